What follows belongs to an exercise in optimizing a design on an open flow for small area; a production flow would make more cautious choices.
Where RTL was checked, it was by simulation tests only, not by an equivalence proof against the original.
Runs are listed by start time; runs that overlapped did not see each other's results, and the first one shown may already differ from the original design.
Not every run is shown, and edits may drop behaviour that the tests do not exercise.
No functional check of the RTL was part of runs 4, 5 and 8.
Power is estimated from default activity; no workload was simulated.

`flow/config.mk`:
```
export PLATFORM = sky130hd
export DESIGN_NAME = sd_decim
export DESIGN_NICKNAME = sd_decim
export VERILOG_FILES = /design/flow/design.v
export SDC_FILE = /design/flow/constraint.sdc
export NUM_CORES = 4
export LEC_CHECK = 0
export CAP_MARGIN = 20
export CORE_MARGIN = 2
export CORE_UTILIZATION = 40
export PLACE_DENSITY = 0.6
export SLEW_MARGIN = 20
```
`flow/constraint.sdc`:
```
create_clock -name core_clock -period 10.0 [get_ports {clk}]
set_input_delay 2.0000 -clock core_clock [delete_from_list [all_inputs] [get_ports {clk}]]
set_output_delay 2.0000 -clock core_clock [all_outputs]
set_load 0.01 [all_outputs]
```
`flow/design.v`:
```
module sd_sinc3 (
    input  wire        clk,
    input  wire        clr,        
    input  wire        tick,       
    input  wire        bit_in,     
    input  wire        win_end,    
    input  wire [8:0]  osr,        
    output reg  [24:0] sample,
    output reg         clip
);
    reg  [24:0] integ1, integ2, integ3;
    reg  [24:0] comb1_z, comb2_z, comb3_z;
    reg  [8:0]  ones;
    reg         dec_pend;          
    reg  [8:0]  ones_win;          
    wire [24:0] integ1_n = integ1 + {24'd0, bit_in};
    wire [24:0] integ2_n = integ2 + integ1_n;
    wire [24:0] integ3_n = integ3 + integ2_n;
    wire [24:0] comb1 = integ3 - comb1_z;
    wire [24:0] comb2 = comb1 - comb2_z;
    wire [24:0] comb3 = comb2 - comb3_z;
    wire [15:0] ones_x100 = ones_win * 7'd100;
    wire [15:0] hi_lim    = osr * 7'd95;
    wire [15:0] lo_lim    = osr * 7'd5;
    wire        clip_n    = (ones_x100 > hi_lim) || (ones_x100 < lo_lim);
    always @(posedge clk) begin
        if (clr) begin
            integ1   <= 25'd0;
            integ2   <= 25'd0;
            integ3   <= 25'd0;
            comb1_z  <= 25'd0;
            comb2_z  <= 25'd0;
            comb3_z  <= 25'd0;
            ones     <= 9'd0;
            ones_win <= 9'd0;
            dec_pend <= 1'b0;
            sample   <= 25'd0;
            clip     <= 1'b0;
        end else begin
            dec_pend <= tick && win_end;
            if (tick) begin
                integ1 <= integ1_n;
                integ2 <= integ2_n;
                integ3 <= integ3_n;
                if (win_end) begin
                    ones     <= 9'd0;
                    ones_win <= ones + {8'd0, bit_in};
                end else begin
                    ones     <= ones + {8'd0, bit_in};
                end
            end
            if (dec_pend) begin
                comb1_z <= integ3;
                comb2_z <= comb1;
                comb3_z <= comb2;
                sample  <= comb3;
                clip    <= clip_n;
            end
        end
    end
endmodule
module sd_sinc2 (
    input  wire       clk,
    input  wire       clr,
    input  wire       tick,
    input  wire       bit_in,
    input  wire       win_end,     
    input  wire [6:0] oc_thr,
    output reg  [8:0] sample,
    output reg        oc_trip      
);
    reg  [8:0] integ1, integ2;
    reg  [8:0] comb1_z, comb2_z;
    reg        dec_pend;
    reg        primed;             
    wire [8:0] integ1_n = integ1 + {8'd0, bit_in};
    wire [8:0] integ2_n = integ2 + integ1_n;
    wire [8:0] comb1 = integ2 - comb1_z;
    wire [8:0] comb2 = comb1 - comb2_z;
    wire [8:0] hi_lim = 9'd128 + {2'd0, oc_thr};
    wire [8:0] lo_lim = 9'd128 - {2'd0, oc_thr};
    wire       over   = (comb2 >= hi_lim) || (comb2 <= lo_lim);
    always @(posedge clk) begin
        if (clr) begin
            integ1   <= 9'd0;
            integ2   <= 9'd0;
            comb1_z  <= 9'd0;
            comb2_z  <= 9'd0;
            dec_pend <= 1'b0;
            primed   <= 1'b0;
            sample   <= 9'd0;
            oc_trip  <= 1'b0;
        end else begin
            dec_pend <= tick && win_end;
            if (tick) begin
                integ1 <= integ1_n;
                integ2 <= integ2_n;
            end
            if (dec_pend) begin
                comb1_z <= integ2;
                comb2_z <= comb1;
                sample  <= comb2;
                primed  <= 1'b1;
                if (primed && over)
                    oc_trip <= 1'b1;
            end
        end
    end
endmodule
module sd_lossdet (
    input  wire clk,
    input  wire clr,
    input  wire tick,
    input  wire bit_in,
    output reg  lost
);
    reg       last_bit;
    reg [6:0] run;                 
    always @(posedge clk) begin
        if (clr) begin
            last_bit <= 1'b0;
            run      <= 7'd0;
            lost     <= 1'b0;
        end else if (tick) begin
            last_bit <= bit_in;
            if (run != 7'd0 && bit_in == last_bit) begin
                if (run != 7'd64)
                    run <= run + 7'd1;
                if (run == 7'd63)
                    lost <= 1'b1;
            end else begin
                run <= 7'd1;
            end
        end
    end
endmodule
module sd_decim (
    input  wire         clk,
    input  wire         rst,         
    input  wire         enable,
    input  wire [1:0]   osr_sel,     
    input  wire [6:0]   oc_thr,
    input  wire         mod_tick,
    input  wire [5:0]   sd_in,
    output reg          main_valid,
    output wire [149:0] main_data,
    output wire [5:0]   main_clip,
    output reg          fast_valid,
    output wire [26:0]  fast_data,
    output wire [2:0]   oc_trip,
    output wire [5:0]   sd_loss
);
    wire clr  = rst || !enable;
    wire tick = mod_tick && !clr;
    reg  [7:0] phase;                
    wire [8:0] osr = 9'd32 << osr_sel;
    wire       main_end = (phase == osr[7:0] - 8'd1);
    wire       fast_end = (phase[3:0] == 4'd15);
    reg        main_pend, fast_pend;
    always @(posedge clk) begin
        if (clr) begin
            phase      <= 8'd0;
            main_pend  <= 1'b0;
            fast_pend  <= 1'b0;
            main_valid <= 1'b0;
            fast_valid <= 1'b0;
        end else begin
            if (tick)
                phase <= main_end ? 8'd0 : phase + 8'd1;
            main_pend  <= tick && main_end;
            fast_pend  <= tick && fast_end;
            main_valid <= main_pend;
            fast_valid <= fast_pend;
        end
    end
    genvar c;
    generate
        for (c = 0; c < 6; c = c + 1) begin : ch
            sd_sinc3 u_main (
                .clk(clk), .clr(clr), .tick(tick), .bit_in(sd_in[c]),
                .win_end(main_end), .osr(osr),
                .sample(main_data[25*c +: 25]), .clip(main_clip[c])
            );
            sd_lossdet u_loss (
                .clk(clk), .clr(clr), .tick(tick), .bit_in(sd_in[c]),
                .lost(sd_loss[c])
            );
        end
        for (c = 0; c < 3; c = c + 1) begin : ph
            sd_sinc2 u_fast (
                .clk(clk), .clr(clr), .tick(tick), .bit_in(sd_in[c]),
                .win_end(fast_end), .oc_thr(oc_thr),
                .sample(fast_data[9*c +: 9]), .oc_trip(oc_trip[c])
            );
        end
    endgenerate
endmodule
```
`flow/run.sh`:
```
#!/bin/bash
# synth_recipe.tcl (not shown) runs the flow's synth.tcl, then flattens the netlist and writes it again
# the make line also repeats each setting of config.mk as NAME=value (left out here)
make -C /OpenROAD-flow-scripts/flow DESIGN_CONFIG=/design/flow/config.mk WORK_HOME=/design/flow/orfs CLKGATE_MAP_FILE= SYNTH_SCRIPT=/design/flow/synth_recipe.tcl finish
```
==> flow_metrics.py, run 1 <==
metrics = {
    "drt": {
        "viasPerCell": 5.19,
        "finalWirelength_um": 225000,
        "drt-initial-drc-count": 3230,
        "drc": 0,
        "firstDrtPassIters": 6,
        "antenna_left": 0,
        "vias": 77344,
        "wl_per_cell_um": 15.1,
    },
    "yosys": {
        "postSynthAreaPerCell_um2": 8.37,
        "syn_nets": 12772,
        "synth_edf_count": 0,
        "synth_comb_area_leader": "adder cells",
        "synthAdderAreaFrac_pct": 16.9,
        "yosysUniqueCellTypes": 100,
        "synth-seq-cells": 1369,
        "synth_mux_area_share_pct": 7.38,
        "syn-instance-count": 11495,
        "synth-xor-area-share_pct": 10.3,
        "synth-simple-area-share_pct": 15.8,
        "synthFlopType": "dfxtp_1",
        "yosysSeqAreaShare_pct": 28.5,
        "syn_area_um2": 96200,
        "yosysWarnings": 4,
        "synth_compound_gate_area_share_pct": 16.0,
        "async_flop_share_pct": 0,
    },
    "clock_tree": {
        "cts_hold_buf": 0,
        "cts_buffers": 167,
        "postCtsSetupBuffers": 0,
        "root_buffer": "clkbuf_16",
        "path_clk_slew_ns": 0.06,
        "clock-sinks": 1369,
        "cts_resized": 0,
        "cts_max_level": 4,
        "clk_latency_ns": 0.84,
        "cts_tree": "built",
        "clk_path_buf_depth": 3,
    },
    "floorplan": {
        "die_w_um": 494,
        "core_area_um2": 240000,
        "die_area_um2": 244000,
        "die-height_um": 494,
        "io_pins": 213,
        "start_util_pct": 40.1,
        "rows": 180,
    },
    "finish": {
        "fin_area_um2": 107000,
        "drive_above_1_share_pct": 3.68,
        "fin_nets": 12832,
        "synthToLayoutAreaGrowth_pct": 11.4,
        "final_common_cell": "nor2_1",
        "final_cell_mix": "nor2_1, dfxtp_1, ha_1, inv_1, mux2i_1",
    },
    "worst_setup_path": {
        "critPathSlowestCell": "a2111oi_0",
        "start_kind": "primary input",
        "cp_top_family": "simple AND/OR/NAND/NOR gates",
        "worstSetupEndpointType": "flop",
        "critPathBufInv": 1,
        "crit-reg2reg-launch": "ch[1].u_main.integ3[0]$_SDFFE_PP0P_",
        "required_ns": 10.75,
        "worstPathArrival_ns": 8.37,
        "slowest_delay_ns": 0.76,
        "crit_type": "in -> reg",
        "crit_fanout": 5,
        "worstSetupStartpoint": "sd_in[5]",
    },
    "global_route": {
        "grt_pass1_vias": 75749,
        "antenna_found_initial": 10,
        "grt_use_total_pct": 18.0,
        "grt_max_degree": 175,
        "grt-ovfl-total": 0,
        "grt_first_pass_wirelength_um": 374000,
    },
    "power": {
        "p_sw_mw": 4.35,
        "p_clk_share_pct": 42.7,
        "power_density_nw_per_um2": 140,
        "internal-power_mw": 10.6,
        "ir_worst_vdd_v": 0.000131,
        "p_total_mw": 15.0,
        "comb_power_share_pct": 20.7,
        "p_seq_share_pct": 36.6,
        "p_sw_share_pct": 29.0,
        "power_leakage_nw": 44.9,
    },
    "sta": {
        "rsz0062_at_grt": "no",
        "hold_viol_final": 0,
        "max_slew_margin_pct": 26.3,
        "fmax_mhz": 131,
        "period_minus_slack_ns": 7.62,
        "finalSetupTns_ns": 0,
        "period_share_pct": 76.2,
        "tightest_slew_ns": 1.08,
        "setup_viol_count_final": 0,
        "report.final.slew_viol_count": 0,
        "finalClockSkew_ns": 0.0344,
    },
    "run_status": {
        "status": "timing/DRC/antenna clean",
    },
    "job": {
        "drv_cap": 0,
    },
    "min_path": {
        "hp-start": "ch[2].u_main.sample[21]$_SDFFE_PP0P_",
        "hp-class": "reg -> reg",
    },
    "place": {
        "io_buffers": 212,
        "dp_hpwl_um": 165000,
        "placed_cell_area_um2": 101000,
        "place.gp.congestion": 0.848,
    },
}
kinds of logic after synthesis:
| group | after synthesis |
|---|---|
| AO/OA/AOI/OAI | 2383 |
| XOR/XNOR | 1120 |
| adder cells (fa/ha/maj) | 1258 |
| buffers and inverters | 1290 |
| flip-flops | 1369 |
| multiplexers | 709 |
| other | 1 |
| AND/OR/NAND/NOR | 3365 |
sequential cells by signal, indices dropped and copies added (netlist names), 8 cells and up:
register,count
ch.u_main.ones_win,54
ch.u_main.sample,150
ch.u_main.comb2_z,150
ch.u_main.comb3_z,150
ch.u_loss.run,42
ch.u_main.integ2,150
ph.u_fast.integ2,27
ch.u_main.integ1,150
ch.u_main.comb1_z,150
ph.u_fast.sample,27
ph.u_fast.comb2_z,27
ph.u_fast.integ1,27
ch.u_main.ones,54
ch.u_main.integ3,150
ph.u_fast.comb1_z,27
phase,8
cell type report:
| cell class | count | area, um^2 |
|---|---|---|
| diodes | 10 | 25.0 |
| inverters | 917 | 3450 |
| clock buffers | 238 | 5010 |
| well taps | 3185 | 3990 |
| multi-input cells | 8836 | 63800 |
| clock inverters | 71 | 852 |
| fillers | 23285 | 133000 |
| repair buffers | 264 | 2600 |
| flip-flops and latches | 1369 | 27400 |
cell usage after synthesis (108+ instances only):
master	instances	area share, %
xor2_1	484	4.4
dfxtp_1	1369	28
xnor2_1	628	5.7
ha_1	1195	16
nor2b_1	129	0.84
clkbuf_1	303	1.2
a211oi_1	170	1.3
nand2_1	621	2.4
a21o_1	296	2.3
and3_1	151	0.98
nor3_1	165	0.86
o21ai_0	505	2.6
nand4_1	108	0.70
mux2i_1	708	7.4
o21a_1	143	1.1
nand3_1	217	1.1
nor2_1	1624	6.3
inv_1	916	3.6
a21oi_1	659	3.4
per-layer routing:
layer	vias up	share of wire [%]	global-route usage (%)
met5	-	0.0058	0
met4	2	2.2	4.93
met3	297	2.8	2.21
met2	903	47	31.3
met1	36162	48	23.4
li1	39980	-	-
tightest hold or removal path: stages, from the launching register on:
cell and delay [ns]:
dfxtp_1 0.33, nand2_1 0.04, o21ai_0 0.05
power by group through the flow:
| stage | Combinational (mW) | Clock [mW] | Sequential (mW) |
|---|---|---|---|
| floorplan | 2.36 | 0 | 5.60 |
| global placement | 3.05 | 0 | 5.60 |
| detailed placement | 3.10 | 0 | 5.60 |
| CTS | 3.12 | 6.60 | 5.48 |
| global route | 3.46 | 6.81 | 5.48 |
| finish | 3.10 | 6.41 | 5.48 |
metrics by stage:
step / hold slack, ns / setup slack [ns] / util (%) / cells
CTS: 0.466 / 2.49 / 44.7 / 14880
detailed placement: 0.447 / 1.63 / 42.2 / 14571
global route: 0.485 / 1.79 / 44.7 / 14888
finish: 0.457 / 2.38 / 44.7 / 14890
global placement: 0.447 / 1.58 / 42.2 / 14571
floorplan: 0.432 / 3.11 / - / 11495
final timing paths:
path	slack, ns	to	cells after the start
max	2.38	ch[5].u_main.integ3[24]$_SDFFE_PP0P_	25
min reg2reg	0.46	ch[2].u_main.sample[21]$_SDFFE_PP0P_	2
max reg2reg	2.63	ch[1].u_main.sample[24]$_SDFFE_PP0P_	31
min	0.46	ch[2].u_main.sample[21]$_SDFFE_PP0P_	2
==> run 2, diff against run 1 <==
==> flow/design.v (replaced) <==
module sd_sinc3 #(
    parameter FAST = 0
) (
    input  wire        clk,
    input  wire        zero,       
    input  wire        act,        
    input  wire        x,          
    input  wire        main_end,   
    input  wire        fast_end,   
    input  wire [1:0]  osr_sel,
    input  wire [15:0] hf,         
    input  wire [15:0] hm,         
    input  wire [14:0] hl,         
    input  wire [3:0]  fp,         
    input  wire [8:0]  hi_lim,
    input  wire [8:0]  lo_lim,
    output wire [24:0] sum,        
    output wire        clip,
    output wire        lost,       
    output wire [8:0]  fsum,       
    output wire        fover
);
    localparam FW = FAST ? 15 : 0;
    localparam W  = 24 + 24 + 22 + 8 + 6 + 1 + FW;
    reg  [W-1:0] s0, s1, s2;
    wire [W-1:0] head = zero ? {W{1'b0}} : s2;
    wire [W-1:0] nxt;
    always @(posedge clk) begin
        s0 <= nxt;
        s1 <= s0;
        s2 <= s1;
    end
    wire [23:0] a    = head[23:0];
    wire [23:0] b    = head[47:24];
    wire [21:0] c    = head[69:48];
    wire [7:0]  ones = head[77:70];
    wire [5:0]  run  = head[83:78];
    wire        last = head[84];
    wire xa = x && act;
    wire me = act && main_end;
    wire [24:0] sa = {1'b0, a} + (xa ? {9'd0, hf} : 25'd0);
    wire [23:0] sb = b + (xa ? {8'd0, hm} : 24'd0);
    wire [21:0] sc = c + (xa ? {7'd0, hl} : 22'd0);
    wire [8:0]  n  = {1'b0, ones} + {8'd0, xa};
    assign sum = sa;
    wire [23:0] a_n    = me ? sb : sa[23:0];
    wire [23:0] b_n    = me ? {2'd0, sc} : sb;
    wire [21:0] c_n    = me ? 22'd0 : sc;
    wire [7:0]  ones_n = me ? 8'd0 : n[7:0];
    reg [8:0] clip_hi, clip_lo;
    always @(*) begin
        case (osr_sel)
            2'd0:    begin clip_hi = 9'd31;  clip_lo = 9'd1;  end
            2'd1:    begin clip_hi = 9'd61;  clip_lo = 9'd3;  end
            2'd2:    begin clip_hi = 9'd122; clip_lo = 9'd6;  end
            default: begin clip_hi = 9'd244; clip_lo = 9'd12; end
        endcase
    end
    assign clip = (n >= clip_hi) || (n <= clip_lo);
    wire [5:0] run_n;
    wire       last_n;
    sd_lossdet u_loss (
        .act(act), .x(x), .run(run), .last(last),
        .run_n(run_n), .last_n(last_n), .lost(lost)
    );
    generate
        if (FAST) begin : g_fast
            wire [7:0] fa = head[92:85];
            wire [6:0] fb = head[99:93];
            wire [7:0] fa_n;
            wire [6:0] fb_n;
            sd_sinc2 u_fast (
                .act(act), .x(x), .win_end(fast_end), .fp(fp),
                .fa(fa), .fb(fb), .hi_lim(hi_lim), .lo_lim(lo_lim),
                .fa_n(fa_n), .fb_n(fb_n), .sample(fsum), .over(fover)
            );
            assign nxt = {fb_n, fa_n, last_n, run_n, ones_n, c_n, b_n, a_n};
        end else begin : g_nofast
            assign fsum  = 9'd0;
            assign fover = 1'b0;
            assign nxt = {last_n, run_n, ones_n, c_n, b_n, a_n};
        end
    endgenerate
endmodule
module sd_sinc2 (
    input  wire       act,
    input  wire       x,
    input  wire       win_end,     
    input  wire [3:0] fp,          
    input  wire [7:0] fa,
    input  wire [6:0] fb,
    input  wire [8:0] hi_lim,
    input  wire [8:0] lo_lim,
    output wire [7:0] fa_n,
    output wire [6:0] fb_n,
    output wire [8:0] sample,      
    output wire       over
);
    wire xa = x && act;
    wire we = act && win_end;
    wire [8:0] sa = {1'b0, fa} + (xa ? 9'd16 - {5'd0, fp} : 9'd0);
    wire [6:0] sb = fb + (xa ? {3'd0, fp} : 7'd0);
    assign sample = sa;
    assign fa_n   = we ? {1'b0, sb} : sa[7:0];
    assign fb_n   = we ? 7'd0 : sb;
    assign over   = (sa >= hi_lim) || (sa <= lo_lim);
endmodule
module sd_lossdet (
    input  wire       act,
    input  wire       x,
    input  wire [5:0] run,
    input  wire       last,
    output wire [5:0] run_n,
    output wire       last_n,
    output wire       lost
);
    wire same = (run != 6'd0) && (x == last);
    assign run_n  = !act ? run : same ? run + 6'd1 : 6'd1;
    assign last_n = act ? x : last;
    assign lost   = act && same && (run == 6'd63);
endmodule
module sd_decim (
    input  wire         clk,
    input  wire         rst,         
    input  wire         enable,
    input  wire [1:0]   osr_sel,     
    input  wire [6:0]   oc_thr,
    input  wire         mod_tick,
    input  wire [5:0]   sd_in,
    output reg          main_valid,
    output reg  [149:0] main_data,
    output reg  [5:0]   main_clip,
    output reg          fast_valid,
    output reg  [26:0]  fast_data,
    output reg  [2:0]   oc_trip,
    output reg  [5:0]   sd_loss
);
    wire clr  = rst || !enable;
    wire tick = mod_tick && !clr;
    reg        p1, p2, p3;
    reg        clr_d1, clr_d2;       
    reg  [1:0] hc;                   
    reg  [5:0] xcap;                 
    reg  [7:0] phase;                
    reg        primed;               
    wire       act  = (p1 || p2 || p3) && !clr;
    wire       zero = clr || clr_d1 || clr_d2;
    wire [8:0] osr      = 9'd32 << osr_sel;
    wire       main_end = (phase == osr[7:0] - 8'd1);
    wire       fast_end = (phase[3:0] == 4'd15);
    reg  [15:0] hf, hm;
    reg  [14:0] hl;
    reg  [15:0] hf0, hm0;
    always @(*) begin
        case (osr_sel)
            2'd0:    begin hf0 = 16'd528;   hm0 = 16'd496;   end
            2'd1:    begin hf0 = 16'd2080;  hm0 = 16'd2016;  end
            2'd2:    begin hf0 = 16'd8256;  hm0 = 16'd8128;  end
            default: begin hf0 = 16'd32896; hm0 = 16'd32640; end
        endcase
    end
    wire [8:0] n_i = osr - {1'b0, phase};           
    always @(posedge clk) begin
        clr_d1 <= clr;
        clr_d2 <= clr_d1;
        if (clr) begin
            p1     <= 1'b0;
            p2     <= 1'b0;
            p3     <= 1'b0;
            hc     <= 2'd0;
            phase  <= 8'd0;
            primed <= 1'b0;
            hf     <= hf0;
            hm     <= hm0;
            hl     <= 15'd0;
            main_valid <= 1'b0;
            fast_valid <= 1'b0;
        end else begin
            p1 <= tick;
            p2 <= p1;
            p3 <= p2;
            hc <= (hc == 2'd2) ? 2'd0 : hc + 2'd1;
            main_valid <= p3 && main_end;
            fast_valid <= p3 && fast_end;
            if (p3) begin
                if (fast_end)
                    primed <= 1'b1;
                if (main_end) begin
                    phase <= 8'd0;
                    hf    <= hf0;
                    hm    <= hm0;
                    hl    <= 15'd0;
                end else begin
                    phase <= phase + 8'd1;
                    hf    <= hf - {7'd0, n_i};
                    hm    <= hm + {7'd0, n_i} - {8'd0, phase};
                    hl    <= hl + {7'd0, phase};
                end
            end
        end
        if (tick)
            xcap <= sd_in;
    end
    wire [8:0] hi_lim = 9'd128 + {2'd0, oc_thr};
    wire [8:0] lo_lim = 9'd128 - {2'd0, oc_thr};
    wire [24:0] sum0, sum1;
    wire        clip0, clip1, lost0, lost1;
    wire [8:0]  fsum;
    wire        fover;
    sd_sinc3 #(.FAST(1)) u_lane0 (
        .clk(clk), .zero(zero), .act(act), .x(xcap[hc]),
        .main_end(main_end), .fast_end(fast_end), .osr_sel(osr_sel),
        .hf(hf), .hm(hm), .hl(hl), .fp(phase[3:0]),
        .hi_lim(hi_lim), .lo_lim(lo_lim),
        .sum(sum0), .clip(clip0), .lost(lost0), .fsum(fsum), .fover(fover)
    );
    sd_sinc3 #(.FAST(0)) u_lane1 (
        .clk(clk), .zero(zero), .act(act), .x(xcap[3 + hc]),
        .main_end(main_end), .fast_end(fast_end), .osr_sel(osr_sel),
        .hf(hf), .hm(hm), .hl(hl), .fp(phase[3:0]),
        .hi_lim(hi_lim), .lo_lim(lo_lim),
        .sum(sum1), .clip(clip1), .lost(lost1), .fsum(), .fover()
    );
    wire ld_main = act && main_end;
    wire ld_fast = act && fast_end;
    integer j;
    always @(posedge clk) begin
        for (j = 0; j < 3; j = j + 1) begin
            if (clr) begin
                main_data[25*j +: 25]     <= 25'd0;
                main_data[25*j + 75 +: 25] <= 25'd0;
                main_clip[j]     <= 1'b0;
                main_clip[j + 3] <= 1'b0;
                fast_data[9*j +: 9] <= 9'd0;
                oc_trip[j]       <= 1'b0;
                sd_loss[j]       <= 1'b0;
                sd_loss[j + 3]   <= 1'b0;
            end else if (hc == j) begin
                if (ld_main) begin
                    main_data[25*j +: 25]      <= sum0;
                    main_data[25*j + 75 +: 25] <= sum1;
                    main_clip[j]     <= clip0;
                    main_clip[j + 3] <= clip1;
                end
                if (ld_fast) begin
                    fast_data[9*j +: 9] <= fsum;
                    if (primed && fover)
                        oc_trip[j] <= 1'b1;
                end
                if (lost0)
                    sd_loss[j] <= 1'b1;
                if (lost1)
                    sd_loss[j + 3] <= 1'b1;
            end
        end
    end
endmodule
==> run 2 against run 1 <==
- synthesized cell count down 71%
- critical path depth down 7
- global-route usage up 2.8 points
- utilization up 3.5 points
- area after synthesis down 67%
- cell count down 69%
- clock skew up 0.0022 ns
- critical path type unchanged
- critical endpoint is now main_data[44]$_SDFFE_PP0P_
- largest power group is now registers
==> flow_metrics.py, run 2 <==
metrics = {
    "run_status": {
        "status": "timing/DRC/antenna clean",
    },
    "yosys": {
        "yosysSeqAreaShare_pct": 52.4,
        "syn-instance-count": 3330,
        "syn_nets": 3551,
        "syn_area_um2": 31900,
        "synthFlopType": "dfxtp_1",
        "yosysUniqueCellTypes": 84,
        "postSynthAreaPerCell_um2": 9.59,
        "synth_area_leader_cell": "dfxtp_1",
        "synth_top_area_share_pct": 48.9,
        "synth_area_leaders": "dfxtp_1, ha_1, nand2_1",
        "yosysWarnings": 3,
        "synth.most_common_cell": "dfxtp_1",
        "async_flop_share_pct": 0,
        "synth_edf_count": 37,
        "synth_commonest_cells": "dfxtp_1, nand2_1, nor2_1",
        "synth-seq-cells": 817,
    },
    "floorplan": {
        "die_area_um2": 82100,
        "die-height_um": 287,
        "rows": 103,
        "io_pins": 213,
        "core_area_um2": 79000,
        "start_util_pct": 40.4,
        "die_w_um": 287,
    },
    "power": {
        "p_total_mw": 7.04,
        "ir_worst_vdd_v": 0.000118,
        "power_leakage_nw": 15.5,
        "power_density_nw_per_um2": 185,
    },
    "worst_setup_path": {
        "worstPathArrival_ns": 7.26,
        "worstSetupEndpointType": "flop",
        "start_kind": "primary input",
        "required_ns": 10.58,
        "critPathSlowestCell": "xnor2_1",
        "crit_type": "in -> reg",
        "path_cells": "clkdlybuf4s50_1, nor2b_4, inv_6, nor2_4, nand2_1, inv_1, nand2_1, inv_1, ha_1, a21o_1, a41oi_1, a31oi_1, a21oi_1, a31oi_1, o21ai_0, xnor2_1, nand3_1, a21oi_1",
        "slowest_delay_ns": 0.60,
        "crit_fanout": 82,
    },
    "drt": {
        "finalWirelength_um": 86900,
        "antenna_left": 0,
        "firstDrtPassIters": 5,
        "viasPerCell": 5.05,
        "vias": 23382,
        "drc": 0,
        "drt-initial-drc-count": 1653,
        "wl_per_cell_um": 18.8,
    },
    "clock_tree": {
        "cts_buffers": 86,
        "cts_tree": "built",
        "cts_hold_buf": 0,
        "root_buffer": "clkbuf_16",
        "path_clk_slew_ns": 0.06,
        "clk_latency_ns": 0.66,
        "postCtsSetupBuffers": 0,
        "clk_path_buf_depth": 3,
        "clock-sinks": 817,
        "cts_max_level": 3,
        "cts_resized": 0,
    },
    "place": {
        "io_buffers": 212,
        "dp_slack_ns": 2.64,
        "dp_hpwl_um": 62400,
        "place.gp.congestion": 0.909,
    },
    "sta": {
        "setup_viol_count_final": 0,
        "period_minus_slack_ns": 6.69,
        "finalSetupTns_ns": 0,
        "fmax_mhz": 150,
        "finalClockSkew_ns": 0.0366,
        "setup_ws_ns": 3.31,
        "rsz0062_at_grt": "no",
        "hold_viol_final": 0,
        "max_slew_margin_pct": 30.3,
        "tightest_slew_ns": 1.04,
        "period_share_pct": 66.9,
        "report.final.slew_viol_count": 0,
    },
    "finish": {
        "fillerInstances": 7416,
        "final_cell_mix": "dfxtp_1, nand2_1, nor2_1, a21oi_1, clkdlybuf4s50_1",
        "synthToLayoutAreaGrowth_pct": 19.1,
        "regArea_um2": 16700,
        "regMostFlops": "main_data",
        "final_common_cell": "dfxtp_1",
        "drive_above_1_share_pct": 5.98,
        "multi_input_area_um2": 14300,
        "largest_reg_flops": 150,
        "fin_nets": 3732,
    },
    "global_route": {
        "grt-ovfl-total": 0,
        "gr-max-usage-layer": "met2",
        "grt_max_degree": 90,
        "grt_pass1_vias": 22265,
        "antenna_found_initial": 2,
        "use_met1_pct": 28.9,
        "met2_usage_pct": 32.5,
        "grt_first_pass_wirelength_um": 132000,
        "grt_use_total_pct": 20.8,
        "met3_usage_pct": 3.67,
    },
    "min_path": {
        "hp-class": "reg -> reg",
    },
    "job": {
        "drv_cap": 0,
    },
}
-- run 2: cell types whose count changed after synthesis, sizes merged, moves of 522 or more --
cell	change
mux2i	-691
inv	-811
xnor2	-522
ha	-1006
nor2	-1343
dfxtp	-589
-- run 2: logic make-up (layout without fill, tap and decap cells) --
group,count (synthesis),after routing,synth area share [%]
flops,817,817,52.4
mux,25,25,0.850
simple gates,1183,1183,17.5
xor+xnor,199,199,5.52
fa+ha+maj,202,202,8.22
buf+inv,249,498,3.05
other cells,1,3,0.0117
compound gates,654,654,12.5
-- run 2: critical path: cells and delay by family --
family,cells,cell delay [ns]
adder cells (fa/ha/maj),1,0.27
AO/OA/AOI/OAI,7,1.66
XOR/XNOR,1,0.60
buffers and inverters,4,1.41
AND/OR/NAND/NOR,5,1.28
-- run 2: cell type report --
| cell class | instances | share of cell area [%] |
|---|---|---|
| clock inverters | 38 | 1.41 |
| well taps | 1050 | 3.45 |
| repair buffers | 236 | 6.05 |
| inverters | 106 | 1.06 |
| flip-flops and latches | 817 | 44.0 |
| multi-input cells | 2264 | 37.5 |
| clock buffers | 118 | 6.51 |
| diodes | 2 | 0.0132 |
-- run 2: where the power goes --
| part | switching, mW | internal (mW) |
|---|---|---|
| Sequential | 0.0356 | 3.32 |
| Combinational | 0.222 | 0.151 |
| Clock | 1.35 | 1.96 |
-- run 2: final timing paths --
kind | endpoint | startpoint | cells past startpoint | slack (ns)
max | main_data[44]$_SDFFE_PP0P_ | rst | 18 | 3.31
min | u_lane0.s2[54]$_DFF_P_ | u_lane0.s1[54]$_DFF_P_ | 0 | 0.29
max reg2reg | main_data[44]$_SDFFE_PP0P_ | hc[0]$_SDFF_PP0_ | 16 | 4.68
min reg2reg | u_lane0.s2[54]$_DFF_P_ | u_lane0.s1[54]$_DFF_P_ | 0 | 0.29
-- run 2: per-layer routing --
layer	part of all wire, %	vias up
met5	0	-
met4	3.2	0
met3	6.1	144
met2	44	615
met1	47	10900
li1	-	11723
-- run 2: per-stage QoR --
stage          util (%)  std cells  instance area (um^2)  hold slack, ns
6_report           48.2       4631                 38000           0.288
3_5_place_dp       44.3       4473                 35000           0.312
3_3_place_gp       44.3       4473                 35000           0.310
5_1_grt            48.1       4629                 38000           0.302
2_1_floorplan         -       3330                 31900           0.310
4_1_cts            48.1       4629                 38000           0.290
==> run 3, diff against run 2 <==
--- a/flow/design.v
+++ b/flow/design.v
@@ -8,8 +8,8 @@
     input  wire        main_end,   
     input  wire        fast_end,   
+    input  wire        take_b,     
+    input  wire [23:0] b_in,
     input  wire [1:0]  osr_sel,
     input  wire [15:0] hf,         
-    input  wire [15:0] hm,         
-    input  wire [14:0] hl,         
     input  wire [3:0]  fp,         
     input  wire [8:0]  hi_lim,
@@ -22,5 +22,5 @@
 );
     localparam FW = FAST ? 15 : 0;
-    localparam W  = 24 + 24 + 22 + 8 + 6 + 1 + FW;
+    localparam W  = 24 + 8 + 6 + 1 + FW;
     reg  [W-1:0] s0, s1, s2;
     wire [W-1:0] head = zero ? {W{1'b0}} : s2;
@@ -32,19 +32,13 @@
     end
     wire [23:0] a    = head[23:0];
-    wire [23:0] b    = head[47:24];
-    wire [21:0] c    = head[69:48];
-    wire [7:0]  ones = head[77:70];
-    wire [5:0]  run  = head[83:78];
-    wire        last = head[84];
+    wire [7:0]  ones = head[31:24];
+    wire [5:0]  run  = head[37:32];
+    wire        last = head[38];
     wire xa = x && act;
     wire me = act && main_end;
     wire [24:0] sa = {1'b0, a} + (xa ? {9'd0, hf} : 25'd0);
-    wire [23:0] sb = b + (xa ? {8'd0, hm} : 24'd0);
-    wire [21:0] sc = c + (xa ? {7'd0, hl} : 22'd0);
     wire [8:0]  n  = {1'b0, ones} + {8'd0, xa};
     assign sum = sa;
-    wire [23:0] a_n    = me ? sb : sa[23:0];
-    wire [23:0] b_n    = me ? {2'd0, sc} : sb;
-    wire [21:0] c_n    = me ? 22'd0 : sc;
+    wire [23:0] a_n    = take_b ? b_in : sa[23:0];
     wire [7:0]  ones_n = me ? 8'd0 : n[7:0];
     reg [8:0] clip_hi, clip_lo;
@@ -66,6 +60,6 @@
     generate
         if (FAST) begin : g_fast
-            wire [7:0] fa = head[92:85];
-            wire [6:0] fb = head[99:93];
+            wire [7:0] fa = head[46:39];
+            wire [6:0] fb = head[53:47];
             wire [7:0] fa_n;
             wire [6:0] fb_n;
@@ -75,11 +69,39 @@
                 .fa_n(fa_n), .fb_n(fb_n), .sample(fsum), .over(fover)
             );
-            assign nxt = {fb_n, fa_n, last_n, run_n, ones_n, c_n, b_n, a_n};
+            assign nxt = {fb_n, fa_n, last_n, run_n, ones_n, a_n};
         end else begin : g_nofast
             assign fsum  = 9'd0;
             assign fover = 1'b0;
-            assign nxt = {last_n, run_n, ones_n, c_n, b_n, a_n};
+            assign nxt = {last_n, run_n, ones_n, a_n};
         end
     endgenerate
+endmodule
+module sd_sinc3_bc (
+    input  wire        clk,
+    input  wire        zero,       
+    input  wire        act,        
+    input  wire        x,          
+    input  wire        main_end,   
+    input  wire [15:0] hm,         
+    input  wire [14:0] hl,         
+    output wire [23:0] b_out       
+);
+    reg  [45:0] s0, s1, s2, s3, s4, s5;
+    wire [45:0] head = zero ? 46'd0 : s5;
+    wire [23:0] b = head[23:0];
+    wire [21:0] c = head[45:24];
+    wire xa = x && act;
+    wire me = act && main_end;
+    wire [23:0] sb = b + (xa ? {8'd0, hm} : 24'd0);
+    wire [21:0] sc = c + (xa ? {7'd0, hl} : 22'd0);
+    assign b_out = sb;
+    always @(posedge clk) begin
+        s0 <= me ? {22'd0, 2'd0, sc} : {sc, sb};
+        s1 <= s0;
+        s2 <= s1;
+        s3 <= s2;
+        s4 <= s3;
+        s5 <= s4;
+    end
 endmodule
 module sd_sinc2 (
@@ -138,12 +160,16 @@
     wire clr  = rst || !enable;
     wire tick = mod_tick && !clr;
-    reg        p1, p2, p3;
-    reg        clr_d1, clr_d2;       
-    reg  [1:0] hc;                   
+    reg        p1, p2, p3, p4, p5, p6;
+    reg  [2:0] zc;                   
+    reg  [2:0] bc;                   
     reg  [5:0] xcap;                 
     reg  [7:0] phase;                
     reg        primed;               
-    wire       act  = (p1 || p2 || p3) && !clr;
-    wire       zero = clr || clr_d1 || clr_d2;
+    wire       act    = (p1 || p2 || p3) && !clr;
+    wire       act_bc = (p1 || p2 || p3 || p4 || p5 || p6) && !clr;
+    wire       zero   = clr || zc[2];            
+    wire       zero_bc = clr || zc != 3'd0;      
+    wire       bc_hi  = bc[2] || bc[1] && bc[0];   
+    wire [1:0] hc     = bc_hi ? bc[1:0] - 2'd3 : bc[1:0];
     wire [8:0] osr      = 9'd32 << osr_sel;
     wire       main_end = (phase == osr[7:0] - 8'd1);
@@ -162,11 +188,13 @@
     wire [8:0] n_i = osr - {1'b0, phase};           
     always @(posedge clk) begin
-        clr_d1 <= clr;
-        clr_d2 <= clr_d1;
         if (clr) begin
             p1     <= 1'b0;
             p2     <= 1'b0;
             p3     <= 1'b0;
-            hc     <= 2'd0;
+            p4     <= 1'b0;
+            p5     <= 1'b0;
+            p6     <= 1'b0;
+            zc     <= 3'd5;
+            bc     <= 3'd0;
             phase  <= 8'd0;
             primed <= 1'b0;
@@ -180,10 +208,15 @@
             p2 <= p1;
             p3 <= p2;
-            hc <= (hc == 2'd2) ? 2'd0 : hc + 2'd1;
+            p4 <= p3;
+            p5 <= p4;
+            p6 <= p5;
+            if (zc != 3'd0)
+                zc <= zc - 3'd1;
+            bc <= (bc == 3'd5) ? 3'd0 : bc + 3'd1;
             main_valid <= p3 && main_end;
             fast_valid <= p3 && fast_end;
-            if (p3) begin
-                if (fast_end)
-                    primed <= 1'b1;
+            if (p3 && fast_end)
+                primed <= 1'b1;
+            if (p6) begin
                 if (main_end) begin
                     phase <= 8'd0;
@@ -208,49 +241,54 @@
     wire [8:0]  fsum;
     wire        fover;
+    wire [23:0] b_out;
+    wire        take = act_bc && main_end;
+    sd_sinc3_bc u_bc (
+        .clk(clk), .zero(zero_bc), .act(act_bc), .x(xcap[bc]),
+        .main_end(main_end), .hm(hm), .hl(hl), .b_out(b_out)
+    );
     sd_sinc3 #(.FAST(1)) u_lane0 (
         .clk(clk), .zero(zero), .act(act), .x(xcap[hc]),
-        .main_end(main_end), .fast_end(fast_end), .osr_sel(osr_sel),
-        .hf(hf), .hm(hm), .hl(hl), .fp(phase[3:0]),
-        .hi_lim(hi_lim), .lo_lim(lo_lim),
+        .main_end(main_end), .fast_end(fast_end),
+        .take_b(take && !bc_hi), .b_in(b_out), .osr_sel(osr_sel),
+        .hf(hf), .fp(phase[3:0]), .hi_lim(hi_lim), .lo_lim(lo_lim),
         .sum(sum0), .clip(clip0), .lost(lost0), .fsum(fsum), .fover(fover)
     );
     sd_sinc3 #(.FAST(0)) u_lane1 (
         .clk(clk), .zero(zero), .act(act), .x(xcap[3 + hc]),
-        .main_end(main_end), .fast_end(fast_end), .osr_sel(osr_sel),
-        .hf(hf), .hm(hm), .hl(hl), .fp(phase[3:0]),
-        .hi_lim(hi_lim), .lo_lim(lo_lim),
+        .main_end(main_end), .fast_end(fast_end),
+        .take_b(take && bc_hi), .b_in(b_out), .osr_sel(osr_sel),
+        .hf(hf), .fp(phase[3:0]), .hi_lim(hi_lim), .lo_lim(lo_lim),
         .sum(sum1), .clip(clip1), .lost(lost1), .fsum(), .fover()
     );
     wire ld_main = act && main_end;
     wire ld_fast = act && fast_end;
+    wire [24:0] bus0 = clr ? 25'd0 : sum0;
+    wire [24:0] bus1 = clr ? 25'd0 : sum1;
+    wire        cb0  = clip0 && !clr;
+    wire        cb1  = clip1 && !clr;
+    wire [8:0]  fbus = clr ? 9'd0 : fsum;
     integer j;
     always @(posedge clk) begin
         for (j = 0; j < 3; j = j + 1) begin
-            if (clr) begin
-                main_data[25*j +: 25]     <= 25'd0;
-                main_data[25*j + 75 +: 25] <= 25'd0;
-                main_clip[j]     <= 1'b0;
-                main_clip[j + 3] <= 1'b0;
-                fast_data[9*j +: 9] <= 9'd0;
-                oc_trip[j]       <= 1'b0;
-                sd_loss[j]       <= 1'b0;
-                sd_loss[j + 3]   <= 1'b0;
-            end else if (hc == j) begin
-                if (ld_main) begin
-                    main_data[25*j +: 25]      <= sum0;
-                    main_data[25*j + 75 +: 25] <= sum1;
-                    main_clip[j]     <= clip0;
-                    main_clip[j + 3] <= clip1;
-                end
-                if (ld_fast) begin
-                    fast_data[9*j +: 9] <= fsum;
-                    if (primed && fover)
-                        oc_trip[j] <= 1'b1;
-                end
-                if (lost0)
-                    sd_loss[j] <= 1'b1;
-                if (lost1)
-                    sd_loss[j + 3] <= 1'b1;
+            if (clr || (ld_main && hc == j)) begin
+                main_data[25*j +: 25]      <= bus0;
+                main_data[25*j + 75 +: 25] <= bus1;
+                main_clip[j]     <= cb0;
+                main_clip[j + 3] <= cb1;
             end
+            if (clr || (ld_fast && hc == j))
+                fast_data[9*j +: 9] <= fbus;
+            if (clr)
+                oc_trip[j] <= 1'b0;
+            else if (ld_fast && hc == j && primed && fover)
+                oc_trip[j] <= 1'b1;
+            if (clr)
+                sd_loss[j] <= 1'b0;
+            else if (lost0 && hc == j)
+                sd_loss[j] <= 1'b1;
+            if (clr)
+                sd_loss[j + 3] <= 1'b0;
+            else if (lost1 && hc == j)
+                sd_loss[j + 3] <= 1'b1;
         end
     end
==> run 3 against run 2 <==
- total power increased by 3.1%
- hold slack improved by 0.027 ns
- sequential share of layout area increased by 7.8 points
- cell count decreased by 17%
- sequential cell count increased by 5
- area after synthesis decreased by 6.7%
- clock-buffer cell count decreased by 10
- setup slack improved by 0.090 ns
- maximum frequency increased by 1.4%
- combinational power increased by 25%
- sequential power increased by 5%
- final area decreased by 5.3%
- still clean on timing, DRC and antenna
==> flow_metrics.py, run 3 <==
metrics = {
    "clock_tree": {
        "cts_tree": "built",
        "cts_resized": 0,
        "path_clk_slew_ns": 0.06,
        "cts_max_level": 3,
        "postCtsSetupBuffers": 0,
        "cts_buffers": 83,
        "cts_hold_buf": 0,
        "clk_path_buf_depth": 3,
        "clock-sinks": 822,
        "root_buffer": "clkbuf_16",
        "clk_latency_ns": 0.63,
    },
    "finish": {
        "fin_nets": 2985,
        "final_cell_mix": "dfxtp_1, edfxtp_1, clkdlybuf4s50_1, nor2_1, nand2_1",
        "fin_area_um2": 36000,
        "largest_reg_flops": 150,
        "fillerInstances": 6535,
        "final_cells": 3832,
        "n_antenna_cell": 0,
        "regMostFlops": "main_data",
        "synthToLayoutAreaGrowth_pct": 20.9,
        "drive_above_1_share_pct": 7.20,
        "final_common_cell": "dfxtp_1",
    },
    "sta": {
        "setup_viol_count_final": 0,
        "rsz0062_at_grt": "no",
        "finalSetupTns_ns": 0,
        "finalClockSkew_ns": 0.0131,
        "hold_viol_final": 0,
        "tightest_slew_ns": 1.06,
        "period_minus_slack_ns": 6.60,
        "max_slew_margin_pct": 29.6,
        "report.final.slew_viol_count": 0,
        "period_share_pct": 66.0,
        "fmax_mhz": 152,
    },
    "worst_setup_path": {
        "setup.worst_path.end": "oc_trip[1]$_SDFFE_PN0P_",
        "required_ns": 10.57,
        "rrSetupSlack_ns": 3.42,
        "crit-reg2reg-launch": "bc[0]$_SDFF_PP0_",
        "start_kind": "primary input",
        "crit_type": "in -> reg",
        "worstRegToRegCells": 27,
        "worstPathArrival_ns": 7.17,
        "worstSetupStartpoint": "rst",
        "reg2reg_to": "oc_trip[1]$_SDFFE_PN0P_",
        "crit_fanout": 37,
        "worstSetupEndpointType": "flop",
    },
    "place": {
        "placed_cells": 3679,
        "dp_hpwl_um": 48000,
        "place.gp.congestion": 0.862,
        "io_buffers": 212,
        "placed_cell_area_um2": 33000,
    },
    "drt": {
        "drc": 0,
        "wl_per_cell_um": 17.7,
        "firstDrtPassIters": 6,
        "finalWirelength_um": 67700,
        "antenna_left": 0,
        "viasPerCell": 5.00,
        "drt-initial-drc-count": 1309,
        "vias": 19142,
    },
    "floorplan": {
        "die-height_um": 277,
        "die_area_um2": 76700,
        "die_w_um": 277,
        "rows": 100,
        "core_area_um2": 74100,
        "io_pins": 213,
        "start_util_pct": 40.2,
    },
    "yosys": {
        "synth-seq-cells": 822,
        "synth_top_area_share_pct": 40.5,
        "syn_area_um2": 29800,
        "postSynthAreaPerCell_um2": 11.7,
        "yosysUniqueCellTypes": 79,
        "yosysSeqAreaShare_pct": 62.6,
        "synth_edf_count": 220,
        "synth.most_common_cell": "dfxtp_1",
        "synthFlopType": "dfxtp_1",
        "synth_area_leader_cell": "dfxtp_1",
        "synth_commonest_cells": "dfxtp_1, edfxtp_1, nor2_1",
        "async_flop_share_pct": 0,
        "yosysWarnings": 4,
        "syn-instance-count": 2551,
        "syn_nets": 2741,
        "synth_area_leaders": "dfxtp_1, edfxtp_1, ha_1",
    },
    "power": {
        "p_seq_share_pct": 48.6,
        "p_sw_share_pct": 22.1,
        "power_density_nw_per_um2": 202,
        "comb_power_share_pct": 6.4,
        "internal-power_mw": 5.65,
        "power_leakage_nw": 14.8,
        "ir_worst_vdd_v": 0.000108,
        "p_clk_share_pct": 44.9,
        "p_sw_mw": 1.61,
    },
    "global_route": {
        "grt_first_pass_wirelength_um": 106000,
        "grt_use_total_pct": 17.5,
        "grt-ovfl-total": 0,
        "grt_max_degree": 51,
        "antenna_found_initial": 0,
        "grt_pass1_vias": 19210,
    },
    "min_path": {
        "hp-class": "reg -> reg",
    },
    "job": {
        "drv_cap": 0,
    },
    "run_status": {
        "status": "timing/DRC/antenna clean",
    },
}
run 3: area by class of cell:
class | count | area [um^2] | share of cell area, %
tap | 969 | 1210 | 3.37
inverter | 99 | 372 | 1.03
sequential | 822 | 18700 | 51.8
clock inverter | 45 | 576 | 1.60
multi-input combinational | 1550 | 10500 | 29.1
timing repair buffer | 239 | 2320 | 6.45
clock buffer | 108 | 2390 | 6.64
run 3: power by group through the flow:
stage	registers (mW)	clock network (mW)	logic, mW
2_1_floorplan	3.62	0	0.265
3_3_place_gp	3.60	0	0.456
3_5_place_dp	3.60	0	0.463
4_1_cts	3.53	3.34	0.466
5_1_grt	3.54	3.48	0.513
6_report	3.53	3.26	0.467
run 3: logic make-up (layout without fill, tap and decap cells):
family / after synthesis / count (layout) / synth area share [%]
DFF: 822 / 822 / 62.6
and+or+nand+nor: 785 / 785 / 13.1
AOI/OAI and AO/OA: 400 / 400 / 8.45
buffers and inverters: 179 / 491 / 2.30
adders and majority gates: 171 / 171 / 7.49
xor gates and xnor gates: 168 / 168 / 5.05
muxes: 25 / 25 / 0.907
other: 1 / 1 / 0.0126
run 3: metrics by stage:
step	hold slack, ns	util [%]	total power, mW	worst slack (ns)
CTS	0.312	48.6	7.34	3.42
finish	0.314	48.6	7.26	3.40
global route	0.311	48.6	7.53	2.85
detailed placement	0.312	44.6	4.07	2.81
global placement	0.310	44.6	4.06	2.99
floorplan	0.310	-	3.88	3.69
run 3: routing by layer:
metal  up-vias  part of all wire, %  GRT usage [%]
li1       9407                    -              -
met1      9203                   47           23.6
met2       421                   47           29.0
met3       111                  4.3           2.83
met4         0                  2.1           4.89
met5         -                    0              0
run 3: worst min-delay path by stage:
stage                                 from                     end  slack, ns  cells past startpoint
CTS                 u_lane0.s1[53]$_DFF_P_  u_lane0.s2[53]$_DFF_P_       0.31                      0
global route        u_lane0.s1[53]$_DFF_P_  u_lane0.s2[53]$_DFF_P_       0.31                      0
finish                  u_bc.s1[2]$_DFF_P_      u_bc.s2[2]$_DFF_P_       0.31                      0
detailed placement     u_bc.s1[18]$_DFF_P_     u_bc.s2[18]$_DFF_P_       0.31                      0
global placement       u_bc.s4[30]$_DFF_P_     u_bc.s5[30]$_DFF_P_       0.31                      0
floorplan               u_bc.s0[0]$_DFF_P_      u_bc.s1[0]$_DFF_P_       0.31                      0
run 3: worst max-delay path, cell delays in order:
cell	delay, ns
clkdlybuf4s50_1	0.45
nand2b_2	0.27
nor2_1	0.12
buf_4	0.29
and2_1	0.36
inv_1	0.20
nor2_1	0.19
ha_1	0.20
inv_1	0.06
fa_1	0.40
nor2b_1	0.17
o21ai_0	0.10
nand2b_1	0.12
xnor2_1	0.19
inv_1	0.10
ha_1	0.33
nand4_1	0.13
nor2_1	0.05
a211o_1	0.28
a21o_1	0.18
a221oi_1	0.25
a211oi_1	0.08
a211oi_1	0.43
a22o_1	0.19
==> run 4, diff against run 3 <==
--- a/flow/design.v
+++ b/flow/design.v
@@ -37,5 +37,8 @@
     wire xa = x && act;
     wire me = act && main_end;
-    wire [24:0] sa = {1'b0, a} + (xa ? {9'd0, hf} : 25'd0);
+    wire [24:0] sa;
+    sd_rca #(.W(24)) u_add_a (
+        .a(a), .b({8'd0, hf & {16{xa}}}), .ci(1'b0), .s(sa[23:0]), .co(sa[24])
+    );
     wire [8:0]  n  = {1'b0, ones} + {8'd0, xa};
     assign sum = sa;
@@ -93,6 +96,12 @@
     wire xa = x && act;
     wire me = act && main_end;
-    wire [23:0] sb = b + (xa ? {8'd0, hm} : 24'd0);
-    wire [21:0] sc = c + (xa ? {7'd0, hl} : 22'd0);
+    wire [23:0] sb;
+    wire [21:0] sc;
+    sd_rca #(.W(24)) u_add_b (
+        .a(b), .b({8'd0, hm & {16{xa}}}), .ci(1'b0), .s(sb), .co()
+    );
+    sd_rca #(.W(22)) u_add_c (
+        .a(c), .b({7'd0, hl & {15{xa}}}), .ci(1'b0), .s(sc), .co()
+    );
     assign b_out = sb;
     always @(posedge clk) begin
@@ -105,4 +114,24 @@
     end
 endmodule
+module sd_rca #(
+    parameter W = 8
+) (
+    input  wire [W-1:0] a,
+    input  wire [W-1:0] b,
+    input  wire         ci,
+    output wire [W-1:0] s,
+    output wire         co
+);
+    wire [W:0] c;
+    assign c[0] = ci;
+    genvar i;
+    generate
+        for (i = 0; i < W; i = i + 1) begin : bit_
+            assign s[i]     = a[i] ^ b[i] ^ c[i];
+            assign c[i + 1] = (a[i] & b[i]) | (c[i] & (a[i] ^ b[i]));
+        end
+    endgenerate
+    assign co = c[W];
+endmodule
 module sd_sinc2 (
     input  wire       act,
@@ -263,9 +292,9 @@
     wire ld_main = act && main_end;
     wire ld_fast = act && fast_end;
-    wire [24:0] bus0 = clr ? 25'd0 : sum0;
-    wire [24:0] bus1 = clr ? 25'd0 : sum1;
+    wire [24:0] bus0 = sum0;
+    wire [24:0] bus1 = sum1;
     wire        cb0  = clip0 && !clr;
     wire        cb1  = clip1 && !clr;
-    wire [8:0]  fbus = clr ? 9'd0 : fsum;
+    wire [8:0]  fbus = fsum;
     integer j;
     always @(posedge clk) begin
--- a/flow/config.mk
+++ b/flow/config.mk
@@ -8,5 +8,8 @@
 export CAP_MARGIN = 20
 export CORE_MARGIN = 2
-export CORE_UTILIZATION = 40
-export PLACE_DENSITY = 0.6
+export CORE_UTILIZATION = 65
+export CTS_BUF_LIST = sky130_fd_sc_hd__clkbuf_8
+export CTS_CLUSTER_DIAMETER = 60
+export CTS_CLUSTER_SIZE = 18
+export PLACE_DENSITY = 0.75
 export SLEW_MARGIN = 20
==> run 4 against run 3 <==
- still clean on timing, DRC and antenna
- clock-buffer cell count is 51 lower
- largest power group unchanged
- clock power is 52% lower
- total power is 24% lower
- sequential cell count stayed put
==> flow_metrics.py, run 4 <==
metrics = {
    "run_status": {
        "status": "timing/DRC/antenna clean",
    },
    "finish": {
        "synthToLayoutAreaGrowth_pct": 14.1,
        "multi_input_area_um2": 9160,
        "final_cell_mix": "dfxtp_1, edfxtp_1, clkdlybuf4s50_1, nand2_1, and2_1",
        "final_common_cell": "dfxtp_1",
        "fin_nets": 2610,
        "fillerInstances": 2842,
        "regArea_um2": 18700,
        "largest_reg_flops": 150,
        "fin_util_pct": 75.0,
        "drive_above_1_share_pct": 8.00,
        "regMostFlops": "main_data",
        "n_antenna_cell": 0,
    },
    "sta": {
        "fmax_mhz": 102,
        "tightest_slew_ns": 1.02,
        "report.final.slew_viol_count": 0,
        "period_minus_slack_ns": 9.78,
        "finalSetupTns_ns": 0,
        "period_share_pct": 97.8,
        "max_slew_margin_pct": 31.8,
        "hold_viol_final": 0,
        "holdWs_ns": 0.315,
        "setup_viol_count_final": 0,
        "finalClockSkew_ns": 0.0480,
    },
    "drt": {
        "wl_per_cell_um": 18.5,
        "firstDrtPassIters": 5,
        "finalWirelength_um": 55600,
        "vias": 16287,
        "drc": 0,
        "viasPerCell": 5.41,
        "antenna_left": 0,
        "drt-initial-drc-count": 1144,
    },
    "global_route": {
        "grt_pass1_vias": 16029,
        "grt-ovfl-total": 0,
        "grt_use_total_pct": 25.0,
        "met3_usage_pct": 4.09,
        "grt_first_pass_wirelength_um": 86600,
        "grt_max_degree": 56,
        "antenna_found_initial": 0,
        "met2_usage_pct": 39.3,
        "gr-max-usage-layer": "met2",
        "use_met1_pct": 36.1,
    },
    "worst_setup_path": {
        "crit_type": "in -> reg",
        "worstSetupEndpointType": "flop",
        "critPathSlowestCell": "clkdlybuf4s50_1",
        "slowest_delay_ns": 0.48,
        "required_ns": 10.58,
        "worstPathArrival_ns": 10.36,
        "crit_fanout": 4,
        "start_kind": "primary input",
    },
    "clock_tree": {
        "clk_path_buf_depth": 3,
        "clock-sinks": 822,
        "cts_tree": "built",
        "root_buffer": "clkbuf_8",
        "path_clk_slew_ns": 0.11,
        "clk_latency_ns": 0.69,
        "cts_buffers": 55,
        "cts_max_level": 2,
    },
    "power": {
        "ir_worst_vdd_v": 0.000214,
        "power_leakage_nw": 13.5,
        "power_density_nw_per_um2": 171,
    },
    "floorplan": {
        "die-height_um": 213,
        "die_area_um2": 45200,
        "die_w_um": 213,
        "io_pins": 213,
        "core_area_um2": 43100,
        "rows": 76,
        "start_util_pct": 65.7,
    },
    "yosys": {
        "synth_area_leader_cell": "dfxtp_1",
        "yosysSeqAreaShare_pct": 65.9,
        "syn-instance-count": 2147,
        "yosysUniqueCellTypes": 73,
        "synth_top_area_share_pct": 42.6,
        "postSynthAreaPerCell_um2": 13.2,
        "synth_edf_count": 220,
        "synth.most_common_cell": "dfxtp_1",
        "async_flop_share_pct": 0,
        "synth-seq-cells": 822,
        "synth_commonest_cells": "dfxtp_1, edfxtp_1, nand2_1",
        "syn_area_um2": 28300,
        "yosysWarnings": 4,
        "synthFlopType": "dfxtp_1",
        "syn_nets": 2365,
        "synth_area_leaders": "dfxtp_1, edfxtp_1, ha_1",
    },
    "job": {
        "drv_cap": 0,
    },
    "place": {
        "io_buffers": 212,
        "dp_hpwl_um": 39900,
        "place.gp.congestion": 0.862,
    },
    "min_path": {
        "hp-class": "reg -> reg",
    },
}
run 4: cell types whose count changed in the layout (fill, tap and decap cells not counted), moves of 24 or more:
cell	change
nor2_1	-98
clkbuf_16	-88
and2_1	+77
and3_1	-72
o21ai_0	-61
a21oi_1	-59
xnor2_1	-51
clkbuf_8	+46
xor2_1	-44
fa_1	+38
nand3_1	-31
ha_1	-28
mux2_2	+24
run 4: kinds of logic after synthesis:
family	after synthesis	share of synthesized area (%)
buffers and inverters	152	2.18
adder cells (fa/ha/maj)	199	10.6
AND/OR/NAND/NOR	600	10.9
multiplexers	61	2.60
other	1	0.0132
flip-flops	822	65.9
XOR/XNOR	72	2.23
AO/OA/AOI/OAI	240	5.57
run 4: what timing repair did:
item | 4_1_cts | 5_1_grt
gates cloned | 0 | 0
hold buffers | 0 | 0
setup endpoints to repair | 4 | 22
setup buffers | 1 | 0
resized for setup | 2 | 17
pin swaps | 0 | 0
run 4: final timing paths:
path / cells after the start / slack [ns] / endpoint / from
setup / recovery: 33 / 0.22 / u_lane1.s0[23]$_DFF_P_ / rst
setup reg to reg: 35 / 0.60 / u_lane1.s0[23]$_DFF_P_ / bc[1]$_SDFF_PP0_
hold reg to reg: 0 / 0.32 / u_lane1.s1[17]$_DFF_P_ / u_lane1.s0[17]$_DFF_P_
hold / removal: 0 / 0.32 / u_lane1.s1[17]$_DFF_P_ / u_lane1.s0[17]$_DFF_P_
run 4: cell type report:
cell class / count / area share (%)
clock inverters: 34 / 0.670
well taps: 585 / 2.27
multi-input cells: 1173 / 28.4
clock buffers: 57 / 2.43
flip-flops and latches: 822 / 57.7
repair buffers: 249 / 7.49
inverters: 91 / 1.06
run 4: metrics by stage:
step                worst slack (ns)  area (um^2)  std cells  power (mW)
CTS                           0.0328        32200       3010        5.58
global placement              -0.641        31200       2918        4.03
detailed placement            -0.824        31200       2918        4.05
global route                -0.00297        32300       3011        5.75
finish                         0.218        32300       3011        5.54
floorplan                    0.00648        28300       2147        3.88
run 4: power breakdown:
part	leakage, nW	internal (mW)	total [mW]	switching (mW)
combinational	5.69	0.204	0.458	0.254
clock	0.596	0.571	1.56	0.991
sequential	7.26	3.48	3.52	0.0336
total	13.5	4.26	5.54	1.28
run 4: per-layer routing:
metal / wire, um / part of all wire (%)
met3: 2850 / 5.1
met1: 26000 / 47
met4: 1240 / 2.2
met2: 25500 / 46
met5: 0 / 0
run 4: worst max-delay path, delay by kind of cell:
family	cells	cell delay (ns)
AND/OR/NAND/NOR	4	0.36
AO/OA/AOI/OAI	1	0.05
adder cells (fa/ha/maj)	24	7.22
buffers and inverters	4	0.74
==> run 5, diff against run 4 <==
==> flow/config.mk (replaced) <==
export PLATFORM = sky130hd
export DESIGN_NAME = sd_decim
export DESIGN_NICKNAME = sd_decim
export VERILOG_FILES = /design/flow/design.v
export SDC_FILE = /design/flow/constraint.sdc
export NUM_CORES = 4
export LEC_CHECK = 0
export CAP_MARGIN = 20
export CORE_MARGIN = 2
export CORE_UTILIZATION = 75
export CTS_BUF_LIST = sky130_fd_sc_hd__clkbuf_16
export CTS_CLUSTER_DIAMETER = 100
export CTS_CLUSTER_SIZE = 30
export PLACE_DENSITY = 0.85
export SLEW_MARGIN = 20
==> run 5 against run 4 <==
- combinational power increased by 1%
- clock-buffer cell count shrank 26
- area after synthesis did not move
- first-iteration DRC count rose by 6.8%
- sequential cell count did not move
- routed wire length is 15% higher
- register-to-register slack got worse by 0.05 ns
- critical path depth is the same
- die area decreased by 13%
- synthesized cell count is the same
- global-route usage up 7.5 points
- largest power group unchanged
==> flow_metrics.py, run 5 <==
metrics = {
    "global_route": {
        "grt_pass1_vias": 17219,
        "grt_first_pass_wirelength_um": 96800,
        "antenna_found_initial": 1,
        "grt_max_degree": 53,
        "grt-ovfl-total": 0,
        "grt_use_total_pct": 32.4,
    },
    "sta": {
        "period_minus_slack_ns": 9.82,
        "setup_viol_count_final": 0,
        "tightest_slew_ns": 1.10,
        "finalClockSkew_ns": 0.0170,
        "setup_ws_ns": 0.176,
        "report.final.slew_viol_count": 0,
        "fmax_mhz": 102,
        "hold_viol_final": 0,
        "period_share_pct": 98.2,
        "max_slew_margin_pct": 26.7,
    },
    "power": {
        "ir_worst_vdd_v": 0.000197,
        "power_density_nw_per_um2": 172,
        "power_leakage_nw": 13.4,
    },
    "worst_setup_path": {
        "critPathSlowestCell": "clkdlybuf4s50_1",
        "crit_type": "in -> reg",
        "slowest_delay_ns": 0.51,
        "worstPathArrival_ns": 10.39,
        "path_common_cell": "fa_2",
        "start_kind": "primary input",
        "required_ns": 10.56,
        "crit_fanout": 4,
        "worstSetupEndpointType": "flop",
    },
    "yosys": {
        "synth_edf_count": 220,
        "synth_top_area_share_pct": 42.6,
        "yosysUniqueCellTypes": 73,
        "async_flop_share_pct": 0,
        "postSynthAreaPerCell_um2": 13.2,
        "synth-seq-cells": 822,
        "synth.most_common_cell": "dfxtp_1",
        "syn_nets": 2365,
        "synth_commonest_cells": "dfxtp_1, edfxtp_1, nand2_1",
        "syn-instance-count": 2147,
        "synth_area_leaders": "dfxtp_1, edfxtp_1, ha_1",
        "synthFlopType": "dfxtp_1",
        "synth_area_leader_cell": "dfxtp_1",
        "yosysSeqAreaShare_pct": 65.9,
        "syn_area_um2": 28300,
        "yosysWarnings": 4,
    },
    "drt": {
        "drt-initial-drc-count": 1222,
        "finalWirelength_um": 64000,
        "firstDrtPassIters": 5,
        "antenna_left": 0,
        "wl_per_cell_um": 22.0,
        "vias": 17076,
        "viasPerCell": 5.88,
        "drc": 0,
    },
    "floorplan": {
        "start_util_pct": 75.7,
        "core_area_um2": 37400,
        "die_area_um2": 39300,
        "die-height_um": 198,
        "io_pins": 213,
        "rows": 71,
        "die_w_um": 198,
    },
    "clock_tree": {
        "cts_hold_buf": 0,
        "cts_buffers": 31,
        "path_clk_slew_ns": 0.12,
        "cts_tree": "built",
        "clk_latency_ns": 0.65,
        "clock-sinks": 822,
        "cts_max_level": 1,
        "clk_path_buf_depth": 3,
        "root_buffer": "clkbuf_16",
    },
    "place": {
        "dp_slack_ns": -0.929,
        "dp_hpwl_um": 42300,
        "io_buffers": 212,
        "place.gp.congestion": 0.920,
        "placed_cell_area_um2": 31100,
    },
    "finish": {
        "fin_util_pct": 86.1,
        "synthToLayoutAreaGrowth_pct": 13.7,
        "largest_reg_flops": 150,
        "drive_above_1_share_pct": 7.24,
        "fin_nets": 2588,
        "final_cell_mix": "dfxtp_1, edfxtp_1, clkdlybuf4s50_1, nand2_1, and2_1",
        "fin_area_um2": 32200,
        "fillerInstances": 1758,
        "regMostFlops": "main_data",
        "final_common_cell": "dfxtp_1",
    },
    "job": {
        "drv_cap": 0,
    },
    "run_status": {
        "status": "timing/DRC/antenna clean",
    },
    "min_path": {
        "hp-class": "reg -> reg",
    },
}
run 5: cell count changes in the layout (fill, tap and decap cells not counted), moves of 4 or more:
cell | before | now
fa_2 | 17 | 24
clkbuf_16 | 0 | 31
ha_1 | 131 | 127
inv_6 | 5 | 0
fa_1 | 50 | 43
clkbuf_8 | 57 | 0
run 5: layer usage:
metal	global-route usage, %	vias up	wire, um
li1	-	7772	-
met1	44.6	8407	26200
met2	54.9	769	31500
met3	3.80	128	4670
met4	9.69	0	1650
met5	0	-	0
run 5: critical path: cells and delay by family:
family                   cells  cell delay [ns]
AO/OA/AOI/OAI                1             0.12
adder cells (fa/ha/maj)     24             7.17
buffers and inverters        3             0.64
AND/OR/NAND/NOR              5             0.46
run 5: report_power, final:
part | switching, mW | total, mW | internal [mW] | leakage [nW]
clock network | 0.971 | 1.55 | 0.579 | 0.513
registers | 0.0370 | 3.52 | 3.48 | 7.26
logic | 0.258 | 0.463 | 0.205 | 5.68
run 5: cell families after synthesis:
group | Yosys count | synth area share, %
DFF | 822 | 65.9
and+or+nand+nor | 600 | 10.9
AOI/OAI and AO/OA | 240 | 5.57
adders and majority gates | 199 | 10.6
buffers and inverters | 152 | 2.18
xor gates and xnor gates | 72 | 2.23
muxes | 61 | 2.60
other | 1 | 0.0132
run 5: metrics by stage:
step / hold slack (ns) / instances / power, mW / setup TNS, ns
6_report: 0.332 / 2903 / 5.53 / 0
5_1_grt: 0.335 / 2903 / 5.70 / -0.0256
4_1_cts: 0.325 / 2900 / 5.53 / 0
3_5_place_dp: 0.312 / 2846 / 4.05 / -23.57
3_3_place_gp: 0.310 / 2846 / 4.03 / -14.01
2_1_floorplan: 0.310 / 2147 / 3.88 / 0
run 5: repair_timing:
item,in CTS,in global routing
resized for setup,15,20
setup endpoints to repair,17,25
setup buffers,0,1
run 5: final cells by class:
type	count	area, um^2	share of cell area [%]
sequential	822	18700	57.9
multi-input combinational	1173	9230	28.7
timing repair buffer	251	2430	7.55
clock buffer	31	776	2.41
tap	511	639	1.99
inverter	91	342	1.06
clock inverter	23	119	0.369
antenna	1	2.50	0.00777
run 5: final timing paths:
path              cells after the start  slack [ns]                   start                     end
setup / recovery                     33        0.18                     rst  u_lane0.s0[23]$_DFF_P_
hold / removal                        0        0.33  u_lane0.s1[32]$_DFF_P_  u_lane0.s2[32]$_DFF_P_
setup reg to reg                     35        0.55        bc[1]$_SDFF_PP0_  u_lane1.s0[23]$_DFF_P_
hold reg to reg                       0        0.33  u_lane0.s1[32]$_DFF_P_  u_lane0.s2[32]$_DFF_P_
==> run 6, diff against run 5 <==
--- a/flow/design.v
+++ b/flow/design.v
@@ -13,6 +13,6 @@
     input  wire [15:0] hf,         
     input  wire [3:0]  fp,         
-    input  wire [8:0]  hi_lim,
-    input  wire [8:0]  lo_lim,
+    input  wire [4:0]  fw,         
+    input  wire [6:0]  oc_thr,
     output wire [24:0] sum,        
     output wire        clip,
@@ -24,8 +24,8 @@
     localparam W  = 24 + 8 + 6 + 1 + FW;
     reg  [W-1:0] s0, s1, s2;
-    wire [W-1:0] head = zero ? {W{1'b0}} : s2;
+    wire [W-1:0] head = ~(s2 | {W{zero}});
     wire [W-1:0] nxt;
     always @(posedge clk) begin
-        s0 <= nxt;
+        s0 <= ~nxt;
         s1 <= s0;
         s2 <= s1;
@@ -68,6 +68,6 @@
             wire [6:0] fb_n;
             sd_sinc2 u_fast (
-                .act(act), .x(x), .win_end(fast_end), .fp(fp),
-                .fa(fa), .fb(fb), .hi_lim(hi_lim), .lo_lim(lo_lim),
+                .act(act), .x(x), .win_end(fast_end), .fp(fp), .fw(fw),
+                .fa(fa), .fb(fb), .oc_thr(oc_thr),
                 .fa_n(fa_n), .fb_n(fb_n), .sample(fsum), .over(fover)
             );
@@ -91,5 +91,5 @@
 );
     reg  [45:0] s0, s1, s2, s3, s4, s5;
-    wire [45:0] head = zero ? 46'd0 : s5;
+    wire [45:0] head = ~(s5 | {46{zero}});
     wire [23:0] b = head[23:0];
     wire [21:0] c = head[45:24];
@@ -106,5 +106,5 @@
     assign b_out = sb;
     always @(posedge clk) begin
-        s0 <= me ? {22'd0, 2'd0, sc} : {sc, sb};
+        s0 <= ~(me ? {22'd0, 2'd0, sc} : {sc, sb});
         s1 <= s0;
         s2 <= s1;
@@ -139,8 +139,8 @@
     input  wire       win_end,     
     input  wire [3:0] fp,          
+    input  wire [4:0] fw,          
     input  wire [7:0] fa,
     input  wire [6:0] fb,
-    input  wire [8:0] hi_lim,
-    input  wire [8:0] lo_lim,
+    input  wire [6:0] oc_thr,
     output wire [7:0] fa_n,
     output wire [6:0] fb_n,
@@ -150,10 +150,18 @@
     wire xa = x && act;
     wire we = act && win_end;
-    wire [8:0] sa = {1'b0, fa} + (xa ? 9'd16 - {5'd0, fp} : 9'd0);
-    wire [6:0] sb = fb + (xa ? {3'd0, fp} : 7'd0);
+    wire [8:0] sa;
+    wire [6:0] sb;
+    sd_rca #(.W(8)) u_add_a (
+        .a(fa), .b({3'd0, fw & {5{xa}}}), .ci(1'b0), .s(sa[7:0]), .co(sa[8])
+    );
+    sd_rca #(.W(7)) u_add_b (
+        .a(fb), .b({3'd0, fp & {4{xa}}}), .ci(1'b0), .s(sb), .co()
+    );
     assign sample = sa;
     assign fa_n   = we ? {1'b0, sb} : sa[7:0];
     assign fb_n   = we ? 7'd0 : sb;
-    assign over   = (sa >= hi_lim) || (sa <= lo_lim);
+    wire [7:0] lo_sum = {1'b0, sa[6:0]} + {1'b0, oc_thr};
+    assign over = sa[8] || (sa[7] ? (sa[6:0] >= oc_thr)
+                                  : (!lo_sum[7] || lo_sum[6:0] == 7'd0));
 endmodule
 module sd_lossdet (
@@ -195,8 +203,8 @@
     reg  [7:0] phase;                
     reg        primed;               
-    wire       act    = (p1 || p2 || p3) && !clr;
-    wire       act_bc = (p1 || p2 || p3 || p4 || p5 || p6) && !clr;
-    wire       zero   = clr || zc[2];            
-    wire       zero_bc = clr || zc != 3'd0;      
+    wire       act    = p1 || p2 || p3;
+    wire       act_bc = p1 || p2 || p3 || p4 || p5 || p6;
+    wire       zero   = zc[2];                   
+    wire       zero_bc = zc != 3'd0;             
     wire       bc_hi  = bc[2] || bc[1] && bc[0];   
     wire [1:0] hc     = bc_hi ? bc[1:0] - 2'd3 : bc[1:0];
@@ -216,4 +224,16 @@
     end
     wire [8:0] n_i = osr - {1'b0, phase};           
+    wire [9:0] n_2i = {1'b0, osr} - {1'b0, phase, 1'b0};    
+    wire [15:0] hf_n, hm_n;
+    wire [14:0] hl_n;
+    sd_rca #(.W(16)) u_add_hf (
+        .a(hf), .b(~{7'd0, n_i}), .ci(1'b1), .s(hf_n), .co()
+    );
+    sd_rca #(.W(16)) u_add_hm (
+        .a(hm), .b({{6{n_2i[9]}}, n_2i}), .ci(1'b0), .s(hm_n), .co()
+    );
+    sd_rca #(.W(15)) u_add_hl (
+        .a(hl), .b({7'd0, phase}), .ci(1'b0), .s(hl_n), .co()
+    );
     always @(posedge clk) begin
         if (clr) begin
@@ -224,5 +244,5 @@
             p5     <= 1'b0;
             p6     <= 1'b0;
-            zc     <= 3'd5;
+            zc     <= 3'd6;
             bc     <= 3'd0;
             phase  <= 8'd0;
@@ -255,7 +275,7 @@
                 end else begin
                     phase <= phase + 8'd1;
-                    hf    <= hf - {7'd0, n_i};
-                    hm    <= hm + {7'd0, n_i} - {8'd0, phase};
-                    hl    <= hl + {7'd0, phase};
+                    hf    <= hf_n;
+                    hm    <= hm_n;
+                    hl    <= hl_n;
                 end
             end
@@ -264,6 +284,5 @@
             xcap <= sd_in;
     end
-    wire [8:0] hi_lim = 9'd128 + {2'd0, oc_thr};
-    wire [8:0] lo_lim = 9'd128 - {2'd0, oc_thr};
+    wire [4:0] fw = 5'd16 - {1'b0, phase[3:0]};    
     wire [24:0] sum0, sum1;
     wire        clip0, clip1, lost0, lost1;
@@ -280,5 +299,5 @@
         .main_end(main_end), .fast_end(fast_end),
         .take_b(take && !bc_hi), .b_in(b_out), .osr_sel(osr_sel),
-        .hf(hf), .fp(phase[3:0]), .hi_lim(hi_lim), .lo_lim(lo_lim),
+        .hf(hf), .fp(phase[3:0]), .fw(fw), .oc_thr(oc_thr),
         .sum(sum0), .clip(clip0), .lost(lost0), .fsum(fsum), .fover(fover)
     );
@@ -287,14 +306,14 @@
         .main_end(main_end), .fast_end(fast_end),
         .take_b(take && bc_hi), .b_in(b_out), .osr_sel(osr_sel),
-        .hf(hf), .fp(phase[3:0]), .hi_lim(hi_lim), .lo_lim(lo_lim),
+        .hf(hf), .fp(phase[3:0]), .fw(fw), .oc_thr(oc_thr),
         .sum(sum1), .clip(clip1), .lost(lost1), .fsum(), .fover()
     );
     wire ld_main = act && main_end;
     wire ld_fast = act && fast_end;
-    wire [24:0] bus0 = sum0;
-    wire [24:0] bus1 = sum1;
+    wire [24:0] bus0 = clr ? 25'd0 : sum0;
+    wire [24:0] bus1 = clr ? 25'd0 : sum1;
     wire        cb0  = clip0 && !clr;
     wire        cb1  = clip1 && !clr;
-    wire [8:0]  fbus = fsum;
+    wire [8:0]  fbus = clr ? 9'd0 : fsum;
     integer j;
     always @(posedge clk) begin
--- a/flow/config.mk
+++ b/flow/config.mk
@@ -11,5 +11,5 @@
 export CTS_BUF_LIST = sky130_fd_sc_hd__clkbuf_16
 export CTS_CLUSTER_DIAMETER = 100
-export CTS_CLUSTER_SIZE = 30
+export CTS_CLUSTER_SIZE = 24
 export PLACE_DENSITY = 0.85
 export SLEW_MARGIN = 20
==> run 6 against run 5 <==
- sequential share of layout area increased by 1.9 points
- hold slack got worse by 0.0076 ns
- cell count decreased by 7.7%
- largest power group unchanged
==> flow_metrics.py, run 6 <==
metrics = {
    "yosys": {
        "synth_comb_area_leader": "adder cells",
        "synth-simple-area-share_pct": 9.30,
        "yosysUniqueCellTypes": 67,
        "synth_area_leaders": "dfxtp_1, edfxtp_1, fa_1",
        "yosysSeqAreaShare_pct": 68.2,
        "syn-instance-count": 1985,
        "synth_area_leader_cell": "dfxtp_1",
        "synth_commonest_cells": "dfxtp_1, edfxtp_1, nor2_1",
        "synth.most_common_cell": "dfxtp_1",
        "synth_edf_count": 220,
        "synth_mux_area_share_pct": 3.17,
        "synth-xor-area-share_pct": 1.28,
        "synthAdderAreaFrac_pct": 12.3,
        "synth_top_area_share_pct": 44.0,
        "synth-seq-cells": 822,
        "syn_nets": 2216,
        "postSynthAreaPerCell_um2": 13.8,
        "synth_compound_gate_area_share_pct": 3.38,
        "syn_area_um2": 27400,
        "synthFlopType": "dfxtp_1",
        "async_flop_share_pct": 0,
        "yosysWarnings": 4,
    },
    "worst_setup_path": {
        "crit_fanout": 9,
        "worstRegToRegCells": 33,
        "worstPathArrival_ns": 10.13,
        "critPathBufInv": 3,
        "required_ns": 10.32,
        "slowest_delay_ns": 0.43,
        "cp_top_family": "adder cells",
        "critical_path_depth": 33,
        "critPathSlowestCell": "fa_1",
        "crit_type": "reg -> reg",
        "worstSetupEndpointType": "flop",
        "path_common_cell": "fa_1",
        "start_kind": "flop",
    },
    "sta": {
        "hold_viol_final": 0,
        "tightest_slew_ns": 0.966,
        "finalClockSkew_ns": 0.0199,
        "report.final.slew_viol_count": 0,
        "fmax_mhz": 102,
        "period_minus_slack_ns": 9.81,
        "max_slew_margin_pct": 35.4,
        "period_share_pct": 98.1,
        "setup_viol_count_final": 0,
    },
    "floorplan": {
        "start_util_pct": 76.6,
        "io_pins": 213,
        "rows": 69,
        "die-height_um": 195,
        "core_area_um2": 35700,
        "die_area_um2": 38000,
        "die_w_um": 195,
    },
    "finish": {
        "synthToLayoutAreaGrowth_pct": 13.9,
        "final_common_cell": "dfxtp_1",
        "largest_reg_flops": 150,
        "drive_above_1_share_pct": 7.48,
        "fillerInstances": 1575,
        "regArea_um2": 18700,
        "final_cell_mix": "dfxtp_1, edfxtp_1, clkdlybuf4s50_1, nor2_1, nand2_1",
        "fin_area_um2": 31200,
        "regMostFlops": "main_data",
        "n_antenna_cell": 0,
        "multi_input_area_um2": 8170,
        "fin_nets": 2427,
    },
    "drt": {
        "antenna_left": 0,
        "drt-initial-drc-count": 1288,
        "wl_per_cell_um": 23.4,
        "drc": 0,
        "vias": 15744,
        "finalWirelength_um": 62700,
        "wl_met1_um": 24300,
        "viasPerCell": 5.88,
        "firstDrtPassIters": 6,
        "top_layer": "met4",
        "wl_met3_um": 4210,
        "route.met2.wl_um": 31800,
    },
    "place": {
        "dp_hpwl_um": 40300,
        "io_buffers": 212,
        "place.gp.congestion": 0.865,
        "placed_cell_area_um2": 30000,
    },
    "clock_tree": {
        "cts_tree": "built",
        "clk_latency_ns": 0.59,
        "root_buffer": "clkbuf_16",
        "cts_hold_buf": 0,
        "cts_buffers": 40,
        "path_clk_slew_ns": 0.10,
        "cts_max_level": 2,
        "clk_path_buf_depth": 3,
        "clock-sinks": 822,
    },
    "min_path": {
        "hp-class": "reg -> reg",
        "holdPathStages": 0,
    },
    "global_route": {
        "grt_pass1_vias": 16563,
        "antenna_found_initial": 0,
        "grt_first_pass_wirelength_um": 96800,
        "grt-ovfl-total": 0,
        "grt_use_total_pct": 33.7,
        "grt_max_degree": 82,
    },
    "run_status": {
        "status": "timing/DRC/antenna clean",
    },
    "job": {
        "drv_cap": 0,
    },
    "power": {
        "power_leakage_nw": 12.1,
        "ir_worst_vdd_v": 0.000180,
        "power_density_nw_per_um2": 179,
        "p_total_mw": 5.58,
    },
}
## run 6: cell types whose count changed in the layout (fill, tap and decap cells not counted), moves of 24 or more
| cell | previous run | this run |
|---|---|---|
| fa_1 | 43 | 95 |
| and2_1 | 142 | 46 |
| fa_2 | 24 | 0 |
| or2_2 | 8 | 38 |
| and3_1 | 50 | 8 |
| nor2_1 | 91 | 158 |
## run 6: final cells by class
cell class / instances / share of cell area, %
multi-input cells: 1004 / 26.2
well taps: 461 / 1.85
inverters: 91 / 1.10
clock inverters: 23 / 0.329
repair buffers: 237 / 7.41
flip-flops and latches: 822 / 59.8
clock buffers: 41 / 3.29
## run 6: worst register-to-register path, delay by kind of cell (launching register included)
family / cells / cell delay (ns)
AO/OA/AOI/OAI: 1 / 0.22
adder cells (fa/ha/maj): 25 / 7.98
buffers and inverters: 3 / 0.34
flip-flops: 1 / 0.33
AND/OR/NAND/NOR: 4 / 0.68
## run 6: logic make-up after synthesis
kind of cell	after synthesis
flops	822
xor+xnor	40
mux	77
buf+inv	159
other cells	1
fa+ha+maj	212
simple gates	529
compound gates	145
## run 6: report_power, final
| part | switching, mW | internal, mW | total [mW] |
|---|---|---|---|
| clock | 1.00 | 0.753 | 1.76 |
| combinational | 0.165 | 0.128 | 0.293 |
| sequential | 0.0395 | 3.49 | 3.53 |
## run 6: path summary, 6_finish.rpt
check        slack [ns]          startpoint                        to
max                0.19    bc[0]$_SDFF_PP0_  main_data[148]$_DFFE_PP_
min reg2reg        0.32  u_bc.s1[3]$_DFF_P_        u_bc.s2[3]$_DFF_P_
min                0.32  u_bc.s1[3]$_DFF_P_        u_bc.s2[3]$_DFF_P_
max reg2reg        0.19    bc[0]$_SDFF_PP0_  main_data[148]$_DFFE_PP_
## run 6: metal layers
layer,up-vias,track usage [%]
met5,-,0
met4,0,13.2
met3,161,5.23
met2,715,58.7
met1,7828,42.8
li1,7040,-
## run 6: what timing repair did
| action | in CTS | in global routing |
|---|---|---|
| setup buffers | 0 | 2 |
| pin swaps | 0 | 2 |
| gates resized for setup | 1 | 8 |
| setup endpoints to repair | 3 | 20 |
## run 6: stage by stage
| step | cells | hold WS [ns] | utilization, % | setup WS (ns) | TNS, ns |
|---|---|---|---|---|---|
| final | 2679 | 0.324 | 87.3 | 0.195 | 0 |
| after global routing | 2679 | 0.326 | 87.3 | -0.0553 | -0.234 |
| after CTS | 2677 | 0.325 | 87.1 | 0.0828 | 0 |
| after detailed placement | 2613 | 0.312 | 83.9 | 0.262 | 0 |
| after global placement | 2613 | 0.310 | 83.9 | 0.517 | 0 |
| after floorplan | 1985 | 0.310 | - | 0.770 | 0 |
==> run 7, diff against run 6 <==
--- a/flow/design.v
+++ b/flow/design.v
@@ -38,6 +38,6 @@
     wire me = act && main_end;
     wire [24:0] sa;
-    sd_rca #(.W(24)) u_add_a (
-        .a(a), .b({8'd0, hf & {16{xa}}}), .ci(1'b0), .s(sa[23:0]), .co(sa[24])
+    sd_addinc #(.W(24), .K(16)) u_add_a (
+        .a(a), .b(hf & {16{xa}}), .s(sa[23:0]), .co(sa[24])
     );
     wire [8:0]  n  = {1'b0, ones} + {8'd0, xa};
@@ -98,9 +98,9 @@
     wire [23:0] sb;
     wire [21:0] sc;
-    sd_rca #(.W(24)) u_add_b (
-        .a(b), .b({8'd0, hm & {16{xa}}}), .ci(1'b0), .s(sb), .co()
+    sd_addinc #(.W(24), .K(16)) u_add_b (
+        .a(b), .b(hm & {16{xa}}), .s(sb), .co()
     );
-    sd_rca #(.W(22)) u_add_c (
-        .a(c), .b({7'd0, hl & {15{xa}}}), .ci(1'b0), .s(sc), .co()
+    sd_addinc #(.W(22), .K(15)) u_add_c (
+        .a(c), .b(hl & {15{xa}}), .s(sc), .co()
     );
     assign b_out = sb;
@@ -134,4 +134,26 @@
     assign co = c[W];
 endmodule
+module sd_addinc #(
+    parameter W = 24,
+    parameter K = 16
+) (
+    input  wire [W-1:0] a,
+    input  wire [K-1:0] b,
+    output wire [W-1:0] s,
+    output wire         co
+);
+    wire         ck;
+    wire [W-K:0] p;
+    sd_rca #(.W(K)) u_low (.a(a[K-1:0]), .b(b), .ci(1'b0), .s(s[K-1:0]), .co(ck));
+    assign p[0] = 1'b1;
+    genvar i;
+    generate
+        for (i = K; i < W; i = i + 1) begin : inc_
+            assign p[i - K + 1] = p[i - K] & a[i];
+            assign s[i] = a[i] ^ (ck & p[i - K]);
+        end
+    endgenerate
+    assign co = ck & p[W - K];
+endmodule
 module sd_sinc2 (
     input  wire       act,
@@ -199,6 +221,7 @@
     reg        p1, p2, p3, p4, p5, p6;
     reg  [2:0] zc;                   
-    reg  [2:0] bc;                   
-    reg  [5:0] xcap;                 
+    reg  [1:0] hc;                   
+    reg        bc_hi;                
+    reg  [2:0] xr0, xr1;             
     reg  [7:0] phase;                
     reg        primed;               
@@ -207,6 +230,4 @@
     wire       zero   = zc[2];                   
     wire       zero_bc = zc != 3'd0;             
-    wire       bc_hi  = bc[2] || bc[1] && bc[0];   
-    wire [1:0] hc     = bc_hi ? bc[1:0] - 2'd3 : bc[1:0];
     wire [8:0] osr      = 9'd32 << osr_sel;
     wire       main_end = (phase == osr[7:0] - 8'd1);
@@ -245,5 +266,6 @@
             p6     <= 1'b0;
             zc     <= 3'd6;
-            bc     <= 3'd0;
+            hc     <= 2'd0;
+            bc_hi  <= 1'b0;
             phase  <= 8'd0;
             primed <= 1'b0;
@@ -262,5 +284,7 @@
             if (zc != 3'd0)
                 zc <= zc - 3'd1;
-            bc <= (bc == 3'd5) ? 3'd0 : bc + 3'd1;
+            hc <= (hc == 2'd2) ? 2'd0 : hc + 2'd1;
+            if (hc == 2'd2)
+                bc_hi <= !bc_hi;
             main_valid <= p3 && main_end;
             fast_valid <= p3 && fast_end;
@@ -282,5 +306,16 @@
         end
         if (tick)
-            xcap <= sd_in;
+            case (hc)
+                2'd0:    begin xr0 <= {sd_in[0], sd_in[2], sd_in[1]};
+                               xr1 <= {sd_in[3], sd_in[5], sd_in[4]}; end
+                2'd1:    begin xr0 <= {sd_in[1], sd_in[0], sd_in[2]};
+                               xr1 <= {sd_in[4], sd_in[3], sd_in[5]}; end
+                default: begin xr0 <= sd_in[2:0];
+                               xr1 <= sd_in[5:3]; end
+            endcase
+        else begin
+            xr0 <= {xr0[0], xr0[2:1]};
+            xr1 <= {xr1[0], xr1[2:1]};
+        end
     end
     wire [4:0] fw = 5'd16 - {1'b0, phase[3:0]};    
@@ -292,9 +327,9 @@
     wire        take = act_bc && main_end;
     sd_sinc3_bc u_bc (
-        .clk(clk), .zero(zero_bc), .act(act_bc), .x(xcap[bc]),
+        .clk(clk), .zero(zero_bc), .act(act_bc), .x(bc_hi ? xr1[0] : xr0[0]),
         .main_end(main_end), .hm(hm), .hl(hl), .b_out(b_out)
     );
     sd_sinc3 #(.FAST(1)) u_lane0 (
-        .clk(clk), .zero(zero), .act(act), .x(xcap[hc]),
+        .clk(clk), .zero(zero), .act(act), .x(xr0[0]),
         .main_end(main_end), .fast_end(fast_end),
         .take_b(take && !bc_hi), .b_in(b_out), .osr_sel(osr_sel),
@@ -303,5 +338,5 @@
     );
     sd_sinc3 #(.FAST(0)) u_lane1 (
-        .clk(clk), .zero(zero), .act(act), .x(xcap[3 + hc]),
+        .clk(clk), .zero(zero), .act(act), .x(xr1[0]),
         .main_end(main_end), .fast_end(fast_end),
         .take_b(take && bc_hi), .b_in(b_out), .osr_sel(osr_sel),
==> flow/flow/run.sh (new file) <==
#!/bin/bash
# The standard layout (standard.sh, unchanged synthesis and steps), with
# two changes: the port buffers are the smallest buffer, buf_1, and clock
# tree synthesis inserts no dummy loads. The whole ORFS output goes to
# standard.log in this folder; ORFS's per-step logs stay under orfs/logs.
export BUFFER_PORTS_ARGS="-buffer_cell sky130_fd_sc_hd__buf_1"
export CTS_ARGS="-sink_clustering_enable -repair_clock_nets -sink_clustering_size 24 -sink_clustering_max_diameter 100 -buf_list sky130_fd_sc_hd__clkbuf_16 -dont_use_dummy_load"
bash standard.sh > standard.log 2>&1
==> flow/standard.sh (new file) <==
#!/bin/bash
# synth_recipe.tcl (not shown) runs the flow's synth.tcl, then flattens the netlist and writes it again
# the make line also repeats each setting of config.mk as NAME=value (left out here)
make -C /OpenROAD-flow-scripts/flow DESIGN_CONFIG=/design/flow/config.mk WORK_HOME=/design/flow/orfs CLKGATE_MAP_FILE= SYNTH_SCRIPT=/design/flow/synth_recipe.tcl "${@:-finish}"
--- a/flow/config.mk
+++ b/flow/config.mk
@@ -8,8 +8,8 @@
 export CAP_MARGIN = 20
 export CORE_MARGIN = 2
-export CORE_UTILIZATION = 75
+export CORE_UTILIZATION = 80
 export CTS_BUF_LIST = sky130_fd_sc_hd__clkbuf_16
 export CTS_CLUSTER_DIAMETER = 100
 export CTS_CLUSTER_SIZE = 24
-export PLACE_DENSITY = 0.85
+export PLACE_DENSITY = 0.88
 export SLEW_MARGIN = 20
removed: flow/run.sh
==> run 7 against run 6 <==
- still clean on timing, DRC and antenna
- synthesized cell count grew 4.3%
- setup slack gained 0.32 ns
- register-to-register slack gained 0.32 ns
- final area shrank 5.4%
- routed wire length shrank 0.39%
- sequential share of layout area grew 3.2 points
- die area shrank 6.5%
- largest cell class unchanged
- largest power group unchanged
==> flow_metrics.py, run 7 <==
metrics = {
    "yosys": {
        "synth_area_leader_cell": "dfxtp_1",
        "synthFlopType": "dfxtp_1",
        "synth_commonest_cells": "dfxtp_1, nand2_1, edfxtp_1",
        "postSynthAreaPerCell_um2": 13.2,
        "synth_edf_count": 214,
        "synth_area_leaders": "dfxtp_1, edfxtp_1, fa_1",
        "yosysUniqueCellTypes": 66,
        "yosysSeqAreaShare_pct": 68.3,
        "synth.most_common_cell": "dfxtp_1",
        "yosysWarnings": 4,
        "synth-seq-cells": 822,
        "syn-instance-count": 2070,
        "async_flop_share_pct": 0,
        "synth_top_area_share_pct": 44.7,
        "syn_area_um2": 27200,
        "syn_nets": 2276,
    },
    "global_route": {
        "antenna_found_initial": 2,
        "grt-ovfl-total": 0,
        "grt_use_total_pct": 35.7,
        "grt_first_pass_wirelength_um": 95900,
        "grt_max_degree": 60,
        "grt_pass1_vias": 16871,
    },
    "clock_tree": {
        "clock-sinks": 822,
        "cts_buffers": 40,
        "cts_tree": "built",
        "clk_latency_ns": 0.56,
        "clk_path_buf_depth": 3,
        "cts_hold_buf": 0,
        "cts_max_level": 2,
        "cts_resized": 0,
        "root_buffer": "clkbuf_16",
        "postCtsSetupBuffers": 0,
        "path_clk_slew_ns": 0.09,
    },
    "worst_setup_path": {
        "slowest_delay_ns": 0.62,
        "crit-reg2reg-launch": "zc[0]$_SDFFE_PN0P_",
        "crit_fanout": 30,
        "rrSetupSlack_ns": 0.52,
        "worstPathArrival_ns": 9.93,
        "crit_type": "reg -> reg",
        "required_ns": 10.45,
        "path_common_cell": "fa_1",
        "start_kind": "flop",
        "worstSetupStartpoint": "zc[0]$_SDFFE_PN0P_",
        "critPathSlowestCell": "or4b_1",
        "worstRegToRegCells": 25,
        "worstSetupEndpointType": "flop",
    },
    "place": {
        "place.gp.congestion": 0.914,
        "placed_cells": 2678,
        "io_buffers": 212,
        "dp_hpwl_um": 39700,
    },
    "power": {
        "ir_worst_vdd_v": 0.000187,
        "power_leakage_nw": 11.1,
        "power_density_nw_per_um2": 186,
    },
    "floorplan": {
        "start_util_pct": 81.2,
        "die_w_um": 189,
        "die_area_um2": 35500,
        "rows": 67,
        "io_pins": 213,
        "die-height_um": 189,
        "core_area_um2": 33500,
    },
    "drt": {
        "antenna_left": 0,
        "vias": 16609,
        "finalWirelength_um": 62400,
        "firstDrtPassIters": 6,
        "drc": 0,
        "viasPerCell": 6.11,
        "wl_per_cell_um": 23.0,
        "drt-initial-drc-count": 1998,
    },
    "finish": {
        "regArea_um2": 18600,
        "final_cell_mix": "dfxtp_1, nand2_1, edfxtp_1, buf_1, nor2_1",
        "largest_reg_flops": 150,
        "fillerInstances": 1351,
        "final_common_cell": "dfxtp_1",
        "synthToLayoutAreaGrowth_pct": 8.28,
        "regMostFlops": "main_data",
        "final_cells": 2718,
        "drive_above_1_share_pct": 5.77,
        "n_antenna_cell": 0,
        "multi_input_area_um2": 8030,
        "fin_nets": 2478,
    },
    "min_path": {
        "hp-start": "u_lane0.s0[30]$_DFF_P_",
        "holdPathStages": 0,
        "hp-class": "reg -> reg",
    },
    "run_status": {
        "status": "timing/DRC/antenna clean",
    },
    "sta": {
        "max_slew_margin_pct": 23.7,
        "tightest_slew_ns": 1.14,
        "finalSetupTns_ns": 0,
        "hold_viol_final": 0,
        "fmax_mhz": 105,
        "finalClockSkew_ns": 0.0597,
        "setup_viol_count_final": 0,
        "period_minus_slack_ns": 9.48,
        "report.final.slew_viol_count": 0,
        "period_share_pct": 94.8,
        "rsz0062_at_grt": "no",
    },
    "job": {
        "drv_cap": 0,
    },
}
==> run 7: cell count changes in the layout (fill, tap and decap cells not counted), moves of 14 or more <==
cell and delta:
buf_1 +212, clkdlybuf4s50_1 -212, nand2_1 +87, mux2_2 -26, inv_1 -25, ha_1 -23
and2_1 -21, mux2i_1 -21, xnor2_1 +14
==> run 7: where the power goes <==
part           leakage (nW)  total [mW]  switching (mW)  internal, mW
clock                 0.493        1.67           0.956         0.718
combinational          3.43       0.270           0.185        0.0852
sequential             7.20        3.55          0.0446          3.50
total                  11.1        5.49            1.19          4.30
==> run 7: layout make-up <==
class	instances	share of cell area [%]
tap	448	1.90
sequential	822	63.1
timing repair buffer	236	3.31
inverter	87	1.11
multi-input combinational	1085	27.2
clock buffer	40	3.39
==> run 7: metal layers <==
| layer | vias to the layer above | routed length, um | GRT usage (%) |
|---|---|---|---|
| met1 | 8084 | 23700 | 46.9 |
| li1 | 7236 | - | - |
| met4 | 4 | 2590 | 14.5 |
| met3 | 215 | 5090 | 4.82 |
| met2 | 1070 | 31100 | 60.8 |
| met5 | - | 22 | 0 |
==> run 7: worst paths after layout <==
kind,end
hold reg to reg,u_lane0.s1[30]$_DFF_P_
hold / removal,u_lane0.s1[30]$_DFF_P_
setup / recovery,u_lane0.s0[23]$_DFF_P_
setup reg to reg,u_lane0.s0[23]$_DFF_P_
==> run 7: stage by stage <==
stage | power [mW] | hold slack (ns) | util [%] | setup WS (ns) | instance area (um^2)
floorplan | 3.77 | 0.310 | - | 1.33 | 27200
global placement | 3.85 | 0.310 | 85.0 | 1.22 | 28500
detailed placement | 3.88 | 0.312 | 85.0 | 1.02 | 28500
CTS | 5.49 | 0.280 | 88.0 | 0.676 | 29500
global route | 5.63 | 0.284 | 88.0 | 0.377 | 29500
finish | 5.49 | 0.280 | 88.0 | 0.517 | 29500
==> run 7: cell families after synthesis <==
| kind of cell | share of synthesized area (%) |
|---|---|
| other | 0.0138 |
| AO/OA/AOI/OAI | 3.82 |
| adder cells (fa/ha/maj) | 11.2 |
| XOR/XNOR | 2.03 |
| flip-flops | 68.3 |
| AND/OR/NAND/NOR | 11.1 |
| multiplexers | 1.23 |
| buffers and inverters | 2.37 |
==> run 7: critical path, delay by kind of cell (launching register included) <==
kind | cells | cell delay [ns]
adders and majority gates | 15 | 6.16
and+or+nand+nor | 5 | 2.03
buffers and inverters | 3 | 0.45
AOI/OAI and AO/OA | 2 | 0.35
DFF | 1 | 0.31
==> run 8, diff against run 7 <==
--- a/flow/design.v
+++ b/flow/design.v
@@ -197,7 +197,8 @@
 );
     wire same = (run != 6'd0) && (x == last);
-    assign run_n  = !act ? run : same ? run + 6'd1 : 6'd1;
+    wire [5:0] step = {run[4:0], run[5] ^ run[4]};
+    assign run_n  = !act ? run : same ? step : 6'd1;
     assign last_n = act ? x : last;
-    assign lost   = act && same && (run == 6'd63);
+    assign lost   = act && same && (run == 6'd32);
 endmodule
 module sd_decim (
==> flow/flow/run.sh (replaced) <==
#!/bin/bash
# The standard layout (standard.sh, unchanged synthesis and steps), with
# two changes: the port buffers are the smallest buffer, buf_1, and clock
# tree synthesis inserts no dummy loads. The whole ORFS output goes to
# standard.log in this folder; ORFS's per-step logs stay under orfs/logs.
export BUFFER_PORTS_ARGS="-buffer_cell sky130_fd_sc_hd__buf_1"
export CTS_ARGS="-sink_clustering_enable -repair_clock_nets -sink_clustering_size 28 -sink_clustering_max_diameter 100 -buf_list sky130_fd_sc_hd__clkbuf_16 -dont_use_dummy_load"
bash standard.sh > standard.log 2>&1
--- a/flow/config.mk
+++ b/flow/config.mk
@@ -8,8 +8,9 @@
 export CAP_MARGIN = 20
 export CORE_MARGIN = 2
-export CORE_UTILIZATION = 80
+export CORE_UTILIZATION = 85
 export CTS_BUF_LIST = sky130_fd_sc_hd__clkbuf_16
 export CTS_CLUSTER_DIAMETER = 100
-export CTS_CLUSTER_SIZE = 24
-export PLACE_DENSITY = 0.88
+export CTS_CLUSTER_SIZE = 28
+export GPL_TIMING_DRIVEN = 0
+export PLACE_DENSITY = 0.9
 export SLEW_MARGIN = 20
==> run 8 against run 7 <==
- the layout now fails its checks (negative setup slack)
- area after synthesis shrank 0.35%
- sequential cell count did not move
- setup slack got worse by 0.83 ns
- sequential share of layout area shrank 0.061 points
- combinational power grew about 20%
- final area barely moved
- hold slack improved by 0.024 ns
- register-to-register slack worse by 0.83 ns
- first-iteration DRC count rose by 42%
- die area decreased by 6.1%
- synthesized cell count hardly changed
- via count rose by 13%
==> flow_metrics.py, run 8 <==
metrics = {
    "clock_tree": {
        "clock-sinks": 822,
        "root_buffer": "clkbuf_16",
        "cts_tree": "built",
        "clk_path_buf_depth": 3,
        "clk_latency_ns": 0.57,
        "cts_buffers": 35,
        "cts_max_level": 2,
        "path_clk_slew_ns": 0.11,
    },
    "yosys": {
        "yosysSeqAreaShare_pct": 68.5,
        "synth_commonest_cells": "dfxtp_1, nand2_1, edfxtp_1",
        "synth_mux_area_share_pct": 0.558,
        "synth_comb_area_leader": "simple AND/OR/NAND/NOR gates",
        "syn_nets": 2277,
        "yosysUniqueCellTypes": 70,
        "synthFlopType": "dfxtp_1",
        "synth_edf_count": 214,
        "synth_area_leader_cell": "dfxtp_1",
        "yosysWarnings": 4,
        "syn_area_um2": 27100,
        "synthAdderAreaFrac_pct": 11.2,
        "postSynthAreaPerCell_um2": 13.1,
        "synth.most_common_cell": "dfxtp_1",
        "syn-instance-count": 2071,
        "synth-xor-area-share_pct": 1.94,
        "synth-simple-area-share_pct": 11.5,
        "synth-seq-cells": 822,
        "synth_area_leaders": "dfxtp_1, edfxtp_1, fa_1",
        "synth_compound_gate_area_share_pct": 3.89,
        "synth_top_area_share_pct": 44.8,
        "async_flop_share_pct": 0,
    },
    "global_route": {
        "grt_pass1_vias": 18890,
        "grt-ovfl-total": 0,
        "antenna_found_initial": 2,
        "gr-max-usage-layer": "met2",
        "use_met1_pct": 53.6,
        "grt_first_pass_wirelength_um": 112000,
        "grt_max_degree": 52,
        "met2_usage_pct": 74.4,
        "grt_use_total_pct": 45.4,
        "met3_usage_pct": 11.1,
    },
    "place": {
        "placed_cell_area_um2": 28600,
        "place.gp.congestion": 0.896,
        "dp_hpwl_um": 46400,
        "dp_slack_ns": -0.0217,
        "io_buffers": 212,
        "placed_cells": 2690,
    },
    "power": {
        "power_leakage_nw": 11.3,
        "power_density_nw_per_um2": 186,
        "ir_worst_vdd_v": 0.000193,
        "p_total_mw": 5.50,
    },
    "sta": {
        "max_slew_margin_pct": 16.3,
        "hold_viol_final": 0,
        "period_share_pct": 103,
        "report.final.slew_viol_count": 0,
        "setup_viol_count_final": 15,
        "setup_ws_ns": -0.313,
        "finalClockSkew_ns": 0.0405,
        "period_minus_slack_ns": 10.31,
        "tightest_slew_ns": 1.25,
        "fmax_mhz": 97.0,
        "rsz0062_at_grt": "yes",
    },
    "min_path": {
        "hp-class": "reg -> reg",
        "holdPathStages": 0,
        "hp-start": "u_bc.s1[44]$_DFF_P_",
        "min_to": "u_bc.s2[44]$_DFF_P_",
    },
    "drt": {
        "wl_per_cell_um": 29.7,
        "drt-initial-drc-count": 2837,
        "antenna_left": 0,
        "firstDrtPassIters": 8,
        "vias": 18795,
        "drc": 0,
        "viasPerCell": 6.89,
        "finalWirelength_um": 80900,
    },
    "worst_setup_path": {
        "start_kind": "flop",
        "required_ns": 10.44,
        "crit_type": "reg -> reg",
        "reg2reg_to": "u_lane0.s0[23]$_DFF_P_",
        "worstSetupEndpointType": "flop",
        "rrSetupSlack_ns": -0.31,
        "crit-reg2reg-launch": "p6$_SDFF_PN0_",
        "crit_fanout": 10,
        "worstPathArrival_ns": 10.75,
        "worstRegToRegCells": 26,
    },
    "job": {
        "drv_cap": 0,
    },
    "floorplan": {
        "start_util_pct": 86.2,
        "die-height_um": 183,
        "rows": 65,
        "io_pins": 213,
        "die_w_um": 183,
        "core_area_um2": 31500,
        "die_area_um2": 33400,
    },
    "finish": {
        "drive_above_1_share_pct": 6.11,
        "fillerInstances": 813,
        "final_common_cell": "dfxtp_1",
        "synthToLayoutAreaGrowth_pct": 8.75,
        "final_cells": 2727,
        "largest_reg_flops": 150,
        "fin_nets": 2531,
        "fin_util_pct": 93.8,
        "final_cell_mix": "dfxtp_1, nand2_1, buf_1, edfxtp_1, nor2_1",
        "regMostFlops": "main_data",
        "fin_area_um2": 29500,
    },
    "run_status": {
        "status": "complete, but fails checks",
        "so_faults": "negative setup slack",
    },
}
## run 8: changes by cell type after synthesis, moves of 8 or more
| cell | change |
|---|---|
| a31oi_1 | -8 |
| nand2b_1 | +26 |
| nor2_1 | -17 |
| clkbuf_1 | -21 |
| nand3_1 | -10 |
| nand2_1 | +57 |
| buf_2 | +13 |
| or3_1 | -27 |
## run 8: through the flow
stage          TNS, ns  hold WS [ns]
3_3_place_gp         0         0.310
6_report         -2.32         0.304
3_5_place_dp   -0.0648         0.312
2_1_floorplan        0         0.310
4_1_cts              0         0.292
5_1_grt          -2.61         0.285
## run 8: critical path: stages (launching register included)
cell,delay (ns)
dfxtp_1,0.35
clkbuf_1,0.51
or4_4,0.32
and2_1,0.13
buf_2,0.27
buf_2,0.32
nand2_1,0.12
fa_1,0.43
fa_1,0.42
fa_1,0.42
fa_1,0.42
fa_1,0.41
fa_1,0.51
fa_1,0.44
fa_1,0.40
fa_1,0.40
fa_1,0.43
fa_1,0.42
fa_1,0.53
fa_1,0.51
fa_1,0.58
or3_4,0.42
or4b_4,0.56
nor3_4,0.22
xor2_1,0.13
nor2_2,0.35
o21ai_1,0.14
## run 8: what timing repair did
item | 4_1_cts | 5_1_grt
hold buffers | 0 | 0
setup buffers | 0 | 2
cloned | 0 | 0
pin swaps | 0 | 1
setup endpoints to repair | 16 | 38
gates resized for setup | 2 | 13
## run 8: worst max-delay path by stage
| stage | startpoint | depth (start not counted) | to |
|---|---|---|---|
| 2_1_floorplan | zc[2]$_SDFFE_PN1P_ | 25 | main_data[23]$_DFFE_PP_ |
| 3_3_place_gp | zc[2]$_SDFFE_PN1P_ | 25 | main_data[99]$_DFFE_PP_ |
| 3_5_place_dp | zc[2]$_SDFFE_PN1P_ | 25 | main_data[99]$_DFFE_PP_ |
| 4_1_cts | zc[2]$_SDFFE_PN1P_ | 23 | main_data[99]$_DFFE_PP_ |
| 5_1_grt | p6$_SDFF_PN0_ | 26 | u_lane0.s0[23]$_DFF_P_ |
| 6_report | p6$_SDFF_PN0_ | 26 | u_lane0.s0[23]$_DFF_P_ |
## run 8: layout make-up
type | instances | area [um^2] | area share (%)
multi-input cells | 1096 | 7990 | 27.1
diodes | 2 | 5.00 | 0.0170
well taps | 402 | 503 | 1.70
repair buffers | 219 | 918 | 3.11
plain buffers | 69 | 320 | 1.09
flip-flops and latches | 822 | 18600 | 63.0
inverters | 82 | 308 | 1.04
clock buffers | 35 | 876 | 2.97
## run 8: routing by layer
metal	share of wire, %	vias up
met1	31	8820
li1	-	7293
met5	0.015	-
met4	9.6	2
met2	46	2028
met3	13	652
## run 8: cells by family (layout without fill, tap and decap cells)
group / Yosys count / in the layout
compound gates: 168 / 168
xor+xnor: 60 / 60
fa+ha+maj: 187 / 187
buf+inv: 153 / 405
flops: 822 / 822
mux: 15 / 15
other cells: 1 / 3
simple gates: 665 / 665
## run 8: power by group
group	internal [mW]	switching (mW)
clock	0.636	0.987
sequential	3.50	0.0515
combinational	0.0978	0.225
total	4.24	1.26
==> run 9, diff against run 8 <==
--- a/flow/design.v
+++ b/flow/design.v
@@ -222,4 +222,5 @@
     reg        p1, p2, p3, p4, p5, p6;
     reg  [2:0] zc;                   
+    reg        za, zb;               
     reg  [1:0] hc;                   
     reg        bc_hi;                
@@ -229,6 +230,6 @@
     wire       act    = p1 || p2 || p3;
     wire       act_bc = p1 || p2 || p3 || p4 || p5 || p6;
-    wire       zero   = zc[2];                   
-    wire       zero_bc = zc != 3'd0;             
+    wire       zero   = za;                      
+    wire       zero_bc = zb;                     
     wire [8:0] osr      = 9'd32 << osr_sel;
     wire       main_end = (phase == osr[7:0] - 8'd1);
@@ -259,4 +260,6 @@
     );
     always @(posedge clk) begin
+        za <= clr || zc[2] && (zc[1] || zc[0]);    
+        zb <= clr || zc[2] || zc[1];               
         if (clr) begin
             p1     <= 1'b0;
==> flow/flow/run.sh (replaced) <==
#!/bin/bash
# The standard layout (standard.sh, unchanged synthesis and steps), with
# two changes: the port buffers are the smallest buffer, buf_1, and clock
# tree synthesis inserts no dummy loads. The whole ORFS output goes to
# standard.log in this folder; ORFS's per-step logs stay under orfs/logs.
export BUFFER_PORTS_ARGS="-buffer_cell sky130_fd_sc_hd__buf_1"
export CTS_ARGS="-sink_clustering_enable -repair_clock_nets -sink_clustering_size 24 -sink_clustering_max_diameter 100 -buf_list sky130_fd_sc_hd__clkbuf_16 -dont_use_dummy_load"
bash standard.sh > standard.log 2>&1
--- a/flow/config.mk
+++ b/flow/config.mk
@@ -8,9 +8,8 @@
 export CAP_MARGIN = 20
 export CORE_MARGIN = 2
-export CORE_UTILIZATION = 85
+export CORE_UTILIZATION = 80
 export CTS_BUF_LIST = sky130_fd_sc_hd__clkbuf_16
 export CTS_CLUSTER_DIAMETER = 100
-export CTS_CLUSTER_SIZE = 28
-export GPL_TIMING_DRIVEN = 0
-export PLACE_DENSITY = 0.9
+export CTS_CLUSTER_SIZE = 24
+export PLACE_DENSITY = 0.88
 export SLEW_MARGIN = 20
==> run 9 against run 8 <==
- now clean on timing, DRC and antenna
- clock power rose by 2%
- maximum frequency grew 6.0%
- total power shrank 0.43%
- via count fell by 12%
- largest cell class unchanged
- largest power group unchanged
==> flow_metrics.py, run 9 <==
metrics = {
    "finish": {
        "regArea_um2": 18600,
        "fin_area_um2": 29400,
        "fillerInstances": 1421,
        "largest_reg_flops": 150,
        "final_cell_mix": "dfxtp_1, nand2_1, edfxtp_1, buf_1, nor2_1",
        "final_common_cell": "dfxtp_1",
        "synthToLayoutAreaGrowth_pct": 8.03,
        "drive_above_1_share_pct": 6.77,
        "regMostFlops": "main_data",
        "fin_nets": 2484,
        "multi_input_area_um2": 7950,
        "final_cells": 2724,
    },
    "drt": {
        "drt-initial-drc-count": 1654,
        "finalWirelength_um": 61500,
        "viasPerCell": 6.04,
        "vias": 16464,
        "wl_per_cell_um": 22.6,
        "drc": 0,
        "antenna_left": 0,
        "firstDrtPassIters": 6,
    },
    "yosys": {
        "synth_commonest_cells": "dfxtp_1, nand2_1, edfxtp_1",
        "synth_area_leaders": "dfxtp_1, edfxtp_1, fa_1",
        "postSynthAreaPerCell_um2": 13.1,
        "synth.most_common_cell": "dfxtp_1",
        "synth_top_area_share_pct": 44.9,
        "yosysUniqueCellTypes": 65,
        "yosysWarnings": 4,
        "synth-seq-cells": 824,
        "yosysSeqAreaShare_pct": 68.5,
        "synth_edf_count": 214,
        "syn-instance-count": 2079,
        "async_flop_share_pct": 0,
        "synthFlopType": "dfxtp_1",
        "syn_area_um2": 27200,
        "syn_nets": 2286,
        "synth_area_leader_cell": "dfxtp_1",
    },
    "place": {
        "placed_cells": 2683,
        "dp_slack_ns": 0.454,
        "place.gp.congestion": 0.839,
        "io_buffers": 212,
        "dp_hpwl_um": 38200,
        "placed_cell_area_um2": 28400,
    },
    "power": {
        "p_clk_share_pct": 30.3,
        "ir_worst_vdd_v": 0.000254,
        "power_leakage_nw": 11.1,
        "p_seq_share_pct": 64.9,
        "internal-power_mw": 4.31,
        "p_sw_mw": 1.16,
        "comb_power_share_pct": 4.8,
        "p_sw_share_pct": 21.3,
        "p_total_mw": 5.48,
        "power_density_nw_per_um2": 186,
    },
    "sta": {
        "finalClockSkew_ns": 0.0415,
        "rsz0062_at_grt": "no",
        "setup_viol_count_final": 0,
        "finalSetupTns_ns": 0,
        "hold_viol_final": 0,
        "report.final.slew_viol_count": 0,
        "setup_ws_ns": 0.271,
        "tightest_slew_ns": 1.06,
        "period_minus_slack_ns": 9.73,
        "fmax_mhz": 103,
        "max_slew_margin_pct": 29.1,
        "period_share_pct": 97.3,
    },
    "global_route": {
        "grt_use_total_pct": 35.4,
        "antenna_found_initial": 0,
        "grt-ovfl-total": 0,
        "grt_first_pass_wirelength_um": 95200,
        "grt_max_degree": 65,
        "grt_pass1_vias": 17014,
    },
    "worst_setup_path": {
        "worstRegToRegCells": 23,
        "crit-reg2reg-launch": "p3$_SDFF_PN0_",
        "slowest_delay_ns": 0.64,
        "path_common_cell": "fa_1",
        "worstSetupEndpointType": "flop",
        "rrSetupSlack_ns": 0.27,
        "reg2reg_to": "main_data[149]$_DFFE_PP_",
        "crit_fanout": 22,
        "start_kind": "flop",
        "worstPathArrival_ns": 10.02,
        "path_cells": "or3_2, and3_1, ha_1, inv_1, fa_1, fa_1, fa_1, fa_1, fa_1, fa_1, fa_1, fa_1, fa_1, fa_1, fa_1, fa_1, fa_1, fa_1, fa_1, nor4_2, nand2_1, nor4_1, nor3b_1",
        "critPathSlowestCell": "nor4_2",
        "crit_type": "reg -> reg",
        "required_ns": 10.29,
    },
    "floorplan": {
        "die_w_um": 188,
        "start_util_pct": 81.1,
        "die-height_um": 188,
        "core_area_um2": 33500,
        "die_area_um2": 35500,
        "rows": 67,
        "io_pins": 213,
    },
    "min_path": {
        "hp-class": "reg -> reg",
        "min_to": "u_lane0.s2[43]$_DFF_P_",
        "holdPathStages": 0,
        "hp-start": "u_lane0.s1[43]$_DFF_P_",
    },
    "clock_tree": {
        "clock-sinks": 824,
        "cts_hold_buf": 0,
        "root_buffer": "clkbuf_16",
        "cts_max_level": 2,
        "cts_tree": "built",
        "clk_latency_ns": 0.55,
        "path_clk_slew_ns": 0.10,
        "cts_buffers": 40,
        "clk_path_buf_depth": 3,
    },
    "run_status": {
        "status": "timing/DRC/antenna clean",
    },
    "job": {
        "drv_cap": 0,
    },
}
==> run 9: changes by cell type after synthesis, moves of 6 or more <==
| cell | change |
|---|---|
| nand3_1 | -8 |
| buf_2 | -14 |
| o21ai_1 | -8 |
| xor2_1 | +9 |
| or2_2 | +29 |
| a31oi_1 | -6 |
| nand2b_1 | -18 |
| nor2_1 | +7 |
| clkbuf_1 | +17 |
| buf_1 | -6 |
| nor3b_1 | +7 |
==> run 9: worst max-delay path, delay by kind of cell (launching register included) <==
family / cells / cell delay, ns
adder cells (fa/ha/maj): 16 / 6.54
buffers and inverters: 1 / 0.05
flip-flops: 1 / 0.36
AND/OR/NAND/NOR: 6 / 2.50
==> run 9: cell type report <==
cell class	count	area share, %
flip-flops and latches	824	63.4
multi-input cells	1100	27.1
clock buffers	40	3.41
repair buffers	229	3.14
well taps	448	1.91
inverters	82	1.05
diodes	1	0.00851
==> run 9: cell families after synthesis <==
family	count (synthesis)	share of synthesized area [%]
flip-flops	824	68.5
buffers and inverters	155	2.39
other	1	0.0138
AND/OR/NAND/NOR	671	11.4
adder cells (fa/ha/maj)	188	11.3
multiplexers	16	0.602
AO/OA/AOI/OAI	160	3.77
XOR/XNOR	64	2.06
==> run 9: power by group through the flow <==
stage | clock network, mW | registers, mW | logic [mW]
3_5_place_dp | 0 | 3.62 | 0.249
4_1_cts | 1.66 | 3.55 | 0.260
2_1_floorplan | 0 | 3.64 | 0.136
3_3_place_gp | 0 | 3.62 | 0.236
5_1_grt | 1.77 | 3.56 | 0.288
6_report | 1.66 | 3.55 | 0.264
==> run 9: per-stage QoR <==
step                      utilization, %  hold slack [ns]
final                               87.6            0.288
after global routing                87.6            0.291
after CTS                           87.6            0.286
after detailed placement            84.6            0.312
after global placement              84.6            0.309
after floorplan                        -            0.310
==> run 9: what timing repair did <==
item	4_1_cts	5_1_grt
setup endpoints to repair	7	10
setup buffers	0	0
gates resized for setup	1	1
==> run 9: layer usage <==
metal	global-route usage [%]	vias to the layer above	part of all wire (%)
met5	0	-	0
met4	14.5	0	4.6
met3	6.37	222	8.6
met2	60.8	1044	50
met1	45.1	8027	37
li1	-	7171	-
==> run 9: how the worst max path moves through the flow <==
stage / to / depth (start not counted) / startpoint
4_1_cts: main_data[99]$_DFFE_PP_ / 23 / p2$_SDFF_PN0_
3_5_place_dp: main_data[99]$_DFFE_PP_ / 23 / p3$_SDFF_PN0_
3_3_place_gp: main_data[98]$_DFFE_PP_ / 24 / p3$_SDFF_PN0_
6_report: main_data[149]$_DFFE_PP_ / 23 / p3$_SDFF_PN0_
2_1_floorplan: main_data[123]$_DFFE_PP_ / 25 / za$_DFF_P_
5_1_grt: main_data[99]$_DFFE_PP_ / 23 / p3$_SDFF_PN0_
==> run 10, diff against run 9 <==
==> flow/flow/run.sh (replaced) <==
#!/bin/bash
# The standard layout (standard.sh, unchanged synthesis and steps), with
# two changes: the port buffers are the smallest buffer, buf_1, and clock
# tree synthesis inserts no dummy loads. The whole ORFS output goes to
# standard.log in this folder; ORFS's per-step logs stay under orfs/logs.
export BUFFER_PORTS_ARGS="-buffer_cell sky130_fd_sc_hd__buf_1"
export CTS_ARGS="-sink_clustering_enable -repair_clock_nets -sink_clustering_size 14 -sink_clustering_max_diameter 60 -buf_list sky130_fd_sc_hd__clkbuf_8 -dont_use_dummy_load"
bash standard.sh > standard.log 2>&1
--- a/flow/config.mk
+++ b/flow/config.mk
@@ -9,7 +9,7 @@
 export CORE_MARGIN = 2
 export CORE_UTILIZATION = 80
-export CTS_BUF_LIST = sky130_fd_sc_hd__clkbuf_16
-export CTS_CLUSTER_DIAMETER = 100
-export CTS_CLUSTER_SIZE = 24
+export CTS_BUF_LIST = sky130_fd_sc_hd__clkbuf_8
+export CTS_CLUSTER_DIAMETER = 60
+export CTS_CLUSTER_SIZE = 14
 export PLACE_DENSITY = 0.88
 export SLEW_MARGIN = 20
==> run 10 against run 9 <==
- still clean
- via count fell by 2.7%
- sequential cell count unchanged
- global-route usage fell by 2.5 points
- critical path type unchanged
- critical endpoint is now main_data[148]$_DFFE_PP_
- largest power group unchanged
==> flow_metrics.py, run 10 <==
metrics = {
    "worst_setup_path": {
        "required_ns": 10.30,
        "critPathBufInv": 1,
        "crit_type": "reg -> reg",
        "path_cells": "or3_1, and3_1, ha_1, inv_1, fa_1, fa_1, fa_1, fa_1, fa_1, fa_1, fa_1, fa_1, fa_1, fa_1, fa_1, fa_1, fa_1, fa_1, fa_1, nor4_2, nand2_1, nor4_1, xor2_1, nor2_1",
        "slowest_delay_ns": 0.59,
        "cp_top_family": "adder cells",
        "crit_fanout": 22,
        "worstSetupEndpointType": "flop",
        "rrSetupSlack_ns": 0.41,
        "start_kind": "flop",
        "critPathSlowestCell": "nor4_2",
        "path_common_cell": "fa_1",
        "worstPathArrival_ns": 9.89,
    },
    "yosys": {
        "async_flop_share_pct": 0,
        "yosysWarnings": 4,
        "yosysSeqAreaShare_pct": 68.5,
        "synth_edf_count": 214,
        "synthAdderAreaFrac_pct": 11.3,
        "postSynthAreaPerCell_um2": 13.1,
        "syn_area_um2": 27200,
        "synth_comb_area_leader": "simple AND/OR/NAND/NOR gates",
        "yosysUniqueCellTypes": 65,
        "synth_area_leaders": "dfxtp_1, edfxtp_1, fa_1",
        "synth_commonest_cells": "dfxtp_1, nand2_1, edfxtp_1",
        "synthFlopType": "dfxtp_1",
        "synth.most_common_cell": "dfxtp_1",
        "synth-simple-area-share_pct": 11.4,
        "syn-instance-count": 2079,
        "synth_mux_area_share_pct": 0.603,
        "synth_top_area_share_pct": 44.9,
        "synth-xor-area-share_pct": 2.06,
        "syn_nets": 2286,
        "synth-seq-cells": 824,
        "synth_area_leader_cell": "dfxtp_1",
        "synth_compound_gate_area_share_pct": 3.77,
    },
    "place": {
        "place.gp.congestion": 0.839,
        "dp_hpwl_um": 38200,
        "placed_cells": 2683,
        "io_buffers": 212,
        "placed_cell_area_um2": 28400,
        "dp_slack_ns": 0.454,
    },
    "clock_tree": {
        "postCtsSetupBuffers": 0,
        "root_buffer": "clkbuf_8",
        "cts_hold_buf": 0,
        "path_clk_slew_ns": 0.09,
        "cts_tree": "built",
        "cts_buffers": 68,
        "clock-sinks": 824,
        "clk_latency_ns": 0.62,
        "clk_path_buf_depth": 3,
        "cts_resized": 0,
        "cts_max_level": 3,
    },
    "sta": {
        "hold_viol_final": 0,
        "max_slew_margin_pct": 29.8,
        "period_share_pct": 95.9,
        "tightest_slew_ns": 1.05,
        "fmax_mhz": 104,
        "setup_ws_ns": 0.410,
        "period_minus_slack_ns": 9.59,
        "rsz0062_at_grt": "no",
        "finalSetupTns_ns": 0,
        "setup_viol_count_final": 0,
        "report.final.slew_viol_count": 0,
        "finalClockSkew_ns": 0.0502,
    },
    "drt": {
        "wl_per_cell_um": 20.8,
        "antenna_left": 0,
        "finalWirelength_um": 57200,
        "drt-initial-drc-count": 1428,
        "viasPerCell": 5.82,
        "drc": 0,
        "wl_met3_um": 4530,
        "top_layer": "met4",
        "wl_met1_um": 22100,
        "route.met2.wl_um": 28200,
        "firstDrtPassIters": 6,
        "vias": 16019,
    },
    "finish": {
        "fin_util_pct": 87.4,
        "drive_above_1_share_pct": 7.86,
        "final_common_cell": "dfxtp_1",
        "final_cells": 2752,
        "fin_nets": 2512,
        "fillerInstances": 1495,
        "regMostFlops": "main_data",
        "fin_area_um2": 29300,
        "final_cell_mix": "dfxtp_1, nand2_1, edfxtp_1, buf_1, nor2_1",
        "synthToLayoutAreaGrowth_pct": 7.79,
        "largest_reg_flops": 150,
    },
    "floorplan": {
        "core_area_um2": 33500,
        "die_w_um": 188,
        "io_pins": 213,
        "start_util_pct": 81.1,
        "die_area_um2": 35500,
        "rows": 67,
        "die-height_um": 188,
    },
    "global_route": {
        "grt_use_total_pct": 32.9,
        "antenna_found_initial": 0,
        "grt_max_degree": 65,
        "grt_first_pass_wirelength_um": 89200,
        "grt_pass1_vias": 16542,
        "grt-ovfl-total": 0,
    },
    "power": {
        "power_leakage_nw": 11.1,
        "ir_worst_vdd_v": 0.000157,
        "power_density_nw_per_um2": 183,
    },
    "run_status": {
        "status": "timing/DRC/antenna clean",
    },
    "min_path": {
        "hp-class": "reg -> reg",
    },
    "job": {
        "drv_cap": 0,
    },
}
==> run 10: changes by cell type in the layout (fill, tap and decap cells not counted) <==
| cell | delta |
|---|---|
| clkbuf_16 | -40 |
| clkbuf_8 | +68 |
| or3_1 | +1 |
| or3_2 | -1 |
==> run 10: logic make-up (layout without fill, tap and decap cells) <==
family                   Yosys count  count (layout)
XOR/XNOR                          64              64
other                              1               2
AND/OR/NAND/NOR                  671             671
buffers and inverters            155             379
multiplexers                      16              16
flip-flops                       824             824
AO/OA/AOI/OAI                    160             160
adder cells (fa/ha/maj)          188             188
==> run 10: per-stage QoR <==
stage / total power [mW] / hold slack, ns
floorplan: 3.77 / 0.310
finish: 5.37 / 0.294
global placement: 3.85 / 0.309
CTS: 5.37 / 0.292
global route: 5.53 / 0.308
detailed placement: 3.87 / 0.312
==> run 10: worst paths after layout <==
check                                         start                       end  depth (start not counted)
worst max register to register        p3$_SDFF_PN0_  main_data[148]$_DFFE_PP_                         24
worst max-delay path                  p3$_SDFF_PN0_  main_data[148]$_DFFE_PP_                         24
worst min register to register  u_bc.s3[22]$_DFF_P_       u_bc.s4[22]$_DFF_P_                          0
worst min-delay path            u_bc.s3[22]$_DFF_P_       u_bc.s4[22]$_DFF_P_                          0
==> run 10: final cells by class <==
cell class	instances	area (um^2)	share of cell area [%]
Clock buffer	68	936	3.19
Antenna cell	1	2.50	0.00853
Sequential cell	824	18600	63.6
Tap cell	448	561	1.91
Inverter	82	308	1.05
Timing Repair Buffer	229	923	3.15
Multi-Input combinational cell	1100	7950	27.1
==> run 10: report_power, final <==
group          internal [mW]  switching [mW]  leakage, nW
clock                  0.612           0.950        0.489
combinational         0.0836           0.174         3.42
sequential              3.51          0.0390         7.21
total                   4.20            1.16         11.1
==> run 10: metal layers <==
metal,track usage (%),up-vias
met1,42.4,7763
li1,-,7218
met2,55.8,854
met3,5.92,184
met4,14.1,0
met5,0,-
==> run 11, diff against run 10 <==
--- a/flow/design.v
+++ b/flow/design.v
@@ -228,6 +228,5 @@
     reg  [7:0] phase;                
     reg        primed;               
-    wire       act    = p1 || p2 || p3;
-    wire       act_bc = p1 || p2 || p3 || p4 || p5 || p6;
+    reg        act, act_bc;          
     wire       zero   = za;                      
     wire       zero_bc = zb;                     
@@ -260,4 +259,6 @@
     );
     always @(posedge clk) begin
+        act    <= !clr && (tick || p1 || p2);
+        act_bc <= !clr && (tick || p1 || p2 || p3 || p4 || p5);
         za <= clr || zc[2] && (zc[1] || zc[0]);    
         zb <= clr || zc[2] || zc[1];               
==> run 11 against run 10 <==
- still clean
- maximum frequency increased by 6.3%
- sequential share of layout area is 0.10 points lower
- die area increased by 0.21%
- first-iteration DRC count rose by 11%
- critical path type unchanged
- critical endpoint is now u_lane0.s0[23]$_DFF_P_
- largest power group unchanged
==> flow_metrics.py, run 11 <==
metrics = {
    "place": {
        "placed_cell_area_um2": 28500,
        "dp_hpwl_um": 38900,
        "place.gp.congestion": 0.842,
        "placed_cells": 2687,
        "io_buffers": 212,
    },
    "worst_setup_path": {
        "crit_type": "reg -> reg",
        "worstSetupEndpointType": "flop",
        "path_common_cell": "fa_1",
        "crit_fanout": 30,
        "start_kind": "flop",
        "worstPathArrival_ns": 9.53,
        "required_ns": 10.51,
        "slowest_delay_ns": 0.56,
        "critPathSlowestCell": "dfxtp_1",
    },
    "yosys": {
        "synth-simple-area-share_pct": 11.4,
        "synth-xor-area-share_pct": 1.99,
        "synth-seq-cells": 826,
        "postSynthAreaPerCell_um2": 13.1,
        "synth_top_area_share_pct": 44.9,
        "synthFlopType": "dfxtp_1",
        "synth_comb_area_leader": "simple AND/OR/NAND/NOR gates",
        "synth_edf_count": 214,
        "synth_area_leader_cell": "dfxtp_1",
        "async_flop_share_pct": 0,
        "synth_compound_gate_area_share_pct": 3.76,
        "synth_area_leaders": "dfxtp_1, edfxtp_1, fa_1",
        "synth_commonest_cells": "dfxtp_1, nand2_1, edfxtp_1",
        "synth.most_common_cell": "dfxtp_1",
        "syn_nets": 2287,
        "syn_area_um2": 27300,
        "synth_mux_area_share_pct": 0.748,
        "yosysUniqueCellTypes": 65,
        "yosysWarnings": 4,
        "synthAdderAreaFrac_pct": 11.2,
        "yosysSeqAreaShare_pct": 68.5,
        "syn-instance-count": 2080,
    },
    "sta": {
        "rsz0062_at_grt": "no",
        "period_share_pct": 90.2,
        "max_slew_margin_pct": 29.3,
        "tightest_slew_ns": 1.06,
        "period_minus_slack_ns": 9.02,
        "finalClockSkew_ns": 0.0543,
        "fmax_mhz": 111,
        "setup_viol_count_final": 0,
        "finalSetupTns_ns": 0,
        "hold_viol_final": 0,
        "report.final.slew_viol_count": 0,
    },
    "clock_tree": {
        "path_clk_slew_ns": 0.09,
        "cts_buffers": 69,
        "cts_tree": "built",
        "clock-sinks": 826,
        "root_buffer": "clkbuf_8",
        "cts_hold_buf": 0,
        "clk_latency_ns": 0.61,
        "clk_path_buf_depth": 3,
        "postCtsSetupBuffers": 0,
        "cts_resized": 0,
        "cts_max_level": 3,
    },
    "drt": {
        "viasPerCell": 5.86,
        "wl_per_cell_um": 21.0,
        "firstDrtPassIters": 8,
        "antenna_left": 0,
        "vias": 16137,
        "drc": 0,
        "drt-initial-drc-count": 1578,
        "finalWirelength_um": 57900,
    },
    "finish": {
        "n_antenna_cell": 0,
        "largest_reg_flops": 150,
        "fin_area_um2": 29400,
        "synthToLayoutAreaGrowth_pct": 7.96,
        "regArea_um2": 18700,
        "final_cell_mix": "dfxtp_1, nand2_1, edfxtp_1, buf_1, nor2_1",
        "fin_nets": 2517,
        "drive_above_1_share_pct": 7.63,
        "fillerInstances": 1500,
        "fin_util_pct": 87.8,
        "final_common_cell": "dfxtp_1",
        "regMostFlops": "main_data",
        "final_cells": 2756,
        "multi_input_area_um2": 7980,
    },
    "power": {
        "ir_worst_vdd_v": 0.000172,
        "power_leakage_nw": 11.3,
        "power_density_nw_per_um2": 183,
    },
    "floorplan": {
        "start_util_pct": 81.3,
        "die_w_um": 189,
        "die_area_um2": 35600,
        "rows": 67,
        "die-height_um": 189,
        "core_area_um2": 33500,
        "io_pins": 213,
    },
    "global_route": {
        "grt-ovfl-total": 0,
        "antenna_found_initial": 0,
        "grt_use_total_pct": 33.5,
        "grt_first_pass_wirelength_um": 91000,
        "grt_max_degree": 59,
        "grt_pass1_vias": 16601,
    },
    "job": {
        "drv_cap": 0,
    },
    "min_path": {
        "hp-class": "reg -> reg",
    },
    "run_status": {
        "status": "timing/DRC/antenna clean",
    },
}
==> run 11: final cells by class <==
| cell class | instances | share of cell area, % |
|---|---|---|
| inverter | 89 | 1.14 |
| tap | 448 | 1.90 |
| timing repair buffer | 230 | 3.16 |
| clock buffer | 69 | 3.23 |
| multi-input combinational | 1094 | 27.1 |
| sequential | 826 | 63.5 |
==> run 11: kinds of logic (layout without fill, tap and decap cells) <==
kind of cell	after synthesis	after routing
buf+inv	160	388
flops	826	826
compound gates	160	160
xor+xnor	62	62
mux	20	20
fa+ha+maj	188	188
other cells	1	1
simple gates	663	663
==> run 11: per-stage QoR <==
step | total power [mW] | setup slack (ns) | hold WS, ns
2_1_floorplan | 3.78 | 1.91 | 0.310
3_3_place_gp | 3.85 | 1.47 | 0.310
3_5_place_dp | 3.87 | 1.24 | 0.312
4_1_cts | 5.40 | 1.05 | 0.303
5_1_grt | 5.56 | 0.605 | 0.300
6_report | 5.39 | 0.976 | 0.302
==> run 11: layer usage <==
layer,track usage (%),wire (um),vias up
li1,-,-,7226
met4,11.3,1720,0
met5,0,0,-
met3,4.95,4420,155
met2,55.7,28600,807
met1,45.9,23100,7949
==> run 11: path summary, 6_finish.rpt <==
| kind | start | to | slack, ns | depth (start not counted) |
|---|---|---|---|---|
| max | bc_hi$_SDFFE_PN0P_ | u_lane0.s0[23]$_DFF_P_ | 0.98 | 26 |
| min | u_bc.s2[13]$_DFF_P_ | u_bc.s3[13]$_DFF_P_ | 0.30 | 0 |
| max reg2reg | bc_hi$_SDFFE_PN0P_ | u_lane0.s0[23]$_DFF_P_ | 0.98 | 26 |
| min reg2reg | u_bc.s2[13]$_DFF_P_ | u_bc.s3[13]$_DFF_P_ | 0.30 | 0 |
==> run 11: power by group <==
| group | internal, mW | total, mW | switching (mW) |
|---|---|---|---|
| Sequential | 3.51 | 3.56 | 0.0418 |
| Clock | 0.620 | 1.59 | 0.967 |
| Combinational | 0.0824 | 0.252 | 0.169 |
| Total | 4.22 | 5.39 | 1.18 |
==> run 11: worst max-delay path, delay by kind of cell (launching register included) <==
| family | cells | cell delay (ns) |
|---|---|---|
| AO/OA/AOI/OAI | 2 | 0.47 |
| adder cells (fa/ha/maj) | 15 | 5.58 |
| buffers and inverters | 2 | 0.37 |
| flip-flops | 1 | 0.56 |
| multiplexers | 1 | 0.17 |
| AND/OR/NAND/NOR | 6 | 1.75 |
==> run 12, diff against run 11 <==
--- a/flow/design.v
+++ b/flow/design.v
@@ -220,5 +220,7 @@
     wire clr  = rst || !enable;
     wire tick = mod_tick && !clr;
-    reg        p1, p2, p3, p4, p5, p6;
+    reg  [2:0] pc;
+    wire       p3 = (pc == 3'd4);    
+    wire       p6 = (pc == 3'd1);    
     reg  [2:0] zc;                   
     reg        za, zb;               
@@ -259,15 +261,10 @@
     );
     always @(posedge clk) begin
-        act    <= !clr && (tick || p1 || p2);
-        act_bc <= !clr && (tick || p1 || p2 || p3 || p4 || p5);
+        act    <= !clr && (tick || pc[2] && (pc[1] || pc[0]));    
+        act_bc <= !clr && (tick || pc[2] || pc[1]);               
         za <= clr || zc[2] && (zc[1] || zc[0]);    
         zb <= clr || zc[2] || zc[1];               
         if (clr) begin
-            p1     <= 1'b0;
-            p2     <= 1'b0;
-            p3     <= 1'b0;
-            p4     <= 1'b0;
-            p5     <= 1'b0;
-            p6     <= 1'b0;
+            pc     <= 3'd0;
             zc     <= 3'd6;
             hc     <= 2'd0;
@@ -281,10 +278,8 @@
             fast_valid <= 1'b0;
         end else begin
-            p1 <= tick;
-            p2 <= p1;
-            p3 <= p2;
-            p4 <= p3;
-            p5 <= p4;
-            p6 <= p5;
+            if (tick)
+                pc <= 3'd6;
+            else if (pc != 3'd0)
+                pc <= pc - 3'd1;
             if (zc != 3'd0)
                 zc <= zc - 3'd1;
--- a/flow/config.mk
+++ b/flow/config.mk
@@ -6,5 +6,5 @@
 export NUM_CORES = 4
 export LEC_CHECK = 0
-export CAP_MARGIN = 20
+export CAP_MARGIN = 0
 export CORE_MARGIN = 2
 export CORE_UTILIZATION = 80
@@ -13,3 +13,3 @@
 export CTS_CLUSTER_SIZE = 14
 export PLACE_DENSITY = 0.88
-export SLEW_MARGIN = 20
+export SLEW_MARGIN = 0
==> run 12 against run 11 <==
- register-to-register slack lost 0.04 ns
- cell count is essentially flat
- critical path depth shrank 1
- area after synthesis shrank 0.39%
- sequential cell count shrank 3
- hold slack gained 0.0023 ns
- via count shrank 0.38%
- clock-buffer cell count shrank 1
- largest cell class unchanged
==> flow_metrics.py, run 12 <==
metrics = {
    "yosys": {
        "yosysWarnings": 4,
        "synth_edf_count": 214,
        "synth_top_area_share_pct": 44.9,
        "syn_nets": 2287,
        "synth-seq-cells": 823,
        "synth_commonest_cells": "dfxtp_1, nand2_1, edfxtp_1",
        "postSynthAreaPerCell_um2": 13.1,
        "yosysSeqAreaShare_pct": 68.6,
        "synth_area_leaders": "dfxtp_1, edfxtp_1, fa_1",
        "syn-instance-count": 2076,
        "yosysUniqueCellTypes": 61,
        "synth.most_common_cell": "dfxtp_1",
        "syn_area_um2": 27200,
        "synthFlopType": "dfxtp_1",
        "synth_area_leader_cell": "dfxtp_1",
        "async_flop_share_pct": 0,
    },
    "sta": {
        "finalClockSkew_ns": 0.0495,
        "tightest_slew_ns": 1.25,
        "report.final.slew_viol_count": 0,
        "setup_viol_count_final": 0,
        "fmax_mhz": 110,
        "holdWs_ns": 0.304,
        "period_minus_slack_ns": 9.07,
        "rsz0062_at_grt": "no",
        "hold_viol_final": 0,
        "max_slew_margin_pct": 16.6,
        "period_share_pct": 90.7,
        "finalSetupTns_ns": 0,
        "setup_ws_ns": 0.933,
    },
    "power": {
        "ir_worst_vdd_v": 0.000190,
        "power_density_nw_per_um2": 183,
        "power_leakage_nw": 11.3,
    },
    "worst_setup_path": {
        "critical_path_depth": 25,
        "crit_fanout": 16,
        "reg2reg_to": "main_data[73]$_DFFE_PP_",
        "worstPathArrival_ns": 9.41,
        "slowest_delay_ns": 0.63,
        "worstSetupEndpointType": "flop",
        "rrSetupSlack_ns": 0.93,
        "worstSetupStartpoint": "act$_DFF_P_",
        "setup.worst_path.end": "main_data[73]$_DFFE_PP_",
        "required_ns": 10.35,
        "crit_type": "reg -> reg",
        "cp_top_family": "adder cells",
        "critPathSlowestCell": "dfxtp_1",
        "start_kind": "flop",
        "critPathBufInv": 1,
        "crit-reg2reg-launch": "act$_DFF_P_",
        "path_common_cell": "fa_1",
        "worstRegToRegCells": 25,
    },
    "min_path": {
        "hp-class": "reg -> reg",
    },
    "clock_tree": {
        "cts_resized": 0,
        "cts_max_level": 3,
        "root_buffer": "clkbuf_8",
        "cts_buffers": 68,
        "clock-sinks": 823,
        "cts_tree": "built",
        "clk_path_buf_depth": 3,
        "clk_latency_ns": 0.62,
        "path_clk_slew_ns": 0.09,
        "cts_hold_buf": 0,
        "postCtsSetupBuffers": 0,
    },
    "drt": {
        "finalWirelength_um": 57600,
        "vias": 16075,
        "wl_met3_um": 4850,
        "viasPerCell": 5.83,
        "wl_per_cell_um": 20.9,
        "drt-initial-drc-count": 1272,
        "wl_met1_um": 22900,
        "route.met2.wl_um": 28200,
        "firstDrtPassIters": 6,
        "antenna_left": 0,
        "drc": 0,
        "top_layer": "met4",
    },
    "floorplan": {
        "die_area_um2": 35400,
        "die_w_um": 188,
        "io_pins": 213,
        "rows": 67,
        "die-height_um": 188,
        "core_area_um2": 33400,
        "start_util_pct": 81.2,
    },
    "global_route": {
        "grt_use_total_pct": 32.9,
        "grt_first_pass_wirelength_um": 88800,
        "grt-ovfl-total": 0,
        "antenna_found_initial": 2,
        "grt_pass1_vias": 16386,
        "grt_max_degree": 60,
    },
    "place": {
        "placed_cells": 2686,
        "io_buffers": 212,
        "dp_hpwl_um": 39600,
        "place.gp.congestion": 0.855,
        "dp_slack_ns": 1.30,
    },
    "finish": {
        "largest_reg_flops": 150,
        "regMostFlops": "main_data",
        "final_cells": 2755,
        "drive_above_1_share_pct": 7.33,
        "final_common_cell": "dfxtp_1",
        "final_cell_mix": "dfxtp_1, nand2_1, edfxtp_1, buf_1, nor2_1",
        "synthToLayoutAreaGrowth_pct": 8.03,
        "fin_nets": 2519,
    },
    "job": {
        "drv_cap": 0,
    },
    "run_status": {
        "status": "timing/DRC/antenna clean",
    },
}
-- run 12: worst min path at each step --
| stage | start | to | cells after the start |
|---|---|---|---|
| floorplan | u_bc.s0[0]$_DFF_P_ | u_bc.s1[0]$_DFF_P_ | 0 |
| global placement | u_lane1.s0[10]$_DFF_P_ | u_lane1.s1[10]$_DFF_P_ | 0 |
| detailed placement | u_bc.s1[38]$_DFF_P_ | u_bc.s2[38]$_DFF_P_ | 0 |
| CTS | u_lane0.s0[11]$_DFF_P_ | u_lane0.s1[11]$_DFF_P_ | 0 |
| global route | u_bc.s2[39]$_DFF_P_ | u_bc.s3[39]$_DFF_P_ | 0 |
| finish | u_lane0.s0[11]$_DFF_P_ | u_lane0.s1[11]$_DFF_P_ | 0 |
-- run 12: cell families (layout without fill, tap and decap cells) --
kind of cell	count (synthesis)	in the layout	synth area share, %
flops	823	823	68.6
simple gates	663	663	11.3
fa+ha+maj	192	192	11.5
compound gates	160	160	3.72
buf+inv	154	384	2.20
xor+xnor	63	63	2.03
mux	20	20	0.746
other cells	1	2	0.0138
-- run 12: worst reg2reg max path: stages (launching register included) --
cell	delay (ns)
dfxtp_1	0.63
nand2_1	0.27
nor2_1	0.21
ha_1	0.20
fa_1	0.20
fa_1	0.18
inv_1	0.06
fa_1	0.39
fa_1	0.40
fa_1	0.39
fa_1	0.42
fa_1	0.43
fa_1	0.39
fa_1	0.40
fa_1	0.40
fa_1	0.39
fa_1	0.39
fa_1	0.43
fa_1	0.40
fa_1	0.47
nor4_1	0.59
nand2_1	0.24
or3_1	0.46
nor2_1	0.15
xnor2_1	0.09
and3_1	0.20
-- run 12: per-stage QoR --
step | utilization, % | power [mW] | instance area, um^2
3_3_place_gp | 84.9 | 3.85 | 28400
5_1_grt | 87.7 | 5.53 | 29300
4_1_cts | 87.7 | 5.38 | 29300
2_1_floorplan | - | 3.77 | 27200
3_5_place_dp | 84.9 | 3.87 | 28400
6_report | 87.7 | 5.37 | 29300
-- run 12: where the power goes --
part	internal, mW	switching (mW)	total (mW)
Clock	0.612	0.956	1.57
Sequential	3.50	0.0432	3.55
Combinational	0.0841	0.173	0.257
Total	4.20	1.17	5.37
-- run 12: layer usage --
metal,vias to the layer above,track usage [%]
li1,7242,-
met1,7853,43.9
met2,840,55.0
met3,140,6.18
met4,0,11.4
met5,-,0
-- run 12: cell type report --
type / count / area, um^2
repair buffers: 229 / 923
diodes: 1 / 2.50
inverters: 87 / 327
clock buffers: 68 / 936
well taps: 448 / 561
fillers: 1456 / 4110
multi-input cells: 1099 / 7970
flip-flops and latches: 823 / 18600
==> run 13, diff against run 12 <==
==> flow/flow/run.sh (replaced) <==
#!/bin/bash
# The standard layout (standard.sh, unchanged synthesis and steps), with
# two changes: the port buffers are the smallest buffer, buf_1, and clock
# tree synthesis inserts no dummy loads. The whole ORFS output goes to
# standard.log in this folder; ORFS's per-step logs stay under orfs/logs.
export BUFFER_PORTS_ARGS="-buffer_cell sky130_fd_sc_hd__buf_1"
export CTS_ARGS="-sink_clustering_enable -repair_clock_nets -sink_clustering_size 8 -sink_clustering_max_diameter 40 -buf_list sky130_fd_sc_hd__clkbuf_4 -dont_use_dummy_load"
bash standard.sh > standard.log 2>&1
--- a/flow/config.mk
+++ b/flow/config.mk
@@ -9,7 +9,7 @@
 export CORE_MARGIN = 2
 export CORE_UTILIZATION = 80
-export CTS_BUF_LIST = sky130_fd_sc_hd__clkbuf_8
-export CTS_CLUSTER_DIAMETER = 60
-export CTS_CLUSTER_SIZE = 14
+export CTS_BUF_LIST = sky130_fd_sc_hd__clkbuf_4
+export CTS_CLUSTER_DIAMETER = 40
+export CTS_CLUSTER_SIZE = 8
 export PLACE_DENSITY = 0.88
 export SLEW_MARGIN = 0
==> run 13 against run 12 <==
- utilization is 0.25 points lower
- critical path type unchanged
- cell count increased by 1.7%
- clock-buffer cell count increased by 45
==> flow_metrics.py, run 13 <==
metrics = {
    "clock_tree": {
        "cts_max_level": 3,
        "clk_latency_ns": 0.84,
        "cts_tree": "built",
        "clock-sinks": 823,
        "cts_hold_buf": 0,
        "postCtsSetupBuffers": 0,
        "root_buffer": "clkbuf_4",
        "cts_resized": 0,
        "cts_buffers": 113,
        "clk_path_buf_depth": 3,
        "path_clk_slew_ns": 0.08,
    },
    "global_route": {
        "antenna_found_initial": 3,
        "grt_max_degree": 60,
        "grt_first_pass_wirelength_um": 90000,
        "grt-ovfl-total": 0,
        "grt_pass1_vias": 16876,
        "grt_use_total_pct": 33.5,
    },
    "yosys": {
        "yosysWarnings": 4,
        "async_flop_share_pct": 0,
        "synth_area_leaders": "dfxtp_1, edfxtp_1, fa_1",
        "synth_commonest_cells": "dfxtp_1, nand2_1, edfxtp_1",
        "syn-instance-count": 2076,
        "syn_nets": 2287,
        "synth_edf_count": 214,
        "yosysSeqAreaShare_pct": 68.6,
        "synth-seq-cells": 823,
        "synth.most_common_cell": "dfxtp_1",
        "yosysUniqueCellTypes": 61,
        "synth_top_area_share_pct": 44.9,
        "synth_area_leader_cell": "dfxtp_1",
        "syn_area_um2": 27200,
        "postSynthAreaPerCell_um2": 13.1,
        "synthFlopType": "dfxtp_1",
    },
    "finish": {
        "largest_reg_flops": 150,
        "fin_nets": 2564,
        "regArea_um2": 18600,
        "drive_above_1_share_pct": 9.10,
        "regMostFlops": "main_data",
        "fin_area_um2": 29300,
        "synthToLayoutAreaGrowth_pct": 7.72,
        "fillerInstances": 1492,
        "final_cells": 2801,
        "final_cell_mix": "dfxtp_1, nand2_1, edfxtp_1, buf_1, nor2_1",
        "multi_input_area_um2": 7970,
        "fin_util_pct": 87.5,
        "final_common_cell": "dfxtp_1",
    },
    "worst_setup_path": {
        "worstSetupStartpoint": "act$_DFF_P_",
        "worstPathArrival_ns": 9.48,
        "crit_type": "reg -> reg",
        "setup.worst_path.end": "main_data[73]$_DFFE_PP_",
        "start_kind": "flop",
        "worstRegToRegCells": 25,
        "path_common_cell": "fa_1",
        "crit_fanout": 16,
        "required_ns": 10.54,
        "critPathSlowestCell": "dfxtp_1",
        "slowest_delay_ns": 0.61,
        "crit-reg2reg-launch": "act$_DFF_P_",
        "reg2reg_to": "main_data[73]$_DFFE_PP_",
        "rrSetupSlack_ns": 1.07,
        "worstSetupEndpointType": "flop",
    },
    "place": {
        "dp_slack_ns": 1.30,
        "io_buffers": 212,
        "placed_cells": 2686,
        "dp_hpwl_um": 39600,
        "placed_cell_area_um2": 28400,
        "place.gp.congestion": 0.855,
    },
    "floorplan": {
        "die-height_um": 188,
        "rows": 67,
        "io_pins": 213,
        "start_util_pct": 81.2,
        "die_w_um": 188,
        "die_area_um2": 35400,
        "core_area_um2": 33400,
    },
    "sta": {
        "setup_ws_ns": 1.07,
        "setup_viol_count_final": 0,
        "max_slew_margin_pct": 16.0,
        "holdWs_ns": 0.265,
        "fmax_mhz": 112,
        "tightest_slew_ns": 1.26,
        "hold_viol_final": 0,
        "period_minus_slack_ns": 8.93,
        "report.final.slew_viol_count": 0,
        "rsz0062_at_grt": "no",
        "period_share_pct": 89.3,
        "finalClockSkew_ns": 0.0939,
        "finalSetupTns_ns": 0,
    },
    "power": {
        "power_leakage_nw": 11.3,
        "ir_worst_vdd_v": 0.000166,
        "p_total_mw": 5.30,
        "power_density_nw_per_um2": 181,
    },
    "drt": {
        "finalWirelength_um": 58300,
        "firstDrtPassIters": 5,
        "drc": 0,
        "wl_per_cell_um": 20.8,
        "vias": 16434,
        "drt-initial-drc-count": 1673,
        "antenna_left": 0,
        "viasPerCell": 5.87,
    },
    "run_status": {
        "status": "timing/DRC/antenna clean",
    },
    "job": {
        "drv_cap": 0,
    },
    "min_path": {
        "hp-class": "reg -> reg",
    },
}
-- run 13: metal layers --
metal  part of all wire, %  up-vias  routed length [um]  global-route usage (%)
met5                     0        -                   0                       0
li1                      -     7367                   -                       -
met3                   8.7      149                5050                    6.28
met1                    39     7965               22900                    43.8
met4                   3.1        0                1790                    13.4
met2                    49      953               28500                    56.1
-- run 13: worst min-delay path by stage --
stage | from | end | slack [ns] | depth (start not counted)
2_1_floorplan | u_bc.s0[0]$_DFF_P_ | u_bc.s1[0]$_DFF_P_ | 0.31 | 0
3_3_place_gp | u_lane1.s0[10]$_DFF_P_ | u_lane1.s1[10]$_DFF_P_ | 0.31 | 0
3_5_place_dp | u_bc.s1[38]$_DFF_P_ | u_bc.s2[38]$_DFF_P_ | 0.31 | 0
4_1_cts | u_bc.s2[4]$_DFF_P_ | u_bc.s3[4]$_DFF_P_ | 0.27 | 0
5_1_grt | u_bc.s4[4]$_DFF_P_ | u_bc.s5[4]$_DFF_P_ | 0.28 | 0
6_report | u_bc.s2[4]$_DFF_P_ | u_bc.s3[4]$_DFF_P_ | 0.26 | 0
-- run 13: logic make-up after synthesis --
logic type	count (synthesis)	share of synthesized area [%]
compound gates	160	3.72
xor+xnor	63	2.03
fa+ha+maj	192	11.5
buf+inv	154	2.20
flops	823	68.6
mux	20	0.746
other cells	1	0.0138
simple gates	663	11.3
-- run 13: power breakdown --
| part | switching (mW) | internal (mW) |
|---|---|---|
| Sequential | 0.0428 | 3.50 |
| Clock | 0.977 | 0.517 |
| Combinational | 0.173 | 0.0839 |
| Total | 1.19 | 4.10 |
-- run 13: area by class of cell --
cell class,count,share of cell area [%]
Tap cell,448,1.92
Antenna cell,2,0.0171
Inverter,87,1.12
Sequential cell,823,63.7
Multi-Input combinational cell,1099,27.2
Timing Repair Buffer,229,3.16
Clock buffer,113,2.90
-- run 13: critical path: cells and delay by family (launching register included) --
kind,cells,cell delay (ns)
buffers and inverters,1,0.05
XOR/XNOR,1,0.11
AND/OR/NAND/NOR,7,2.01
flip-flops,1,0.61
adder cells (fa/ha/maj),16,5.89
==> run 14, diff against run 13 <==
--- a/flow/config.mk
+++ b/flow/config.mk
@@ -8,8 +8,8 @@
 export CAP_MARGIN = 0
 export CORE_MARGIN = 2
-export CORE_UTILIZATION = 80
+export CORE_UTILIZATION = 85
 export CTS_BUF_LIST = sky130_fd_sc_hd__clkbuf_4
 export CTS_CLUSTER_DIAMETER = 40
 export CTS_CLUSTER_SIZE = 8
-export PLACE_DENSITY = 0.88
+export PLACE_DENSITY = 0.9
 export SLEW_MARGIN = 0
==> run 14 against run 13 <==
- non-clock buffer count shrank 4
- via count is 9.2% higher
- synthesized cell count unchanged
- sequential cell count stayed put
- register-to-register slack worse by 0.46 ns
- area after synthesis did not move
- sequential power about the same
- setup slack got worse by 0.46 ns
- critical path type unchanged
- first-iteration DRC count rose by 33%
- hold slack improved by 0.0047 ns
==> flow_metrics.py, run 14 <==
metrics = {
    "finish": {
        "fin_area_um2": 29200,
        "largest_reg_flops": 150,
        "fillerInstances": 929,
        "fin_util_pct": 92.7,
        "synthToLayoutAreaGrowth_pct": 7.40,
        "regMostFlops": "main_data",
        "final_common_cell": "dfxtp_1",
        "fin_nets": 2560,
        "drive_above_1_share_pct": 8.95,
        "final_cells": 2752,
        "final_cell_mix": "dfxtp_1, nand2_1, edfxtp_1, buf_1, nor2_1",
    },
    "clock_tree": {
        "cts_tree": "built",
        "clk_latency_ns": 0.87,
        "cts_max_level": 3,
        "root_buffer": "clkbuf_4",
        "cts_resized": 0,
        "cts_hold_buf": 0,
        "path_clk_slew_ns": 0.09,
        "clk_path_buf_depth": 3,
        "postCtsSetupBuffers": 0,
        "cts_buffers": 113,
        "clock-sinks": 823,
    },
    "sta": {
        "hold_viol_final": 0,
        "finalSetupTns_ns": 0,
        "max_slew_margin_pct": 11.8,
        "finalClockSkew_ns": 0.124,
        "report.final.slew_viol_count": 0,
        "rsz0062_at_grt": "no",
        "setup_ws_ns": 0.609,
        "holdWs_ns": 0.269,
        "fmax_mhz": 106,
        "tightest_slew_ns": 1.32,
        "setup_viol_count_final": 0,
        "period_share_pct": 93.9,
        "period_minus_slack_ns": 9.39,
    },
    "drt": {
        "top_layer": "met5",
        "wl_per_cell_um": 25.9,
        "wl_met1_um": 24200,
        "wl_met3_um": 7820,
        "viasPerCell": 6.52,
        "route.met2.wl_um": 34200,
        "drt-initial-drc-count": 2232,
        "vias": 17939,
        "antenna_left": 0,
        "drc": 0,
        "finalWirelength_um": 71100,
        "firstDrtPassIters": 18,
    },
    "worst_setup_path": {
        "start_kind": "flop",
        "worstRegToRegCells": 23,
        "crit_fanout": 7,
        "worstSetupEndpointType": "flop",
        "worstPathArrival_ns": 9.91,
        "crit-reg2reg-launch": "xr0[0]$_DFF_P_",
        "required_ns": 10.52,
        "reg2reg_to": "main_data[74]$_DFFE_PP_",
        "crit_type": "reg -> reg",
        "rrSetupSlack_ns": 0.61,
    },
    "floorplan": {
        "rows": 65,
        "die-height_um": 183,
        "start_util_pct": 86.3,
        "core_area_um2": 31500,
        "die_w_um": 183,
        "die_area_um2": 33400,
        "io_pins": 213,
    },
    "yosys": {
        "yosysWarnings": 4,
        "yosysSeqAreaShare_pct": 68.6,
        "synth-seq-cells": 823,
        "synthFlopType": "dfxtp_1",
        "syn-instance-count": 2076,
        "synth_area_leaders": "dfxtp_1, edfxtp_1, fa_1",
        "synth_commonest_cells": "dfxtp_1, nand2_1, edfxtp_1",
        "synth.most_common_cell": "dfxtp_1",
        "yosysUniqueCellTypes": 61,
        "postSynthAreaPerCell_um2": 13.1,
        "syn_nets": 2287,
        "async_flop_share_pct": 0,
        "syn_area_um2": 27200,
        "synth_top_area_share_pct": 44.9,
        "synth_edf_count": 214,
        "synth_area_leader_cell": "dfxtp_1",
    },
    "power": {
        "power_density_nw_per_um2": 185,
        "p_seq_share_pct": 66.0,
        "p_sw_share_pct": 23.8,
        "p_clk_share_pct": 28.9,
        "ir_worst_vdd_v": 0.000173,
        "internal-power_mw": 4.11,
        "p_total_mw": 5.39,
        "power_leakage_nw": 11.3,
        "p_sw_mw": 1.28,
        "comb_power_share_pct": 5.2,
    },
    "global_route": {
        "grt_pass1_vias": 18731,
        "antenna_found_initial": 3,
        "grt_use_total_pct": 43.2,
        "grt_first_pass_wirelength_um": 107000,
        "grt_max_degree": 59,
        "grt-ovfl-total": 0,
    },
    "min_path": {
        "hp-start": "u_lane0.s0[34]$_DFF_P_",
        "hp-class": "reg -> reg",
        "holdPathStages": 0,
        "min_to": "u_lane0.s1[34]$_DFF_P_",
    },
    "job": {
        "drv_cap": 0,
    },
    "place": {
        "place.gp.congestion": 0.861,
        "placed_cell_area_um2": 28300,
        "dp_slack_ns": 1.08,
        "dp_hpwl_um": 43300,
        "placed_cells": 2636,
        "io_buffers": 212,
    },
    "run_status": {
        "status": "timing/DRC/antenna clean",
    },
}
run 14: cell counts after synthesis:
No cell type changed its count.
run 14: worst max-delay path by stage:
| stage | from | to | slack, ns | depth (start not counted) |
|---|---|---|---|---|
| 2_1_floorplan | za$_DFF_P_ | main_data[123]$_DFFE_PP_ | 1.76 | 28 |
| 3_3_place_gp | xr0[0]$_DFF_P_ | u_lane1.s0[22]$_DFF_P_ | 1.56 | 26 |
| 3_5_place_dp | xr0[0]$_DFF_P_ | u_lane0.s0[23]$_DFF_P_ | 1.08 | 26 |
| 4_1_cts | xr1[0]$_DFF_P_ | u_lane0.s0[23]$_DFF_P_ | 0.87 | 26 |
| 5_1_grt | xr0[0]$_DFF_P_ | main_data[49]$_DFFE_PP_ | 0.31 | 23 |
| 6_report | xr0[0]$_DFF_P_ | main_data[74]$_DFFE_PP_ | 0.61 | 23 |
run 14: cell type report:
type	instances	area, um^2	area share (%)
Timing Repair Buffer	225	893	3.06
Inverter	87	327	1.12
Sequential cell	823	18600	63.8
Multi-Input combinational cell	1099	7970	27.3
Clock buffer	113	848	2.91
Antenna cell	3	7.51	0.0257
Tap cell	402	503	1.72
run 14: worst max-delay path: stages (launching register included):
cell     delay [ns]
dfxtp_1        0.49
nand2_1        0.23
nor2_1         0.16
ha_1           0.21
fa_1           0.20
fa_1           0.17
inv_1          0.05
fa_1           0.40
fa_1           0.42
fa_1           0.41
fa_1           0.40
fa_1           0.42
fa_1           0.44
fa_1           0.42
fa_1           0.39
fa_1           0.40
fa_1           0.42
fa_1           0.43
fa_1           0.40
fa_1           0.45
nor4_1         0.71
nand2_1        0.28
or3_1          0.47
nor4_1         0.65
run 14: power groups by stage:
stage / logic, mW / registers, mW / clock network [mW]
after floorplan: 0.141 / 3.63 / 0
after global placement: 0.236 / 3.61 / 0
after detailed placement: 0.260 / 3.62 / 0
after CTS: 0.274 / 3.55 / 1.55
after global routing: 0.301 / 3.56 / 1.66
final: 0.280 / 3.55 / 1.56
run 14: cell families (layout without fill, tap and decap cells):
group / Yosys count / in the layout / synth area share [%]
compound gates: 160 / 160 / 3.72
xor+xnor: 63 / 63 / 2.03
fa+ha+maj: 192 / 192 / 11.5
buf+inv: 154 / 425 / 2.20
flops: 823 / 823 / 68.6
mux: 20 / 20 / 0.746
other cells: 1 / 4 / 0.0138
simple gates: 663 / 663 / 11.3
run 14: per-layer routing:
| layer | track usage, % | up-vias |
|---|---|---|
| met1 | 52.3 | 8608 |
| met5 | 0 | - |
| met3 | 10.8 | 442 |
| met2 | 71.5 | 1552 |
| met4 | 25.3 | 2 |
| li1 | - | 7335 |

[separate check: timing with driven ports]
The results above use ideal ports. As a check the final layouts listed here were re-extracted and re-timed, cells and wires unchanged.
Step 1, drivers: a clkbuf_16 drives clk and a buf_2 each remaining input, both assumed.
Step 2 also shifts input and output timing later by t, the mid clock arrival at the registers, as if the neighbouring blocks saw the same clock.
Three values: no drivers, after step 1, after step 2; two values: the first two.
run	t (ns)	setup WS [ns]	slew at the worst register clock pin (ns)
run 1	0.911	2.376 / 2.397 / 1.486	0.07 / 0.07
run 2	0.701	3.314 / 3.350 / 2.649	0.06 / 0.06
run 3	0.686	3.405 / 3.422 / 2.755	0.07 / 0.07
run 4	0.720	0.218 / 0.217 / -0.502	0.12 / 0.12
run 5	0.695	0.176 / 0.173 / -0.522	0.12 / 0.12
run 6	0.632	0.195 / 0.195 / 0.195	0.10 / 0.10
run 7	0.597	0.517 / 0.517 / 0.517	0.10 / 0.10
run 8	0.615	-0.313 / -0.313 / -0.313	0.12 / 0.12
run 9	0.583	0.271 / 0.271 / 0.271	0.10 / 0.10
run 10	0.649	0.410 / 0.410 / 0.410	0.10 / 0.10
run 11	0.637	0.976 / 0.976 / 0.976	0.10 / 0.10
run 12	0.641	0.933 / 0.933 / 0.933	0.09 / 0.09
run 13	0.847	1.065 / 1.065 / 1.065	0.11 / 0.11
run 14	0.864	0.609 / 0.609 / 0.609	0.11 / 0.11
Met with ideal ports but missed after step 2: setup timing in run 4 and run 5. The setup slack of run 1, which loses most, moves by +0.021 ns with the drivers and by -0.890 ns with both steps.
